What follows belongs to an exercise in optimizing a design on an open flow for small area, a short achievable clock period and few clock cycles; a production flow would make more cautious choices.
The RTL was checked by simulation tests, not by an equivalence proof against the original design.
Runs are listed by start time; runs that overlapped did not see each other's results, and the first one shown may already differ from the original design.
Not every run is shown, and edits may drop behaviour that the tests do not exercise.

--- config.mk ---
export PLATFORM = sky130hd
export DESIGN_NAME = blk_blend
export DESIGN_NICKNAME = blk_blend
export VERILOG_FILES = /design/flow/design.v
export SDC_FILE = /design/flow/constraint.sdc
export NUM_CORES = 4
export LEC_CHECK = 0
export CAP_MARGIN = 20
export CORE_MARGIN = 2
export CORE_UTILIZATION = 40
export SLEW_MARGIN = 20
--- constraint.sdc ---
create_clock -name core_clock -period 14.0 [get_ports {clk}]
set_input_delay 2.8000 -clock core_clock [delete_from_list [all_inputs] [get_ports {clk}]]
set_output_delay 2.8000 -clock core_clock [all_outputs]
set_load 0.01 [all_outputs]
--- design.v ---
module blk_blend (
    input  wire        clk,
    input  wire        rst,
    input  wire        in_valid,
    output wire        in_ready,
    input  wire        in_per_pixel,
    input  wire [19:0] in_alpha,
    input  wire [79:0] in_src,
    input  wire [79:0] in_dst,
    output wire        out_valid,
    input  wire        out_ready,
    output wire [79:0] out_pix
);
    localparam [19:0] FULL = 20'd1048575;
    localparam [40:0] HALF = 41'd524287;
    wire advance = !out_valid || out_ready;
    assign in_ready = advance;
    wire [40:0] pp_num = in_src[19:0] * in_alpha + HALF;
    wire [19:0] pp_alpha;
    blk_div_full u_div_a (.num(pp_num), .quo(pp_alpha));
    reg        v1;
    reg [19:0] a1;
    reg [79:0] s1;
    reg [79:0] d1;
    always @(posedge clk) begin
        if (rst) begin
            v1 <= 1'b0;
        end else if (advance) begin
            v1 <= in_valid;
        end
        if (advance) begin
            a1 <= in_per_pixel ? pp_alpha : in_alpha;
            s1 <= in_src;
            d1 <= in_dst;
        end
    end
    wire [19:0] na1 = FULL - a1;
    wire [40:0] sum_r = s1[79:60] * a1 + d1[79:60] * na1 + HALF;
    wire [40:0] sum_g = s1[59:40] * a1 + d1[59:40] * na1 + HALF;
    wire [40:0] sum_b = s1[39:20] * a1 + d1[39:20] * na1 + HALF;
    wire [40:0] sum_a = FULL  * a1     + d1[19:0]  * na1 + HALF;
    reg        v2;
    reg [40:0] r2, g2, b2, al2;
    always @(posedge clk) begin
        if (rst) begin
            v2 <= 1'b0;
        end else if (advance) begin
            v2 <= v1;
        end
        if (advance) begin
            r2  <= sum_r;
            g2  <= sum_g;
            b2  <= sum_b;
            al2 <= sum_a;
        end
    end
    wire [19:0] q_r, q_g, q_b, q_a;
    blk_div_full u_div_r (.num(r2),  .quo(q_r));
    blk_div_full u_div_g (.num(g2),  .quo(q_g));
    blk_div_full u_div_b (.num(b2),  .quo(q_b));
    blk_div_full u_div_al(.num(al2), .quo(q_a));
    reg        v3;
    reg [79:0] p3;
    always @(posedge clk) begin
        if (rst) begin
            v3 <= 1'b0;
        end else if (advance) begin
            v3 <= v2;
        end
        if (advance) begin
            p3 <= {q_r, q_g, q_b, q_a};
        end
    end
    assign out_valid = v3;
    assign out_pix   = p3;
endmodule
module blk_div_full (
    input  wire [40:0] num,
    output wire [19:0] quo
);
    localparam [22:0] FULL1 = 23'd1048575;
    localparam [22:0] FULL2 = 23'd2097150;
    localparam [22:0] FULL3 = 23'd3145725;
    wire [20:0] q0 = num[40:20];
    wire [22:0] r  = {3'b000, num[19:0]} + {2'b00, q0};
    wire [1:0] fix = (r >= FULL3) ? 2'd3 :
                     (r >= FULL2) ? 2'd2 :
                     (r >= FULL1) ? 2'd1 : 2'd0;
    wire [20:0] q = q0 + {19'd0, fix};
    assign quo = q[19:0];
endmodule
--- run.sh ---
#!/bin/bash
# synth_recipe.tcl (not shown) runs the flow's synth.tcl, then flattens the netlist and writes it again
# the make line also repeats each setting of config.mk as NAME=value (left out here)
make -C /OpenROAD-flow-scripts/flow DESIGN_CONFIG=/design/flow/config.mk WORK_HOME=/design/flow/orfs CLKGATE_MAP_FILE= SYNTH_SCRIPT=/design/flow/synth_recipe.tcl finish
==> out/qor.csv, run 1 <==
stage,metric,value,unit
run_status,outcome,finished clean,
synthesis,yosys warns,1,
timing,Slew Limit Headroom,24.9,%
synthesis,top area cells in the synthesized netlist,"fa_1 47%, ha_1 11%, inv_1 9.8%",
routing,number of vias per cell,4.96,
synthesis,Yosys reg bits,407,
global_route,initial antenna violation count,19,
synthesis,biggest area consumer among synthesized cells,fa_1,
place,routability cong.,0.864,
worst_hold_path,Hold/Removal Path Class,reg -> reg,
worst_setup_path,slowest CP cell,clkdlybuf4s50_1,
clocking,"Hold-fix buffers, CTS",0,
clocking,Max clock buf depth,3,
place,post-DP HPWL,286,mm
floorplanning,core box area,333000,µm²
worst_setup_path,"delay-heaviest family, CP",adder cells,
floorplanning,die width,582,µm
global_route,largest net degree at the start of global routing,113,
routing,max layer used,met5,
routing,drt total wl,361,mm
timing,Final Hold Viols,0,
routing,met2 wire length,176,mm
worst_setup_path,Critical Path AT,13.90,ns
timing,final period utilization,95.6,%
floorplanning,die area,339000,µm²
clocking,Clock Sinks,407,
worst_setup_path,CP peak stage delay,0.55,ns
place,Port Buf Inserts,266,
final_layout,share of layout cells above drive strength 1,3.75,%
global_route,All-Layer GR Usage,22.2,%
routing,wire per inst,19.7,µm
routing,post-route ant nets,0,
synthesis,"Seq/Total Area, Yosys",9.13,%
clocking,Num CTS Buffers,59,
synthesis,number of enable flip-flop cells after synthesis,404,
floorplanning,I/O pin cnt,267,
timing,final setup fails,0,
timing,Max Slew Vio Count,0,
worst_setup_path,critical path peak fanout,11,
synthesis,Synth Instances,13900,
timing,minimum clock period,13.38,ns
global_route,total gr overflow,0,
timing,Max Freq,0.0747,GHz
timing,measured slew at the worst slew-check pin,1.13,ns
routing,Residual DRC,0,
final_layout,Post-layout nets,18400,
synthesis,Yosys cell types,95,
synthesis,most common cell in the netlist,inv_1,
routing,vias,91300,
routing,metal3 WL,18.9,mm
routing,wl on met1,155,mm
timing,Setup TNS Final,0,ns
routing,Initial DRC Count,5239,
clocking,Root Driver,clkbuf_16,
synthesis,most frequent cells after synthesis,"3,482 x inv_1, 3,155 x fa_1, 1,705 x nand2_1, 1,179 x ha_1, 763 x and2_1",
worst_setup_path,CP bufs+invs,8,
place,placed insts,18300,
global_route,global-route wire length before repair,581,mm
worst_setup_path,type of the worst setup path,in -> reg,
worst_setup_path,Critical Path Most Common Cell,fa_1,
synthesis,top cell type's share of synthesized area,47.3,%
synthesis,asr flop ratio synth,0,%
floorplanning,Die Ht,582,µm
floorplanning,initial core utilization,40.1,%
synthesis,Mapped Avg Cell Area,9.59,µm²
timing,Layout Skew,0.0444,ns
clocking,"CTS clk-pin slew, worst paths",0.06,ns
clocking,CTS HTree Levels,2,
synthesis,mapped cell area,134000,µm²
worst_setup_path,endpoint type of the worst setup path,flop,
floorplanning,Rows,212,
global_route,vias in the first global route,99800,
worst_setup_path,Critical Path Start Type,input port,
job,maxcap violations,0,
synthesis,ys flop type,edfxtp_1,
final_layout,"non-filler cells, final",18400,
routing,Pre-antenna DRT Iters,5,
final_layout,area delta synth->final,7.88,%
worst_setup_path,worst path required time,14.52,ns
timing,WHS,0.456,ns
clocking,worst-skew pair later-pin latency,0.79,ns
clocking,CTS tree,done,
## cells by family (layout without fill, tap and decap cells)
kind of cell / after synthesis / in the layout / synth area share, %
flops: 407 / 407 / 9.13
buf+inv: 4163 / 4208 / 11.7
other cells: 0 / 22 / 0
compound gates: 757 / 757 / 3.76
simple gates: 3933 / 3933 / 14.8
fa+ha+maj: 4334 / 4334 / 58.3
xor+xnor: 322 / 322 / 2.14
mux: 16 / 16 / 0.126
## tightest hold or removal path, cell delays in order, from the launching register on
cell and delay, ns:
dfxtp_1 0.32, nor2_1 0.05, nor2_1 0.07
## worst paths after layout
check / start / to / slack [ns] / cells after the start
hold / removal: v2$_SDFFE_PP0P_ / v3$_SDFFE_PP0P_ / 0.46 / 2
setup / recovery: in_alpha[8] / a1[16]$_DFFE_PP_ / 0.62 / 48
setup reg to reg: a1[0]$_DFFE_PP_ / g2[39]$_DFFE_PP_ / 3.34 / 27
hold reg to reg: v2$_SDFFE_PP0P_ / v3$_SDFFE_PP0P_ / 0.46 / 2
## routing by layer
metal	vias up	global-route usage [%]
met4	6	5.93
met2	2257	37.7
met1	47900	30.1
li1	40800	-
met3	384	2.52
met5	-	0
## state kept, by name (all words and copies together), names as in the netlist
name	flops
d1	80
p3	80
s1	60
al2	41
b2	41
g2	41
r2	41
a1	20
v1	1
v2	1
v3	1
## per-stage QoR
stage / setup slack [ns] / area [µm²] / utilization [%]
final: 0.621 / 144000 / 43.3
after CTS: 0.473 / 144000 / 43.2
after floorplan: 0.441 / 134000 / -
after detailed placement: -0.360 / 142000 / 42.7
after global routing: -0.0104 / 144000 / 43.3
after global placement: -0.338 / 142000 / 42.7
## cell type report
class | instances | area, µm²
multi-input combinational | 9362 | 106000
sequential | 407 | 12200
timing repair buffer | 609 | 5520
inverter | 3488 | 13100
fill | 32400 | 189000
clock inverter | 47 | 448
antenna | 22 | 55.1
clock buffer | 64 | 1500
tap | 4387 | 5490
## timing repair
| action | CTS | global route |
|---|---|---|
| gates resized for setup | 0 | 14 |
| endpoints found under the setup margin | 0 | 6 |
| setup buffers | 0 | 3 |
## layout by cell type (no fill, tap or decap), types with 23 or more instances in the layout
cell             Yosys  layout
a21o_1             123     123
a21oi_1            232     232
a31oi_1             23      23
and2_1             763     763
and3_1              41      41
buf_4                0     322
clkbuf_16            0      59
clkdlybuf4s50_1      0     260
edfxtp_1           404     404
fa_1              3155    3155
ha_1              1179    1179
inv_1             3482    3474
nand2_1           1705    1705
nand2b_1           486     486
nand3_1             91      91
nand4_1             37      37
nor2_1             176     176
nor2b_1            495     495
nor3_1              57      56
o21a_1              43      43
o21ai_0            123     122
o21bai_1            45      45
xnor2_1            216     216
xor2_1             102     102
Testbench counts, summed over its fixed seeds: cycles 12,024.
Power of run 1 is left out: the tool's default activity adds up to more than one toggle a clock period on the data nets, which glitch-free logic cannot reach.
==> run 2: too many edits to list; what changed since run 1 <==
design.v: 91 -> 3941 lines; modules unchanged: 0
  blk_blend: edited, 76 -> 3913 lines, shown in part
  blk_fix: new, 28 lines
  removed: blk_div_full
==> module blk_blend, changes in run 2, first 54 of 3958 lines <==
@@ -13,64 +13,3901 @@
 );
-    localparam [19:0] FULL = 20'd1048575;
-    localparam [40:0] HALF = 41'd524287;
-    wire advance = !out_valid || out_ready;
-    assign in_ready = advance;
-    wire [40:0] pp_num = in_src[19:0] * in_alpha + HALF;
-    wire [19:0] pp_alpha;
-    blk_div_full u_div_a (.num(pp_num), .quo(pp_alpha));
-    reg        v1;
-    reg [19:0] a1;
-    reg [79:0] s1;
-    reg [79:0] d1;
+    reg        adv;             
+    reg        v0, v1, v2, v3;  
+    reg        ov, kv;          
+    reg [79:0] opix, kpix;
+    wire [79:0] res;
+    assign in_ready  = adv;
+    assign out_valid = ov;
+    assign out_pix   = opix;
+    wire o_free = !ov || out_ready;
+    wire arrive = adv && v3;
+    wire kv_nx  = kv ? !o_free : (arrive && !o_free);
     always @(posedge clk) begin
         if (rst) begin
-            v1 <= 1'b0;
-        end else if (advance) begin
-            v1 <= in_valid;
-        end
-        if (advance) begin
-            a1 <= in_per_pixel ? pp_alpha : in_alpha;
-            s1 <= in_src;
-            d1 <= in_dst;
+            adv <= 1'b1;
+            v0 <= 1'b0; v1 <= 1'b0; v2 <= 1'b0; v3 <= 1'b0;
+            ov <= 1'b0; kv <= 1'b0;
+        end else begin
+            if (adv) begin
+                v0 <= in_valid;
+                v1 <= v0;
+                v2 <= v1;
+                v3 <= v2;
+            end
+            if (o_free) ov <= kv || arrive;
+            kv  <= kv_nx;
+            adv <= !kv_nx;
         end
+        if (o_free) opix <= kv ? kpix : res;
+        if (!kv) kpix <= res;
     end
-    wire [19:0] na1 = FULL - a1;
-    wire [40:0] sum_r = s1[79:60] * a1 + d1[79:60] * na1 + HALF;
-    wire [40:0] sum_g = s1[59:40] * a1 + d1[59:40] * na1 + HALF;
==> module blk_fix as of run 2 <==
module blk_fix (
    input  wire [39:0] c0,
    input  wire [39:0] c1,
    output wire [19:0] q
);
    wire [19:0] c0l = c0[19:0];
    wire [19:0] c1l = c1[19:0];
    wire [19:0] c0h = c0[39:20];
    wire [19:0] c1h = c1[39:20];
    wire [20:0] lo = {1'b0, c0l} + {1'b0, c1l};
    wire        k  = lo[20];
    wire [20:0] h0 = {1'b0, c0h} + {1'b0, c1h};
    wire [20:0] h1 = {1'b0, c0h} + {1'b0, c1h} + 21'd1;
    wire [19:0] h2 = h1[19:0] + 20'd1;
    wire        m  = k ? h1[20] : h0[20];
    wire [20:0] x0 = {1'b0, c0l ^ c1l ^ c0h};
    wire [20:0] y0 = {(c0l & c1l) | (c0l & c0h) | (c1l & c0h), 1'b0};
    wire [20:0] z0 = {1'b0, c1h};
    wire [21:0] x1 = {1'b0, x0 ^ y0 ^ z0};
    wire [21:0] y1 = {(x0 & y0) | (x0 & z0) | (y0 & z0), 1'b0};
    wire [21:0] s  = x1 + y1;
    wire ge0 = s[21] | s[20];
    wire ge1 = s[21] | (&s[20:0]);
    wire ge2 = s[21];
    wire ge3 = s[21] & (s[20] | (&s[19:0]));
    wire c   = k ? (m ? ge3 : ge1) : (m ? ge2 : ge0);
    assign q = (k & c) ? h2 : (k | c) ? h1[19:0] : h0[19:0];
endmodule
==> run 2 against run 1 <==
  * Area after synthesis decreased by 12%
  * Routed wire length increased by 6.4%
  * First-iteration DRC count increased by 120%
  * Die area decreased by 12%
  * Maximum frequency increased by 110%
  * Sequential share of layout area increased by 16 points
  * Critical path type is now reg -> reg
  * Largest cell class unchanged
==> out/qor.csv, run 2 <==
stage,metric,value,unit,change
place,post-DP HPWL,276,mm,-3.5%
clocking,"Hold-fix buffers, CTS",0,,unchanged
timing,Slew Limit Headroom,24.3,%,-0.58 points
final_layout,Post-layout nets,14300,,-22%
synthesis,ys flop type,edfxtp_1,,
worst_setup_path,type of the worst setup path,reg -> reg,,
place,routability cong.,0.962,,+11%
routing,Pre-antenna DRT Iters,8,,+3
clocking,Root Driver,clkbuf_16,,
timing,final worst slack,7.67,ns,+7.04 ns
clocking,worst-skew pair later-pin latency,0.87,ns,+0.08 ns
floorplanning,Die Ht,546,µm,-6.1%
worst_setup_path,worst setup path startpoint,cr0[21]$_DFFE_PP_,,
floorplanning,I/O pin cnt,267,,unchanged
synthesis,most frequent cells after synthesis,"1,334 x inv_1, 1,227 x nor2_1, 1,217 x fa_1, 987 x edfxtp_1, 929 x clkbuf_1",,
worst_setup_path,Critical Path Start Type,flop,,
worst_setup_path,endpoint type of the worst setup path,flop,,
synthesis,number of enable flip-flop cells after synthesis,987,,+140%
final_layout,fin area,128000,µm²,-12%
global_route,vias in the first global route,89600,,-10%
synthesis,asr flop ratio synth,0,%,unchanged
worst_hold_path,hold endpoint,er2[13]$_DFFE_PP_,,
synthesis,Yosys cell types,115,,+21%
global_route,total gr overflow,0,,unchanged
timing,Max Slew Vio Count,0,,unchanged
worst_setup_path,critical path peak fanout,17,,+6
global_route,All-Layer GR Usage,25.1,%,+2.9 points
worst_setup_path,Critical Path AT,6.87,ns,-7.03 ns
worst_setup_path,"delay-heaviest family, CP",simple AND/OR/NAND/NOR gates,,
timing,final setup fails,0,,unchanged
clocking,post-CTS sizing,0,,unchanged
worst_setup_path,reg2reg setup slack,7.67,ns,+4.33 ns
worst_setup_path,Critical Path Most Common Cell,fa_1,,
global_route,initial antenna violation count,10,,-9
worst_setup_path,r2r worst-path depth,16,,-41%
place,Port Buf Inserts,266,,unchanged
final_layout,most frequent cells in the layout,"1,333 x inv_1, 1,217 x fa_1, 1,207 x nor2_1, 987 x edfxtp_1, 890 x nand2_1",,
routing,Initial DRC Count,11600,,+120%
timing,minimum clock period,6.33,ns,-7.04 ns
synthesis,Synth Instances,12900,,-7.6%
worst_setup_path,reg2reg start,cr0[21]$_DFFE_PP_,,
worst_hold_path,Hold Crit Depth,0,,-2
run_status,outcome,finished clean,,
worst_hold_path,Hold/Removal Path Class,reg -> reg,,
timing,measured slew at the worst slew-check pin,1.13,ns,+0.00593 ns
routing,number of vias per cell,5.85,,+18%
timing,Final Hold Viols,0,,unchanged
final_layout,area delta synth->final,8.33,%,
synthesis,yosys warns,1,,unchanged
worst_setup_path,worst-path cell chain,fa_1 > fa_1 > ha_1 > inv_1 > fa_1 > xor2_1 > or4_1 > a221oi_1 > nand4_1 > nor4_1 > or4b_2 > nor4_1 > o311a_1 > o2111ai_1 > mux2i_1 > a2111oi_0,,
synthesis,mapped cell area,118000,µm²,-12%
timing,final period utilization,45.2,%,-50 points
synthesis,most common cell in the netlist,inv_1,,
synthesis,top cell type's share of synthesized area,25.2,%,-22 points
routing,wire per inst,23.4,µm,+19%
place,"worst slack, placed",7.74,ns,+8.10 ns
floorplanning,initial core utilization,40.1,%,about the same
clocking,CTS tree,done,,
clocking,post-CTS setup buffers,0,,unchanged
routing,Residual DRC,0,,unchanged
place,Placed Area,123000,µm²,-13%
global_route,largest net degree at the start of global routing,161,,+42%
routing,drt total wl,384,mm,+6.4%
floorplanning,core box area,293000,µm²,-12%
timing,Layout Skew,0.0833,ns,+0.0389 ns
timing,Max Freq,0.158,GHz,+110%
timing,WHS,0.384,ns,-0.0724 ns
job,maxcap violations,0,,unchanged
worst_setup_path,Worst R2R End,opix[79]$_DFFE_PN_,,
timing,RSZ-0062 raised after global routing,false,,
floorplanning,die width,546,µm,-6.1%
clocking,Clock Sinks,1074,,+160%
routing,vias,95900,,+5.0%
worst_setup_path,slowest CP cell,o311a_1,,
worst_setup_path,worst path required time,14.53,ns,about the same
synthesis,top area cells in the synthesized netlist,"edfxtp_1 25%, fa_1 21%, ha_1 6.1%",,
synthesis,"Seq/Total Area, Yosys",26.7,%,+18 points
final_layout,fillcell total,28500,,-12%
synthesis,Mapped Avg Cell Area,9.15,µm²,-4.6%
synthesis,biggest area consumer among synthesized cells,edfxtp_1,,
global_route,global-route wire length before repair,580,mm,-0.18%
worst_setup_path,CP bufs+invs,1,,-7
synthesis,Yosys reg bits,1074,,+160%
worst_setup_path,CP peak stage delay,0.68,ns,+0.13 ns
final_layout,"commonest non-fill, non-tap cell in the layout",inv_1,,
worst_hold_path,hold path startpoint,er1[13]$_DFFE_PP_,,
routing,post-route ant nets,0,,unchanged
floorplanning,Rows,199,,-6.1%
clocking,Max clock buf depth,4,,+1
clocking,"CTS clk-pin slew, worst paths",0.06,ns,about the same
clocking,Num CTS Buffers,137,,+130%
clocking,CTS HTree Levels,4,,+2
final_layout,share of layout cells above drive strength 1,4.73,%,+0.98 points
timing,Setup TNS Final,0,ns,unchanged
floorplanning,die area,299000,µm²,-12%
## run 2: logic make-up (layout without fill, tap and decap cells)
kind of cell / after synthesis / after routing / synth area share, %
DFF: 1074 / 1074 / 26.7
and+or+nand+nor: 2992 / 2992 / 11.3
other: 0 / 3 / 0
muxes: 111 / 111 / 0.983
buffers and inverters: 2503 / 2108 / 8.03
xor gates and xnor gates: 616 / 616 / 4.60
AOI/OAI and AO/OA: 3640 / 3640 / 20.4
adders and majority gates: 1934 / 1934 / 28.0
## run 2: area by class of cell
cell class | instances | area [µm²] | area share, %
Multi-Input combinational cell | 9293 | 77000 | 60.4
Sequential cell | 1074 | 31400 | 24.6
Inverter | 1358 | 5100 | 4.00
Tap cell | 3919 | 4900 | 3.85
Timing Repair Buffer | 506 | 4620 | 3.62
Clock buffer | 155 | 3560 | 2.79
Clock inverter | 89 | 981 | 0.769
Antenna cell | 3 | 7.51 | 0.00589
## run 2: worst max path at each step
stage	to	cells past startpoint
2_1_floorplan	in_ready	0
3_3_place_gp	opix[79]$_DFFE_PN_	16
3_5_place_dp	opix[79]$_DFFE_PN_	16
4_1_cts	opix[79]$_DFFE_PN_	16
5_1_grt	opix[79]$_DFFE_PN_	16
6_report	opix[79]$_DFFE_PN_	16
## run 2: per-stage QoR
| stage | std cells | util [%] |
|---|---|---|
| finish | 16400 | 43.5 |
| global route | 16400 | 43.5 |
| CTS | 16400 | 43.5 |
| detailed placement | 16100 | 41.9 |
| global placement | 16100 | 41.9 |
| floorplan | 12900 | - |
## run 2: per-layer routing
metal  track usage [%]  vias up  wire length (µm)
met2              34.8     4841            154000
met3              6.95      649             45400
met4              6.81        4             11200
met5                 0        -                34
met1              37.9    46300            173000
li1                  -    44000                 -
Testbench counts for the RTL of run 2, summed over its fixed seeds: cycles 12,040.
Power of run 2 is left out for the same reason.
--- run 3: outline of the changes from run 2 ---
design.v: 3941 -> 3899 lines; modules unchanged: 0
  blk_blend: edited, 3913 -> 3890 lines, shown in part
  blk_fix: edited, 28 -> 9 lines
==> module blk_blend, changes in run 3, first 33 of 4300 lines <==
@@ -43,5 +43,40 @@
     end
+    wire ie1_0 = in_src[0] ^ 1'b0;
+    wire ie2_0 = (in_src[1] & ~in_src[0] & ~1'b0) | (~in_src[1] & in_src[0] & 1'b0);
+    wire ien_0 = in_src[1];
+    wire ie1_1 = in_src[2] ^ in_src[1];
+    wire ie2_1 = (in_src[3] & ~in_src[2] & ~in_src[1]) | (~in_src[3] & in_src[2] & in_src[1]);
+    wire ien_1 = in_src[3];
+    wire ie1_2 = in_src[4] ^ in_src[3];
+    wire ie2_2 = (in_src[5] & ~in_src[4] & ~in_src[3]) | (~in_src[5] & in_src[4] & in_src[3]);
+    wire ien_2 = in_src[5];
+    wire ie1_3 = in_src[6] ^ in_src[5];
+    wire ie2_3 = (in_src[7] & ~in_src[6] & ~in_src[5]) | (~in_src[7] & in_src[6] & in_src[5]);
+    wire ien_3 = in_src[7];
+    wire ie1_4 = in_src[8] ^ in_src[7];
+    wire ie2_4 = (in_src[9] & ~in_src[8] & ~in_src[7]) | (~in_src[9] & in_src[8] & in_src[7]);
+    wire ien_4 = in_src[9];
+    wire ie1_5 = in_src[10] ^ in_src[9];
+    wire ie2_5 = (in_src[11] & ~in_src[10] & ~in_src[9]) | (~in_src[11] & in_src[10] & in_src[9]);
+    wire ien_5 = in_src[11];
+    wire ie1_6 = in_src[12] ^ in_src[11];
+    wire ie2_6 = (in_src[13] & ~in_src[12] & ~in_src[11]) | (~in_src[13] & in_src[12] & in_src[11]);
+    wire ien_6 = in_src[13];
+    wire ie1_7 = in_src[14] ^ in_src[13];
+    wire ie2_7 = (in_src[15] & ~in_src[14] & ~in_src[13]) | (~in_src[15] & in_src[14] & in_src[13]);
+    wire ien_7 = in_src[15];
+    wire ie1_8 = in_src[16] ^ in_src[15];
+    wire ie2_8 = (in_src[17] & ~in_src[16] & ~in_src[15]) | (~in_src[17] & in_src[16] & in_src[15]);
+    wire ien_8 = in_src[17];
+    wire ie1_9 = in_src[18] ^ in_src[17];
+    wire ie2_9 = (in_src[19] & ~in_src[18] & ~in_src[17]) | (~in_src[19] & in_src[18] & in_src[17]);
+    wire ien_9 = in_src[19];
+    wire ie1_10 = 1'b0 ^ in_src[19];
==> module blk_fix as of run 3 <==
module blk_fix (
    input  wire [39:0] c0,
    input  wire [39:0] c1,
    output wire [19:0] q
);
    wire [39:0] p  = c0 + c1;
    wire [20:0] fx = {1'b0, p[19:0]} + {1'b0, p[39:20]};
    assign q = p[39:20] + {19'd0, fx[20]};
endmodule
--- a/config.mk
+++ b/config.mk
@@ -7,2 +7,3 @@
 export LEC_CHECK = 0
+export ABC_AREA = 1
 export CAP_MARGIN = 20
==> run 3 against run 2 <==
  * Critical path depth rose by 13
  * Synthesized cell count fell by 18%
  * Area after synthesis fell by 15%
  * Setup slack improved by 0.74 ns
  * Register-to-register slack improved by 0.74 ns
  * Worst hold slack improved by 0.025 ns
  * Utilization rose by 0.86 points
  * Cell count fell by 14%
  * Final area fell by 13%
  * Global-route usage rose by 1.3 points
  * Sequential cell count rose by 17
  * Largest cell class unchanged
==> out/qor.csv, run 3 <==
stage,metric,value,unit,change
clocking,CTS tree,done,,
routing,Residual DRC,0,,unchanged
routing,post-route ant nets,0,,unchanged
clocking,"CTS clk-pin slew, worst paths",0.06,ns,about the same
final_layout,area delta synth->final,10.0,%,
timing,Max Slew Vio Count,0,,unchanged
synthesis,Yosys reg bits,1091,,+1.6%
final_layout,"commonest non-fill, non-tap cell in the layout",inv_1,,
timing,minimum clock period,5.59,ns,-0.742 ns
global_route,largest net degree at the start of global routing,167,,+3.7%
synthesis,Synth Instances,10600,,-18%
routing,wire per inst,24.3,µm,+3.5%
timing,final setup fails,0,,unchanged
global_route,vias in the first global route,79500,,-11%
floorplanning,die area,255000,µm²,-15%
worst_setup_path,CP peak stage delay,0.70,ns,+0.02 ns
worst_setup_path,critical path peak fanout,6,,-11
final_layout,fillcell total,24200,,-15%
routing,Pre-antenna DRT Iters,7,,-1
timing,Slew Limit Headroom,17.7,%,-6.6 points
final_layout,most frequent cells in the layout,"1,824 x inv_1, 1,451 x nand2_1, 1,219 x xor2_1, 1,009 x fa_1, 1,004 x edfxtp_1",,
floorplanning,die width,505,µm,-7.6%
global_route,total gr overflow,0,,unchanged
floorplanning,Rows,183,,-8.0%
synthesis,top area cells in the synthesized netlist,"edfxtp_1 30%, fa_1 20%, xor2_1 11%",,
synthesis,Mapped Avg Cell Area,9.46,µm²,+3.5%
timing,final period utilization,39.9,%,-5.3 points
place,routability cong.,0.958,,-0.49%
clocking,post-CTS sizing,0,,unchanged
synthesis,number of enable flip-flop cells after synthesis,1004,,+1.7%
floorplanning,core box area,249000,µm²,-15%
place,post-DP HPWL,251,mm,-9.0%
worst_setup_path,slowest CP cell,edfxtp_1,,
synthesis,asr flop ratio synth,0,%,unchanged
floorplanning,I/O pin cnt,267,,unchanged
worst_setup_path,worst path required time,14.55,ns,+0.02 ns
synthesis,most frequent cells after synthesis,"1,825 x inv_1, 1,451 x nand2_1, 1,219 x xor2_1, 1,009 x fa_1, 1,004 x edfxtp_1",,
routing,number of vias per cell,5.53,,-5.4%
global_route,All-Layer GR Usage,26.4,%,+1.3 points
timing,Final Hold Viols,0,,unchanged
synthesis,"Seq/Total Area, Yosys",31.8,%,+5.1 points
routing,Initial DRC Count,7649,,-34%
worst_setup_path,type of the worst setup path,reg -> reg,,
worst_hold_path,Hold/Removal Path Class,reg -> reg,,
job,maxcap violations,0,,unchanged
worst_setup_path,Critical Path Most Common Cell,nand2_1,,
final_layout,share of layout cells above drive strength 1,5.23,%,+0.50 points
clocking,Root Driver,clkbuf_16,,
worst_setup_path,Critical Path AT,6.14,ns,-0.73 ns
timing,Max Freq,0.179,GHz,+13%
synthesis,yosys warns,1,,unchanged
routing,vias,77700,,-19%
run_status,outcome,finished clean,,
clocking,worst-skew pair later-pin latency,0.84,ns,-0.03 ns
clocking,CTS HTree Levels,4,,unchanged
timing,Setup TNS Final,0,ns,unchanged
synthesis,most common cell in the netlist,inv_1,,
global_route,global-route wire length before repair,510,mm,-12%
synthesis,biggest area consumer among synthesized cells,edfxtp_1,,
synthesis,top cell type's share of synthesized area,30.0,%,+4.9 points
timing,measured slew at the worst slew-check pin,1.23,ns,+0.101 ns
synthesis,mapped cell area,100000,µm²,-15%
synthesis,ys flop type,edfxtp_1,,
floorplanning,initial core utilization,40.3,%,+0.16 points
final_layout,Post-layout nets,12300,,-14%
worst_setup_path,endpoint type of the worst setup path,flop,,
global_route,initial antenna violation count,15,,+5
clocking,Clock Sinks,1091,,+1.6%
timing,Layout Skew,0.0612,ns,-0.0220 ns
clocking,post-CTS setup buffers,0,,unchanged
timing,RSZ-0062 raised after global routing,false,,
floorplanning,Die Ht,505,µm,-7.6%
place,Port Buf Inserts,266,,unchanged
routing,drt total wl,341,mm,-11%
clocking,Max clock buf depth,3,,-1
clocking,"Hold-fix buffers, CTS",0,,unchanged
synthesis,Yosys cell types,60,,-48%
worst_setup_path,Critical Path Start Type,flop,,
clocking,Num CTS Buffers,131,,-4.4%
==> run 3: cell type report <==
class | instances | area, µm² | area share, %
tap | 3330 | 4170 | 3.77
antenna | 7 | 17.5 | 0.0159
multi-input combinational | 7078 | 59300 | 53.7
timing repair buffer | 404 | 3740 | 3.38
clock inverter | 76 | 734 | 0.665
sequential | 1091 | 31900 | 28.9
inverter | 1898 | 7130 | 6.46
clock buffer | 157 | 3440 | 3.11
==> run 3: worst max-delay path, delay by kind of cell (launching register included) <==
kind	cells	cell delay, ns
simple gates	20	2.39
buf+inv	1	0.08
compound gates	3	0.61
fa+ha+maj	5	1.50
flops	1	0.70
==> run 3: path summary, 6_finish.rpt <==
path                    start                  to  slack, ns  cells past startpoint
min           d0[2]$_DFFE_PP_     d1[2]$_DFFE_PP_       0.41                      0
max reg2reg  ca1[0]$_DFFE_PP_  opix[32]$_DFFE_PN_       8.41                     29
max          ca1[0]$_DFFE_PP_  opix[32]$_DFFE_PN_       8.41                     29
min reg2reg   d0[2]$_DFFE_PP_     d1[2]$_DFFE_PP_       0.41                      0
==> run 3: layer usage <==
| layer | wire length, µm | part of all wire (%) | GRT usage [%] |
|---|---|---|---|
| met5 | 81 | 0.024 | 0 |
| met4 | 15000 | 4.4 | 10.4 |
| met3 | 33900 | 9.9 | 6.74 |
| met2 | 146000 | 43 | 39.5 |
| met1 | 146000 | 43 | 36.5 |
==> run 3: cell families (layout without fill, tap and decap cells) <==
| family | Yosys count | in the layout | share of synthesized area, % |
|---|---|---|---|
| flops | 1091 | 1091 | 31.8 |
| compound gates | 1773 | 1773 | 10.6 |
| simple gates | 2473 | 2473 | 10.5 |
| mux | 9 | 9 | 0.101 |
| xor+xnor | 1295 | 1295 | 11.3 |
| fa+ha+maj | 1528 | 1528 | 26.6 |
| other cells | 0 | 7 | 0 |
| buf+inv | 2440 | 2535 | 9.14 |
==> run 3: stage by stage <==
step / util, % / setup WS [ns] / hold WS [ns] / std cells / instance area (µm²)
5_1_grt: 44.3 / 7.93 / 0.413 / 14000 / 110000
3_5_place_dp: 42.6 / 8.48 / 0.405 / 13800 / 106000
2_1_floorplan: - / 0.100 / 0.400 / 10600 / 100000
3_3_place_gp: 42.6 / 8.65 / 0.402 / 13800 / 106000
6_report: 44.3 / 8.41 / 0.409 / 14000 / 110000
4_1_cts: 44.3 / 8.46 / 0.407 / 14000 / 110000
Testbench counts for the RTL of run 3, summed over its fixed seeds: cycles 12,040.
Power of run 3 is left out for the same reason.
--- run 4: outline of the changes from run 3 ---
design.v: 3899 -> 3922 lines; modules unchanged: 0
  blk_blend: edited, 3890 -> 3893 lines, shown in part
  blk_fix: edited, 9 -> 10 lines
  blk_fa: new, 10 lines
  blk_ha: new, 9 lines
==> module blk_blend, changes in run 4, first 42 of 4754 lines <==
@@ -14,2 +14,3 @@
     reg        adv;             
+    reg        busy;            
     reg        v0, v1, v2, v3;  
@@ -18,3 +19,3 @@
     wire [79:0] res;
-    assign in_ready  = adv;
+    assign in_ready  = !busy;
     assign out_valid = ov;
@@ -27,2 +28,3 @@
             adv <= 1'b1;
+            busy <= 1'b0;
             v0 <= 1'b0; v1 <= 1'b0; v2 <= 1'b0; v3 <= 1'b0;
@@ -39,2 +41,3 @@
             adv <= !kv_nx;
+            busy <= kv_nx;
         end
@@ -351,420 +354,420 @@
     wire tp_b10_s = ~tp_b10_p21;
-    wire tp_s0 = qn_0[8] ^ tp_b0_p16;
-    wire tp_c0 = qn_0[8] & tp_b0_p16;
-    wire tp_s1 = tp_b0_p17 ^ tp_b1_p15;
-    wire tp_c1 = tp_b0_p17 & tp_b1_p15;
-    wire tp_s2 = qn_0[9] ^ tp_b0_p18 ^ tp_b1_p16;
-    wire tp_c2 = (qn_0[9] & tp_b0_p18) | (qn_0[9] & tp_b1_p16) | (tp_b0_p18 & tp_b1_p16);
-    wire tp_s3 = tp_b2_p14 ^ tp_b3_p12;
-    wire tp_c3 = tp_b2_p14 & tp_b3_p12;
+    wire tp_s0, tp_c0;
+    blk_ha u_tp_s0 (.a(qn_0[8]), .b(tp_b0_p16), .s(tp_s0), .co(tp_c0));
+    wire tp_s1, tp_c1;
+    blk_ha u_tp_s1 (.a(tp_b0_p17), .b(tp_b1_p15), .s(tp_s1), .co(tp_c1));
+    wire tp_s2, tp_c2;
+    blk_fa u_tp_s2 (.a(qn_0[9]), .b(tp_b0_p18), .c(tp_b1_p16), .s(tp_s2), .co(tp_c2));
+    wire tp_s3, tp_c3;
+    blk_ha u_tp_s3 (.a(tp_b2_p14), .b(tp_b3_p12), .s(tp_s3), .co(tp_c3));
     wire tp_s4 = 1'b1 ^ tp_b0_p19 ^ tp_b1_p17;
     wire tp_c4 = (1'b1 & tp_b0_p19) | (1'b1 & tp_b1_p17) | (tp_b0_p19 & tp_b1_p17);
-    wire tp_s5 = tp_b2_p15 ^ tp_b3_p13 ^ tp_b4_p11;
-    wire tp_c5 = (tp_b2_p15 & tp_b3_p13) | (tp_b2_p15 & tp_b4_p11) | (tp_b3_p13 & tp_b4_p11);
-    wire tp_s6 = qn_0[10] ^ tp_b0_p20 ^ tp_b10_p0;
-    wire tp_c6 = (qn_0[10] & tp_b0_p20) | (qn_0[10] & tp_b10_p0) | (tp_b0_p20 & tp_b10_p0);
-    wire tp_s7 = tp_b1_p18 ^ tp_b2_p16 ^ tp_b3_p14;
==> module blk_fix as of run 4 <==
module blk_fix (
    input  wire [39:0] c0,
    input  wire [39:0] c1,
    output wire [19:0] q
);
    wire [39:0] p  = c0 + c1;
    wire [20:0] fx = {1'b0, p[19:0]} + {1'b0, p[39:20]};
    wire [19:0] p1 = p[39:20] + 20'd1;
    assign q = fx[20] ? p1 : p[39:20];
endmodule
==> module blk_fa as of run 4 <==
module blk_fa (
    input  wire a,
    input  wire b,
    input  wire c,
    output wire s,
    output wire co
);
    assign s  = a ^ b ^ c;
    assign co = (a & b) | (a & c) | (b & c);
endmodule
==> module blk_ha as of run 4 <==
module blk_ha (
    input  wire a,
    input  wire b,
    output wire s,
    output wire co
);
    assign s  = a ^ b;
    assign co = a & b;
endmodule
removed: run.sh
==> flow/run.sh (new file) <==
#!/bin/bash
# The standard layout, with the resizer's setup repair aiming for more slack
# than the clock period needs (the constraints themselves are unchanged).
set -euo pipefail
cd "$(dirname "$0")/.."
bash standard.sh finish SETUP_SLACK_MARGIN=9.5 > make_finish.log 2>&1
==> standard.sh (new file) <==
#!/bin/bash
# synth_recipe.tcl (not shown) runs the flow's synth.tcl, then flattens the netlist and writes it again
# the make line also repeats each setting of config.mk as NAME=value (left out here)
make -C /OpenROAD-flow-scripts/flow DESIGN_CONFIG=/design/flow/config.mk WORK_HOME=/design/flow/orfs CLKGATE_MAP_FILE= SYNTH_SCRIPT=/design/flow/synth_recipe.tcl "${@:-finish}"
--- a/config.mk
+++ b/config.mk
@@ -10,3 +10,6 @@
 export CORE_MARGIN = 2
-export CORE_UTILIZATION = 40
+export CORE_UTILIZATION = 60
+export PLACE_DENSITY = 0.72
 export SLEW_MARGIN = 20
+export SYNTH_HIERARCHICAL = 1
+export SYNTH_MINIMUM_KEEP_SIZE = 0
==> run 4 against run 3 <==
  * Still clean on timing, DRC and antenna
  * Register-to-register slack improved by 1.1 ns
  * Sequential share of layout area shrank 0.65 points
  * Utilization grew 22 points
  * Global-route usage rose by 12 points
  * Cell count decreased by 1.6%
  * Critical path depth fell by 26
  * Largest cell class unchanged
==> out/qor.csv, run 4 <==
stage,metric,value,unit,change
run_status,outcome,finished clean,,
place,routability cong.,1.01,,+5.2%
global_route,initial antenna violation count,18,,+3
routing,Pre-antenna DRT Iters,9,,+2
final_layout,share of layout cells above drive strength 1,5.58,%,+0.35 points
floorplanning,initial core utilization,60.3,%,+20 points
global_route,largest net degree at the start of global routing,197,,+18%
clocking,worst-skew pair later-pin latency,0.83,ns,about the same
timing,Max Slew Vio Count,0,,unchanged
routing,max layer used,met5,,
timing,Max Freq,0.221,GHz,+23%
global_route,global-route wire length before repair,512,mm,+0.42%
worst_setup_path,Critical Path AT,4.63,ns,-1.51 ns
routing,Residual DRC,0,,unchanged
timing,final setup fails,0,,unchanged
place,Port Buf Inserts,266,,unchanged
synthesis,biggest area consumer among synthesized cells,edfxtp_1,,
worst_setup_path,reg2reg setup slack,9.47,ns,+1.06 ns
routing,number of vias per cell,6.13,,+11%
synthesis,"Seq/Total Area, Yosys",30.8,%,-0.96 points
routing,Initial DRC Count,10800,,+42%
worst_setup_path,Critical Path Start Type,input port,,
worst_setup_path,endpoint type of the worst setup path,flop,,
final_layout,most frequent cells in the layout,"2,786 x nand2_1, 1,403 x inv_1, 1,243 x xor2_1, 1,034 x fa_1, 1,004 x edfxtp_1",,
timing,Final Hold Viols,0,,unchanged
worst_setup_path,slowest CP cell,clkinvlp_2,,
clocking,Root Driver,clkbuf_16,,
final_layout,Post-layout nets,13100,,+6.5%
clocking,Max clock buf depth,3,,unchanged
worst_setup_path,CP peak stage delay,1.13,ns,+0.43 ns
job,maxcap violations,0,,unchanged
floorplanning,die width,419,µm,-17%
clocking,Num CTS Buffers,117,,-11%
synthesis,asr flop ratio synth,0,%,unchanged
synthesis,top area cells in the synthesized netlist,"edfxtp_1 29%, fa_1 20%, xor2_1 11%",,
floorplanning,Die Ht,419,µm,-17%
clocking,CTS tree,done,,
routing,drt total wl,346,mm,+1.4%
synthesis,Mapped Avg Cell Area,9.07,µm²,-4.1%
synthesis,mapped cell area,103000,µm²,+3.1%
synthesis,number of enable flip-flop cells after synthesis,1004,,unchanged
timing,Layout Skew,0.0630,ns,+0.00174 ns
timing,minimum clock period,4.53,ns,-1.06 ns
routing,vias,84800,,+9.1%
clocking,Clock Sinks,1091,,unchanged
worst_setup_path,CP bufs+invs,2,,+1
floorplanning,I/O pin cnt,267,,unchanged
routing,met2 wire length,148,mm,+1.9%
timing,final period utilization,32.4,%,-7.6 points
place,post-DP HPWL,251,mm,+0.17%
worst_setup_path,"delay-heaviest family, CP",buffers and inverters,,
routing,post-route ant nets,0,,unchanged
timing,measured slew at the worst slew-check pin,1.38,ns,+0.148 ns
final_layout,"commonest non-fill, non-tap cell in the layout",nand2_1,,
clocking,CTS HTree Levels,3,,-1
routing,wl on met1,131,mm,-10%
global_route,total gr overflow,0,,unchanged
synthesis,yosys warns,7,,+6
routing,wire per inst,25.0,µm,+3.0%
synthesis,most frequent cells after synthesis,"2,800 x nand2_1, 1,411 x inv_1, 1,247 x xor2_1, 1,039 x fa_1, 1,004 x edfxtp_1",,
floorplanning,Rows,152,,-17%
worst_setup_path,type of the worst setup path,in -> reg,,
worst_setup_path,worst path required time,14.10,ns,-0.45 ns
worst_setup_path,critical path peak fanout,20,,+14
timing,RSZ-0062 raised after global routing,true,,
global_route,vias in the first global route,83700,,+5.3%
floorplanning,die area,176000,µm²,-31%
synthesis,top cell type's share of synthesized area,29.1,%,-0.91 points
synthesis,ys flop type,edfxtp_1,,
clocking,"CTS clk-pin slew, worst paths",0.06,ns,about the same
routing,metal3 WL,43.5,mm,+28%
timing,Slew Limit Headroom,7.36,%,-10 points
floorplanning,core box area,172000,µm²,-31%
synthesis,Yosys cell types,43,,-28%
synthesis,Yosys reg bits,1091,,unchanged
global_route,All-Layer GR Usage,38.8,%,+12 points
worst_hold_path,Hold/Removal Path Class,reg -> reg,,
synthesis,most common cell in the netlist,nand2_1,,
timing,Setup TNS Final,0,ns,unchanged
synthesis,Synth Instances,11400,,+7.6%
worst_setup_path,worst-path cell chain,clkdlybuf4s50_1 > nor2_4 > clkinvlp_2,,
final_layout,area delta synth->final,9.16,%,
## run 4: changes by cell type in the layout (fill, tap and decap cells not counted), sizes merged, moves of 30 or more
cell,previous run,this run
nand2,1493,2846
o21ai,286,89
dlygate4sd2,0,43
nor2,505,652
inv,1889,1449
xnor2,71,29
clkdlybuf4s50,266,217
nand3,289,411
nand4,65,133
a21oi,364,207
fa,1009,1039
## run 4: through the flow
step / utilization (%) / hold slack (ns) / instance area [µm²] / instances / worst slack (ns)
floorplan: - / 0.400 / 104000 / 11400 / 6.45
detailed placement: 62.5 / 0.405 / 107000 / 13500 / 8.44
CTS: 65.1 / 0.386 / 112000 / 13800 / 9.49
global placement: 62.5 / 0.400 / 107000 / 13500 / 8.57
finish: 65.9 / 0.379 / 113000 / 13800 / 9.47
global route: 65.8 / 0.410 / 113000 / 13800 / 9.39
## run 4: modules after synthesis, one instance, submodules excluded
| module | flip-flops and latches | copies in the design |
|---|---|---|
| blk_blend | 1091 | 1 |
| blk_fix | 0 | 5 |
| blk_fa | 0 | 1031 |
| blk_ha | 0 | 123 |
## run 4: layout make-up
type,instances,area [µm²]
Clock inverter,86,931
Fill cell,14100,58600
Clock buffer,138,3100
Tap cell,2310,2890
Antenna cell,14,35.0
Sequential cell,1091,31900
Timing Repair inverter,4,20.0
Multi-Input combinational cell,8297,64200
Inverter,1475,5650
Timing Repair Buffer,405,4280
## run 4: per-layer routing
metal  vias up  GRT usage (%)
met4        14           20.6
met3      1339           12.6
met5         -              0
met2      5652           58.0
li1      37200              -
met1     40600           50.4
## run 4: final timing paths
check / startpoint / endpoint / cells past startpoint
worst max-delay path: out_ready / opix[65]$_DFFE_PN_ / 3
worst min-delay path: er1[14]$_DFFE_PP_ / er2[14]$_DFFE_PP_ / 0
worst max register to register: an_2[1]$_DFFE_PP_ / ca1[24]$_DFFE_PP_ / 8
worst min register to register: er1[14]$_DFFE_PP_ / er2[14]$_DFFE_PP_ / 0
## run 4: what timing repair did
| action | CTS | global route |
|---|---|---|
| setup endpoints to repair | 397 | 279 |
| hold buffers | 0 | 0 |
| pin swaps | 5 | 12 |
| cloned | 5 | 8 |
| gates resized for setup | 142 | 187 |
| setup buffers | 9 | 35 |
## run 4: worst register-to-register path, stage by stage (launching register included)
cell	delay [ns]
edfxtp_1	0.38
buf_12	0.46
inv_2	0.71
xor2_1	0.30
fa_1	0.48
fa_1	0.47
fa_1	0.49
fa_1	0.54
fa_1	0.45
## run 4: logic make-up after synthesis
family                   Yosys count  synth area share (%)
multiplexers                      19                 0.221
AO/OA/AOI/OAI                   1323                  7.73
AND/OR/NAND/NOR                 4131                  16.4
XOR/XNOR                        1276                  10.8
flip-flops                      1091                  30.8
buffers and inverters           2035                  7.97
other                              1               0.00362
adder cells (fa/ha/maj)         1536                  26.1
Testbench counts for the RTL of run 4, summed over its fixed seeds: cycles 12,040.
Power of run 4 is left out for the same reason.
==> run 5: changes to the inputs <==
--- a/design.v
+++ b/design.v
@@ -46,36 +46,36 @@
     end
-    wire ie1_0 = in_src[0] ^ 1'b0;
-    wire ie2_0 = (in_src[1] & ~in_src[0] & ~1'b0) | (~in_src[1] & in_src[0] & 1'b0);
-    wire ien_0 = in_src[1];
-    wire ie1_1 = in_src[2] ^ in_src[1];
-    wire ie2_1 = (in_src[3] & ~in_src[2] & ~in_src[1]) | (~in_src[3] & in_src[2] & in_src[1]);
-    wire ien_1 = in_src[3];
-    wire ie1_2 = in_src[4] ^ in_src[3];
-    wire ie2_2 = (in_src[5] & ~in_src[4] & ~in_src[3]) | (~in_src[5] & in_src[4] & in_src[3]);
-    wire ien_2 = in_src[5];
-    wire ie1_3 = in_src[6] ^ in_src[5];
-    wire ie2_3 = (in_src[7] & ~in_src[6] & ~in_src[5]) | (~in_src[7] & in_src[6] & in_src[5]);
-    wire ien_3 = in_src[7];
-    wire ie1_4 = in_src[8] ^ in_src[7];
-    wire ie2_4 = (in_src[9] & ~in_src[8] & ~in_src[7]) | (~in_src[9] & in_src[8] & in_src[7]);
-    wire ien_4 = in_src[9];
-    wire ie1_5 = in_src[10] ^ in_src[9];
-    wire ie2_5 = (in_src[11] & ~in_src[10] & ~in_src[9]) | (~in_src[11] & in_src[10] & in_src[9]);
-    wire ien_5 = in_src[11];
-    wire ie1_6 = in_src[12] ^ in_src[11];
-    wire ie2_6 = (in_src[13] & ~in_src[12] & ~in_src[11]) | (~in_src[13] & in_src[12] & in_src[11]);
-    wire ien_6 = in_src[13];
-    wire ie1_7 = in_src[14] ^ in_src[13];
-    wire ie2_7 = (in_src[15] & ~in_src[14] & ~in_src[13]) | (~in_src[15] & in_src[14] & in_src[13]);
-    wire ien_7 = in_src[15];
-    wire ie1_8 = in_src[16] ^ in_src[15];
-    wire ie2_8 = (in_src[17] & ~in_src[16] & ~in_src[15]) | (~in_src[17] & in_src[16] & in_src[15]);
-    wire ien_8 = in_src[17];
-    wire ie1_9 = in_src[18] ^ in_src[17];
-    wire ie2_9 = (in_src[19] & ~in_src[18] & ~in_src[17]) | (~in_src[19] & in_src[18] & in_src[17]);
-    wire ien_9 = in_src[19];
-    wire ie1_10 = 1'b0 ^ in_src[19];
-    wire ie2_10 = (1'b0 & ~1'b0 & ~in_src[19]) | (~1'b0 & 1'b0 & in_src[19]);
+    wire [19:0] ax = in_per_pixel ? in_src[19:0] : 20'hfffff;
+    wire ie1_0 = ax[0] ^ 1'b0;
+    wire ie2_0 = (ax[1] & ~ax[0] & ~1'b0) | (~ax[1] & ax[0] & 1'b0);
+    wire ien_0 = ax[1];
+    wire ie1_1 = ax[2] ^ ax[1];
+    wire ie2_1 = (ax[3] & ~ax[2] & ~ax[1]) | (~ax[3] & ax[2] & ax[1]);
+    wire ien_1 = ax[3];
+    wire ie1_2 = ax[4] ^ ax[3];
+    wire ie2_2 = (ax[5] & ~ax[4] & ~ax[3]) | (~ax[5] & ax[4] & ax[3]);
+    wire ien_2 = ax[5];
+    wire ie1_3 = ax[6] ^ ax[5];
+    wire ie2_3 = (ax[7] & ~ax[6] & ~ax[5]) | (~ax[7] & ax[6] & ax[5]);
+    wire ien_3 = ax[7];
+    wire ie1_4 = ax[8] ^ ax[7];
+    wire ie2_4 = (ax[9] & ~ax[8] & ~ax[7]) | (~ax[9] & ax[8] & ax[7]);
+    wire ien_4 = ax[9];
+    wire ie1_5 = ax[10] ^ ax[9];
+    wire ie2_5 = (ax[11] & ~ax[10] & ~ax[9]) | (~ax[11] & ax[10] & ax[9]);
+    wire ien_5 = ax[11];
+    wire ie1_6 = ax[12] ^ ax[11];
+    wire ie2_6 = (ax[13] & ~ax[12] & ~ax[11]) | (~ax[13] & ax[12] & ax[11]);
+    wire ien_6 = ax[13];
+    wire ie1_7 = ax[14] ^ ax[13];
+    wire ie2_7 = (ax[15] & ~ax[14] & ~ax[13]) | (~ax[15] & ax[14] & ax[13]);
+    wire ien_7 = ax[15];
+    wire ie1_8 = ax[16] ^ ax[15];
+    wire ie2_8 = (ax[17] & ~ax[16] & ~ax[15]) | (~ax[17] & ax[16] & ax[15]);
+    wire ien_8 = ax[17];
+    wire ie1_9 = ax[18] ^ ax[17];
+    wire ie2_9 = (ax[19] & ~ax[18] & ~ax[17]) | (~ax[19] & ax[18] & ax[17]);
+    wire ien_9 = ax[19];
+    wire ie1_10 = 1'b0 ^ ax[19];
+    wire ie2_10 = (1'b0 & ~1'b0 & ~ax[19]) | (~1'b0 & 1'b0 & ax[19]);
     wire ien_10 = 1'b0;
-    reg        pp0;
     reg [19:0] al0;
@@ -85,3 +85,2 @@
     always @(posedge clk) if (adv) begin
-        pp0 <= in_per_pixel;
         al0 <= in_alpha;
@@ -777,4 +776,2 @@
     wire [20:0] eb = {1'b0, s0[39:20]} - {1'b0, d0[39:20]};
-    reg        pp1;
-    reg [19:0] al1;
     reg [39:0] ac0, ac1;
@@ -783,4 +780,2 @@
     always @(posedge clk) if (adv) begin
-        pp1 <= pp0;
-        al1 <= al0;
         ac0 <= tp_r0;
@@ -794,3 +789,3 @@
     blk_fix u_fp (.c0(ac0), .c1(ac1), .q(aq));
-    wire [19:0] aa = pp1 ? aq : al1;
+    wire [19:0] aa = aq;
     wire ae1_0 = aa[0] ^ 1'b0;
@@ -3898,6 +3893,390 @@
 );
-    wire [39:0] p  = c0 + c1;
-    wire [20:0] fx = {1'b0, p[19:0]} + {1'b0, p[39:20]};
-    wire [19:0] p1 = p[39:20] + 20'd1;
-    assign q = fx[20] ? p1 : p[39:20];
+    wire [39:0] g = c0 & c1;
+    wire [39:0] t = c0 ^ c1;
+    wire s_G0_1 = g[1] | (t[1] & g[0]);
+    wire s_P0_1 = t[1] & t[0];
+    wire s_G0_3 = g[3] | (t[3] & g[2]);
+    wire s_P0_3 = t[3] & t[2];
+    wire s_G0_5 = g[5] | (t[5] & g[4]);
+    wire s_P0_5 = t[5] & t[4];
+    wire s_G0_7 = g[7] | (t[7] & g[6]);
+    wire s_P0_7 = t[7] & t[6];
+    wire s_G0_9 = g[9] | (t[9] & g[8]);
+    wire s_P0_9 = t[9] & t[8];
+    wire s_G0_11 = g[11] | (t[11] & g[10]);
+    wire s_P0_11 = t[11] & t[10];
+    wire s_G0_13 = g[13] | (t[13] & g[12]);
+    wire s_P0_13 = t[13] & t[12];
+    wire s_G0_15 = g[15] | (t[15] & g[14]);
+    wire s_P0_15 = t[15] & t[14];
+    wire s_G0_17 = g[17] | (t[17] & g[16]);
+    wire s_P0_17 = t[17] & t[16];
+    wire s_G0_19 = g[19] | (t[19] & g[18]);
+    wire s_P0_19 = t[19] & t[18];
+    wire s_G0_21 = g[21] | (t[21] & g[20]);
+    wire s_P0_21 = t[21] & t[20];
+    wire s_G0_23 = g[23] | (t[23] & g[22]);
+    wire s_P0_23 = t[23] & t[22];
+    wire s_G0_25 = g[25] | (t[25] & g[24]);
+    wire s_P0_25 = t[25] & t[24];
+    wire s_G0_27 = g[27] | (t[27] & g[26]);
+    wire s_P0_27 = t[27] & t[26];
+    wire s_G0_29 = g[29] | (t[29] & g[28]);
+    wire s_P0_29 = t[29] & t[28];
+    wire s_G0_31 = g[31] | (t[31] & g[30]);
+    wire s_P0_31 = t[31] & t[30];
+    wire s_G0_33 = g[33] | (t[33] & g[32]);
+    wire s_P0_33 = t[33] & t[32];
+    wire s_G0_35 = g[35] | (t[35] & g[34]);
+    wire s_P0_35 = t[35] & t[34];
+    wire s_G0_37 = g[37] | (t[37] & g[36]);
+    wire s_P0_37 = t[37] & t[36];
+    wire s_G0_39 = g[39] | (t[39] & g[38]);
+    wire s_P0_39 = t[39] & t[38];
+    wire s_G1_2 = g[2] | (t[2] & s_G0_1);
+    wire s_P1_2 = t[2] & s_P0_1;
+    wire s_G1_3 = s_G0_3 | (s_P0_3 & s_G0_1);
+    wire s_P1_3 = s_P0_3 & s_P0_1;
+    wire s_G1_6 = g[6] | (t[6] & s_G0_5);
+    wire s_P1_6 = t[6] & s_P0_5;
+    wire s_G1_7 = s_G0_7 | (s_P0_7 & s_G0_5);
+    wire s_P1_7 = s_P0_7 & s_P0_5;
+    wire s_G1_10 = g[10] | (t[10] & s_G0_9);
+    wire s_P1_10 = t[10] & s_P0_9;
+    wire s_G1_11 = s_G0_11 | (s_P0_11 & s_G0_9);
+    wire s_P1_11 = s_P0_11 & s_P0_9;
+    wire s_G1_14 = g[14] | (t[14] & s_G0_13);
+    wire s_P1_14 = t[14] & s_P0_13;
+    wire s_G1_15 = s_G0_15 | (s_P0_15 & s_G0_13);
+    wire s_P1_15 = s_P0_15 & s_P0_13;
+    wire s_G1_18 = g[18] | (t[18] & s_G0_17);
+    wire s_P1_18 = t[18] & s_P0_17;
+    wire s_G1_19 = s_G0_19 | (s_P0_19 & s_G0_17);
+    wire s_P1_19 = s_P0_19 & s_P0_17;
+    wire s_G1_22 = g[22] | (t[22] & s_G0_21);
+    wire s_P1_22 = t[22] & s_P0_21;
+    wire s_G1_23 = s_G0_23 | (s_P0_23 & s_G0_21);
+    wire s_P1_23 = s_P0_23 & s_P0_21;
+    wire s_G1_26 = g[26] | (t[26] & s_G0_25);
+    wire s_P1_26 = t[26] & s_P0_25;
+    wire s_G1_27 = s_G0_27 | (s_P0_27 & s_G0_25);
+    wire s_P1_27 = s_P0_27 & s_P0_25;
+    wire s_G1_30 = g[30] | (t[30] & s_G0_29);
+    wire s_P1_30 = t[30] & s_P0_29;
+    wire s_G1_31 = s_G0_31 | (s_P0_31 & s_G0_29);
+    wire s_P1_31 = s_P0_31 & s_P0_29;
+    wire s_G1_34 = g[34] | (t[34] & s_G0_33);
+    wire s_P1_34 = t[34] & s_P0_33;
+    wire s_G1_35 = s_G0_35 | (s_P0_35 & s_G0_33);
+    wire s_P1_35 = s_P0_35 & s_P0_33;
+    wire s_G1_38 = g[38] | (t[38] & s_G0_37);
+    wire s_P1_38 = t[38] & s_P0_37;
+    wire s_G1_39 = s_G0_39 | (s_P0_39 & s_G0_37);
+    wire s_P1_39 = s_P0_39 & s_P0_37;
+    wire s_G2_4 = g[4] | (t[4] & s_G1_3);
+    wire s_P2_4 = t[4] & s_P1_3;
+    wire s_G2_5 = s_G0_5 | (s_P0_5 & s_G1_3);
+    wire s_P2_5 = s_P0_5 & s_P1_3;
+    wire s_G2_6 = s_G1_6 | (s_P1_6 & s_G1_3);
+    wire s_P2_6 = s_P1_6 & s_P1_3;
+    wire s_G2_7 = s_G1_7 | (s_P1_7 & s_G1_3);
+    wire s_P2_7 = s_P1_7 & s_P1_3;
+    wire s_G2_12 = g[12] | (t[12] & s_G1_11);
+    wire s_P2_12 = t[12] & s_P1_11;
+    wire s_G2_13 = s_G0_13 | (s_P0_13 & s_G1_11);
+    wire s_P2_13 = s_P0_13 & s_P1_11;
+    wire s_G2_14 = s_G1_14 | (s_P1_14 & s_G1_11);
+    wire s_P2_14 = s_P1_14 & s_P1_11;
+    wire s_G2_15 = s_G1_15 | (s_P1_15 & s_G1_11);
+    wire s_P2_15 = s_P1_15 & s_P1_11;
+    wire s_G2_20 = g[20] | (t[20] & s_G1_19);
+    wire s_P2_20 = t[20] & s_P1_19;
+    wire s_G2_21 = s_G0_21 | (s_P0_21 & s_G1_19);
+    wire s_P2_21 = s_P0_21 & s_P1_19;
+    wire s_G2_22 = s_G1_22 | (s_P1_22 & s_G1_19);
+    wire s_P2_22 = s_P1_22 & s_P1_19;
+    wire s_G2_23 = s_G1_23 | (s_P1_23 & s_G1_19);
+    wire s_P2_23 = s_P1_23 & s_P1_19;
+    wire s_G2_28 = g[28] | (t[28] & s_G1_27);
+    wire s_P2_28 = t[28] & s_P1_27;
+    wire s_G2_29 = s_G0_29 | (s_P0_29 & s_G1_27);
+    wire s_P2_29 = s_P0_29 & s_P1_27;
+    wire s_G2_30 = s_G1_30 | (s_P1_30 & s_G1_27);
+    wire s_P2_30 = s_P1_30 & s_P1_27;
+    wire s_G2_31 = s_G1_31 | (s_P1_31 & s_G1_27);
+    wire s_P2_31 = s_P1_31 & s_P1_27;
+    wire s_G2_36 = g[36] | (t[36] & s_G1_35);
+    wire s_P2_36 = t[36] & s_P1_35;
+    wire s_G2_37 = s_G0_37 | (s_P0_37 & s_G1_35);
+    wire s_P2_37 = s_P0_37 & s_P1_35;
+    wire s_G2_38 = s_G1_38 | (s_P1_38 & s_G1_35);
+    wire s_P2_38 = s_P1_38 & s_P1_35;
+    wire s_G2_39 = s_G1_39 | (s_P1_39 & s_G1_35);
+    wire s_P2_39 = s_P1_39 & s_P1_35;
+    wire s_G3_8 = g[8] | (t[8] & s_G2_7);
+    wire s_P3_8 = t[8] & s_P2_7;
+    wire s_G3_9 = s_G0_9 | (s_P0_9 & s_G2_7);
+    wire s_P3_9 = s_P0_9 & s_P2_7;
+    wire s_G3_10 = s_G1_10 | (s_P1_10 & s_G2_7);
+    wire s_P3_10 = s_P1_10 & s_P2_7;
+    wire s_G3_11 = s_G1_11 | (s_P1_11 & s_G2_7);
+    wire s_P3_11 = s_P1_11 & s_P2_7;
+    wire s_G3_12 = s_G2_12 | (s_P2_12 & s_G2_7);
+    wire s_P3_12 = s_P2_12 & s_P2_7;
+    wire s_G3_13 = s_G2_13 | (s_P2_13 & s_G2_7);
+    wire s_P3_13 = s_P2_13 & s_P2_7;
+    wire s_G3_14 = s_G2_14 | (s_P2_14 & s_G2_7);
+    wire s_P3_14 = s_P2_14 & s_P2_7;
+    wire s_G3_15 = s_G2_15 | (s_P2_15 & s_G2_7);
+    wire s_P3_15 = s_P2_15 & s_P2_7;
+    wire s_G3_24 = g[24] | (t[24] & s_G2_23);
+    wire s_P3_24 = t[24] & s_P2_23;
+    wire s_G3_25 = s_G0_25 | (s_P0_25 & s_G2_23);
+    wire s_P3_25 = s_P0_25 & s_P2_23;
+    wire s_G3_26 = s_G1_26 | (s_P1_26 & s_G2_23);
+    wire s_P3_26 = s_P1_26 & s_P2_23;
+    wire s_G3_27 = s_G1_27 | (s_P1_27 & s_G2_23);
+    wire s_P3_27 = s_P1_27 & s_P2_23;
+    wire s_G3_28 = s_G2_28 | (s_P2_28 & s_G2_23);
+    wire s_P3_28 = s_P2_28 & s_P2_23;
+    wire s_G3_29 = s_G2_29 | (s_P2_29 & s_G2_23);
+    wire s_P3_29 = s_P2_29 & s_P2_23;
+    wire s_G3_30 = s_G2_30 | (s_P2_30 & s_G2_23);
+    wire s_P3_30 = s_P2_30 & s_P2_23;
+    wire s_G3_31 = s_G2_31 | (s_P2_31 & s_G2_23);
+    wire s_P3_31 = s_P2_31 & s_P2_23;
+    wire s_G4_16 = g[16] | (t[16] & s_G3_15);
+    wire s_P4_16 = t[16] & s_P3_15;
+    wire s_G4_17 = s_G0_17 | (s_P0_17 & s_G3_15);
+    wire s_P4_17 = s_P0_17 & s_P3_15;
+    wire s_G4_18 = s_G1_18 | (s_P1_18 & s_G3_15);
+    wire s_P4_18 = s_P1_18 & s_P3_15;
+    wire s_G4_19 = s_G1_19 | (s_P1_19 & s_G3_15);
+    wire s_P4_19 = s_P1_19 & s_P3_15;
+    wire s_G4_20 = s_G2_20 | (s_P2_20 & s_G3_15);
+    wire s_P4_20 = s_P2_20 & s_P3_15;
+    wire s_G4_21 = s_G2_21 | (s_P2_21 & s_G3_15);
+    wire s_P4_21 = s_P2_21 & s_P3_15;
+    wire s_G4_22 = s_G2_22 | (s_P2_22 & s_G3_15);
+    wire s_P4_22 = s_P2_22 & s_P3_15;
+    wire s_G4_23 = s_G2_23 | (s_P2_23 & s_G3_15);
+    wire s_P4_23 = s_P2_23 & s_P3_15;
+    wire s_G4_24 = s_G3_24 | (s_P3_24 & s_G3_15);
+    wire s_P4_24 = s_P3_24 & s_P3_15;
+    wire s_G4_25 = s_G3_25 | (s_P3_25 & s_G3_15);
+    wire s_P4_25 = s_P3_25 & s_P3_15;
+    wire s_G4_26 = s_G3_26 | (s_P3_26 & s_G3_15);
+    wire s_P4_26 = s_P3_26 & s_P3_15;
+    wire s_G4_27 = s_G3_27 | (s_P3_27 & s_G3_15);
+    wire s_P4_27 = s_P3_27 & s_P3_15;
+    wire s_G4_28 = s_G3_28 | (s_P3_28 & s_G3_15);
+    wire s_P4_28 = s_P3_28 & s_P3_15;
+    wire s_G4_29 = s_G3_29 | (s_P3_29 & s_G3_15);
+    wire s_P4_29 = s_P3_29 & s_P3_15;
+    wire s_G4_30 = s_G3_30 | (s_P3_30 & s_G3_15);
+    wire s_P4_30 = s_P3_30 & s_P3_15;
+    wire s_G4_31 = s_G3_31 | (s_P3_31 & s_G3_15);
+    wire s_P4_31 = s_P3_31 & s_P3_15;
+    wire s_G5_32 = g[32] | (t[32] & s_G4_31);
+    wire s_P5_32 = t[32] & s_P4_31;
+    wire s_G5_33 = s_G0_33 | (s_P0_33 & s_G4_31);
+    wire s_P5_33 = s_P0_33 & s_P4_31;
+    wire s_G5_34 = s_G1_34 | (s_P1_34 & s_G4_31);
+    wire s_P5_34 = s_P1_34 & s_P4_31;
+    wire s_G5_35 = s_G1_35 | (s_P1_35 & s_G4_31);
+    wire s_P5_35 = s_P1_35 & s_P4_31;
+    wire s_G5_36 = s_G2_36 | (s_P2_36 & s_G4_31);
+    wire s_P5_36 = s_P2_36 & s_P4_31;
+    wire s_G5_37 = s_G2_37 | (s_P2_37 & s_G4_31);
+    wire s_P5_37 = s_P2_37 & s_P4_31;
+    wire s_G5_38 = s_G2_38 | (s_P2_38 & s_G4_31);
+    wire s_P5_38 = s_P2_38 & s_P4_31;
+    wire s_G5_39 = s_G2_39 | (s_P2_39 & s_G4_31);
+    wire s_P5_39 = s_P2_39 & s_P4_31;
+    wire [39:0] p;
+    assign p[0] = t[0];
+    assign p[1] = t[1] ^ g[0];
+    assign p[2] = t[2] ^ s_G0_1;
+    assign p[3] = t[3] ^ s_G1_2;
+    assign p[4] = t[4] ^ s_G1_3;
+    assign p[5] = t[5] ^ s_G2_4;
+    assign p[6] = t[6] ^ s_G2_5;
+    assign p[7] = t[7] ^ s_G2_6;
+    assign p[8] = t[8] ^ s_G2_7;
+    assign p[9] = t[9] ^ s_G3_8;
+    assign p[10] = t[10] ^ s_G3_9;
+    assign p[11] = t[11] ^ s_G3_10;
+    assign p[12] = t[12] ^ s_G3_11;
+    assign p[13] = t[13] ^ s_G3_12;
+    assign p[14] = t[14] ^ s_G3_13;
+    assign p[15] = t[15] ^ s_G3_14;
+    assign p[16] = t[16] ^ s_G3_15;
+    assign p[17] = t[17] ^ s_G4_16;
+    assign p[18] = t[18] ^ s_G4_17;
+    assign p[19] = t[19] ^ s_G4_18;
+    assign p[20] = t[20] ^ s_G4_19;
+    assign p[21] = t[21] ^ s_G4_20;
+    assign p[22] = t[22] ^ s_G4_21;
+    assign p[23] = t[23] ^ s_G4_22;
+    assign p[24] = t[24] ^ s_G4_23;
+    assign p[25] = t[25] ^ s_G4_24;
+    assign p[26] = t[26] ^ s_G4_25;
+    assign p[27] = t[27] ^ s_G4_26;
+    assign p[28] = t[28] ^ s_G4_27;
+    assign p[29] = t[29] ^ s_G4_28;
+    assign p[30] = t[30] ^ s_G4_29;
+    assign p[31] = t[31] ^ s_G4_30;
+    assign p[32] = t[32] ^ s_G4_31;
+    assign p[33] = t[33] ^ s_G5_32;
+    assign p[34] = t[34] ^ s_G5_33;
+    assign p[35] = t[35] ^ s_G5_34;
+    assign p[36] = t[36] ^ s_G5_35;
+    assign p[37] = t[37] ^ s_G5_36;
+    assign p[38] = t[38] ^ s_G5_37;
+    assign p[39] = t[39] ^ s_G5_38;
+    wire [19:0] lo = p[19:0];
+    wire [19:0] hi = p[39:20];
+    wire [19:0] fg = lo & hi;
+    wire [19:0] fp = lo ^ hi;
+    wire f_g0_0 = fg[1] | (fp[1] & fg[0]);
+    wire f_p0_0 = fp[1] & fp[0];
+    wire f_g0_2 = fg[3] | (fp[3] & fg[2]);
+    wire f_p0_2 = fp[3] & fp[2];
+    wire f_g0_4 = fg[5] | (fp[5] & fg[4]);
+    wire f_p0_4 = fp[5] & fp[4];
+    wire f_g0_6 = fg[7] | (fp[7] & fg[6]);
+    wire f_p0_6 = fp[7] & fp[6];
+    wire f_g0_8 = fg[9] | (fp[9] & fg[8]);
+    wire f_p0_8 = fp[9] & fp[8];
+    wire f_g0_10 = fg[11] | (fp[11] & fg[10]);
+    wire f_p0_10 = fp[11] & fp[10];
+    wire f_g0_12 = fg[13] | (fp[13] & fg[12]);
+    wire f_p0_12 = fp[13] & fp[12];
+    wire f_g0_14 = fg[15] | (fp[15] & fg[14]);
+    wire f_p0_14 = fp[15] & fp[14];
+    wire f_g0_16 = fg[17] | (fp[17] & fg[16]);
+    wire f_p0_16 = fp[17] & fp[16];
+    wire f_g0_18 = fg[19] | (fp[19] & fg[18]);
+    wire f_p0_18 = fp[19] & fp[18];
+    wire f_g1_0 = f_g0_2 | (f_p0_2 & f_g0_0);
+    wire f_p1_0 = f_p0_2 & f_p0_0;
+    wire f_g1_2 = f_g0_6 | (f_p0_6 & f_g0_4);
+    wire f_p1_2 = f_p0_6 & f_p0_4;
+    wire f_g1_4 = f_g0_10 | (f_p0_10 & f_g0_8);
+    wire f_p1_4 = f_p0_10 & f_p0_8;
+    wire f_g1_6 = f_g0_14 | (f_p0_14 & f_g0_12);
+    wire f_p1_6 = f_p0_14 & f_p0_12;
+    wire f_g1_8 = f_g0_18 | (f_p0_18 & f_g0_16);
+    wire f_p1_8 = f_p0_18 & f_p0_16;
+    wire f_g2_0 = f_g1_2 | (f_p1_2 & f_g1_0);
+    wire f_p2_0 = f_p1_2 & f_p1_0;
+    wire f_g2_2 = f_g1_6 | (f_p1_6 & f_g1_4);
+    wire f_p2_2 = f_p1_6 & f_p1_4;
+    wire f_g3_0 = f_g2_2 | (f_p2_2 & f_g2_0);
+    wire f_p3_0 = f_p2_2 & f_p2_0;
+    wire f_g4_0 = f_g1_8 | (f_p1_8 & f_g3_0);
+    wire f_p4_0 = f_p1_8 & f_p3_0;
+    wire c = f_g4_0;
+    wire i_G0_1 = 1'b0 | (hi[1] & 1'b0);
+    wire i_P0_1 = hi[1] & hi[0];
+    wire i_G0_3 = 1'b0 | (hi[3] & 1'b0);
+    wire i_P0_3 = hi[3] & hi[2];
+    wire i_G0_5 = 1'b0 | (hi[5] & 1'b0);
+    wire i_P0_5 = hi[5] & hi[4];
+    wire i_G0_7 = 1'b0 | (hi[7] & 1'b0);
+    wire i_P0_7 = hi[7] & hi[6];
+    wire i_G0_9 = 1'b0 | (hi[9] & 1'b0);
+    wire i_P0_9 = hi[9] & hi[8];
+    wire i_G0_11 = 1'b0 | (hi[11] & 1'b0);
+    wire i_P0_11 = hi[11] & hi[10];
+    wire i_G0_13 = 1'b0 | (hi[13] & 1'b0);
+    wire i_P0_13 = hi[13] & hi[12];
+    wire i_G0_15 = 1'b0 | (hi[15] & 1'b0);
+    wire i_P0_15 = hi[15] & hi[14];
+    wire i_G0_17 = 1'b0 | (hi[17] & 1'b0);
+    wire i_P0_17 = hi[17] & hi[16];
+    wire i_G0_19 = 1'b0 | (hi[19] & 1'b0);
+    wire i_P0_19 = hi[19] & hi[18];
+    wire i_G1_2 = 1'b0 | (hi[2] & i_G0_1);
+    wire i_P1_2 = hi[2] & i_P0_1;
+    wire i_G1_3 = i_G0_3 | (i_P0_3 & i_G0_1);
+    wire i_P1_3 = i_P0_3 & i_P0_1;
+    wire i_G1_6 = 1'b0 | (hi[6] & i_G0_5);
+    wire i_P1_6 = hi[6] & i_P0_5;
+    wire i_G1_7 = i_G0_7 | (i_P0_7 & i_G0_5);
+    wire i_P1_7 = i_P0_7 & i_P0_5;
+    wire i_G1_10 = 1'b0 | (hi[10] & i_G0_9);
+    wire i_P1_10 = hi[10] & i_P0_9;
+    wire i_G1_11 = i_G0_11 | (i_P0_11 & i_G0_9);
+    wire i_P1_11 = i_P0_11 & i_P0_9;
+    wire i_G1_14 = 1'b0 | (hi[14] & i_G0_13);
+    wire i_P1_14 = hi[14] & i_P0_13;
+    wire i_G1_15 = i_G0_15 | (i_P0_15 & i_G0_13);
+    wire i_P1_15 = i_P0_15 & i_P0_13;
+    wire i_G1_18 = 1'b0 | (hi[18] & i_G0_17);
+    wire i_P1_18 = hi[18] & i_P0_17;
+    wire i_G1_19 = i_G0_19 | (i_P0_19 & i_G0_17);
+    wire i_P1_19 = i_P0_19 & i_P0_17;
+    wire i_G2_4 = 1'b0 | (hi[4] & i_G1_3);
+    wire i_P2_4 = hi[4] & i_P1_3;
+    wire i_G2_5 = i_G0_5 | (i_P0_5 & i_G1_3);
+    wire i_P2_5 = i_P0_5 & i_P1_3;
+    wire i_G2_6 = i_G1_6 | (i_P1_6 & i_G1_3);
+    wire i_P2_6 = i_P1_6 & i_P1_3;
+    wire i_G2_7 = i_G1_7 | (i_P1_7 & i_G1_3);
+    wire i_P2_7 = i_P1_7 & i_P1_3;
+    wire i_G2_12 = 1'b0 | (hi[12] & i_G1_11);
+    wire i_P2_12 = hi[12] & i_P1_11;
+    wire i_G2_13 = i_G0_13 | (i_P0_13 & i_G1_11);
+    wire i_P2_13 = i_P0_13 & i_P1_11;
+    wire i_G2_14 = i_G1_14 | (i_P1_14 & i_G1_11);
+    wire i_P2_14 = i_P1_14 & i_P1_11;
+    wire i_G2_15 = i_G1_15 | (i_P1_15 & i_G1_11);
+    wire i_P2_15 = i_P1_15 & i_P1_11;
+    wire i_G3_8 = 1'b0 | (hi[8] & i_G2_7);
+    wire i_P3_8 = hi[8] & i_P2_7;
+    wire i_G3_9 = i_G0_9 | (i_P0_9 & i_G2_7);
+    wire i_P3_9 = i_P0_9 & i_P2_7;
+    wire i_G3_10 = i_G1_10 | (i_P1_10 & i_G2_7);
+    wire i_P3_10 = i_P1_10 & i_P2_7;
+    wire i_G3_11 = i_G1_11 | (i_P1_11 & i_G2_7);
+    wire i_P3_11 = i_P1_11 & i_P2_7;
+    wire i_G3_12 = i_G2_12 | (i_P2_12 & i_G2_7);
+    wire i_P3_12 = i_P2_12 & i_P2_7;
+    wire i_G3_13 = i_G2_13 | (i_P2_13 & i_G2_7);
+    wire i_P3_13 = i_P2_13 & i_P2_7;
+    wire i_G3_14 = i_G2_14 | (i_P2_14 & i_G2_7);
+    wire i_P3_14 = i_P2_14 & i_P2_7;
+    wire i_G3_15 = i_G2_15 | (i_P2_15 & i_G2_7);
+    wire i_P3_15 = i_P2_15 & i_P2_7;
+    wire i_G4_16 = 1'b0 | (hi[16] & i_G3_15);
+    wire i_P4_16 = hi[16] & i_P3_15;
+    wire i_G4_17 = i_G0_17 | (i_P0_17 & i_G3_15);
+    wire i_P4_17 = i_P0_17 & i_P3_15;
+    wire i_G4_18 = i_G1_18 | (i_P1_18 & i_G3_15);
+    wire i_P4_18 = i_P1_18 & i_P3_15;
+    wire i_G4_19 = i_G1_19 | (i_P1_19 & i_G3_15);
+    wire i_P4_19 = i_P1_19 & i_P3_15;
+    wire [19:0] h1;
+    assign h1[0] = ~hi[0];
+    assign h1[1] = hi[1] ^ hi[0];
+    assign h1[2] = hi[2] ^ i_P0_1;
+    assign h1[3] = hi[3] ^ i_P1_2;
+    assign h1[4] = hi[4] ^ i_P1_3;
+    assign h1[5] = hi[5] ^ i_P2_4;
+    assign h1[6] = hi[6] ^ i_P2_5;
+    assign h1[7] = hi[7] ^ i_P2_6;
+    assign h1[8] = hi[8] ^ i_P2_7;
+    assign h1[9] = hi[9] ^ i_P3_8;
+    assign h1[10] = hi[10] ^ i_P3_9;
+    assign h1[11] = hi[11] ^ i_P3_10;
+    assign h1[12] = hi[12] ^ i_P3_11;
+    assign h1[13] = hi[13] ^ i_P3_12;
+    assign h1[14] = hi[14] ^ i_P3_13;
+    assign h1[15] = hi[15] ^ i_P3_14;
+    assign h1[16] = hi[16] ^ i_P3_15;
+    assign h1[17] = hi[17] ^ i_P4_16;
+    assign h1[18] = hi[18] ^ i_P4_17;
+    assign h1[19] = hi[19] ^ i_P4_18;
+    assign q = c ? h1 : hi;
 endmodule
==> flow/run.sh (replaced) <==
#!/bin/bash
# The standard layout, with two changes to how it is made (the constraints
# themselves are unchanged):
#  - the resizer's setup repair aims for more slack than the period needs;
#  - every port still gets a buffer, but a plain buf_2 rather than the
#    delay-cell buffer that buffer_ports picks on its own.
# make's output goes to make_finish.log; each ORFS step keeps its own log
# under orfs/logs.
set -euo pipefail
cd "$(dirname "$0")/.."
bash standard.sh finish SETUP_SLACK_MARGIN=9.9 \
    "BUFFER_PORTS_ARGS=-buffer_cell sky130_fd_sc_hd__buf_2" > make_finish.log 2>&1
--- a/config.mk
+++ b/config.mk
@@ -10,4 +10,4 @@
 export CORE_MARGIN = 2
-export CORE_UTILIZATION = 60
-export PLACE_DENSITY = 0.72
+export CORE_UTILIZATION = 50
+export PLACE_DENSITY = 0.65
 export SLEW_MARGIN = 20
==> run 5 against run 4 <==
  * Worst hold slack better by 0.013 ns
  * Final area down 0.90%
  * Still clean
  * Clock skew down 0.030 ns
  * Non-clock buffer count up 341
  * Maximum frequency up 6.0%
  * Register-to-register slack better by 0.26 ns
  * Highest routed layer unchanged
  * Critical path depth up 20
  * Routed wire length down 5.8%
  * Utilization down 7.1 points
  * First-iteration DRC count down 16%
  * Global-route usage down 7.8 points
==> out/qor.csv, run 5 <==
stage,metric,value,unit,change
floorplanning,die width,442,µm,+5.5%
floorplanning,core box area,191000,µm²,+11%
worst_setup_path,Critical Path AT,4.84,ns,+0.21 ns
synthesis,top cell type's share of synthesized area,30.7,%,+1.6 points
timing,measured slew at the worst slew-check pin,1.19,ns,-0.197 ns
job,maxcap violations,0,,unchanged
synthesis,most common cell in the netlist,nand2_1,,
clocking,Root Driver,clkbuf_16,,
timing,minimum clock period,4.27,ns,-0.257 ns
floorplanning,Die Ht,442,µm,+5.5%
synthesis,Yosys cell types,51,,+19%
clocking,"Hold-fix buffers, CTS",0,,unchanged
routing,number of vias per cell,6.08,,-0.92%
routing,Pre-antenna DRT Iters,8,,-1
timing,RSZ-0062 raised after global routing,true,,
clocking,Num CTS Buffers,131,,+12%
final_layout,"commonest non-fill, non-tap cell in the layout",nand2_1,,
worst_hold_path,hold path startpoint,d1[29]$_DFFE_PP_,,
global_route,total gr overflow,0,,unchanged
place,post-DP HPWL,205,mm,-19%
synthesis,Mapped Avg Cell Area,10.6,µm²,+17%
synthesis,Yosys reg bits,1069,,-2.0%
synthesis,asr flop ratio synth,0,%,unchanged
run_status,outcome,finished clean,,
clocking,Clock Sinks,1069,,-2.0%
synthesis,Synth Instances,9074,,-20%
synthesis,most frequent cells after synthesis,"1,414 x nand2_1, 1,154 x xor2_1, 1,064 x fa_1, 982 x edfxtp_1, 883 x inv_1",,
worst_setup_path,type of the worst setup path,reg -> reg,,
routing,post-route ant nets,0,,unchanged
final_layout,"non-filler cells, final",12100,,-12%
routing,Initial DRC Count,9052,,-16%
clocking,worst-skew pair later-pin latency,0.83,ns,about the same
floorplanning,die area,196000,µm²,+11%
floorplanning,Rows,160,,+5.3%
final_layout,fillcell total,15600,,+11%
synthesis,biggest area consumer among synthesized cells,edfxtp_1,,
final_layout,fin area,112000,µm²,-0.90%
worst_setup_path,Worst R2R End,a2_2[2]$_DFFE_PP_,,
timing,Setup TNS Final,0,ns,unchanged
worst_setup_path,Critical Path Start Type,flop,,
routing,Residual DRC,0,,unchanged
routing,wl on met1,124,mm,-5.3%
clocking,CTS HTree Levels,4,,+1
synthesis,"Seq/Total Area, Yosys",32.5,%,+1.7 points
clocking,Max clock buf depth,3,,unchanged
clocking,CTS tree,done,,
floorplanning,initial core utilization,50.4,%,-9.9 points
worst_hold_path,hold endpoint,d2[29]$_DFFE_PP_,,
worst_setup_path,reg2reg setup slack,9.73,ns,+0.26 ns
worst_setup_path,critical path peak fanout,7,,-65%
global_route,largest net degree at the start of global routing,179,,-9.1%
timing,final setup fails,0,,unchanged
worst_setup_path,r2r worst-path depth,23,,+15
worst_setup_path,reg2reg start,ac0[20]$_DFFE_PP_,,
routing,wire per inst,26.9,µm,+7.6%
timing,Final Hold Viols,0,,unchanged
worst_setup_path,endpoint type of the worst setup path,flop,,
final_layout,Post-layout nets,11200,,-14%
final_layout,area delta synth->final,16.5,%,
timing,Layout Skew,0.0329,ns,-0.0301 ns
worst_hold_path,Hold/Removal Path Class,reg -> reg,,
place,placed insts,11400,,-16%
final_layout,utilization after layout,58.7,%,-7.1 points
place,Placed Area,98500,µm²,-8.1%
routing,metal3 WL,46.8,mm,+7.6%
global_route,initial antenna violation count,12,,-6
timing,final period utilization,30.5,%,-1.8 points
timing,Max Freq,0.234,GHz,+6.0%
floorplanning,I/O pin cnt,267,,unchanged
global_route,vias in the first global route,72800,,-13%
synthesis,number of enable flip-flop cells after synthesis,982,,-2.2%
synthesis,mapped cell area,96100,µm²,-7.2%
timing,Slew Limit Headroom,20.4,%,+13 points
synthesis,ys flop type,edfxtp_1,,
global_route,global-route wire length before repair,458,mm,-11%
global_route,All-Layer GR Usage,31.0,%,-7.8 points
worst_hold_path,Hold Crit Depth,0,,unchanged
place,routability cong.,0.989,,-1.8%
clocking,"CTS clk-pin slew, worst paths",0.06,ns,about the same
timing,Max Slew Vio Count,0,,unchanged
routing,met2 wire length,134,mm,-9.7%
synthesis,yosys warns,7,,unchanged
routing,max layer used,met5,,
routing,vias,73500,,-13%
final_layout,most frequent cells in the layout,"1,192 x nand2_1, 1,128 x xor2_1, 1,049 x fa_1, 982 x edfxtp_1, 817 x o22ai_1",,
final_layout,share of layout cells above drive strength 1,21.6,%,+16 points
routing,drt total wl,326,mm,-5.8%
worst_setup_path,worst path required time,14.56,ns,+0.46 ns
synthesis,top area cells in the synthesized netlist,"edfxtp_1 31%, fa_1 22%, xor2_1 11%",,
place,Port Buf Inserts,266,,unchanged
-- run 5: changes by cell type in the layout (fill, tap and decap cells not counted), moves of 163 or more --
| cell | before | now |
|---|---|---|
| buf_2 | 0 | 263 |
| buf_4 | 84 | 326 |
| clkdlybuf4s50_1 | 217 | 0 |
| inv_1 | 1403 | 777 |
| nand2_1 | 2786 | 1192 |
| nand2_2 | 54 | 235 |
| nand3_1 | 397 | 218 |
| nor2_1 | 565 | 240 |
| o22ai_1 | 980 | 817 |
| o22ai_2 | 0 | 163 |
-- run 5: layout make-up --
type	count	area, µm²	area share (%)
diodes	11	27.5	0.0246
repair buffers	746	6960	6.21
repair inverters	55	347	0.310
well taps	2511	3140	2.81
clock buffers	156	3480	3.10
multi-input cells	6501	61700	55.2
clock inverters	80	867	0.774
flip-flops and latches	1069	31200	27.9
inverters	969	4160	3.71
-- run 5: what timing repair did --
| action | in CTS | in global routing |
|---|---|---|
| gates cloned | 60 | 63 |
| pin swaps | 152 | 240 |
| resized for setup | 561 | 506 |
| setup buffers | 173 | 154 |
| setup endpoints to repair | 559 | 465 |
-- run 5: worst max path at each step --
stage | from | endpoint | slack (ns) | depth (start not counted)
2_1_floorplan | adv$_SDFF_PP1_ | v3$_SDFFE_PP0P_ | 6.61 | 3
3_3_place_gp | a1_2[1]$_DFFE_PP_ | cg1[21]$_DFFE_PP_ | 8.70 | 9
3_5_place_dp | a1_2[1]$_DFFE_PP_ | cr1[22]$_DFFE_PP_ | 8.66 | 9
4_1_cts | opix[29]$_DFFE_PN_ | out_pix[29] | 9.67 | 1
5_1_grt | ca1[0]$_DFFE_PP_ | opix[23]$_DFFE_PN_ | 9.57 | 31
6_report | ac0[20]$_DFFE_PP_ | a2_2[2]$_DFFE_PP_ | 9.73 | 23
-- run 5: metal layers --
metal / up-vias / global-route usage, %
met2: 5088 / 44.1
met1: 36100 / 41.0
met3: 1152 / 12.2
met5: - / 0.659
met4: 28 / 15.8
li1: 31200 / -
-- run 5: modules after synthesis (local to each module, per instance) --
module / cells / flops+latches
blk_blend: 5380 / 1069
blk_fix: 508 / 0
blk_fa: 1 / 0
blk_ha: 1 / 0
-- run 5: worst max-delay path, stage by stage (launching register included) --
cell and delay (ns):
edfxtp_1 0.41, ha_1 0.39, nand2_1 0.11, nor2_1 0.19
nand2_2 0.16, nor2_2 0.16, nand2_4 0.07, nand2_4 0.08
inv_2 0.04, fa_2 0.57, inv_2 0.07, ha_4 0.26
inv_2 0.03, nor2_2 0.09, nand4_1 0.16, nor2_1 0.17
nand2_2 0.10, nand2_4 0.16, nand2_8 0.15, nand2_8 0.13
nand2_1 0.07, nand2_1 0.14, nor2_2 0.07, mux2_4 0.26
-- run 5: metrics by stage --
| step | setup WS [ns] | hold WS, ns |
|---|---|---|
| floorplan | 6.61 | 0.400 |
| CTS | 9.67 | 0.401 |
| detailed placement | 8.66 | 0.405 |
| finish | 9.73 | 0.392 |
| global placement | 8.70 | 0.401 |
| global route | 9.57 | 0.404 |
-- run 5: cells by family after synthesis --
kind of cell / share of synthesized area (%)
AND/OR/NAND/NOR: 10.2
adder cells (fa/ha/maj): 28.7
buffers and inverters: 6.95
AO/OA/AOI/OAI: 9.55
XOR/XNOR: 12.0
flip-flops: 32.5
multiplexers: 0.106
other: 0.00390
Testbench counts for the RTL of run 5, summed over its fixed seeds: cycles 12,040.
Power of run 5 is left out for the same reason.
==> run 6: changes to the inputs <==
--- a/design.v
+++ b/design.v
@@ -13,4 +13,4 @@
 );
-    reg        adv;             
-    reg        busy;            
+    reg        stall;           
+    reg        rdy;             
     reg        v0, v1, v2, v3;  
@@ -19,3 +19,3 @@
     wire [79:0] res;
-    assign in_ready  = !busy;
+    assign in_ready  = rdy;
     assign out_valid = ov;
@@ -23,3 +23,3 @@
     wire o_free = !ov || out_ready;
-    wire arrive = adv && v3;
+    wire arrive = !stall && v3;
     wire kv_nx  = kv ? !o_free : (arrive && !o_free);
@@ -27,4 +27,4 @@
         if (rst) begin
-            adv <= 1'b1;
-            busy <= 1'b0;
+            stall <= 1'b0;
+            rdy <= 1'b1;
             v0 <= 1'b0; v1 <= 1'b0; v2 <= 1'b0; v3 <= 1'b0;
@@ -32,3 +32,3 @@
         end else begin
-            if (adv) begin
+            if (!stall) begin
                 v0 <= in_valid;
@@ -40,4 +40,4 @@
             kv  <= kv_nx;
-            adv <= !kv_nx;
-            busy <= kv_nx;
+            stall <= kv_nx;
+            rdy <= !kv_nx;
         end
@@ -84,3 +84,3 @@
     reg [10:0] q1_0, q2_0, qn_0;
-    always @(posedge clk) if (adv) begin
+    always @(posedge clk) if (!stall) begin
         al0 <= in_alpha;
@@ -779,3 +779,3 @@
     reg [79:0] d1;
-    always @(posedge clk) if (adv) begin
+    always @(posedge clk) if (!stall) begin
         ac0 <= tp_r0;
@@ -826,3 +826,3 @@
     reg [79:0] d2;
-    always @(posedge clk) if (adv) begin
+    always @(posedge clk) if (!stall) begin
         er2 <= er1;
@@ -3877,3 +3877,3 @@
     reg [39:0] cr0, cr1, cg0, cg1, cb0, cb1, ca0, ca1;
-    always @(posedge clk) if (adv) begin
+    always @(posedge clk) if (!stall) begin
         cr0 <= tr_r0; cr1 <= tr_r1;
==> run 6 against run 5 <==
  * Largest cell class unchanged
  * Utilization down 0.27 points
  * Sequential cell count unchanged
  * Sequential share of layout area up 0.48 points
  * Still clean on timing, DRC and antenna
  * Setup slack worse by 0.021 ns
  * Critical path depth down 22
==> out/qor.csv, run 6 <==
stage,metric,value,unit,change
timing,Setup TNS Final,0,ns,unchanged
clocking,"CTS clk-pin slew, worst paths",0.06,ns,about the same
timing,Max Slew Vio Count,0,,unchanged
floorplanning,die area,193000,µm²,-1.2%
routing,Pre-antenna DRT Iters,9,,+1
final_layout,Post-layout nets,11200,,-0.43%
final_layout,Multi-input gate area,60600,µm²,-1.8%
synthesis,number of enable flip-flop cells after synthesis,982,,unchanged
routing,Initial DRC Count,9571,,+5.7%
final_layout,Seq. cell area,31200,µm²,about the same
timing,RSZ-0062 raised after global routing,true,,
synthesis,most common cell in the netlist,nand2_1,,
global_route,vias in the first global route,72100,,-0.98%
worst_setup_path,CP peak stage delay,0.49,ns,-0.08 ns
synthesis,top cell type's share of synthesized area,31.1,%,+0.37 points
synthesis,ys flop type,edfxtp_1,,
clocking,CTS HTree Levels,3,,-1
place,Port Buf Inserts,266,,unchanged
routing,post-route ant nets,0,,unchanged
routing,vias,73700,,+0.31%
worst_setup_path,reg2reg setup slack,9.77,ns,+0.04 ns
synthesis,asr flop ratio synth,0,%,unchanged
clocking,Clock Sinks,1069,,unchanged
clocking,worst-skew pair later-pin latency,0.81,ns,-0.02 ns
synthesis,biggest area consumer among synthesized cells,edfxtp_1,,
floorplanning,Die Ht,440,µm,-0.59%
final_layout,area delta synth->final,15.9,%,
worst_setup_path,Worst R2R End,opix[39]$_DFFE_PN_,,
synthesis,"Seq/Total Area, Yosys",32.9,%,+0.39 points
worst_hold_path,Hold Crit Depth,0,,unchanged
worst_setup_path,r2r worst-path depth,29,,+26%
worst_hold_path,hold endpoint,d2[14]$_DFFE_PN_,,
run_status,outcome,finished clean,,
place,post-DP HPWL,201,mm,-2.1%
timing,Slew Limit Headroom,21.8,%,+1.4 points
floorplanning,I/O pin cnt,267,,unchanged
place,routability cong.,0.954,,-3.5%
timing,Layout Skew,0.0547,ns,+0.0219 ns
final_layout,most frequent cells in the layout,"1,177 x nand2_1, 1,131 x xor2_1, 1,051 x fa_1, 982 x edfxtp_1, 959 x o22ai_1",,
synthesis,Synth Instances,9066,,-0.088%
worst_setup_path,Critical Path Start Type,flop,,
synthesis,Yosys cell types,47,,-7.8%
timing,minimum clock period,4.29,ns,+0.0207 ns
worst_setup_path,worst-path cell chain,buf_2,,
floorplanning,Rows,159,,-0.63%
final_layout,"non-filler cells, final",12000,,-0.63%
worst_hold_path,Hold/Removal Path Class,reg -> reg,,
clocking,Num CTS Buffers,116,,-11%
worst_setup_path,type of the worst setup path,reg -> out,,
worst_setup_path,"delay-heaviest family, CP",flip-flops,,
synthesis,top area cells in the synthesized netlist,"edfxtp_1 31%, fa_1 22%, xor2_1 11%",,
job,maxcap violations,0,,unchanged
global_route,All-Layer GR Usage,31.2,%,+0.15 points
floorplanning,initial core utilization,50.4,%,about the same
global_route,global-route wire length before repair,452,mm,-1.2%
worst_setup_path,critical path peak fanout,1,,-6
worst_setup_path,CP bufs+invs,1,,-2
worst_setup_path,Critical Path AT,1.49,ns,-3.35 ns
worst_setup_path,endpoint type of the worst setup path,primary output,,
timing,Max Freq,0.233,GHz,-0.48%
worst_setup_path,slowest CP cell,edfxtp_1,,
routing,number of vias per cell,6.13,,+0.95%
synthesis,mapped cell area,94900,µm²,-1.2%
routing,drt total wl,319,mm,-1.9%
worst_setup_path,reg2reg start,ca1[0]$_DFFE_PN_,,
synthesis,Yosys reg bits,1069,,unchanged
worst_setup_path,worst path required time,11.20,ns,-3.36 ns
final_layout,share of layout cells above drive strength 1,19.4,%,-2.2 points
final_layout,fillcell total,15500,,-1.1%
worst_hold_path,hold path startpoint,d1[14]$_DFFE_PN_,,
timing,Final Hold Viols,0,,unchanged
routing,Residual DRC,0,,unchanged
global_route,total gr overflow,0,,unchanged
final_layout,utilization after layout,58.5,%,-0.27 points
synthesis,Mapped Avg Cell Area,10.5,µm²,-1.1%
synthesis,yosys warns,7,,unchanged
clocking,Max clock buf depth,3,,unchanged
timing,final setup fails,0,,unchanged
global_route,initial antenna violation count,8,,-4
floorplanning,core box area,188000,µm²,-1.3%
routing,wire per inst,26.6,µm,-1.3%
timing,final period utilization,30.7,%,+0.15 points
final_layout,"commonest non-fill, non-tap cell in the layout",nand2_1,,
synthesis,most frequent cells after synthesis,"1,417 x nand2_1, 1,155 x xor2_1, 1,064 x fa_1, 982 x edfxtp_1, 959 x o22ai_1",,
clocking,CTS tree,done,,
place,placed insts,11400,,-0.32%
clocking,Root Driver,clkbuf_16,,
timing,measured slew at the worst slew-check pin,1.17,ns,-0.0122 ns
floorplanning,die width,440,µm,-0.59%
global_route,largest net degree at the start of global routing,188,,+5.0%
[run 6: cell count changes after synthesis, moves of 6 or more]
cell / change
or2_1: +6
nor2_1: +8
o22ai_1: +139
inv_2: -6
buf_2: -73
buf_1: +14
clkbuf_1: +62
inv_4: -7
nor2_2: -11
nor3_2: -7
clkinv_1: +12
or2_4: -6
o22ai_2: -139
[run 6: through the flow]
stage	setup WS, ns	hold WS, ns	cell area, µm²
6_report	9.71	0.413	110000
2_1_floorplan	9.49	0.400	95000
5_1_grt	9.58	0.414	110000
3_5_place_dp	8.58	0.405	97400
3_3_place_gp	8.62	0.400	97400
4_1_cts	9.59	0.406	106000
[run 6: final cells by class]
class / instances / area share, %
multi-input combinational: 6492 / 55.1
sequential: 1069 / 28.4
timing repair buffer: 726 / 6.05
inverter: 968 / 3.82
tap: 2495 / 2.84
clock buffer: 133 / 2.75
clock inverter: 81 / 0.764
timing repair inverter: 52 / 0.290
antenna: 6 / 0.0136
[run 6: repair_timing]
item / CTS / global route
gates cloned: 60 / 59
setup endpoints to repair: 596 / 442
setup buffers: 142 / 174
gates resized for setup: 534 / 567
hold buffers: 0 / 0
pin swaps: 107 / 231
[run 6: cell families after synthesis]
family	after synthesis	share of synthesized area, %
and+or+nand+nor	2255	10.1
adders and majority gates	1566	29.1
buffers and inverters	1538	6.90
AOI/OAI and AO/OA	1333	8.78
xor gates and xnor gates	1295	12.1
DFF	1069	32.9
muxes	9	0.107
other	1	0.00395
[run 6: worst max path at each step]
stage | startpoint | end | slack (ns) | cells past startpoint
finish | opix[79]$_DFFE_PN_ | out_pix[79] | 9.71 | 1
global route | ca1[0]$_DFFE_PN_ | opix[33]$_DFFE_PN_ | 9.58 | 30
CTS | opix[79]$_DFFE_PN_ | out_pix[79] | 9.59 | 1
detailed placement | ac1[0]$_DFFE_PN_ | a2_2[6]$_DFFE_PN_ | 8.58 | 28
global placement | ac1[0]$_DFFE_PN_ | a2_2[7]$_DFFE_PN_ | 8.62 | 29
floorplan | out_ready | rdy$_SDFF_PP1_ | 9.49 | 4
[run 6: Yosys stat by module (local to each module, per instance)]
module     cells  flip-flops and latches
blk_blend   5372                    1069
blk_fa         1                       0
blk_fix      508                       0
blk_ha         1                       0
[run 6: per-layer routing]
metal | vias up | wire [µm] | global-route usage [%]
li1 | 31100 | - | -
met3 | 1188 | 46000 | 12.0
met1 | 36200 | 122000 | 41.8
met2 | 5247 | 132000 | 44.6
met5 | - | 559 | 1.69
met4 | 16 | 18400 | 13.8
Testbench counts for the RTL of run 6, summed over its fixed seeds: cycles 12,040.
Power of run 6 is left out for the same reason.
==> run 7: changes to the inputs <==
--- a/design.v
+++ b/design.v
@@ -46,311 +46,299 @@
     end
-    wire [19:0] ax = in_per_pixel ? in_src[19:0] : 20'hfffff;
-    wire ie1_0 = ax[0] ^ 1'b0;
-    wire ie2_0 = (ax[1] & ~ax[0] & ~1'b0) | (~ax[1] & ax[0] & 1'b0);
-    wire ien_0 = ax[1];
-    wire ie1_1 = ax[2] ^ ax[1];
-    wire ie2_1 = (ax[3] & ~ax[2] & ~ax[1]) | (~ax[3] & ax[2] & ax[1]);
-    wire ien_1 = ax[3];
-    wire ie1_2 = ax[4] ^ ax[3];
-    wire ie2_2 = (ax[5] & ~ax[4] & ~ax[3]) | (~ax[5] & ax[4] & ax[3]);
-    wire ien_2 = ax[5];
-    wire ie1_3 = ax[6] ^ ax[5];
-    wire ie2_3 = (ax[7] & ~ax[6] & ~ax[5]) | (~ax[7] & ax[6] & ax[5]);
-    wire ien_3 = ax[7];
-    wire ie1_4 = ax[8] ^ ax[7];
-    wire ie2_4 = (ax[9] & ~ax[8] & ~ax[7]) | (~ax[9] & ax[8] & ax[7]);
-    wire ien_4 = ax[9];
-    wire ie1_5 = ax[10] ^ ax[9];
-    wire ie2_5 = (ax[11] & ~ax[10] & ~ax[9]) | (~ax[11] & ax[10] & ax[9]);
-    wire ien_5 = ax[11];
-    wire ie1_6 = ax[12] ^ ax[11];
-    wire ie2_6 = (ax[13] & ~ax[12] & ~ax[11]) | (~ax[13] & ax[12] & ax[11]);
-    wire ien_6 = ax[13];
-    wire ie1_7 = ax[14] ^ ax[13];
-    wire ie2_7 = (ax[15] & ~ax[14] & ~ax[13]) | (~ax[15] & ax[14] & ax[13]);
-    wire ien_7 = ax[15];
-    wire ie1_8 = ax[16] ^ ax[15];
-    wire ie2_8 = (ax[17] & ~ax[16] & ~ax[15]) | (~ax[17] & ax[16] & ax[15]);
-    wire ien_8 = ax[17];
-    wire ie1_9 = ax[18] ^ ax[17];
-    wire ie2_9 = (ax[19] & ~ax[18] & ~ax[17]) | (~ax[19] & ax[18] & ax[17]);
-    wire ien_9 = ax[19];
-    wire ie1_10 = 1'b0 ^ ax[19];
-    wire ie2_10 = (1'b0 & ~1'b0 & ~ax[19]) | (~1'b0 & 1'b0 & ax[19]);
-    wire ien_10 = 1'b0;
-    reg [19:0] al0;
+    reg [19:0] al0, ax0;
     reg [79:20] s0;
     reg [79:0] d0;
-    reg [10:0] q1_0, q2_0, qn_0;
     always @(posedge clk) if (!stall) begin
         al0 <= in_alpha;
+        ax0 <= in_per_pixel ? in_src[19:0] : 20'hfffff;
         s0  <= in_src[79:20];
         d0  <= in_dst;
-        q1_0[0] <= ie1_0; q2_0[0] <= ie2_0; qn_0[0] <= ien_0;
-        q1_0[1] <= ie1_1; q2_0[1] <= ie2_1; qn_0[1] <= ien_1;
-        q1_0[2] <= ie1_2; q2_0[2] <= ie2_2; qn_0[2] <= ien_2;
-        q1_0[3] <= ie1_3; q2_0[3] <= ie2_3; qn_0[3] <= ien_3;
-        q1_0[4] <= ie1_4; q2_0[4] <= ie2_4; qn_0[4] <= ien_4;
-        q1_0[5] <= ie1_5; q2_0[5] <= ie2_5; qn_0[5] <= ien_5;
-        q1_0[6] <= ie1_6; q2_0[6] <= ie2_6; qn_0[6] <= ien_6;
-        q1_0[7] <= ie1_7; q2_0[7] <= ie2_7; qn_0[7] <= ien_7;
-        q1_0[8] <= ie1_8; q2_0[8] <= ie2_8; qn_0[8] <= ien_8;
-        q1_0[9] <= ie1_9; q2_0[9] <= ie2_9; qn_0[9] <= ien_9;
-        q1_0[10] <= ie1_10; q2_0[10] <= ie2_10; qn_0[10] <= ien_10;
     end
-    wire tp_b0_p0 = ((q1_0[0] & al0[0])) ^ qn_0[0];
-    wire tp_b0_p1 = ((q1_0[0] & al0[1]) | (q2_0[0] & al0[0])) ^ qn_0[0];
-    wire tp_b0_p2 = ((q1_0[0] & al0[2]) | (q2_0[0] & al0[1])) ^ qn_0[0];
-    wire tp_b0_p3 = ((q1_0[0] & al0[3]) | (q2_0[0] & al0[2])) ^ qn_0[0];
-    wire tp_b0_p4 = ((q1_0[0] & al0[4]) | (q2_0[0] & al0[3])) ^ qn_0[0];
-    wire tp_b0_p5 = ((q1_0[0] & al0[5]) | (q2_0[0] & al0[4])) ^ qn_0[0];
-    wire tp_b0_p6 = ((q1_0[0] & al0[6]) | (q2_0[0] & al0[5])) ^ qn_0[0];
-    wire tp_b0_p7 = ((q1_0[0] & al0[7]) | (q2_0[0] & al0[6])) ^ qn_0[0];
-    wire tp_b0_p8 = ((q1_0[0] & al0[8]) | (q2_0[0] & al0[7])) ^ qn_0[0];
-    wire tp_b0_p9 = ((q1_0[0] & al0[9]) | (q2_0[0] & al0[8])) ^ qn_0[0];
-    wire tp_b0_p10 = ((q1_0[0] & al0[10]) | (q2_0[0] & al0[9])) ^ qn_0[0];
-    wire tp_b0_p11 = ((q1_0[0] & al0[11]) | (q2_0[0] & al0[10])) ^ qn_0[0];
-    wire tp_b0_p12 = ((q1_0[0] & al0[12]) | (q2_0[0] & al0[11])) ^ qn_0[0];
-    wire tp_b0_p13 = ((q1_0[0] & al0[13]) | (q2_0[0] & al0[12])) ^ qn_0[0];
-    wire tp_b0_p14 = ((q1_0[0] & al0[14]) | (q2_0[0] & al0[13])) ^ qn_0[0];
-    wire tp_b0_p15 = ((q1_0[0] & al0[15]) | (q2_0[0] & al0[14])) ^ qn_0[0];
-    wire tp_b0_p16 = ((q1_0[0] & al0[16]) | (q2_0[0] & al0[15])) ^ qn_0[0];
-    wire tp_b0_p17 = ((q1_0[0] & al0[17]) | (q2_0[0] & al0[16])) ^ qn_0[0];
-    wire tp_b0_p18 = ((q1_0[0] & al0[18]) | (q2_0[0] & al0[17])) ^ qn_0[0];
-    wire tp_b0_p19 = ((q1_0[0] & al0[19]) | (q2_0[0] & al0[18])) ^ qn_0[0];
-    wire tp_b0_p20 = ((q2_0[0] & al0[19])) ^ qn_0[0];
-    wire tp_b0_p21 = (1'b0) ^ qn_0[0];
+    wire ie1_0 = ax0[0] ^ 1'b0;
+    wire ie2_0 = (ax0[1] & ~ax0[0] & ~1'b0) | (~ax0[1] & ax0[0] & 1'b0);
+    wire ien_0 = ax0[1];
+    wire ie1_1 = ax0[2] ^ ax0[1];
+    wire ie2_1 = (ax0[3] & ~ax0[2] & ~ax0[1]) | (~ax0[3] & ax0[2] & ax0[1]);
+    wire ien_1 = ax0[3];
+    wire ie1_2 = ax0[4] ^ ax0[3];
+    wire ie2_2 = (ax0[5] & ~ax0[4] & ~ax0[3]) | (~ax0[5] & ax0[4] & ax0[3]);
+    wire ien_2 = ax0[5];
+    wire ie1_3 = ax0[6] ^ ax0[5];
+    wire ie2_3 = (ax0[7] & ~ax0[6] & ~ax0[5]) | (~ax0[7] & ax0[6] & ax0[5]);
+    wire ien_3 = ax0[7];
+    wire ie1_4 = ax0[8] ^ ax0[7];
+    wire ie2_4 = (ax0[9] & ~ax0[8] & ~ax0[7]) | (~ax0[9] & ax0[8] & ax0[7]);
+    wire ien_4 = ax0[9];
+    wire ie1_5 = ax0[10] ^ ax0[9];
+    wire ie2_5 = (ax0[11] & ~ax0[10] & ~ax0[9]) | (~ax0[11] & ax0[10] & ax0[9]);
+    wire ien_5 = ax0[11];
+    wire ie1_6 = ax0[12] ^ ax0[11];
+    wire ie2_6 = (ax0[13] & ~ax0[12] & ~ax0[11]) | (~ax0[13] & ax0[12] & ax0[11]);
+    wire ien_6 = ax0[13];
+    wire ie1_7 = ax0[14] ^ ax0[13];
+    wire ie2_7 = (ax0[15] & ~ax0[14] & ~ax0[13]) | (~ax0[15] & ax0[14] & ax0[13]);
+    wire ien_7 = ax0[15];
+    wire ie1_8 = ax0[16] ^ ax0[15];
+    wire ie2_8 = (ax0[17] & ~ax0[16] & ~ax0[15]) | (~ax0[17] & ax0[16] & ax0[15]);
+    wire ien_8 = ax0[17];
+    wire ie1_9 = ax0[18] ^ ax0[17];
+    wire ie2_9 = (ax0[19] & ~ax0[18] & ~ax0[17]) | (~ax0[19] & ax0[18] & ax0[17]);
+    wire ien_9 = ax0[19];
+    wire ie1_10 = 1'b0 ^ ax0[19];
+    wire ie2_10 = (1'b0 & ~1'b0 & ~ax0[19]) | (~1'b0 & 1'b0 & ax0[19]);
+    wire ien_10 = 1'b0;
+    wire tp_b0_p0 = ((ie1_0 & al0[0])) ^ ien_0;
+    wire tp_b0_p1 = ((ie1_0 & al0[1]) | (ie2_0 & al0[0])) ^ ien_0;
+    wire tp_b0_p2 = ((ie1_0 & al0[2]) | (ie2_0 & al0[1])) ^ ien_0;
+    wire tp_b0_p3 = ((ie1_0 & al0[3]) | (ie2_0 & al0[2])) ^ ien_0;
+    wire tp_b0_p4 = ((ie1_0 & al0[4]) | (ie2_0 & al0[3])) ^ ien_0;
+    wire tp_b0_p5 = ((ie1_0 & al0[5]) | (ie2_0 & al0[4])) ^ ien_0;
+    wire tp_b0_p6 = ((ie1_0 & al0[6]) | (ie2_0 & al0[5])) ^ ien_0;
+    wire tp_b0_p7 = ((ie1_0 & al0[7]) | (ie2_0 & al0[6])) ^ ien_0;
+    wire tp_b0_p8 = ((ie1_0 & al0[8]) | (ie2_0 & al0[7])) ^ ien_0;
+    wire tp_b0_p9 = ((ie1_0 & al0[9]) | (ie2_0 & al0[8])) ^ ien_0;
+    wire tp_b0_p10 = ((ie1_0 & al0[10]) | (ie2_0 & al0[9])) ^ ien_0;
+    wire tp_b0_p11 = ((ie1_0 & al0[11]) | (ie2_0 & al0[10])) ^ ien_0;
+    wire tp_b0_p12 = ((ie1_0 & al0[12]) | (ie2_0 & al0[11])) ^ ien_0;
+    wire tp_b0_p13 = ((ie1_0 & al0[13]) | (ie2_0 & al0[12])) ^ ien_0;
+    wire tp_b0_p14 = ((ie1_0 & al0[14]) | (ie2_0 & al0[13])) ^ ien_0;
+    wire tp_b0_p15 = ((ie1_0 & al0[15]) | (ie2_0 & al0[14])) ^ ien_0;
+    wire tp_b0_p16 = ((ie1_0 & al0[16]) | (ie2_0 & al0[15])) ^ ien_0;
+    wire tp_b0_p17 = ((ie1_0 & al0[17]) | (ie2_0 & al0[16])) ^ ien_0;
+    wire tp_b0_p18 = ((ie1_0 & al0[18]) | (ie2_0 & al0[17])) ^ ien_0;
+    wire tp_b0_p19 = ((ie1_0 & al0[19]) | (ie2_0 & al0[18])) ^ ien_0;
+    wire tp_b0_p20 = ((ie2_0 & al0[19])) ^ ien_0;
+    wire tp_b0_p21 = (1'b0) ^ ien_0;
     wire tp_b0_s = ~tp_b0_p21;
-    wire tp_b1_p0 = ((q1_0[1] & al0[0])) ^ qn_0[1];
-    wire tp_b1_p1 = ((q1_0[1] & al0[1]) | (q2_0[1] & al0[0])) ^ qn_0[1];
-    wire tp_b1_p2 = ((q1_0[1] & al0[2]) | (q2_0[1] & al0[1])) ^ qn_0[1];
-    wire tp_b1_p3 = ((q1_0[1] & al0[3]) | (q2_0[1] & al0[2])) ^ qn_0[1];
-    wire tp_b1_p4 = ((q1_0[1] & al0[4]) | (q2_0[1] & al0[3])) ^ qn_0[1];
-    wire tp_b1_p5 = ((q1_0[1] & al0[5]) | (q2_0[1] & al0[4])) ^ qn_0[1];
-    wire tp_b1_p6 = ((q1_0[1] & al0[6]) | (q2_0[1] & al0[5])) ^ qn_0[1];
-    wire tp_b1_p7 = ((q1_0[1] & al0[7]) | (q2_0[1] & al0[6])) ^ qn_0[1];
-    wire tp_b1_p8 = ((q1_0[1] & al0[8]) | (q2_0[1] & al0[7])) ^ qn_0[1];
-    wire tp_b1_p9 = ((q1_0[1] & al0[9]) | (q2_0[1] & al0[8])) ^ qn_0[1];
-    wire tp_b1_p10 = ((q1_0[1] & al0[10]) | (q2_0[1] & al0[9])) ^ qn_0[1];
-    wire tp_b1_p11 = ((q1_0[1] & al0[11]) | (q2_0[1] & al0[10])) ^ qn_0[1];
-    wire tp_b1_p12 = ((q1_0[1] & al0[12]) | (q2_0[1] & al0[11])) ^ qn_0[1];
-    wire tp_b1_p13 = ((q1_0[1] & al0[13]) | (q2_0[1] & al0[12])) ^ qn_0[1];
-    wire tp_b1_p14 = ((q1_0[1] & al0[14]) | (q2_0[1] & al0[13])) ^ qn_0[1];
-    wire tp_b1_p15 = ((q1_0[1] & al0[15]) | (q2_0[1] & al0[14])) ^ qn_0[1];
-    wire tp_b1_p16 = ((q1_0[1] & al0[16]) | (q2_0[1] & al0[15])) ^ qn_0[1];
-    wire tp_b1_p17 = ((q1_0[1] & al0[17]) | (q2_0[1] & al0[16])) ^ qn_0[1];
-    wire tp_b1_p18 = ((q1_0[1] & al0[18]) | (q2_0[1] & al0[17])) ^ qn_0[1];
-    wire tp_b1_p19 = ((q1_0[1] & al0[19]) | (q2_0[1] & al0[18])) ^ qn_0[1];
-    wire tp_b1_p20 = ((q2_0[1] & al0[19])) ^ qn_0[1];
-    wire tp_b1_p21 = (1'b0) ^ qn_0[1];
+    wire tp_b1_p0 = ((ie1_1 & al0[0])) ^ ien_1;
+    wire tp_b1_p1 = ((ie1_1 & al0[1]) | (ie2_1 & al0[0])) ^ ien_1;
+    wire tp_b1_p2 = ((ie1_1 & al0[2]) | (ie2_1 & al0[1])) ^ ien_1;
+    wire tp_b1_p3 = ((ie1_1 & al0[3]) | (ie2_1 & al0[2])) ^ ien_1;
+    wire tp_b1_p4 = ((ie1_1 & al0[4]) | (ie2_1 & al0[3])) ^ ien_1;
+    wire tp_b1_p5 = ((ie1_1 & al0[5]) | (ie2_1 & al0[4])) ^ ien_1;
+    wire tp_b1_p6 = ((ie1_1 & al0[6]) | (ie2_1 & al0[5])) ^ ien_1;
+    wire tp_b1_p7 = ((ie1_1 & al0[7]) | (ie2_1 & al0[6])) ^ ien_1;
+    wire tp_b1_p8 = ((ie1_1 & al0[8]) | (ie2_1 & al0[7])) ^ ien_1;
+    wire tp_b1_p9 = ((ie1_1 & al0[9]) | (ie2_1 & al0[8])) ^ ien_1;
+    wire tp_b1_p10 = ((ie1_1 & al0[10]) | (ie2_1 & al0[9])) ^ ien_1;
+    wire tp_b1_p11 = ((ie1_1 & al0[11]) | (ie2_1 & al0[10])) ^ ien_1;
+    wire tp_b1_p12 = ((ie1_1 & al0[12]) | (ie2_1 & al0[11])) ^ ien_1;
+    wire tp_b1_p13 = ((ie1_1 & al0[13]) | (ie2_1 & al0[12])) ^ ien_1;
+    wire tp_b1_p14 = ((ie1_1 & al0[14]) | (ie2_1 & al0[13])) ^ ien_1;
+    wire tp_b1_p15 = ((ie1_1 & al0[15]) | (ie2_1 & al0[14])) ^ ien_1;
+    wire tp_b1_p16 = ((ie1_1 & al0[16]) | (ie2_1 & al0[15])) ^ ien_1;
+    wire tp_b1_p17 = ((ie1_1 & al0[17]) | (ie2_1 & al0[16])) ^ ien_1;
+    wire tp_b1_p18 = ((ie1_1 & al0[18]) | (ie2_1 & al0[17])) ^ ien_1;
+    wire tp_b1_p19 = ((ie1_1 & al0[19]) | (ie2_1 & al0[18])) ^ ien_1;
+    wire tp_b1_p20 = ((ie2_1 & al0[19])) ^ ien_1;
+    wire tp_b1_p21 = (1'b0) ^ ien_1;
     wire tp_b1_s = ~tp_b1_p21;
-    wire tp_b2_p0 = ((q1_0[2] & al0[0])) ^ qn_0[2];
-    wire tp_b2_p1 = ((q1_0[2] & al0[1]) | (q2_0[2] & al0[0])) ^ qn_0[2];
-    wire tp_b2_p2 = ((q1_0[2] & al0[2]) | (q2_0[2] & al0[1])) ^ qn_0[2];
-    wire tp_b2_p3 = ((q1_0[2] & al0[3]) | (q2_0[2] & al0[2])) ^ qn_0[2];
-    wire tp_b2_p4 = ((q1_0[2] & al0[4]) | (q2_0[2] & al0[3])) ^ qn_0[2];
-    wire tp_b2_p5 = ((q1_0[2] & al0[5]) | (q2_0[2] & al0[4])) ^ qn_0[2];
-    wire tp_b2_p6 = ((q1_0[2] & al0[6]) | (q2_0[2] & al0[5])) ^ qn_0[2];
-    wire tp_b2_p7 = ((q1_0[2] & al0[7]) | (q2_0[2] & al0[6])) ^ qn_0[2];
-    wire tp_b2_p8 = ((q1_0[2] & al0[8]) | (q2_0[2] & al0[7])) ^ qn_0[2];
-    wire tp_b2_p9 = ((q1_0[2] & al0[9]) | (q2_0[2] & al0[8])) ^ qn_0[2];
-    wire tp_b2_p10 = ((q1_0[2] & al0[10]) | (q2_0[2] & al0[9])) ^ qn_0[2];
-    wire tp_b2_p11 = ((q1_0[2] & al0[11]) | (q2_0[2] & al0[10])) ^ qn_0[2];
-    wire tp_b2_p12 = ((q1_0[2] & al0[12]) | (q2_0[2] & al0[11])) ^ qn_0[2];
-    wire tp_b2_p13 = ((q1_0[2] & al0[13]) | (q2_0[2] & al0[12])) ^ qn_0[2];
-    wire tp_b2_p14 = ((q1_0[2] & al0[14]) | (q2_0[2] & al0[13])) ^ qn_0[2];
-    wire tp_b2_p15 = ((q1_0[2] & al0[15]) | (q2_0[2] & al0[14])) ^ qn_0[2];
-    wire tp_b2_p16 = ((q1_0[2] & al0[16]) | (q2_0[2] & al0[15])) ^ qn_0[2];
-    wire tp_b2_p17 = ((q1_0[2] & al0[17]) | (q2_0[2] & al0[16])) ^ qn_0[2];
-    wire tp_b2_p18 = ((q1_0[2] & al0[18]) | (q2_0[2] & al0[17])) ^ qn_0[2];
-    wire tp_b2_p19 = ((q1_0[2] & al0[19]) | (q2_0[2] & al0[18])) ^ qn_0[2];
-    wire tp_b2_p20 = ((q2_0[2] & al0[19])) ^ qn_0[2];
-    wire tp_b2_p21 = (1'b0) ^ qn_0[2];
+    wire tp_b2_p0 = ((ie1_2 & al0[0])) ^ ien_2;
+    wire tp_b2_p1 = ((ie1_2 & al0[1]) | (ie2_2 & al0[0])) ^ ien_2;
+    wire tp_b2_p2 = ((ie1_2 & al0[2]) | (ie2_2 & al0[1])) ^ ien_2;
+    wire tp_b2_p3 = ((ie1_2 & al0[3]) | (ie2_2 & al0[2])) ^ ien_2;
+    wire tp_b2_p4 = ((ie1_2 & al0[4]) | (ie2_2 & al0[3])) ^ ien_2;
+    wire tp_b2_p5 = ((ie1_2 & al0[5]) | (ie2_2 & al0[4])) ^ ien_2;
+    wire tp_b2_p6 = ((ie1_2 & al0[6]) | (ie2_2 & al0[5])) ^ ien_2;
+    wire tp_b2_p7 = ((ie1_2 & al0[7]) | (ie2_2 & al0[6])) ^ ien_2;
+    wire tp_b2_p8 = ((ie1_2 & al0[8]) | (ie2_2 & al0[7])) ^ ien_2;
+    wire tp_b2_p9 = ((ie1_2 & al0[9]) | (ie2_2 & al0[8])) ^ ien_2;
+    wire tp_b2_p10 = ((ie1_2 & al0[10]) | (ie2_2 & al0[9])) ^ ien_2;
+    wire tp_b2_p11 = ((ie1_2 & al0[11]) | (ie2_2 & al0[10])) ^ ien_2;
+    wire tp_b2_p12 = ((ie1_2 & al0[12]) | (ie2_2 & al0[11])) ^ ien_2;
+    wire tp_b2_p13 = ((ie1_2 & al0[13]) | (ie2_2 & al0[12])) ^ ien_2;
+    wire tp_b2_p14 = ((ie1_2 & al0[14]) | (ie2_2 & al0[13])) ^ ien_2;
+    wire tp_b2_p15 = ((ie1_2 & al0[15]) | (ie2_2 & al0[14])) ^ ien_2;
+    wire tp_b2_p16 = ((ie1_2 & al0[16]) | (ie2_2 & al0[15])) ^ ien_2;
+    wire tp_b2_p17 = ((ie1_2 & al0[17]) | (ie2_2 & al0[16])) ^ ien_2;
+    wire tp_b2_p18 = ((ie1_2 & al0[18]) | (ie2_2 & al0[17])) ^ ien_2;
+    wire tp_b2_p19 = ((ie1_2 & al0[19]) | (ie2_2 & al0[18])) ^ ien_2;
+    wire tp_b2_p20 = ((ie2_2 & al0[19])) ^ ien_2;
+    wire tp_b2_p21 = (1'b0) ^ ien_2;
     wire tp_b2_s = ~tp_b2_p21;
-    wire tp_b3_p0 = ((q1_0[3] & al0[0])) ^ qn_0[3];
-    wire tp_b3_p1 = ((q1_0[3] & al0[1]) | (q2_0[3] & al0[0])) ^ qn_0[3];
-    wire tp_b3_p2 = ((q1_0[3] & al0[2]) | (q2_0[3] & al0[1])) ^ qn_0[3];
-    wire tp_b3_p3 = ((q1_0[3] & al0[3]) | (q2_0[3] & al0[2])) ^ qn_0[3];
-    wire tp_b3_p4 = ((q1_0[3] & al0[4]) | (q2_0[3] & al0[3])) ^ qn_0[3];
-    wire tp_b3_p5 = ((q1_0[3] & al0[5]) | (q2_0[3] & al0[4])) ^ qn_0[3];
-    wire tp_b3_p6 = ((q1_0[3] & al0[6]) | (q2_0[3] & al0[5])) ^ qn_0[3];
-    wire tp_b3_p7 = ((q1_0[3] & al0[7]) | (q2_0[3] & al0[6])) ^ qn_0[3];
-    wire tp_b3_p8 = ((q1_0[3] & al0[8]) | (q2_0[3] & al0[7])) ^ qn_0[3];
-    wire tp_b3_p9 = ((q1_0[3] & al0[9]) | (q2_0[3] & al0[8])) ^ qn_0[3];
-    wire tp_b3_p10 = ((q1_0[3] & al0[10]) | (q2_0[3] & al0[9])) ^ qn_0[3];
-    wire tp_b3_p11 = ((q1_0[3] & al0[11]) | (q2_0[3] & al0[10])) ^ qn_0[3];
-    wire tp_b3_p12 = ((q1_0[3] & al0[12]) | (q2_0[3] & al0[11])) ^ qn_0[3];
-    wire tp_b3_p13 = ((q1_0[3] & al0[13]) | (q2_0[3] & al0[12])) ^ qn_0[3];
-    wire tp_b3_p14 = ((q1_0[3] & al0[14]) | (q2_0[3] & al0[13])) ^ qn_0[3];
-    wire tp_b3_p15 = ((q1_0[3] & al0[15]) | (q2_0[3] & al0[14])) ^ qn_0[3];
-    wire tp_b3_p16 = ((q1_0[3] & al0[16]) | (q2_0[3] & al0[15])) ^ qn_0[3];
-    wire tp_b3_p17 = ((q1_0[3] & al0[17]) | (q2_0[3] & al0[16])) ^ qn_0[3];
-    wire tp_b3_p18 = ((q1_0[3] & al0[18]) | (q2_0[3] & al0[17])) ^ qn_0[3];
-    wire tp_b3_p19 = ((q1_0[3] & al0[19]) | (q2_0[3] & al0[18])) ^ qn_0[3];
-    wire tp_b3_p20 = ((q2_0[3] & al0[19])) ^ qn_0[3];
-    wire tp_b3_p21 = (1'b0) ^ qn_0[3];
+    wire tp_b3_p0 = ((ie1_3 & al0[0])) ^ ien_3;
+    wire tp_b3_p1 = ((ie1_3 & al0[1]) | (ie2_3 & al0[0])) ^ ien_3;
+    wire tp_b3_p2 = ((ie1_3 & al0[2]) | (ie2_3 & al0[1])) ^ ien_3;
+    wire tp_b3_p3 = ((ie1_3 & al0[3]) | (ie2_3 & al0[2])) ^ ien_3;
+    wire tp_b3_p4 = ((ie1_3 & al0[4]) | (ie2_3 & al0[3])) ^ ien_3;
+    wire tp_b3_p5 = ((ie1_3 & al0[5]) | (ie2_3 & al0[4])) ^ ien_3;
+    wire tp_b3_p6 = ((ie1_3 & al0[6]) | (ie2_3 & al0[5])) ^ ien_3;
+    wire tp_b3_p7 = ((ie1_3 & al0[7]) | (ie2_3 & al0[6])) ^ ien_3;
+    wire tp_b3_p8 = ((ie1_3 & al0[8]) | (ie2_3 & al0[7])) ^ ien_3;
+    wire tp_b3_p9 = ((ie1_3 & al0[9]) | (ie2_3 & al0[8])) ^ ien_3;
+    wire tp_b3_p10 = ((ie1_3 & al0[10]) | (ie2_3 & al0[9])) ^ ien_3;
+    wire tp_b3_p11 = ((ie1_3 & al0[11]) | (ie2_3 & al0[10])) ^ ien_3;
+    wire tp_b3_p12 = ((ie1_3 & al0[12]) | (ie2_3 & al0[11])) ^ ien_3;
+    wire tp_b3_p13 = ((ie1_3 & al0[13]) | (ie2_3 & al0[12])) ^ ien_3;
+    wire tp_b3_p14 = ((ie1_3 & al0[14]) | (ie2_3 & al0[13])) ^ ien_3;
+    wire tp_b3_p15 = ((ie1_3 & al0[15]) | (ie2_3 & al0[14])) ^ ien_3;
+    wire tp_b3_p16 = ((ie1_3 & al0[16]) | (ie2_3 & al0[15])) ^ ien_3;
+    wire tp_b3_p17 = ((ie1_3 & al0[17]) | (ie2_3 & al0[16])) ^ ien_3;
+    wire tp_b3_p18 = ((ie1_3 & al0[18]) | (ie2_3 & al0[17])) ^ ien_3;
+    wire tp_b3_p19 = ((ie1_3 & al0[19]) | (ie2_3 & al0[18])) ^ ien_3;
+    wire tp_b3_p20 = ((ie2_3 & al0[19])) ^ ien_3;
+    wire tp_b3_p21 = (1'b0) ^ ien_3;
     wire tp_b3_s = ~tp_b3_p21;
-    wire tp_b4_p0 = ((q1_0[4] & al0[0])) ^ qn_0[4];
-    wire tp_b4_p1 = ((q1_0[4] & al0[1]) | (q2_0[4] & al0[0])) ^ qn_0[4];
-    wire tp_b4_p2 = ((q1_0[4] & al0[2]) | (q2_0[4] & al0[1])) ^ qn_0[4];
-    wire tp_b4_p3 = ((q1_0[4] & al0[3]) | (q2_0[4] & al0[2])) ^ qn_0[4];
-    wire tp_b4_p4 = ((q1_0[4] & al0[4]) | (q2_0[4] & al0[3])) ^ qn_0[4];
-    wire tp_b4_p5 = ((q1_0[4] & al0[5]) | (q2_0[4] & al0[4])) ^ qn_0[4];
-    wire tp_b4_p6 = ((q1_0[4] & al0[6]) | (q2_0[4] & al0[5])) ^ qn_0[4];
-    wire tp_b4_p7 = ((q1_0[4] & al0[7]) | (q2_0[4] & al0[6])) ^ qn_0[4];
-    wire tp_b4_p8 = ((q1_0[4] & al0[8]) | (q2_0[4] & al0[7])) ^ qn_0[4];
-    wire tp_b4_p9 = ((q1_0[4] & al0[9]) | (q2_0[4] & al0[8])) ^ qn_0[4];
-    wire tp_b4_p10 = ((q1_0[4] & al0[10]) | (q2_0[4] & al0[9])) ^ qn_0[4];
-    wire tp_b4_p11 = ((q1_0[4] & al0[11]) | (q2_0[4] & al0[10])) ^ qn_0[4];
-    wire tp_b4_p12 = ((q1_0[4] & al0[12]) | (q2_0[4] & al0[11])) ^ qn_0[4];
-    wire tp_b4_p13 = ((q1_0[4] & al0[13]) | (q2_0[4] & al0[12])) ^ qn_0[4];
-    wire tp_b4_p14 = ((q1_0[4] & al0[14]) | (q2_0[4] & al0[13])) ^ qn_0[4];
-    wire tp_b4_p15 = ((q1_0[4] & al0[15]) | (q2_0[4] & al0[14])) ^ qn_0[4];
-    wire tp_b4_p16 = ((q1_0[4] & al0[16]) | (q2_0[4] & al0[15])) ^ qn_0[4];
-    wire tp_b4_p17 = ((q1_0[4] & al0[17]) | (q2_0[4] & al0[16])) ^ qn_0[4];
-    wire tp_b4_p18 = ((q1_0[4] & al0[18]) | (q2_0[4] & al0[17])) ^ qn_0[4];
-    wire tp_b4_p19 = ((q1_0[4] & al0[19]) | (q2_0[4] & al0[18])) ^ qn_0[4];
-    wire tp_b4_p20 = ((q2_0[4] & al0[19])) ^ qn_0[4];
-    wire tp_b4_p21 = (1'b0) ^ qn_0[4];
+    wire tp_b4_p0 = ((ie1_4 & al0[0])) ^ ien_4;
+    wire tp_b4_p1 = ((ie1_4 & al0[1]) | (ie2_4 & al0[0])) ^ ien_4;
+    wire tp_b4_p2 = ((ie1_4 & al0[2]) | (ie2_4 & al0[1])) ^ ien_4;
+    wire tp_b4_p3 = ((ie1_4 & al0[3]) | (ie2_4 & al0[2])) ^ ien_4;
+    wire tp_b4_p4 = ((ie1_4 & al0[4]) | (ie2_4 & al0[3])) ^ ien_4;
+    wire tp_b4_p5 = ((ie1_4 & al0[5]) | (ie2_4 & al0[4])) ^ ien_4;
+    wire tp_b4_p6 = ((ie1_4 & al0[6]) | (ie2_4 & al0[5])) ^ ien_4;
+    wire tp_b4_p7 = ((ie1_4 & al0[7]) | (ie2_4 & al0[6])) ^ ien_4;
+    wire tp_b4_p8 = ((ie1_4 & al0[8]) | (ie2_4 & al0[7])) ^ ien_4;
+    wire tp_b4_p9 = ((ie1_4 & al0[9]) | (ie2_4 & al0[8])) ^ ien_4;
+    wire tp_b4_p10 = ((ie1_4 & al0[10]) | (ie2_4 & al0[9])) ^ ien_4;
+    wire tp_b4_p11 = ((ie1_4 & al0[11]) | (ie2_4 & al0[10])) ^ ien_4;
+    wire tp_b4_p12 = ((ie1_4 & al0[12]) | (ie2_4 & al0[11])) ^ ien_4;
+    wire tp_b4_p13 = ((ie1_4 & al0[13]) | (ie2_4 & al0[12])) ^ ien_4;
+    wire tp_b4_p14 = ((ie1_4 & al0[14]) | (ie2_4 & al0[13])) ^ ien_4;
+    wire tp_b4_p15 = ((ie1_4 & al0[15]) | (ie2_4 & al0[14])) ^ ien_4;
+    wire tp_b4_p16 = ((ie1_4 & al0[16]) | (ie2_4 & al0[15])) ^ ien_4;
+    wire tp_b4_p17 = ((ie1_4 & al0[17]) | (ie2_4 & al0[16])) ^ ien_4;
+    wire tp_b4_p18 = ((ie1_4 & al0[18]) | (ie2_4 & al0[17])) ^ ien_4;
+    wire tp_b4_p19 = ((ie1_4 & al0[19]) | (ie2_4 & al0[18])) ^ ien_4;
+    wire tp_b4_p20 = ((ie2_4 & al0[19])) ^ ien_4;
+    wire tp_b4_p21 = (1'b0) ^ ien_4;
     wire tp_b4_s = ~tp_b4_p21;
-    wire tp_b5_p0 = ((q1_0[5] & al0[0])) ^ qn_0[5];
-    wire tp_b5_p1 = ((q1_0[5] & al0[1]) | (q2_0[5] & al0[0])) ^ qn_0[5];
-    wire tp_b5_p2 = ((q1_0[5] & al0[2]) | (q2_0[5] & al0[1])) ^ qn_0[5];
-    wire tp_b5_p3 = ((q1_0[5] & al0[3]) | (q2_0[5] & al0[2])) ^ qn_0[5];
-    wire tp_b5_p4 = ((q1_0[5] & al0[4]) | (q2_0[5] & al0[3])) ^ qn_0[5];
-    wire tp_b5_p5 = ((q1_0[5] & al0[5]) | (q2_0[5] & al0[4])) ^ qn_0[5];
-    wire tp_b5_p6 = ((q1_0[5] & al0[6]) | (q2_0[5] & al0[5])) ^ qn_0[5];
-    wire tp_b5_p7 = ((q1_0[5] & al0[7]) | (q2_0[5] & al0[6])) ^ qn_0[5];
-    wire tp_b5_p8 = ((q1_0[5] & al0[8]) | (q2_0[5] & al0[7])) ^ qn_0[5];
-    wire tp_b5_p9 = ((q1_0[5] & al0[9]) | (q2_0[5] & al0[8])) ^ qn_0[5];
-    wire tp_b5_p10 = ((q1_0[5] & al0[10]) | (q2_0[5] & al0[9])) ^ qn_0[5];
-    wire tp_b5_p11 = ((q1_0[5] & al0[11]) | (q2_0[5] & al0[10])) ^ qn_0[5];
-    wire tp_b5_p12 = ((q1_0[5] & al0[12]) | (q2_0[5] & al0[11])) ^ qn_0[5];
-    wire tp_b5_p13 = ((q1_0[5] & al0[13]) | (q2_0[5] & al0[12])) ^ qn_0[5];
-    wire tp_b5_p14 = ((q1_0[5] & al0[14]) | (q2_0[5] & al0[13])) ^ qn_0[5];
-    wire tp_b5_p15 = ((q1_0[5] & al0[15]) | (q2_0[5] & al0[14])) ^ qn_0[5];
-    wire tp_b5_p16 = ((q1_0[5] & al0[16]) | (q2_0[5] & al0[15])) ^ qn_0[5];
-    wire tp_b5_p17 = ((q1_0[5] & al0[17]) | (q2_0[5] & al0[16])) ^ qn_0[5];
-    wire tp_b5_p18 = ((q1_0[5] & al0[18]) | (q2_0[5] & al0[17])) ^ qn_0[5];
-    wire tp_b5_p19 = ((q1_0[5] & al0[19]) | (q2_0[5] & al0[18])) ^ qn_0[5];
-    wire tp_b5_p20 = ((q2_0[5] & al0[19])) ^ qn_0[5];
-    wire tp_b5_p21 = (1'b0) ^ qn_0[5];
+    wire tp_b5_p0 = ((ie1_5 & al0[0])) ^ ien_5;
+    wire tp_b5_p1 = ((ie1_5 & al0[1]) | (ie2_5 & al0[0])) ^ ien_5;
+    wire tp_b5_p2 = ((ie1_5 & al0[2]) | (ie2_5 & al0[1])) ^ ien_5;
+    wire tp_b5_p3 = ((ie1_5 & al0[3]) | (ie2_5 & al0[2])) ^ ien_5;
+    wire tp_b5_p4 = ((ie1_5 & al0[4]) | (ie2_5 & al0[3])) ^ ien_5;
+    wire tp_b5_p5 = ((ie1_5 & al0[5]) | (ie2_5 & al0[4])) ^ ien_5;
+    wire tp_b5_p6 = ((ie1_5 & al0[6]) | (ie2_5 & al0[5])) ^ ien_5;
+    wire tp_b5_p7 = ((ie1_5 & al0[7]) | (ie2_5 & al0[6])) ^ ien_5;
+    wire tp_b5_p8 = ((ie1_5 & al0[8]) | (ie2_5 & al0[7])) ^ ien_5;
+    wire tp_b5_p9 = ((ie1_5 & al0[9]) | (ie2_5 & al0[8])) ^ ien_5;
+    wire tp_b5_p10 = ((ie1_5 & al0[10]) | (ie2_5 & al0[9])) ^ ien_5;
+    wire tp_b5_p11 = ((ie1_5 & al0[11]) | (ie2_5 & al0[10])) ^ ien_5;
+    wire tp_b5_p12 = ((ie1_5 & al0[12]) | (ie2_5 & al0[11])) ^ ien_5;
+    wire tp_b5_p13 = ((ie1_5 & al0[13]) | (ie2_5 & al0[12])) ^ ien_5;
+    wire tp_b5_p14 = ((ie1_5 & al0[14]) | (ie2_5 & al0[13])) ^ ien_5;
+    wire tp_b5_p15 = ((ie1_5 & al0[15]) | (ie2_5 & al0[14])) ^ ien_5;
+    wire tp_b5_p16 = ((ie1_5 & al0[16]) | (ie2_5 & al0[15])) ^ ien_5;
+    wire tp_b5_p17 = ((ie1_5 & al0[17]) | (ie2_5 & al0[16])) ^ ien_5;
+    wire tp_b5_p18 = ((ie1_5 & al0[18]) | (ie2_5 & al0[17])) ^ ien_5;
+    wire tp_b5_p19 = ((ie1_5 & al0[19]) | (ie2_5 & al0[18])) ^ ien_5;
+    wire tp_b5_p20 = ((ie2_5 & al0[19])) ^ ien_5;
+    wire tp_b5_p21 = (1'b0) ^ ien_5;
     wire tp_b5_s = ~tp_b5_p21;
-    wire tp_b6_p0 = ((q1_0[6] & al0[0])) ^ qn_0[6];
-    wire tp_b6_p1 = ((q1_0[6] & al0[1]) | (q2_0[6] & al0[0])) ^ qn_0[6];
-    wire tp_b6_p2 = ((q1_0[6] & al0[2]) | (q2_0[6] & al0[1])) ^ qn_0[6];
-    wire tp_b6_p3 = ((q1_0[6] & al0[3]) | (q2_0[6] & al0[2])) ^ qn_0[6];
-    wire tp_b6_p4 = ((q1_0[6] & al0[4]) | (q2_0[6] & al0[3])) ^ qn_0[6];
-    wire tp_b6_p5 = ((q1_0[6] & al0[5]) | (q2_0[6] & al0[4])) ^ qn_0[6];
-    wire tp_b6_p6 = ((q1_0[6] & al0[6]) | (q2_0[6] & al0[5])) ^ qn_0[6];
-    wire tp_b6_p7 = ((q1_0[6] & al0[7]) | (q2_0[6] & al0[6])) ^ qn_0[6];
-    wire tp_b6_p8 = ((q1_0[6] & al0[8]) | (q2_0[6] & al0[7])) ^ qn_0[6];
-    wire tp_b6_p9 = ((q1_0[6] & al0[9]) | (q2_0[6] & al0[8])) ^ qn_0[6];
-    wire tp_b6_p10 = ((q1_0[6] & al0[10]) | (q2_0[6] & al0[9])) ^ qn_0[6];
-    wire tp_b6_p11 = ((q1_0[6] & al0[11]) | (q2_0[6] & al0[10])) ^ qn_0[6];
-    wire tp_b6_p12 = ((q1_0[6] & al0[12]) | (q2_0[6] & al0[11])) ^ qn_0[6];
-    wire tp_b6_p13 = ((q1_0[6] & al0[13]) | (q2_0[6] & al0[12])) ^ qn_0[6];
-    wire tp_b6_p14 = ((q1_0[6] & al0[14]) | (q2_0[6] & al0[13])) ^ qn_0[6];
-    wire tp_b6_p15 = ((q1_0[6] & al0[15]) | (q2_0[6] & al0[14])) ^ qn_0[6];
-    wire tp_b6_p16 = ((q1_0[6] & al0[16]) | (q2_0[6] & al0[15])) ^ qn_0[6];
-    wire tp_b6_p17 = ((q1_0[6] & al0[17]) | (q2_0[6] & al0[16])) ^ qn_0[6];
-    wire tp_b6_p18 = ((q1_0[6] & al0[18]) | (q2_0[6] & al0[17])) ^ qn_0[6];
-    wire tp_b6_p19 = ((q1_0[6] & al0[19]) | (q2_0[6] & al0[18])) ^ qn_0[6];
-    wire tp_b6_p20 = ((q2_0[6] & al0[19])) ^ qn_0[6];
-    wire tp_b6_p21 = (1'b0) ^ qn_0[6];
+    wire tp_b6_p0 = ((ie1_6 & al0[0])) ^ ien_6;
+    wire tp_b6_p1 = ((ie1_6 & al0[1]) | (ie2_6 & al0[0])) ^ ien_6;
+    wire tp_b6_p2 = ((ie1_6 & al0[2]) | (ie2_6 & al0[1])) ^ ien_6;
+    wire tp_b6_p3 = ((ie1_6 & al0[3]) | (ie2_6 & al0[2])) ^ ien_6;
+    wire tp_b6_p4 = ((ie1_6 & al0[4]) | (ie2_6 & al0[3])) ^ ien_6;
+    wire tp_b6_p5 = ((ie1_6 & al0[5]) | (ie2_6 & al0[4])) ^ ien_6;
+    wire tp_b6_p6 = ((ie1_6 & al0[6]) | (ie2_6 & al0[5])) ^ ien_6;
+    wire tp_b6_p7 = ((ie1_6 & al0[7]) | (ie2_6 & al0[6])) ^ ien_6;
+    wire tp_b6_p8 = ((ie1_6 & al0[8]) | (ie2_6 & al0[7])) ^ ien_6;
+    wire tp_b6_p9 = ((ie1_6 & al0[9]) | (ie2_6 & al0[8])) ^ ien_6;
+    wire tp_b6_p10 = ((ie1_6 & al0[10]) | (ie2_6 & al0[9])) ^ ien_6;
+    wire tp_b6_p11 = ((ie1_6 & al0[11]) | (ie2_6 & al0[10])) ^ ien_6;
+    wire tp_b6_p12 = ((ie1_6 & al0[12]) | (ie2_6 & al0[11])) ^ ien_6;
+    wire tp_b6_p13 = ((ie1_6 & al0[13]) | (ie2_6 & al0[12])) ^ ien_6;
+    wire tp_b6_p14 = ((ie1_6 & al0[14]) | (ie2_6 & al0[13])) ^ ien_6;
+    wire tp_b6_p15 = ((ie1_6 & al0[15]) | (ie2_6 & al0[14])) ^ ien_6;
+    wire tp_b6_p16 = ((ie1_6 & al0[16]) | (ie2_6 & al0[15])) ^ ien_6;
+    wire tp_b6_p17 = ((ie1_6 & al0[17]) | (ie2_6 & al0[16])) ^ ien_6;
+    wire tp_b6_p18 = ((ie1_6 & al0[18]) | (ie2_6 & al0[17])) ^ ien_6;
+    wire tp_b6_p19 = ((ie1_6 & al0[19]) | (ie2_6 & al0[18])) ^ ien_6;
+    wire tp_b6_p20 = ((ie2_6 & al0[19])) ^ ien_6;
+    wire tp_b6_p21 = (1'b0) ^ ien_6;
     wire tp_b6_s = ~tp_b6_p21;
-    wire tp_b7_p0 = ((q1_0[7] & al0[0])) ^ qn_0[7];
-    wire tp_b7_p1 = ((q1_0[7] & al0[1]) | (q2_0[7] & al0[0])) ^ qn_0[7];
-    wire tp_b7_p2 = ((q1_0[7] & al0[2]) | (q2_0[7] & al0[1])) ^ qn_0[7];
-    wire tp_b7_p3 = ((q1_0[7] & al0[3]) | (q2_0[7] & al0[2])) ^ qn_0[7];
-    wire tp_b7_p4 = ((q1_0[7] & al0[4]) | (q2_0[7] & al0[3])) ^ qn_0[7];
-    wire tp_b7_p5 = ((q1_0[7] & al0[5]) | (q2_0[7] & al0[4])) ^ qn_0[7];
-    wire tp_b7_p6 = ((q1_0[7] & al0[6]) | (q2_0[7] & al0[5])) ^ qn_0[7];
-    wire tp_b7_p7 = ((q1_0[7] & al0[7]) | (q2_0[7] & al0[6])) ^ qn_0[7];
-    wire tp_b7_p8 = ((q1_0[7] & al0[8]) | (q2_0[7] & al0[7])) ^ qn_0[7];
-    wire tp_b7_p9 = ((q1_0[7] & al0[9]) | (q2_0[7] & al0[8])) ^ qn_0[7];
-    wire tp_b7_p10 = ((q1_0[7] & al0[10]) | (q2_0[7] & al0[9])) ^ qn_0[7];
-    wire tp_b7_p11 = ((q1_0[7] & al0[11]) | (q2_0[7] & al0[10])) ^ qn_0[7];
-    wire tp_b7_p12 = ((q1_0[7] & al0[12]) | (q2_0[7] & al0[11])) ^ qn_0[7];
-    wire tp_b7_p13 = ((q1_0[7] & al0[13]) | (q2_0[7] & al0[12])) ^ qn_0[7];
-    wire tp_b7_p14 = ((q1_0[7] & al0[14]) | (q2_0[7] & al0[13])) ^ qn_0[7];
-    wire tp_b7_p15 = ((q1_0[7] & al0[15]) | (q2_0[7] & al0[14])) ^ qn_0[7];
-    wire tp_b7_p16 = ((q1_0[7] & al0[16]) | (q2_0[7] & al0[15])) ^ qn_0[7];
-    wire tp_b7_p17 = ((q1_0[7] & al0[17]) | (q2_0[7] & al0[16])) ^ qn_0[7];
-    wire tp_b7_p18 = ((q1_0[7] & al0[18]) | (q2_0[7] & al0[17])) ^ qn_0[7];
-    wire tp_b7_p19 = ((q1_0[7] & al0[19]) | (q2_0[7] & al0[18])) ^ qn_0[7];
-    wire tp_b7_p20 = ((q2_0[7] & al0[19])) ^ qn_0[7];
-    wire tp_b7_p21 = (1'b0) ^ qn_0[7];
+    wire tp_b7_p0 = ((ie1_7 & al0[0])) ^ ien_7;
+    wire tp_b7_p1 = ((ie1_7 & al0[1]) | (ie2_7 & al0[0])) ^ ien_7;
+    wire tp_b7_p2 = ((ie1_7 & al0[2]) | (ie2_7 & al0[1])) ^ ien_7;
+    wire tp_b7_p3 = ((ie1_7 & al0[3]) | (ie2_7 & al0[2])) ^ ien_7;
+    wire tp_b7_p4 = ((ie1_7 & al0[4]) | (ie2_7 & al0[3])) ^ ien_7;
+    wire tp_b7_p5 = ((ie1_7 & al0[5]) | (ie2_7 & al0[4])) ^ ien_7;
+    wire tp_b7_p6 = ((ie1_7 & al0[6]) | (ie2_7 & al0[5])) ^ ien_7;
+    wire tp_b7_p7 = ((ie1_7 & al0[7]) | (ie2_7 & al0[6])) ^ ien_7;
+    wire tp_b7_p8 = ((ie1_7 & al0[8]) | (ie2_7 & al0[7])) ^ ien_7;
+    wire tp_b7_p9 = ((ie1_7 & al0[9]) | (ie2_7 & al0[8])) ^ ien_7;
+    wire tp_b7_p10 = ((ie1_7 & al0[10]) | (ie2_7 & al0[9])) ^ ien_7;
+    wire tp_b7_p11 = ((ie1_7 & al0[11]) | (ie2_7 & al0[10])) ^ ien_7;
+    wire tp_b7_p12 = ((ie1_7 & al0[12]) | (ie2_7 & al0[11])) ^ ien_7;
+    wire tp_b7_p13 = ((ie1_7 & al0[13]) | (ie2_7 & al0[12])) ^ ien_7;
+    wire tp_b7_p14 = ((ie1_7 & al0[14]) | (ie2_7 & al0[13])) ^ ien_7;
+    wire tp_b7_p15 = ((ie1_7 & al0[15]) | (ie2_7 & al0[14])) ^ ien_7;
+    wire tp_b7_p16 = ((ie1_7 & al0[16]) | (ie2_7 & al0[15])) ^ ien_7;
+    wire tp_b7_p17 = ((ie1_7 & al0[17]) | (ie2_7 & al0[16])) ^ ien_7;
+    wire tp_b7_p18 = ((ie1_7 & al0[18]) | (ie2_7 & al0[17])) ^ ien_7;
+    wire tp_b7_p19 = ((ie1_7 & al0[19]) | (ie2_7 & al0[18])) ^ ien_7;
+    wire tp_b7_p20 = ((ie2_7 & al0[19])) ^ ien_7;
+    wire tp_b7_p21 = (1'b0) ^ ien_7;
     wire tp_b7_s = ~tp_b7_p21;
-    wire tp_b8_p0 = ((q1_0[8] & al0[0])) ^ qn_0[8];
-    wire tp_b8_p1 = ((q1_0[8] & al0[1]) | (q2_0[8] & al0[0])) ^ qn_0[8];
-    wire tp_b8_p2 = ((q1_0[8] & al0[2]) | (q2_0[8] & al0[1])) ^ qn_0[8];
-    wire tp_b8_p3 = ((q1_0[8] & al0[3]) | (q2_0[8] & al0[2])) ^ qn_0[8];
-    wire tp_b8_p4 = ((q1_0[8] & al0[4]) | (q2_0[8] & al0[3])) ^ qn_0[8];
-    wire tp_b8_p5 = ((q1_0[8] & al0[5]) | (q2_0[8] & al0[4])) ^ qn_0[8];
-    wire tp_b8_p6 = ((q1_0[8] & al0[6]) | (q2_0[8] & al0[5])) ^ qn_0[8];
-    wire tp_b8_p7 = ((q1_0[8] & al0[7]) | (q2_0[8] & al0[6])) ^ qn_0[8];
-    wire tp_b8_p8 = ((q1_0[8] & al0[8]) | (q2_0[8] & al0[7])) ^ qn_0[8];
-    wire tp_b8_p9 = ((q1_0[8] & al0[9]) | (q2_0[8] & al0[8])) ^ qn_0[8];
-    wire tp_b8_p10 = ((q1_0[8] & al0[10]) | (q2_0[8] & al0[9])) ^ qn_0[8];
-    wire tp_b8_p11 = ((q1_0[8] & al0[11]) | (q2_0[8] & al0[10])) ^ qn_0[8];
-    wire tp_b8_p12 = ((q1_0[8] & al0[12]) | (q2_0[8] & al0[11])) ^ qn_0[8];
-    wire tp_b8_p13 = ((q1_0[8] & al0[13]) | (q2_0[8] & al0[12])) ^ qn_0[8];
-    wire tp_b8_p14 = ((q1_0[8] & al0[14]) | (q2_0[8] & al0[13])) ^ qn_0[8];
-    wire tp_b8_p15 = ((q1_0[8] & al0[15]) | (q2_0[8] & al0[14])) ^ qn_0[8];
-    wire tp_b8_p16 = ((q1_0[8] & al0[16]) | (q2_0[8] & al0[15])) ^ qn_0[8];
-    wire tp_b8_p17 = ((q1_0[8] & al0[17]) | (q2_0[8] & al0[16])) ^ qn_0[8];
-    wire tp_b8_p18 = ((q1_0[8] & al0[18]) | (q2_0[8] & al0[17])) ^ qn_0[8];
-    wire tp_b8_p19 = ((q1_0[8] & al0[19]) | (q2_0[8] & al0[18])) ^ qn_0[8];
-    wire tp_b8_p20 = ((q2_0[8] & al0[19])) ^ qn_0[8];
-    wire tp_b8_p21 = (1'b0) ^ qn_0[8];
+    wire tp_b8_p0 = ((ie1_8 & al0[0])) ^ ien_8;
+    wire tp_b8_p1 = ((ie1_8 & al0[1]) | (ie2_8 & al0[0])) ^ ien_8;
+    wire tp_b8_p2 = ((ie1_8 & al0[2]) | (ie2_8 & al0[1])) ^ ien_8;
+    wire tp_b8_p3 = ((ie1_8 & al0[3]) | (ie2_8 & al0[2])) ^ ien_8;
+    wire tp_b8_p4 = ((ie1_8 & al0[4]) | (ie2_8 & al0[3])) ^ ien_8;
+    wire tp_b8_p5 = ((ie1_8 & al0[5]) | (ie2_8 & al0[4])) ^ ien_8;
+    wire tp_b8_p6 = ((ie1_8 & al0[6]) | (ie2_8 & al0[5])) ^ ien_8;
+    wire tp_b8_p7 = ((ie1_8 & al0[7]) | (ie2_8 & al0[6])) ^ ien_8;
+    wire tp_b8_p8 = ((ie1_8 & al0[8]) | (ie2_8 & al0[7])) ^ ien_8;
+    wire tp_b8_p9 = ((ie1_8 & al0[9]) | (ie2_8 & al0[8])) ^ ien_8;
+    wire tp_b8_p10 = ((ie1_8 & al0[10]) | (ie2_8 & al0[9])) ^ ien_8;
+    wire tp_b8_p11 = ((ie1_8 & al0[11]) | (ie2_8 & al0[10])) ^ ien_8;
+    wire tp_b8_p12 = ((ie1_8 & al0[12]) | (ie2_8 & al0[11])) ^ ien_8;
+    wire tp_b8_p13 = ((ie1_8 & al0[13]) | (ie2_8 & al0[12])) ^ ien_8;
+    wire tp_b8_p14 = ((ie1_8 & al0[14]) | (ie2_8 & al0[13])) ^ ien_8;
+    wire tp_b8_p15 = ((ie1_8 & al0[15]) | (ie2_8 & al0[14])) ^ ien_8;
+    wire tp_b8_p16 = ((ie1_8 & al0[16]) | (ie2_8 & al0[15])) ^ ien_8;
+    wire tp_b8_p17 = ((ie1_8 & al0[17]) | (ie2_8 & al0[16])) ^ ien_8;
+    wire tp_b8_p18 = ((ie1_8 & al0[18]) | (ie2_8 & al0[17])) ^ ien_8;
+    wire tp_b8_p19 = ((ie1_8 & al0[19]) | (ie2_8 & al0[18])) ^ ien_8;
+    wire tp_b8_p20 = ((ie2_8 & al0[19])) ^ ien_8;
+    wire tp_b8_p21 = (1'b0) ^ ien_8;
     wire tp_b8_s = ~tp_b8_p21;
-    wire tp_b9_p0 = ((q1_0[9] & al0[0])) ^ qn_0[9];
-    wire tp_b9_p1 = ((q1_0[9] & al0[1]) | (q2_0[9] & al0[0])) ^ qn_0[9];
-    wire tp_b9_p2 = ((q1_0[9] & al0[2]) | (q2_0[9] & al0[1])) ^ qn_0[9];
-    wire tp_b9_p3 = ((q1_0[9] & al0[3]) | (q2_0[9] & al0[2])) ^ qn_0[9];
-    wire tp_b9_p4 = ((q1_0[9] & al0[4]) | (q2_0[9] & al0[3])) ^ qn_0[9];
-    wire tp_b9_p5 = ((q1_0[9] & al0[5]) | (q2_0[9] & al0[4])) ^ qn_0[9];
-    wire tp_b9_p6 = ((q1_0[9] & al0[6]) | (q2_0[9] & al0[5])) ^ qn_0[9];
-    wire tp_b9_p7 = ((q1_0[9] & al0[7]) | (q2_0[9] & al0[6])) ^ qn_0[9];
-    wire tp_b9_p8 = ((q1_0[9] & al0[8]) | (q2_0[9] & al0[7])) ^ qn_0[9];
-    wire tp_b9_p9 = ((q1_0[9] & al0[9]) | (q2_0[9] & al0[8])) ^ qn_0[9];
-    wire tp_b9_p10 = ((q1_0[9] & al0[10]) | (q2_0[9] & al0[9])) ^ qn_0[9];
-    wire tp_b9_p11 = ((q1_0[9] & al0[11]) | (q2_0[9] & al0[10])) ^ qn_0[9];
-    wire tp_b9_p12 = ((q1_0[9] & al0[12]) | (q2_0[9] & al0[11])) ^ qn_0[9];
-    wire tp_b9_p13 = ((q1_0[9] & al0[13]) | (q2_0[9] & al0[12])) ^ qn_0[9];
-    wire tp_b9_p14 = ((q1_0[9] & al0[14]) | (q2_0[9] & al0[13])) ^ qn_0[9];
-    wire tp_b9_p15 = ((q1_0[9] & al0[15]) | (q2_0[9] & al0[14])) ^ qn_0[9];
-    wire tp_b9_p16 = ((q1_0[9] & al0[16]) | (q2_0[9] & al0[15])) ^ qn_0[9];
-    wire tp_b9_p17 = ((q1_0[9] & al0[17]) | (q2_0[9] & al0[16])) ^ qn_0[9];
-    wire tp_b9_p18 = ((q1_0[9] & al0[18]) | (q2_0[9] & al0[17])) ^ qn_0[9];
-    wire tp_b9_p19 = ((q1_0[9] & al0[19]) | (q2_0[9] & al0[18])) ^ qn_0[9];
-    wire tp_b9_p20 = ((q2_0[9] & al0[19])) ^ qn_0[9];
-    wire tp_b9_p21 = (1'b0) ^ qn_0[9];
+    wire tp_b9_p0 = ((ie1_9 & al0[0])) ^ ien_9;
+    wire tp_b9_p1 = ((ie1_9 & al0[1]) | (ie2_9 & al0[0])) ^ ien_9;
+    wire tp_b9_p2 = ((ie1_9 & al0[2]) | (ie2_9 & al0[1])) ^ ien_9;
+    wire tp_b9_p3 = ((ie1_9 & al0[3]) | (ie2_9 & al0[2])) ^ ien_9;
+    wire tp_b9_p4 = ((ie1_9 & al0[4]) | (ie2_9 & al0[3])) ^ ien_9;
+    wire tp_b9_p5 = ((ie1_9 & al0[5]) | (ie2_9 & al0[4])) ^ ien_9;
+    wire tp_b9_p6 = ((ie1_9 & al0[6]) | (ie2_9 & al0[5])) ^ ien_9;
+    wire tp_b9_p7 = ((ie1_9 & al0[7]) | (ie2_9 & al0[6])) ^ ien_9;
+    wire tp_b9_p8 = ((ie1_9 & al0[8]) | (ie2_9 & al0[7])) ^ ien_9;
+    wire tp_b9_p9 = ((ie1_9 & al0[9]) | (ie2_9 & al0[8])) ^ ien_9;
+    wire tp_b9_p10 = ((ie1_9 & al0[10]) | (ie2_9 & al0[9])) ^ ien_9;
+    wire tp_b9_p11 = ((ie1_9 & al0[11]) | (ie2_9 & al0[10])) ^ ien_9;
+    wire tp_b9_p12 = ((ie1_9 & al0[12]) | (ie2_9 & al0[11])) ^ ien_9;
+    wire tp_b9_p13 = ((ie1_9 & al0[13]) | (ie2_9 & al0[12])) ^ ien_9;
+    wire tp_b9_p14 = ((ie1_9 & al0[14]) | (ie2_9 & al0[13])) ^ ien_9;
+    wire tp_b9_p15 = ((ie1_9 & al0[15]) | (ie2_9 & al0[14])) ^ ien_9;
+    wire tp_b9_p16 = ((ie1_9 & al0[16]) | (ie2_9 & al0[15])) ^ ien_9;
+    wire tp_b9_p17 = ((ie1_9 & al0[17]) | (ie2_9 & al0[16])) ^ ien_9;
+    wire tp_b9_p18 = ((ie1_9 & al0[18]) | (ie2_9 & al0[17])) ^ ien_9;
+    wire tp_b9_p19 = ((ie1_9 & al0[19]) | (ie2_9 & al0[18])) ^ ien_9;
+    wire tp_b9_p20 = ((ie2_9 & al0[19])) ^ ien_9;
+    wire tp_b9_p21 = (1'b0) ^ ien_9;
     wire tp_b9_s = ~tp_b9_p21;
-    wire tp_b10_p0 = ((q1_0[10] & al0[0])) ^ qn_0[10];
-    wire tp_b10_p1 = ((q1_0[10] & al0[1]) | (q2_0[10] & al0[0])) ^ qn_0[10];
-    wire tp_b10_p2 = ((q1_0[10] & al0[2]) | (q2_0[10] & al0[1])) ^ qn_0[10];
-    wire tp_b10_p3 = ((q1_0[10] & al0[3]) | (q2_0[10] & al0[2])) ^ qn_0[10];
-    wire tp_b10_p4 = ((q1_0[10] & al0[4]) | (q2_0[10] & al0[3])) ^ qn_0[10];
-    wire tp_b10_p5 = ((q1_0[10] & al0[5]) | (q2_0[10] & al0[4])) ^ qn_0[10];
-    wire tp_b10_p6 = ((q1_0[10] & al0[6]) | (q2_0[10] & al0[5])) ^ qn_0[10];
-    wire tp_b10_p7 = ((q1_0[10] & al0[7]) | (q2_0[10] & al0[6])) ^ qn_0[10];
-    wire tp_b10_p8 = ((q1_0[10] & al0[8]) | (q2_0[10] & al0[7])) ^ qn_0[10];
-    wire tp_b10_p9 = ((q1_0[10] & al0[9]) | (q2_0[10] & al0[8])) ^ qn_0[10];
-    wire tp_b10_p10 = ((q1_0[10] & al0[10]) | (q2_0[10] & al0[9])) ^ qn_0[10];
-    wire tp_b10_p11 = ((q1_0[10] & al0[11]) | (q2_0[10] & al0[10])) ^ qn_0[10];
-    wire tp_b10_p12 = ((q1_0[10] & al0[12]) | (q2_0[10] & al0[11])) ^ qn_0[10];
-    wire tp_b10_p13 = ((q1_0[10] & al0[13]) | (q2_0[10] & al0[12])) ^ qn_0[10];
-    wire tp_b10_p14 = ((q1_0[10] & al0[14]) | (q2_0[10] & al0[13])) ^ qn_0[10];
-    wire tp_b10_p15 = ((q1_0[10] & al0[15]) | (q2_0[10] & al0[14])) ^ qn_0[10];
-    wire tp_b10_p16 = ((q1_0[10] & al0[16]) | (q2_0[10] & al0[15])) ^ qn_0[10];
-    wire tp_b10_p17 = ((q1_0[10] & al0[17]) | (q2_0[10] & al0[16])) ^ qn_0[10];
-    wire tp_b10_p18 = ((q1_0[10] & al0[18]) | (q2_0[10] & al0[17])) ^ qn_0[10];
-    wire tp_b10_p19 = ((q1_0[10] & al0[19]) | (q2_0[10] & al0[18])) ^ qn_0[10];
-    wire tp_b10_p20 = ((q2_0[10] & al0[19])) ^ qn_0[10];
-    wire tp_b10_p21 = (1'b0) ^ qn_0[10];
+    wire tp_b10_p0 = ((ie1_10 & al0[0])) ^ ien_10;
+    wire tp_b10_p1 = ((ie1_10 & al0[1]) | (ie2_10 & al0[0])) ^ ien_10;
+    wire tp_b10_p2 = ((ie1_10 & al0[2]) | (ie2_10 & al0[1])) ^ ien_10;
+    wire tp_b10_p3 = ((ie1_10 & al0[3]) | (ie2_10 & al0[2])) ^ ien_10;
+    wire tp_b10_p4 = ((ie1_10 & al0[4]) | (ie2_10 & al0[3])) ^ ien_10;
+    wire tp_b10_p5 = ((ie1_10 & al0[5]) | (ie2_10 & al0[4])) ^ ien_10;
+    wire tp_b10_p6 = ((ie1_10 & al0[6]) | (ie2_10 & al0[5])) ^ ien_10;
+    wire tp_b10_p7 = ((ie1_10 & al0[7]) | (ie2_10 & al0[6])) ^ ien_10;
+    wire tp_b10_p8 = ((ie1_10 & al0[8]) | (ie2_10 & al0[7])) ^ ien_10;
+    wire tp_b10_p9 = ((ie1_10 & al0[9]) | (ie2_10 & al0[8])) ^ ien_10;
+    wire tp_b10_p10 = ((ie1_10 & al0[10]) | (ie2_10 & al0[9])) ^ ien_10;
+    wire tp_b10_p11 = ((ie1_10 & al0[11]) | (ie2_10 & al0[10])) ^ ien_10;
+    wire tp_b10_p12 = ((ie1_10 & al0[12]) | (ie2_10 & al0[11])) ^ ien_10;
+    wire tp_b10_p13 = ((ie1_10 & al0[13]) | (ie2_10 & al0[12])) ^ ien_10;
+    wire tp_b10_p14 = ((ie1_10 & al0[14]) | (ie2_10 & al0[13])) ^ ien_10;
+    wire tp_b10_p15 = ((ie1_10 & al0[15]) | (ie2_10 & al0[14])) ^ ien_10;
+    wire tp_b10_p16 = ((ie1_10 & al0[16]) | (ie2_10 & al0[15])) ^ ien_10;
+    wire tp_b10_p17 = ((ie1_10 & al0[17]) | (ie2_10 & al0[16])) ^ ien_10;
+    wire tp_b10_p18 = ((ie1_10 & al0[18]) | (ie2_10 & al0[17])) ^ ien_10;
+    wire tp_b10_p19 = ((ie1_10 & al0[19]) | (ie2_10 & al0[18])) ^ ien_10;
+    wire tp_b10_p20 = ((ie2_10 & al0[19])) ^ ien_10;
+    wire tp_b10_p21 = (1'b0) ^ ien_10;
     wire tp_b10_s = ~tp_b10_p21;
     wire tp_s0, tp_c0;
-    blk_ha u_tp_s0 (.a(qn_0[8]), .b(tp_b0_p16), .s(tp_s0), .co(tp_c0));
+    blk_ha u_tp_s0 (.a(ien_8), .b(tp_b0_p16), .s(tp_s0), .co(tp_c0));
     wire tp_s1, tp_c1;
@@ -358,3 +346,3 @@
     wire tp_s2, tp_c2;
-    blk_fa u_tp_s2 (.a(qn_0[9]), .b(tp_b0_p18), .c(tp_b1_p16), .s(tp_s2), .co(tp_c2));
+    blk_fa u_tp_s2 (.a(ien_9), .b(tp_b0_p18), .c(tp_b1_p16), .s(tp_s2), .co(tp_c2));
     wire tp_s3, tp_c3;
@@ -366,3 +354,3 @@
     wire tp_s6, tp_c6;
-    blk_fa u_tp_s6 (.a(qn_0[10]), .b(tp_b0_p20), .c(tp_b10_p0), .s(tp_s6), .co(tp_c6));
+    blk_fa u_tp_s6 (.a(ien_10), .b(tp_b0_p20), .c(tp_b10_p0), .s(tp_s6), .co(tp_c6));
     wire tp_s7, tp_c7;
@@ -396,3 +384,3 @@
     wire tp_s21, tp_c21;
-    blk_ha u_tp_s21 (.a(qn_0[5]), .b(tp_b0_p10), .s(tp_s21), .co(tp_c21));
+    blk_ha u_tp_s21 (.a(ien_5), .b(tp_b0_p10), .s(tp_s21), .co(tp_c21));
     wire tp_s22, tp_c22;
@@ -400,3 +388,3 @@
     wire tp_s23, tp_c23;
-    blk_fa u_tp_s23 (.a(qn_0[6]), .b(tp_b0_p12), .c(tp_b1_p10), .s(tp_s23), .co(tp_c23));
+    blk_fa u_tp_s23 (.a(ien_6), .b(tp_b0_p12), .c(tp_b1_p10), .s(tp_s23), .co(tp_c23));
     wire tp_s24, tp_c24;
@@ -408,3 +396,3 @@
     wire tp_s27, tp_c27;
-    blk_fa u_tp_s27 (.a(qn_0[7]), .b(tp_b0_p14), .c(tp_b1_p12), .s(tp_s27), .co(tp_c27));
+    blk_fa u_tp_s27 (.a(ien_7), .b(tp_b0_p14), .c(tp_b1_p12), .s(tp_s27), .co(tp_c27));
     wire tp_s28, tp_c28;
@@ -510,3 +498,3 @@
     wire tp_s78, tp_c78;
-    blk_ha u_tp_s78 (.a(qn_0[3]), .b(tp_b0_p6), .s(tp_s78), .co(tp_c78));
+    blk_ha u_tp_s78 (.a(ien_3), .b(tp_b0_p6), .s(tp_s78), .co(tp_c78));
     wire tp_s79, tp_c79;
@@ -514,3 +502,3 @@
     wire tp_s80, tp_c80;
-    blk_fa u_tp_s80 (.a(qn_0[4]), .b(tp_b0_p8), .c(tp_b1_p6), .s(tp_s80), .co(tp_c80));
+    blk_fa u_tp_s80 (.a(ien_4), .b(tp_b0_p8), .c(tp_b1_p6), .s(tp_s80), .co(tp_c80));
     wire tp_s81, tp_c81;
@@ -626,3 +614,3 @@
     wire tp_s136, tp_c136;
-    blk_ha u_tp_s136 (.a(qn_0[2]), .b(tp_b0_p4), .s(tp_s136), .co(tp_c136));
+    blk_ha u_tp_s136 (.a(ien_2), .b(tp_b0_p4), .s(tp_s136), .co(tp_c136));
     wire tp_s137, tp_c137;
@@ -696,3 +684,3 @@
     wire tp_s171, tp_c171;
-    blk_ha u_tp_s171 (.a(qn_0[1]), .b(tp_b0_p2), .s(tp_s171), .co(tp_c171));
+    blk_ha u_tp_s171 (.a(ien_1), .b(tp_b0_p2), .s(tp_s171), .co(tp_c171));
     wire tp_s172, tp_c172;
@@ -771,3 +759,3 @@
     blk_fa u_tp_s208 (.a(tp_b10_p19), .b(tp_b9_s), .c(tp_c170), .s(tp_s208), .co(tp_c208));
-    wire [39:0] tp_r0 = {tp_c207, tp_c206, tp_c205, tp_c204, tp_c203, tp_c202, tp_c201, tp_c200, tp_c199, tp_c198, tp_c197, tp_c196, tp_c195, tp_c194, tp_c193, tp_c192, tp_c191, tp_c190, tp_c189, tp_c188, tp_c187, tp_c186, tp_c185, tp_c184, tp_c183, tp_c182, tp_c181, tp_c180, tp_c179, tp_c178, tp_c177, tp_c176, tp_c175, tp_c174, tp_c173, tp_c172, tp_c171, tp_s171, tp_b0_p1, qn_0[0]};
+    wire [39:0] tp_r0 = {tp_c207, tp_c206, tp_c205, tp_c204, tp_c203, tp_c202, tp_c201, tp_c200, tp_c199, tp_c198, tp_c197, tp_c196, tp_c195, tp_c194, tp_c193, tp_c192, tp_c191, tp_c190, tp_c189, tp_c188, tp_c187, tp_c186, tp_c185, tp_c184, tp_c183, tp_c182, tp_c181, tp_c180, tp_c179, tp_c178, tp_c177, tp_c176, tp_c175, tp_c174, tp_c173, tp_c172, tp_c171, tp_s171, tp_b0_p1, ien_0};
     wire [39:0] tp_r1 = {tp_s208, tp_s207, tp_s206, tp_s205, tp_s204, tp_s203, tp_s202, tp_s201, tp_s200, tp_s199, tp_s198, tp_s197, tp_s196, tp_s195, tp_s194, tp_s193, tp_s192, tp_s191, tp_s190, tp_s189, tp_s188, tp_s187, tp_s186, tp_s185, tp_s184, tp_s183, tp_s182, tp_s181, tp_s180, tp_s179, tp_s178, tp_s177, tp_s176, tp_s175, tp_s174, tp_s173, tp_s172, tp_b1_p0, 1'b0, tp_b0_p0};
==> run 7 against run 6 <==
  * Final area rose by 0.72%
  * Cell count up 0.33%
  * Maximum frequency down 6.2%
  * Worst hold slack worse by 0.035 ns
  * Die area is 0.32% lower
==> out/qor.csv, run 7 <==
stage,metric,value,unit,change
job,maxcap violations,0,,unchanged
global_route,All-Layer GR Usage,30.0,%,-1.1 points
timing,final period utilization,32.7,%,+2.0 points
timing,WHS,0.377,ns,-0.0354 ns
timing,Final Hold Viols,0,,unchanged
synthesis,most common cell in the netlist,nand2_1,,
timing,RSZ-0062 raised after global routing,true,,
floorplanning,initial core utilization,50.4,%,-0.056 points
floorplanning,I/O pin cnt,267,,unchanged
place,placed insts,11400,,+0.22%
synthesis,Yosys reg bits,1059,,-0.94%
clocking,"CTS clk-pin slew, worst paths",0.07,ns,about the same
worst_hold_path,Hold/Removal Path Class,reg -> reg,,
routing,number of vias per cell,6.10,,-0.58%
clocking,CTS tree,done,,
global_route,initial antenna violation count,12,,+4
worst_setup_path,endpoint type of the worst setup path,primary output,,
timing,Slew Limit Headroom,30.3,%,+8.5 points
synthesis,top area cells in the synthesized netlist,"edfxtp_1 31%, fa_1 23%, xor2_1 11%",,
synthesis,"Seq/Total Area, Yosys",32.7,%,-0.21 points
global_route,largest net degree at the start of global routing,178,,-5.3%
routing,wire per inst,25.8,µm,-2.9%
clocking,"Hold-fix buffers, CTS",0,,unchanged
synthesis,yosys warns,7,,unchanged
worst_setup_path,worst path required time,11.20,ns,about the same
final_layout,Post-layout nets,11200,,+0.24%
timing,Layout Skew,0.0562,ns,+0.00152 ns
worst_setup_path,Critical Path Start Type,flop,,
synthesis,top cell type's share of synthesized area,30.9,%,-0.22 points
worst_setup_path,type of the worst setup path,reg -> out,,
clocking,CTS HTree Levels,3,,unchanged
synthesis,Yosys cell types,45,,-4.3%
timing,measured slew at the worst slew-check pin,1.04,ns,-0.128 ns
synthesis,biggest area consumer among synthesized cells,edfxtp_1,,
synthesis,mapped cell area,94600,µm²,-0.32%
floorplanning,die width,439,µm,-0.16%
synthesis,Mapped Avg Cell Area,10.4,µm²,-0.80%
timing,final setup fails,0,,unchanged
worst_setup_path,CP peak stage delay,0.72,ns,+0.23 ns
final_layout,"non-filler cells, final",12100,,+0.33%
final_layout,"commonest non-fill, non-tap cell in the layout",nand2_1,,
timing,Setup TNS Final,0,ns,unchanged
worst_setup_path,"delay-heaviest family, CP",flip-flops,,
worst_setup_path,Critical Path AT,1.78,ns,+0.29 ns
clocking,Max clock buf depth,3,,unchanged
run_status,outcome,finished clean,,
floorplanning,Rows,159,,unchanged
routing,Initial DRC Count,9213,,-3.7%
clocking,Num CTS Buffers,118,,+1.7%
place,Port Buf Inserts,266,,unchanged
routing,post-route ant nets,0,,unchanged
floorplanning,core box area,188000,µm²,-0.21%
clocking,Clock Sinks,1059,,-0.94%
worst_setup_path,worst-path cell chain,buf_2,,
floorplanning,die area,193000,µm²,-0.32%
global_route,vias in the first global route,72500,,+0.50%
timing,Max Slew Vio Count,0,,unchanged
place,routability cong.,0.973,,+2.0%
global_route,total gr overflow,0,,unchanged
worst_setup_path,CP bufs+invs,1,,unchanged
synthesis,most frequent cells after synthesis,"1,457 x nand2_1, 1,144 x xor2_1, 1,064 x fa_1, 972 x edfxtp_1, 949 x o22ai_1",,
synthesis,number of enable flip-flop cells after synthesis,972,,-1.0%
floorplanning,Die Ht,439,µm,-0.16%
synthesis,Synth Instances,9110,,+0.49%
timing,Max Freq,0.218,GHz,-6.2%
synthesis,ys flop type,edfxtp_1,,
final_layout,most frequent cells in the layout,"1,171 x nand2_1, 1,116 x xor2_1, 1,038 x fa_1, 972 x edfxtp_1, 943 x o22ai_1",,
routing,Residual DRC,0,,unchanged
final_layout,area delta synth->final,17.1,%,
synthesis,asr flop ratio synth,0,%,unchanged
timing,minimum clock period,4.58,ns,+0.284 ns
worst_setup_path,critical path peak fanout,6,,+5
worst_setup_path,slowest CP cell,edfxtp_1,,
routing,drt total wl,311,mm,-2.6%
clocking,Root Driver,clkbuf_16,,
place,post-DP HPWL,198,mm,-1.4%
routing,vias,73600,,-0.25%
global_route,global-route wire length before repair,440,mm,-2.8%
routing,Pre-antenna DRT Iters,9,,unchanged
final_layout,share of layout cells above drive strength 1,20.4,%,+1.0 points
clocking,worst-skew pair later-pin latency,0.82,ns,about the same
run 7: cell types whose count changed after synthesis, sizes merged, moves of 8 or more:
cell    previous run  this run
o21ai             55        63
inv              929       952
buf              328       234
nand2           1506      1544
xor2            1175      1164
edfxtp           982       972
nor2             315       332
a31o               8         0
clkbuf           242       356
clkinv            39        19
a21oi            219       227
or2               11         1
run 7: final timing paths:
check,startpoint,to,slack (ns),cells after the start
worst min-delay path,eb1[8]$_DFFE_PN_,eb2[8]$_DFFE_PN_,0.38,0
worst min register to register,eb1[8]$_DFFE_PN_,eb2[8]$_DFFE_PN_,0.38,0
worst max register to register,ca1[0]$_DFFE_PN_,opix[23]$_DFFE_PN_,9.60,33
worst max-delay path,opix[59]$_DFFE_PN_,out_pix[59],9.42,1
run 7: per-stage QoR:
| step | instance area [µm²] | setup slack (ns) | utilization (%) |
|---|---|---|---|
| after detailed placement | 97200 | 8.86 | 51.8 |
| after global routing | 111000 | 9.36 | 59.0 |
| after global placement | 97200 | 8.88 | 51.7 |
| after floorplan | 94700 | 9.49 | - |
| final | 111000 | 9.42 | 59.0 |
| after CTS | 107000 | 9.39 | 56.8 |
run 7: Yosys stat by module, one instance, submodules excluded:
module / flops+latches / times used
blk_blend: 1059 / 1
blk_fa: 0 / 1031
blk_fix: 0 / 5
blk_ha: 0 / 123
run 7: what timing repair did:
action                     CTS  global route
cloned                      50            72
hold endpoints to repair     0             0
pin swaps                  241           253
setup endpoints to repair  516           366
setup buffers              179           133
gates resized for setup    732           518
run 7: layer usage:
layer,track usage (%),routed length [µm],part of all wire [%]
met1,38.6,115000,37
met3,9.40,39800,13
met2,46.2,135000,44
met5,0.199,402,0.13
met4,14.5,20500,6.6
run 7: layout make-up:
type	instances	area, µm²
fillers	15300	77000
multi-input cells	6531	61300
flip-flops and latches	1059	30900
repair buffers	720	6710
inverters	971	4290
clock buffers	152	3290
well taps	2495	3120
clock inverters	69	817
repair inverters	51	303
diodes	14	35.0
run 7: kinds of logic after synthesis:
family	Yosys count	synth area share, %
and+or+nand+nor	2298	10.3
adders and majority gates	1566	29.2
buffers and inverters	1561	6.78
AOI/OAI and AO/OA	1339	8.96
xor gates and xnor gates	1277	12.0
DFF	1059	32.7
muxes	9	0.107
other	1	0.00396
run 7: worst register-to-register path, delay by kind of cell, from the launching register on:
| family | cells | cell delay, ns |
|---|---|---|
| fa+ha+maj | 4 | 1.33 |
| simple gates | 18 | 1.53 |
| buf+inv | 11 | 0.90 |
| flops | 1 | 0.39 |
Testbench counts for the RTL of run 7, summed over its fixed seeds: cycles 12,040.
Power of run 7 is left out for the same reason.

static timing again, ports no longer ideal:
The flow's constraints put no driver on any port. The routed layouts listed below were extracted and timed again, unchanged, in two steps. Step 1 (the two cells are an assumption about what drives the block):
set clk [get_ports {clk}]
set_driving_cell -lib_cell sky130_fd_sc_hd__clkbuf_16 $clk
set_driving_cell -lib_cell sky130_fd_sc_hd__buf_2 [delete_from_list [all_inputs] $clk]
Step 2 also shifts input and output timing later by t, the mid clock arrival at the registers, as if the neighbouring blocks saw the same clock. Slacks: no drivers / after step 1 / after step 2; pairs: no drivers / after step 1.
run	t (ns)	slack for setup (ns)	worst setup path after step 2
run 1	0.865	0.621 / 0.697 / -0.168	input to register
run 2	0.935	7.666 / 7.666 / 7.666	register to register
run 3	0.898	8.407 / 8.407 / 8.407	register to register
run 4	0.887	9.470 / 9.443 / 8.645	input to register
run 5	0.897	9.727 / 9.663 / 9.727	register to register
run 6	0.869	9.706 / 9.617 / 9.770	register to register
run 7	0.885	9.423 / 9.329 / 9.378	input to register
With both steps, setup timing fails in run 1, where it was met with ideal ports. For run 4, which loses most, drivers alone change the setup slack by -0.027 ns; drivers and shift together by -0.825 ns.
